Source: an optimization exercise on an open RTL-to-GDS flow (aim: small area). Production flows keep margins and buffers that such runs may drop.
Function was checked by simulation only, so behaviour that the tests miss may differ from the original.
Order is by start time. A run may have started before the one above it ended, and the first run may already hold edits.
Not every run is shown, and edits may drop behaviour that the tests do not exercise.

`design/flow/config.mk`:
```
export PLATFORM = sky130hd
export DESIGN_NAME = heddle_pixel
export DESIGN_NICKNAME = heddle_pixel
export VERILOG_FILES = /design/flow/design.v
export SDC_FILE = /design/flow/constraint.sdc
export NUM_CORES = 4
export LEC_CHECK = 0
export CAP_MARGIN = 20
export CORE_MARGIN = 2
export CORE_UTILIZATION = 40
export SLEW_MARGIN = 20
```
`design/flow/constraint.sdc`:
```
create_clock -name core_clock -period 13.0 [get_ports {clk}]
set_input_delay 2.6000 -clock core_clock [delete_from_list [all_inputs] [get_ports {clk}]]
set_output_delay 2.6000 -clock core_clock [all_outputs]
set_load 0.01 [all_outputs]
```
`design/flow/design.v`:
```
module heddle_pixel (
    input  wire        clk,
    input  wire        rst,
    input  wire        in_valid,
    input  wire [15:0] in_x,
    input  wire [15:0] in_dark,
    input  wire [15:0] in_gain,
    input  wire [15:0] in_shade,
    input  wire [15:0] in_pg,
    input  wire [6:0]  in_lin,
    input  wire        in_rchk,
    input  wire [1:0]  in_range,
    input  wire [15:0] cfg_dig_hi,
    input  wire [15:0] cfg_dig_lo,
    input  wire [2:0]  cfg_format,
    input  wire [3:0]  cfg_rshift,
    input  wire [15:0] cfg_out_ofs,
    input  wire        cfg_range_force,
    output wire [17:0] lin_rd_addr,
    input  wire [15:0] lin_rd_p0,
    input  wire [15:0] lin_rd_p1,
    output reg         out_valid,
    output reg  [23:0] out_y3,
    output reg  [31:0] out_code,
    output reg  [1:0]  out_range,
    output reg         out_clip_gain,
    output reg         out_clip_pack
);
    localparam [6:0] LIN_BYPASS = 7'd127;
    reg        s1_valid;
    reg [15:0] s1_x, s1_dark, s1_gain, s1_shade, s1_pg;
    reg [6:0]  s1_lin;
    reg [1:0]  s1_range;
    reg [2:0]  s1_format;
    reg [3:0]  s1_rshift;
    reg [15:0] s1_ofs;
    reg        s1_force;
    wire [1:0] range_chk = (in_x >= cfg_dig_hi) ? 2'd1 :
                           (in_x <= cfg_dig_lo) ? 2'd2 : 2'd0;
    always @(posedge clk) begin
        if (rst) s1_valid <= 1'b0;
        else     s1_valid <= in_valid;
        s1_x      <= in_x;
        s1_dark   <= in_dark;
        s1_gain   <= in_gain;
        s1_shade  <= in_shade;
        s1_pg     <= in_pg;
        s1_lin    <= in_lin;
        s1_range  <= in_rchk ? range_chk : in_range;
        s1_format <= cfg_format;
        s1_rshift <= cfg_rshift;
        s1_ofs    <= cfg_out_ofs;
        s1_force  <= cfg_range_force;
    end
    wire signed [17:0] y1 = $signed({2'b00, s1_x}) - $signed({2'b00, s1_dark});
    wire signed [17:0] y1_sh = y1 >>> 4;
    wire        [11:0] k = (y1_sh < 0)         ? 12'd0 :
                           (y1_sh > 18'sd4094) ? 12'd4094 : y1_sh[11:0];
    wire signed [17:0] f = y1 - $signed({2'b00, k, 4'b0000});
    assign lin_rd_addr = {s1_lin[5:0], k};
    wire [31:0] gs = s1_gain * s1_shade;
    wire [17:0] gc = (gs + 32'd8192) >> 14;
    reg        s2_valid;
    reg signed [17:0] s2_y1, s2_f;
    reg        s2_bypass;
    reg [17:0] s2_gc;
    reg [15:0] s2_pg;
    reg [1:0]  s2_range;
    reg [2:0]  s2_format;
    reg [3:0]  s2_rshift;
    reg [15:0] s2_ofs;
    reg        s2_force;
    always @(posedge clk) begin
        if (rst) s2_valid <= 1'b0;
        else     s2_valid <= s1_valid;
        s2_y1     <= y1;
        s2_f      <= f;
        s2_bypass <= (s1_lin == LIN_BYPASS);
        s2_gc     <= gc;
        s2_pg     <= s1_pg;
        s2_range  <= s1_range;
        s2_format <= s1_format;
        s2_rshift <= s1_rshift;
        s2_ofs    <= s1_ofs;
        s2_force  <= s1_force;
    end
    wire signed [16:0] pd   = $signed({1'b0, lin_rd_p1}) - $signed({1'b0, lin_rd_p0});
    wire signed [35:0] pm   = pd * s2_f;
    wire signed [35:0] y2w  = $signed({20'd0, lin_rd_p0}) + ((pm + 36'sd8) >>> 4);
    wire signed [17:0] y2_lin = (y2w > 36'sd131071)  ? 18'sd131071 :
                                (y2w < -36'sd131072) ? -18'sd131072 : y2w[17:0];
    wire signed [17:0] y2 = s2_bypass ? s2_y1 : y2_lin;
    wire [33:0] gp  = s2_gc * s2_pg;
    wire [20:0] gtw = (gp + 34'd8192) >> 14;
    wire [17:0] gt  = (gtw > 21'h3FFFF) ? 18'h3FFFF : gtw[17:0];
    reg        s3_valid;
    reg signed [17:0] s3_y2;
    reg [17:0] s3_gt;
    reg [1:0]  s3_range;
    reg [2:0]  s3_format;
    reg [3:0]  s3_rshift;
    reg [15:0] s3_ofs;
    reg        s3_force;
    always @(posedge clk) begin
        if (rst) s3_valid <= 1'b0;
        else     s3_valid <= s2_valid;
        s3_y2     <= y2;
        s3_gt     <= gt;
        s3_range  <= s2_range;
        s3_format <= s2_format;
        s3_rshift <= s2_rshift;
        s3_ofs    <= s2_ofs;
        s3_force  <= s2_force;
    end
    wire signed [36:0] yp  = s3_y2 * $signed({1'b0, s3_gt});
    wire signed [36:0] y3w = (yp + 37'sd512) >>> 10;
    wire               clip_g = (y3w > 37'sd8388607) || (y3w < -37'sd8388608);
    wire signed [23:0] y3 = (y3w > 37'sd8388607)  ? 24'sh7FFFFF :
                            (y3w < -37'sd8388608) ? 24'sh800000 : y3w[23:0];
    reg        s4_valid;
    reg signed [23:0] s4_y3;
    reg        s4_clip_g;
    reg [1:0]  s4_range;
    reg [2:0]  s4_format;
    reg [3:0]  s4_rshift;
    reg [15:0] s4_ofs;
    reg        s4_force;
    always @(posedge clk) begin
        if (rst) s4_valid <= 1'b0;
        else     s4_valid <= s3_valid;
        s4_y3     <= y3;
        s4_clip_g <= clip_g;
        s4_range  <= s3_range;
        s4_format <= s3_format;
        s4_rshift <= s3_rshift;
        s4_ofs    <= s3_ofs;
        s4_force  <= s3_force;
    end
    wire signed [27:0] vo = s4_y3 + ($signed(s4_ofs) <<< 4);
    wire [4:0]  sh   = 5'd4 + {1'b0, s4_rshift};
    wire signed [27:0] half = 28'sd1 <<< (sh - 5'd1);
    wire signed [27:0] vq   = (vo + half) >>> sh;
    reg  [4:0]  nbits;
    always @(*) begin
        case (s4_format)
            3'd0:    nbits = 5'd8;
            3'd1:    nbits = 5'd10;
            3'd2:    nbits = 5'd12;
            default: nbits = 5'd16;
        endcase
    end
    wire signed [27:0] top = (28'sd1 <<< nbits) - 28'sd1;
    reg [31:0] code;
    reg        clip_p;
    always @(*) begin
        clip_p = 1'b0;
        if (s4_format == 3'd4) begin
            if (s4_force && s4_range == 2'd1)      code = 32'h7FFF_FFFF;
            else if (s4_force && s4_range == 2'd2) code = 32'h8000_0000;
            else                                   code = {{4{vo[27]}}, vo};
        end else begin
            if (s4_force && s4_range == 2'd1)      code = {4'd0, top};
            else if (s4_force && s4_range == 2'd2) code = 32'd0;
            else if (vq < 0) begin
                code = 32'd0;
                clip_p = 1'b1;
            end else if (vq > top) begin
                code = {4'd0, top};
                clip_p = 1'b1;
            end else
                code = {4'd0, vq};
        end
    end
    always @(posedge clk) begin
        if (rst) out_valid <= 1'b0;
        else     out_valid <= s4_valid;
        out_y3        <= s4_y3;
        out_code      <= code;
        out_range     <= s4_range;
        out_clip_gain <= s4_clip_g;
        out_clip_pack <= clip_p;
    end
endmodule
```
`design/flow/run.sh`:
```
#!/bin/bash
# synth_recipe.tcl (not shown) runs the flow's synth.tcl, then flattens the netlist and writes it again
# the make line also repeats each setting of config.mk as NAME=value (left out here)
make -C /OpenROAD-flow-scripts/flow DESIGN_CONFIG=/design/flow/config.mk WORK_HOME=/design/flow/orfs CLKGATE_MAP_FILE= SYNTH_SCRIPT=/design/flow/synth_recipe.tcl finish
```
==> summary.md, run 1 <==
| Metric | Value |
|---|---|
| Worst Setup SP | `lin_rd_p0[1]` |
| Synth top area cells | `fa_1 35%, dfxtp_1 13%, ha_1 13%, inv_1 8.3%, nand2_1 5.7%` |
| R2R Path Start | `s4_rshift[0]` |
| Critical path's top delay family | `adder cells` |
| Post-synth top flop | `dfxtp_1` |
| CP Capture Type | `register` |
| Slew @ Worst Pin | `1.17 ns` |
| # nets final | `8,474` |
| Clock sink total | `381` |
| Critical path buffers and inverters | `8` |
| Register-to-register path setup slack | `2.96 ns` |
| Non-Filler Instances | `8,629` |
| Post-synth EDFFs | `0` |
| Initial antenna violation count | `6` |
| CP Max Fanout | `9` |
| Via-to-Cell Ratio | `5.04` |
| Final wirelength | `155,000 um` |
| Worst-path clk slew | `0.06 ns` |
| Most numerous cell in the Yosys netlist | `inv_1` |
| Seq/Total Area, Yosys | `13.3%` |
| Final setup fails | `0` |
| Top cell by count, worst path | `fa_1` |
| Area leader, netlist | `fa_1` |
| Hold Worst Slack | `0.325 ns` |
| Final period utilization | `97.1%` |
| Min-delay src | `s1_ofs[14]` |
| Die area | `146,000 um^2` |
| Core area | `142,000 um^2` |
| H-tree depth | `2` |
| Die Y | `382 um` |
| Fin crit period | `12.62 ns` |
| Largest net degree at the start of global routing | `35` |
| Count of yosys warnings during synthesis | `1` |
| Rows | `138` |
| R2R depth | `31` |
| Starting density of the core | `40.4%` |
| Port Buffers | `259` |
| Clock Path Buffers | `3` |
| Avg Inst Size Synth | `8.96 um^2` |
| Maxcap violations | `0` |
| Fraction of final layout cells sized beyond drive strength 1 | `6.29%` |
| TritonCTS clock tree | `built` |
| Via count of the routed design | `43,448` |
| Top post-synthesis cells by count | `1,268 x inv_1, 995 x fa_1, 864 x nand2_1, 599 x ha_1, 427 x and2_1` |
| DRC violations left | `0` |
| RePlAce Congestion | `0.922` |
| Worst path depth | `45` |
| Vias in the first global route | `46,283` |
| Chip Width | `382 um` |
| Area share of the leading cell type in the synthesized netlist | `34.8%` |
| FF+latch count, synth | `381` |
| Placed wire-length estimate | `127,000 um` |
| Area Growth Syn to Fin | `13.5%` |
| Netlist Area Pre-Place | `57,200 um^2` |
| Slowest library cell on the worst path | `fa_1` |
| Worst-Skew Late Latency | `0.66 ns` |
| Status | `timing/DRC/antenna clean` |
| # hold bufs at CTS | `0` |
| Global route overflow | `0` |
| Fin. Hold Viols | `0` |
| Mapped Cells | `6,387` |
| Max Clock Skew | `0.0298 ns` |
| Worst EP arrival | `13.10 ns` |
| Placed cells | `8,534` |
| Slew HR | `21.6%` |
| Worst hold path type | `register to register` |
| First-pass GRT wire length | `254,000 um` |
| CTS buffer count | `48` |
| I/O Pins | `260` |
| Routed Antenna Nets | `0` |
| Count of cell types in the netlist | `88` |
| Worst R2R End | `out_code[21]` |
| Max-slew violation count | `0` |
| Total Routing Usage GR | `21.7%` |
| 1st-pass router iterations | `5` |
| Startpoint types | `input port` |
| WS Path Type | `input port to register` |
| Max Freq | `0.0793 GHz` |
| CTS Root Cell | `clkbuf_16` |
| CP required | `13.48 ns` |
| CP endpoint | `s3_y2[6]` |
| Routed WL per cell | `18.0 um` |
| DR iter-0 viols | `2,319` |
| Share of flip-flops with an asynchronous set or reset | `0%` |
| Critical path's largest stage delay | `0.56 ns` |
## cells in the final DEF, fill, tap and decap left out, types with 87 or more instances in the layout
cell	instances
nor2_1	219
inv_1	1268
and2_1	426
nand2_1	864
o21ai_0	130
clkdlybuf4s50_1	259
dfxtp_1	381
a21o_1	87
a21oi_1	217
buf_4	234
xnor2_1	109
ha_1	599
fa_1	995
## flip-flops by register name (all words and copies together), names as in the netlist, 7 cells and up
name	flops
out_code	30
out_y3	24
s1_dark	16
s1_gain	16
s1_lin	7
s1_ofs	16
s1_pg	16
s1_shade	16
s1_x	16
s2_f	18
s2_gc	18
s2_ofs	16
s2_pg	16
s2_y1	13
s3_gt	18
s3_ofs	16
s3_y2	18
s4_ofs	16
s4_y3	24
## how the worst min path moves through the flow
stage	end	depth (start not counted)
final	s2_ofs[14]	0
after CTS	s2_pg[1]	0
after global placement	s4_rshift[0]	0
after global routing	s4_format[1]	0
after floorplan	out_clip_gain	0
after detailed placement	s4_ofs[12]	0
## routing by layer
| metal | part of all wire, % | track usage (%) | up-vias |
|---|---|---|---|
| li1 | - | - | 20480 |
| met1 | 44 | 28.7 | 21825 |
| met2 | 49 | 37.6 | 944 |
| met3 | 4.6 | 2.77 | 199 |
| met4 | 2.5 | 5.41 | 0 |
| met5 | 0 | 0 | - |
## what timing repair did
action,4_1_cts,5_1_grt
setup buffers,0,4
setup endpoints to repair,10,18
gates cloned,0,1
resized for setup,3,35
pin swaps,0,15
## cells by family (layout without fill, tap and decap cells)
family | Yosys count | in the layout | share of synthesized area (%)
muxes | 52 | 52 | 1.26
adders and majority gates | 1594 | 1594 | 47.9
AOI/OAI and AO/OA | 754 | 754 | 8.70
buffers and inverters | 1513 | 1855 | 10.0
xor gates and xnor gates | 164 | 164 | 2.51
and+or+nand+nor | 1927 | 1927 | 16.3
other | 2 | 12 | 0.0131
DFF | 381 | 381 | 13.3
## final cells by class
type | count | area [um^2]
fill | 13809 | 76800
inverter | 1269 | 4760
tap | 1890 | 2360
clock inverter | 33 | 435
clock buffer | 55 | 1280
timing repair buffer | 498 | 4450
multi-input combinational | 4501 | 44000
sequential | 381 | 7630
antenna | 2 | 5.00
## through the flow
stage	setup slack, ns	area [um^2]	setup TNS (ns)	util (%)
final	0.383	64900	0	45.8
after global routing	-0.0801	64900	-0.767	45.8
after CTS	0.000205	64800	0	45.7
after detailed placement	-0.714	63100	-11.69	44.5
after global placement	-0.582	63100	-9.38	44.5
after floorplan	0.0231	57300	0	-
Power of run 1 is left out: the tool's default activity adds up to more than one toggle a clock period on the data nets, which glitch-free logic cannot reach.
==> run 2: too many edits to list; what changed since run 1 <==
design/flow/design.v: 183 -> 2905 lines; modules unchanged: 0
  heddle_pixel: edited, 183 -> 2905 lines, shown in part
==> module heddle_pixel, changes in run 2, first 32 of 2972 lines <==
@@ -26,45 +26,2018 @@
     output reg         out_clip_gain,
     output reg         out_clip_pack
 );
-    localparam [6:0] LIN_BYPASS = 7'd127;
+    wire a0 = in_x[0] ^ ~in_dark[0] ^ 1'b1;
+    wire a1 = (in_x[0] & ~in_dark[0]) | (1'b1 & (in_x[0] ^ ~in_dark[0]));
+    wire a2 = in_x[1] ^ ~in_dark[1] ^ a1;
+    wire a3 = (in_x[1] & ~in_dark[1]) | (a1 & (in_x[1] ^ ~in_dark[1]));
+    wire a4 = in_x[2] ^ ~in_dark[2] ^ a3;
+    wire a5 = (in_x[2] & ~in_dark[2]) | (a3 & (in_x[2] ^ ~in_dark[2]));
+    wire a6 = in_x[3] ^ ~in_dark[3] ^ a5;
+    wire a7 = (in_x[3] & ~in_dark[3]) | (a5 & (in_x[3] ^ ~in_dark[3]));
+    wire a8 = in_x[4] ^ ~in_dark[4] ^ a7;
+    wire a9 = (in_x[4] & ~in_dark[4]) | (a7 & (in_x[4] ^ ~in_dark[4]));
+    wire a10 = in_x[5] ^ ~in_dark[5] ^ a9;
+    wire a11 = (in_x[5] & ~in_dark[5]) | (a9 & (in_x[5] ^ ~in_dark[5]));
+    wire a12 = in_x[6] ^ ~in_dark[6] ^ a11;
+    wire a13 = (in_x[6] & ~in_dark[6]) | (a11 & (in_x[6] ^ ~in_dark[6]));
+    wire a14 = in_x[7] ^ ~in_dark[7] ^ a13;
+    wire a15 = (in_x[7] & ~in_dark[7]) | (a13 & (in_x[7] ^ ~in_dark[7]));
+    wire a16 = in_x[8] ^ ~in_dark[8] ^ a15;
+    wire a17 = (in_x[8] & ~in_dark[8]) | (a15 & (in_x[8] ^ ~in_dark[8]));
+    wire a18 = in_x[9] ^ ~in_dark[9] ^ a17;
+    wire a19 = (in_x[9] & ~in_dark[9]) | (a17 & (in_x[9] ^ ~in_dark[9]));
+    wire a20 = in_x[10] ^ ~in_dark[10] ^ a19;
+    wire a21 = (in_x[10] & ~in_dark[10]) | (a19 & (in_x[10] ^ ~in_dark[10]));
+    wire a22 = in_x[11] ^ ~in_dark[11] ^ a21;
+    wire a23 = (in_x[11] & ~in_dark[11]) | (a21 & (in_x[11] ^ ~in_dark[11]));
+    wire a24 = in_x[12] ^ ~in_dark[12] ^ a23;
+    wire a25 = (in_x[12] & ~in_dark[12]) | (a23 & (in_x[12] ^ ~in_dark[12]));
+    wire a26 = in_x[13] ^ ~in_dark[13] ^ a25;
--- a/design/flow/config.mk
+++ b/design/flow/config.mk
@@ -5,6 +5,7 @@
 export SDC_FILE = /design/flow/constraint.sdc
 export NUM_CORES = 4
 export LEC_CHECK = 0
+export ABC_AREA = 1
 export CAP_MARGIN = 20
 export CORE_MARGIN = 2
 export CORE_UTILIZATION = 40
==> summary.md, run 2 <==
| Metric | Value |
|---|---|
| Status | `timing/DRC/antenna clean` |
| Synth top area cells | `fa_1 34%, xor2_1 15%, dfxtp_1 11%, o22ai_1 9.4%, inv_1 8.0%` |
| Final period utilization | `96.8% (-0.29 points)` |
| Avg Inst Size Synth | `8.45 um^2 (-5.7%)` |
| I/O Pins | `260 (unchanged)` |
| First-pass GRT wire length | `172,000 um (-32%)` |
| Final instance area | `40,200 um^2 (-38%)` |
| Slew @ Worst Pin | `1.11 ns (-0.0580 ns)` |
| Setup bufs post-CTS | `0 (unchanged)` |
| Vias in the first global route | `30,529 (-34%)` |
| Max-slew violation count | `0 (unchanged)` |
| DR iter-0 viols | `2,648 (+14%)` |
| Total Routing Usage GR | `24.0% (+2.3 points)` |
| Core area | `88,600 um^2 (-37%)` |
| Die Y | `303 um (-21%)` |
| Seq/Total Area, Yosys | `10.8% (-2.5 points)` |
| TritonCTS clock tree | `built` |
| RSZ-0062 raised after global routing | `no` |
| Area share of the leading cell type in the synthesized netlist | `33.7% (-1.1 points)` |
| RePlAce Congestion | `0.922 (about the same)` |
| Worst-path clk slew | `0.07 ns (about the same)` |
| Critical path buffers and inverters | `7 (-1)` |
| Fin crit period | `12.58 ns (-0.0371 ns)` |
| Area leader, netlist | `fa_1` |
| Most flops, register | `s3_y3` |
| Fin util | `45.3% (-0.48 points)` |
| Post-synth EDFFs | `0 (unchanged)` |
| Startpoint types | `input port` |
| Routed Antenna Nets | `0 (unchanged)` |
| CTS buffer count | `17 (-65%)` |
| CTS Root Cell | `clkbuf_16` |
| Top cell by count, worst path | `fa_1` |
| Placed wire-length estimate | `84,300 um (-34%)` |
| Critical path's top delay family | `adder cells` |
| Slew HR | `26.0% (+4.4 points)` |
| Fraction of final layout cells sized beyond drive strength 1 | `4.41% (-1.9 points)` |
| Worst EP arrival | `9.98 ns (-3.12 ns)` |
| Clock Path Buffers | `2 (-1)` |
| Final setup fails | `0 (unchanged)` |
| Largest net degree at the start of global routing | `39 (+11%)` |
| Via-to-Cell Ratio | `5.38 (+6.9%)` |
| WS Path Type | `input port to output pin` |
| Die area | `92,100 um^2 (-37%)` |
| Global route overflow | `0 (unchanged)` |
| Worst-path cell chain | `clkdlybuf4s50_1, inv_1, ha_1, fa_1, fa_1, inv_1, fa_1, fa_1, fa_1, fa_1, fa_1, fa_1, fa_1, fa_1, fa_1, fa_1, inv_1, fa_1, inv_1, fa_1, fa_1, nand2_1, inv_1, clkdlybuf4s50_1` |
| Count of yosys warnings during synthesis | `1 (unchanged)` |
| Commonest non-fill, non-tap cell in the layout | `inv_1` |
| Setup Total Neg Slack | `0 ns (unchanged)` |
| Routed WL per cell | `19.7 um (+9.2%)` |
| Critical path's largest stage delay | `0.66 ns (+0.10 ns)` |
| Via count of the routed design | `29,844 (-31%)` |
| CP required | `10.40 ns (-3.08 ns)` |
| Rows | `109 (-21%)` |
| Final wirelength | `109,000 um (-30%)` |
| Max Freq | `0.0795 GHz (+0.29%)` |
| Chip Width | `303 um (-21%)` |
| FILL cells | `8,781 (-36%)` |
| Slowest library cell on the worst path | `fa_1` |
| Maxcap violations | `0 (unchanged)` |
| DRC violations left | `0 (unchanged)` |
| CP Max Fanout | `8 (-1)` |
| Port Buffers | `259 (unchanged)` |
| Most numerous cell in the Yosys netlist | `inv_1` |
| Post-synth top flop | `dfxtp_1` |
| # hold bufs at CTS | `0 (unchanged)` |
| H-tree depth | `4 (+2)` |
| Max Clock Skew | `0.0175 ns (-0.0122 ns)` |
| Count of cell types in the netlist | `63 (-28%)` |
| Max FFs per register | `24 (-20%)` |
| Initial antenna violation count | `2 (-4)` |
| Worst hold path type | `register to register` |
| Top post-synthesis cells by count | `768 x inv_1, 606 x xor2_1, 603 x fa_1, 538 x o22ai_1, 460 x nand2_1` |
| Worst-Skew Late Latency | `0.49 ns (-0.17 ns)` |
| Starting density of the core | `40.4% (+0.080 points)` |
| Share of flip-flops with an asynchronous set or reset | `0% (unchanged)` |
| Fin. Hold Viols | `0 (unchanged)` |
| Netlist Area Pre-Place | `35,900 um^2 (-37%)` |
| Mapped Cells | `4,245 (-34%)` |
| # nets final | `5,313 (-37%)` |
| Most frequent cells in the layout | `768 x inv_1, 606 x xor2_1, 603 x fa_1` |
| CP Capture Type | `output pin` |
| 1st-pass router iterations | `6 (+1)` |
| FF+latch count, synth | `194 (-49%)` |
| Area post-placement | `39,600 um^2 (-37%)` |
| Clock sink total | `194 (-49%)` |
| CTS resizes | `0 (-3)` |
| Area Growth Syn to Fin | `12.0%` |
## run 2: cell types whose count changed after synthesis, sizes merged, moves of 79 or more
cell	delta
inv	-487
fa	-392
nand2	-381
a21o	-84
a21oi	-130
xor2	+551
dfxtp	-187
and2	-425
ha	-434
o22ai	+528
xnor2	-79
## run 2: layout make-up
type | count | area [um^2] | area share [%]
Clock buffer | 18 | 429 | 1.07
Inverter | 833 | 3140 | 7.81
Clock inverter | 14 | 164 | 0.408
Sequential cell | 194 | 3880 | 9.67
Tap cell | 1165 | 1460 | 3.63
Antenna cell | 1 | 2.50 | 0.00623
Multi-Input combinational cell | 2974 | 27900 | 69.4
Timing Repair Buffer | 344 | 3230 | 8.04
## run 2: metrics by stage
step / worst slack (ns) / hold slack [ns] / cells
after floorplan: 1.87 / 0.310 / 4245
after global placement: 0.416 / 0.311 / 5510
after detailed placement: 0.321 / 0.312 / 5510
after CTS: 0.313 / 0.331 / 5542
after global routing: 0.0308 / 0.335 / 5542
final: 0.421 / 0.328 / 5543
## run 2: routing by layer
metal | vias up | wire length, um | track usage (%)
met5 | - | 26 | 0
met3 | 222 | 10200 | 5.03
li1 | 13693 | - | -
met1 | 14436 | 45300 | 32.1
met2 | 1489 | 49800 | 38.6
met4 | 4 | 3550 | 8.32
## run 2: kinds of logic (layout without fill, tap and decap cells)
kind of cell / after synthesis / in the layout / synth area share (%)
other: 0 / 1 / 0
and+or+nand+nor: 769 / 769 / 8.92
muxes: 3 / 3 / 0.0872
buffers and inverters: 1077 / 1209 / 11.6
adders and majority gates: 768 / 768 / 39.4
DFF: 194 / 194 / 10.8
xor gates and xnor gates: 636 / 636 / 15.5
AOI/OAI and AO/OA: 798 / 798 / 13.6
## run 2: worst reg2reg max path, delay by kind of cell, from the launching register on
kind,cells,cell delay [ns]
flops,1,0.43
compound gates,5,1.79
fa+ha+maj,13,6.07
buf+inv,1,0.46
simple gates,9,1.78
xor+xnor,1,0.19
## run 2: path summary, 6_finish.rpt
check / startpoint / end / slack [ns] / depth (start not counted)
worst max register to register: s2_y2[0] / s3_y3[2] / 2.13 / 29
worst min-delay path: s1_rshift[2] / s2_rshift[2] / 0.33 / 0
worst max-delay path: in_x[0] / lin_rd_addr[10] / 0.42 / 24
worst min register to register: s1_rshift[2] / s2_rshift[2] / 0.33 / 0
Power of run 2 is left out for the same reason.
## Run 3: large edit since run 2, in outline
design/flow/design.v: 2905 -> 3308 lines; modules unchanged: 0
  heddle_pixel: edited, 2905 -> 3300 lines, shown in part
  hp_fa: new, 4 lines
  hp_ha: new, 4 lines
==> module heddle_pixel as of run 3, first 55 of 3300 lines <==
module heddle_pixel (
    input  wire        clk,
    input  wire        rst,
    input  wire        in_valid,
    input  wire [15:0] in_x,
    input  wire [15:0] in_dark,
    input  wire [15:0] in_gain,
    input  wire [15:0] in_shade,
    input  wire [15:0] in_pg,
    input  wire [6:0]  in_lin,
    input  wire        in_rchk,
    input  wire [1:0]  in_range,
    input  wire [15:0] cfg_dig_hi,
    input  wire [15:0] cfg_dig_lo,
    input  wire [2:0]  cfg_format,
    input  wire [3:0]  cfg_rshift,
    input  wire [15:0] cfg_out_ofs,
    input  wire        cfg_range_force,
    output wire [17:0] lin_rd_addr,
    input  wire [15:0] lin_rd_p0,
    input  wire [15:0] lin_rd_p1,
    output reg         out_valid,
    output reg  [23:0] out_y3,
    output reg  [31:0] out_code,
    output reg  [1:0]  out_range,
    output reg         out_clip_gain,
    output reg         out_clip_pack
);
    wire a0 = ~(in_x[0] ^ ~in_dark[0]);
    wire a1 = in_x[0] | ~in_dark[0];
    wire a2;
    wire a3;
    hp_fa u_a2 (.a(in_x[1]), .b(~in_dark[1]), .c(a1), .s(a2), .co(a3));
    wire a4;
    wire a5;
    hp_fa u_a4 (.a(in_x[2]), .b(~in_dark[2]), .c(a3), .s(a4), .co(a5));
    wire a6;
    wire a7;
    hp_fa u_a6 (.a(in_x[3]), .b(~in_dark[3]), .c(a5), .s(a6), .co(a7));
    wire a8;
    wire a9;
    hp_fa u_a8 (.a(in_x[4]), .b(~in_dark[4]), .c(a7), .s(a8), .co(a9));
    wire a10;
    wire a11;
    hp_fa u_a10 (.a(in_x[5]), .b(~in_dark[5]), .c(a9), .s(a10), .co(a11));
    wire a12;
    wire a13;
    hp_fa u_a12 (.a(in_x[6]), .b(~in_dark[6]), .c(a11), .s(a12), .co(a13));
    wire a14;
    wire a15;
    hp_fa u_a14 (.a(in_x[7]), .b(~in_dark[7]), .c(a13), .s(a14), .co(a15));
    wire a16;
    wire a17;
    hp_fa u_a16 (.a(in_x[8]), .b(~in_dark[8]), .c(a15), .s(a16), .co(a17));
    wire a18;
==> module hp_fa as of run 3 <==
module hp_fa (input wire a, input wire b, input wire c, output wire s, output wire co);
    assign s  = a ^ b ^ c;
    assign co = (a & b) | (c & (a ^ b));
endmodule
==> module hp_ha as of run 3 <==
module hp_ha (input wire a, input wire b, output wire s, output wire co);
    assign s  = a ^ b;
    assign co = a & b;
endmodule
--- a/design/flow/config.mk
+++ b/design/flow/config.mk
@@ -10,3 +10,5 @@
 export CORE_MARGIN = 2
 export CORE_UTILIZATION = 40
 export SLEW_MARGIN = 20
+export SYNTH_HIERARCHICAL = 1
+export SYNTH_MINIMUM_KEEP_SIZE = 0
==> summary.md, run 3 <==
| Metric | Value |
|---|---|
| FF+latch count, synth | `194 (unchanged)` |
| Core area | `85,400 um^2 (-3.6%)` |
| Final setup fails | `0 (unchanged)` |
| Setup ws final | `0.439 ns (+0.0183 ns)` |
| R2R Path Start | `s2_y2[3]` |
| Via count of the routed design | `27,766 (-7.0%)` |
| Largest family of logic cells by synthesized area | `adder cells` |
| Max-slew violation count | `0 (unchanged)` |
| Complex-gate fraction of the synthesized area | `13.4% (-0.18 points)` |
| Port Buffers | `259 (unchanged)` |
| Largest net degree at the start of global routing | `38 (-2.6%)` |
| Simple-gate share of the synthesized area | `11.2% (+2.2 points)` |
| Clock Path Buffers | `2 (unchanged)` |
| Global route overflow | `0 (unchanged)` |
| Hold Crit Depth | `0 (unchanged)` |
| Max FFs per register | `24 (unchanged)` |
| Worst-path clk slew | `0.08 ns (about the same)` |
| Area Growth Syn to Fin | `12.0% (about the same)` |
| RePlAce Congestion | `0.897 (-2.8%)` |
| Routed WL per cell | `18.6 um (-5.4%)` |
| Post-synth EDFFs | `0 (unchanged)` |
| Worst hold path type | `register to register` |
| TritonCTS clock tree | `built` |
| Most numerous cell in the Yosys netlist | `fa_1` |
| Area leader, netlist | `fa_1` |
| Startpoint types | `input port` |
| Maxcap violations | `0 (unchanged)` |
| Area share of the leading cell type in the synthesized netlist | `34.8% (+1.1 points)` |
| DRC violations left | `0 (unchanged)` |
| Via-to-Cell Ratio | `5.35 (-0.56%)` |
| Hold EP | `s3_ofs[12]` |
| Vias in the first global route | `28,533 (-6.5%)` |
| Fraction of final layout cells sized beyond drive strength 1 | `5.42% (+1.0 points)` |
| Most frequent cells in the layout | `598 x fa_1, 558 x xor2_1, 543 x nand2_1` |
| DR iter-0 viols | `2,208 (-17%)` |
| Worst Setup SP | `in_x[0]` |
| Fin. Hold Viols | `0 (unchanged)` |
| Adder-Cell Fraction of Synth Area | `40.7% (+1.3 points)` |
| Routed Antenna Nets | `0 (unchanged)` |
| Post-synthesis mux area share | `0% (-0.087 points)` |
| Top post-synthesis cells by count | `601 x fa_1, 558 x xor2_1, 543 x nand2_1, 469 x o22ai_1, 455 x inv_1` |
| Count of cell types in the netlist | `62 (-1.6%)` |
| Total Routing Usage GR | `21.9% (-2.1 points)` |
| Slew @ Worst Pin | `0.824 ns (-0.286 ns)` |
| CTS buffer count | `17 (unchanged)` |
| Xor and xnor fraction of the mapped netlist area | `14.6% (-0.95 points)` |
| Chip Width | `298 um (-1.8%)` |
| # hold bufs at CTS | `0 (unchanged)` |
| Synth top area cells | `fa_1 35%, xor2_1 14%, dfxtp_1 11%, o22ai_1 8.5%, ha_1 5.9%` |
| CP Max Fanout | `2 (-6)` |
| ANT cells | `0 (-1)` |
| Fin crit period | `12.56 ns (-0.0183 ns)` |
| Initial antenna violation count | `0 (-2)` |
| CTS Root Cell | `clkbuf_16` |
| H-tree depth | `4 (unchanged)` |
| R2R depth | `32 (+10%)` |
| Register-to-register path setup slack | `3.36 ns (+1.23 ns)` |
| Mapped Cells | `3,919 (-7.7%)` |
| Die Y | `298 um (-1.8%)` |
| Starting density of the core | `40.5% (about the same)` |
| Max Freq | `0.0796 GHz (+0.15%)` |
| Slew HR | `44.6% (+19 points)` |
| Avg Inst Size Synth | `8.82 um^2 (+4.4%)` |
| Worst EP arrival | `9.96 ns (-0.02 ns)` |
| First-pass GRT wire length | `156,000 um (-9.0%)` |
| Share of flip-flops with an asynchronous set or reset | `0% (unchanged)` |
| CP required | `10.40 ns (about the same)` |
| Die area | `88,800 um^2 (-3.5%)` |
| Seq/Total Area, Yosys | `11.2% (+0.40 points)` |
| I/O Pins | `260 (unchanged)` |
| Worst R2R End | `s3_y3[3]` |
| RSZ-0062 raised after global routing | `no` |
| Count of yosys warnings during synthesis | `7 (+6)` |
| Final period utilization | `96.6% (-0.14 points)` |
| Rows | `107 (-1.8%)` |
| Clock sink total | `194 (unchanged)` |
| Min-delay src | `s2_ofs[12]` |
| Final wirelength | `96,400 um (-12%)` |
| Commonest non-fill, non-tap cell in the layout | `fa_1` |
| Most flops, register | `s3_y3` |
| Worst slack, placed | `-0.0277 ns (-0.348 ns)` |
| Post-synth top flop | `dfxtp_1` |
| Max Clock Skew | `0.0238 ns (+0.00624 ns)` |
| Placed wire-length estimate | `75,700 um (-10%)` |
| Status | `timing/DRC/antenna clean` |
| Worst-Skew Late Latency | `0.52 ns (+0.03 ns)` |
| Netlist Area Pre-Place | `34,600 um^2 (-3.6%)` |
| 1st-pass router iterations | `6 (unchanged)` |
| CP Capture Type | `output pin` |
| WS Path Type | `input port to output pin` |
| # nets final | `4,974 (-6.4%)` |
## run 3: area by class of cell
cell class,instances,area [um^2]
fill,8389,46700
clock buffer,17,425
inverter,502,1890
tap,1144,1430
multi-input combinational,2975,27600
clock inverter,15,246
sequential,194,3880
timing repair buffer,339,3200
## run 3: worst max-delay path by stage
stage	endpoint	depth (start not counted)
after floorplan	lin_rd_addr[0]	21
after global placement	lin_rd_addr[0]	24
after detailed placement	lin_rd_addr[0]	24
after CTS	lin_rd_addr[0]	24
after global routing	lin_rd_addr[0]	24
final	lin_rd_addr[11]	23
## run 3: logic make-up (layout without fill, tap and decap cells)
family,after synthesis,after routing
adders and majority gates,764,764
DFF,194,194
buffers and inverters,750,873
AOI/OAI and AO/OA,732,732
xor gates and xnor gates,575,575
and+or+nand+nor,904,904
## run 3: modules after synthesis, one instance, submodules excluded
module	copies in the design	cells inside	flops+latches	area, um^2
heddle_pixel	1	3330	194	23100
hp_ha	38	1	0	12.5
hp_fa	551	1	0	20.0
## run 3: stage by stage
step,cell area (um^2),utilization (%),hold WS (ns),instances,setup TNS (ns)
CTS,38700,45.3,0.327,5186,0
detailed placement,38000,44.5,0.312,5154,-0.0277
global placement,38000,44.5,0.312,5154,0
global route,38700,45.3,0.333,5186,0
floorplan,34600,-,0.310,3919,0
finish,38700,45.3,0.320,5186,0
## run 3: critical path, stage by stage
cell	delay, ns
clkdlybuf4s50_1	0.40
inv_1	0.08
ha_1	0.15
inv_1	0.05
fa_1	0.38
fa_1	0.39
fa_1	0.40
fa_2	0.37
fa_2	0.36
fa_1	0.39
fa_1	0.40
fa_1	0.39
fa_1	0.39
fa_1	0.39
fa_1	0.38
fa_1	0.41
fa_2	0.37
fa_1	0.40
fa_1	0.52
buf_4	0.12
nand2_1	0.05
inv_1	0.05
clkdlybuf4s50_1	0.52
## run 3: layer usage
metal / up-vias / global-route usage, % / wire length [um]
met5: - / 0 / 0
met4: 0 / 7.14 / 2720
met3: 126 / 3.28 / 6070
met2: 988 / 35.9 / 45400
met1: 13724 / 29.6 / 42300
li1: 12928 / - / -
## run 3: repair_timing
action / 4_1_cts / 5_1_grt
gates resized for setup: 1 / 5
pin swaps: 0 / 1
endpoints found under the setup margin: 1 / 1
setup buffers: 0 / 0
Power of run 3 is left out for the same reason.
==> inputs of run 4 (changes only) <==
==> design/flow/flow/run.sh (new file) <==
#!/bin/bash
# The standard layout (standard.sh, standard synthesis unchanged),
# with the port buffers that placement inserts made from buf_1 cells.
set -euo pipefail
bash standard.sh "BUFFER_PORTS_ARGS=-buffer_cell sky130_fd_sc_hd__buf_1" finish > standard.log 2>&1
==> design/flow/standard.sh (new file) <==
#!/bin/bash
# synth_recipe.tcl (not shown) runs the flow's synth.tcl, then flattens the netlist and writes it again
# the make line also repeats each setting of config.mk as NAME=value (left out here)
make -C /OpenROAD-flow-scripts/flow DESIGN_CONFIG=/design/flow/config.mk WORK_HOME=/design/flow/orfs CLKGATE_MAP_FILE= SYNTH_SCRIPT=/design/flow/synth_recipe.tcl "${@:-finish}"
removed: design/flow/run.sh
==> summary.md, run 4 <==
| Metric | Value |
|---|---|
| Status | `timing/DRC/antenna clean` |
| Met2 GRT Util | `36.4% (+0.48 points)` |
| Port Buffers | `259 (unchanged)` |
| Area leader, netlist | `fa_1` |
| Max Clock Skew | `0.0289 ns (+0.00513 ns)` |
| Global route overflow | `0 (unchanged)` |
| Share of flip-flops with an asynchronous set or reset | `0% (unchanged)` |
| DRC violations left | `0 (unchanged)` |
| Most numerous cell in the Yosys netlist | `fa_1` |
| Worst EP arrival | `9.78 ns (-0.18 ns)` |
| Largest net degree at the start of global routing | `38 (unchanged)` |
| Rows | `107 (unchanged)` |
| Fraction of final layout cells sized beyond drive strength 1 | `5.11% (-0.31 points)` |
| Worst R2R End | `s3_y3[1]` |
| CP Capture Type | `output pin` |
| Count of cell types in the netlist | `62 (unchanged)` |
| Max-slew violation count | `0 (unchanged)` |
| Via count of the routed design | `27,676 (-0.32%)` |
| Post-synth EDFFs | `0 (unchanged)` |
| Top cell by count, worst path | `fa_1` |
| Area post-placement | `36,300 um^2 (-4.4%)` |
| H-tree depth | `4 (unchanged)` |
| WS Path Type | `input port to output pin` |
| TritonCTS clock tree | `built` |
| Max FFs per register | `24 (unchanged)` |
| DR iter-0 viols | `2,090 (-5.3%)` |
| CP endpoint | `lin_rd_addr[0]` |
| Most frequent cells in the layout | `601 x fa_1, 558 x xor2_1, 543 x nand2_1` |
| Area share of the leading cell type in the synthesized netlist | `34.8% (unchanged)` |
| Chip Width | `298 um (unchanged)` |
| Avg Inst Size Synth | `8.82 um^2 (unchanged)` |
| Routed WL per cell | `18.5 um (-0.61%)` |
| Total Routing Usage GR | `22.0% (+0.090 points)` |
| I/O Pins | `260 (unchanged)` |
| Final instance area | `37,000 um^2 (-4.5%)` |
| Critical path's largest stage delay | `0.54 ns (+0.02 ns)` |
| FILL cells | `8,628 (+2.8%)` |
| CTS Root Cell | `clkbuf_16` |
| Worst Setup SP | `in_x[0]` |
| Worst-Skew Late Latency | `0.53 ns (about the same)` |
| Most flops, register | `s3_y3` |
| RSZ-0062 raised after global routing | `no` |
| Die Y | `298 um (unchanged)` |
| CP required | `10.40 ns (about the same)` |
| Met1 Usage GRT | `29.5% (-0.10 points)` |
| Slew HR | `45.6% (+0.99 points)` |
| R2R Path Start | `s2_y2[3]` |
| Clock sink total | `194 (unchanged)` |
| CTS buffer count | `17 (unchanged)` |
| # hold bufs at CTS | `0 (unchanged)` |
| Netlist Area Pre-Place | `34,600 um^2 (unchanged)` |
| Placed wire-length estimate | `75,400 um (-0.40%)` |
| Final period utilization | `95.3% (-1.4 points)` |
| RePlAce Congestion | `0.906 (+1.0%)` |
| Met3 track demand over resource | `3.22% (-0.058 points)` |
| Clock Path Buffers | `2 (unchanged)` |
| Slowest library cell on the worst path | `fa_1` |
| Register-to-register path setup slack | `3.38 ns (+0.02 ns)` |
| Post-synth top flop | `dfxtp_1` |
| CTS resizes | `0 (-1)` |
| Maxcap violations | `0 (unchanged)` |
| Routed Antenna Nets | `0 (unchanged)` |
| # nets final | `4,965 (-0.18%)` |
| Hold Worst Slack | `0.323 ns (+0.00354 ns)` |
| Setup bufs post-CTS | `0 (unchanged)` |
| CP Max Fanout | `3 (+1)` |
| ANT cells | `0 (unchanged)` |
| Commonest non-fill, non-tap cell in the layout | `fa_1` |
| Die area | `88,800 um^2 (unchanged)` |
| Final wirelength | `95,600 um (-0.79%)` |
| Top post-synthesis cells by count | `601 x fa_1, 558 x xor2_1, 543 x nand2_1, 469 x o22ai_1, 455 x inv_1` |
| Worst-path clk slew | `0.09 ns (about the same)` |
| Initial antenna violation count | `1 (+1)` |
| First-pass GRT wire length | `156,000 um (+0.13%)` |
| Fin crit period | `12.38 ns (-0.177 ns)` |
| Count of yosys warnings during synthesis | `7 (unchanged)` |
| Fin. Hold Viols | `0 (unchanged)` |
| Top Usage Layer GRT | `met2` |
| Startpoint types | `input port` |
| Slew @ Worst Pin | `0.814 ns (-0.00955 ns)` |
| Via-to-Cell Ratio | `5.35 (-0.15%)` |
| Worst-path cell chain | `buf_1, inv_1, ha_1, inv_1, fa_1, fa_1, fa_1, fa_1, fa_1, fa_1, fa_1, fa_1, fa_1, fa_1, fa_1, fa_1, fa_1, fa_1, fa_1, nand4_1, o311ai_0, inv_1, buf_1` |
| Core area | `85,400 um^2 (unchanged)` |
| R2R depth | `32 (unchanged)` |
| Area Growth Syn to Fin | `6.98%` |
| Max Freq | `0.0807 GHz (+1.4%)` |
| Final setup fails | `0 (unchanged)` |
| Worst hold path type | `register to register` |
| Seq/Total Area, Yosys | `11.2% (unchanged)` |
| Setup Total Neg Slack | `0 ns (unchanged)` |
| Synth top area cells | `fa_1 35%, xor2_1 14%, dfxtp_1 11%, o22ai_1 8.5%, ha_1 5.9%` |
| 1st-pass router iterations | `6 (unchanged)` |
| Vias in the first global route | `28,571 (+0.13%)` |
| FF+latch count, synth | `194 (unchanged)` |
| Starting density of the core | `40.5% (unchanged)` |
| Mapped Cells | `3,919 (unchanged)` |
-- run 4: layer usage --
metal	share of wire, %	vias to the layer above
met2	48	1075
li1	-	12910
met4	2.9	0
met5	0	-
met1	43	13548
met3	6.7	143
-- run 4: through the flow --
| stage | instances | utilization [%] | worst slack (ns) |
|---|---|---|---|
| 2_1_floorplan | 3919 | - | 1.28 |
| 3_3_place_gp | 5145 | 42.5 | 0.639 |
| 3_5_place_dp | 5145 | 42.5 | 0.606 |
| 4_1_cts | 5177 | 43.3 | 0.602 |
| 5_1_grt | 5177 | 43.3 | 0.280 |
| 6_report | 5177 | 43.3 | 0.616 |
-- run 4: worst min-delay path by stage --
stage          slack (ns)           end  cells past startpoint          from
3_3_place_gp         0.31  s2_format[0]                      0  s1_format[0]
2_1_floorplan        0.31      s2_force                      0      s1_force
4_1_cts              0.33  s3_rshift[1]                      0  s2_rshift[1]
5_1_grt              0.34  s2_rshift[2]                      0  s1_rshift[2]
3_5_place_dp         0.31  s2_rshift[2]                      0  s1_rshift[2]
6_report             0.32  s3_rshift[1]                      0  s2_rshift[1]
-- run 4: final cells by class --
| type | instances | area, um^2 | share of cell area (%) |
|---|---|---|---|
| inverter | 502 | 1890 | 5.12 |
| timing repair buffer | 330 | 1510 | 4.07 |
| sequential | 194 | 3880 | 10.5 |
| clock buffer | 17 | 425 | 1.15 |
| multi-input combinational | 2975 | 27600 | 74.7 |
| tap | 1144 | 1430 | 3.87 |
| clock inverter | 15 | 219 | 0.592 |
-- run 4: cells by family after synthesis --
| kind of cell | count (synthesis) | share of synthesized area (%) |
|---|---|---|
| adders and majority gates | 764 | 40.7 |
| DFF | 194 | 11.2 |
| xor gates and xnor gates | 575 | 14.6 |
| buffers and inverters | 750 | 8.88 |
| AOI/OAI and AO/OA | 732 | 13.4 |
| and+or+nand+nor | 904 | 11.2 |
-- run 4: critical path: cells and delay by family --
| kind | cells | cell delay, ns |
|---|---|---|
| adders and majority gates | 16 | 6.20 |
| buffers and inverters | 5 | 0.42 |
| AOI/OAI and AO/OA | 1 | 0.46 |
| and+or+nand+nor | 1 | 0.10 |
-- run 4: Yosys stat by module, one instance, submodules excluded --
module        flops+latches  area, um^2
heddle_pixel            194       23100
hp_ha                     0        12.5
hp_fa                     0        20.0
Power of run 4 is left out for the same reason.
==> inputs of run 5 (changes only) <==
--- a/design/flow/design.v
+++ b/design/flow/design.v
@@ -785,80 +785,84 @@
     wire a569;
     wire a570;
     hp_fa u_a569 (.a(a346), .b(a357), .c(a568), .s(a569), .co(a570));
-    wire a571 = a386 ^ a399;
-    wire a572 = a386 & a399;
-    wire a573 = a432 ^ a445;
-    wire a574 = a432 & a445;
-    wire a575 = a460 ^ a471;
-    wire a576 = a460 & a471;
-    wire a577 = a484 ^ a493;
-    wire a578 = a484 & a493;
-    wire a579 = a504 ^ a511;
-    wire a580 = a504 & a511;
-    wire a581 = a520 ^ a525;
-    wire a582 = a520 & a525;
-    wire a583 = a532 ^ a535;
-    wire a584 = a532 & a535;
-    wire a585 = a540 ^ a541;
-    wire a586 = a540 & a541;
-    wire a587 = a371 & a570;
-    wire a588 = a571 & a385;
-    wire a589 = a431 & a415;
-    wire a590 = a459 & a574;
-    wire a591 = a459 & a573;
-    wire a592 = a483 & a576;
-    wire a593 = a483 & a575;
-    wire a594 = a503 & a578;
-    wire a595 = a503 & a577;
-    wire a596 = a519 & a580;
-    wire a597 = a519 & a579;
-    wire a598 = a531 & a582;
-    wire a599 = a531 & a581;
-    wire a600 = a539 & a584;
-    wire a601 = a539 & a583;
-    wire a602 = a572 | (a588 & a587);
-    wire a603 = a591 & a589;
-    wire a604 = a594 | (a595 & a592);
-    wire a605 = a595 & a593;
-    wire a606 = a598 | (a599 & a596);
-    wire a607 = a599 & a597;
-    wire a608 = a590 | (a603 & a602);
-    wire a609 = a606 | (a607 & a604);
-    wire a610 = a607 & a605;
-    wire a611 = a609 | (a610 & a608);
-    wire a612 = a604 | (a605 & a608);
-    wire a613 = a589 & a602;
-    wire a614 = a592 | (a593 & a608);
-    wire a615 = a596 | (a597 & a612);
-    wire a616 = a600 | (a601 & a611);
-    wire a617 = a385 & a587;
-    wire a618 = a415 & a602;
-    wire a619 = a574 | (a573 & a613);
-    wire a620 = a576 | (a575 & a608);
-    wire a621 = a578 | (a577 & a614);
-    wire a622 = a580 | (a579 & a612);
-    wire a623 = a582 | (a581 & a615);
-    wire a624 = a584 | (a583 & a611);
-    wire a625 = a586 | (a585 & a616);
-    wire a626 = a371 ^ a570;
-    wire a627 = a385 ^ a587;
-    wire a628 = a571 ^ a617;
-    wire a629 = a415 ^ a602;
-    wire a630 = a431 ^ a618;
-    wire a631 = a573 ^ a613;
-    wire a632 = a459 ^ a619;
-    wire a633 = a575 ^ a608;
-    wire a634 = a483 ^ a620;
-    wire a635 = a577 ^ a614;
-    wire a636 = a503 ^ a621;
-    wire a637 = a579 ^ a612;
-    wire a638 = a519 ^ a622;
-    wire a639 = a581 ^ a615;
-    wire a640 = a531 ^ a623;
-    wire a641 = a583 ^ a611;
-    wire a642 = a539 ^ a624;
-    wire a643 = a585 ^ a616;
-    wire [17:0] gc = {a643, a642, a641, a640, a639, a638, a637, a636, a635, a634, a633, a632, a631, a630, a629, a628, a627, a626};
+    wire a571;
+    wire a572;
+    hp_ha u_a571 (.a(a371), .b(a570), .s(a571), .co(a572));
+    wire a573;
+    wire a574;
+    hp_ha u_a573 (.a(a385), .b(a572), .s(a573), .co(a574));
+    wire a575;
+    wire a576;
+    hp_fa u_a575 (.a(a386), .b(a399), .c(a574), .s(a575), .co(a576));
+    wire a577;
+    wire a578;
+    hp_ha u_a577 (.a(a415), .b(a576), .s(a577), .co(a578));
+    wire a579;
+    wire a580;
+    hp_ha u_a579 (.a(a432), .b(a445), .s(a579), .co(a580));
+    wire a581;
+    wire a582;
+    hp_ha u_a581 (.a(a460), .b(a471), .s(a581), .co(a582));
+    wire a583;
+    wire a584;
+    hp_ha u_a583 (.a(a484), .b(a493), .s(a583), .co(a584));
+    wire a585;
+    wire a586;
+    hp_ha u_a585 (.a(a504), .b(a511), .s(a585), .co(a586));
+    wire a587;
+    wire a588;
+    hp_ha u_a587 (.a(a520), .b(a525), .s(a587), .co(a588));
+    wire a589;
+    wire a590;
+    hp_ha u_a589 (.a(a532), .b(a535), .s(a589), .co(a590));
+    wire a591;
+    wire a592;
+    hp_ha u_a591 (.a(a540), .b(a541), .s(a591), .co(a592));
+    wire a593 = a431 & a578;
+    wire a594 = a459 & a580;
+    wire a595 = a459 & a579;
+    wire a596 = a483 & a582;
+    wire a597 = a483 & a581;
+    wire a598 = a503 & a584;
+    wire a599 = a503 & a583;
+    wire a600 = a519 & a586;
+    wire a601 = a519 & a585;
+    wire a602 = a531 & a588;
+    wire a603 = a531 & a587;
+    wire a604 = a539 & a590;
+    wire a605 = a539 & a589;
+    wire a606 = a594 | (a595 & a593);
+    wire a607 = a598 | (a599 & a596);
+    wire a608 = a599 & a597;
+    wire a609 = a602 | (a603 & a600);
+    wire a610 = a603 & a601;
+    wire a611 = a607 | (a608 & a606);
+    wire a612 = a609 | (a610 & a611);
+    wire a613 = a596 | (a597 & a606);
+    wire a614 = a600 | (a601 & a611);
+    wire a615 = a604 | (a605 & a612);
+    wire a616 = a580 | (a579 & a593);
+    wire a617 = a582 | (a581 & a606);
+    wire a618 = a584 | (a583 & a613);
+    wire a619 = a586 | (a585 & a611);
+    wire a620 = a588 | (a587 & a614);
+    wire a621 = a590 | (a589 & a612);
+    wire a622 = a592 | (a591 & a615);
+    wire a623 = a431 ^ a578;
+    wire a624 = a579 ^ a593;
+    wire a625 = a459 ^ a616;
+    wire a626 = a581 ^ a606;
+    wire a627 = a483 ^ a617;
+    wire a628 = a583 ^ a613;
+    wire a629 = a503 ^ a618;
+    wire a630 = a585 ^ a611;
+    wire a631 = a519 ^ a619;
+    wire a632 = a587 ^ a614;
+    wire a633 = a531 ^ a620;
+    wire a634 = a589 ^ a612;
+    wire a635 = a539 ^ a621;
+    wire a636 = a591 ^ a615;
+    wire [17:0] gc = {a636, a635, a634, a633, a632, a631, a630, a629, a628, a627, a626, a625, a624, a623, a577, a575, a573, a571};
     wire [1:0]  range_chk = x_ge_hi ? 2'd1 : x_le_lo ? 2'd2 : 2'd0;
     wire        y1_top = &y1_lo[15:4];          
     wire [11:0] k = y1_neg ? 12'd0 : y1_top ? 12'd4094 : y1_lo[15:4];
@@ -894,38 +898,54 @@
     wire [16:0] lin_b   = f_small ? pd : f;
     wire        pd_big  = ~((&pd[16:11]) | ~(|pd[16:11]));
     wire        y2_big  = ~f_small & pd_big;
-    wire b0 = lin_rd_p1[0] ^ ~lin_rd_p0[0];
-    wire b1 = lin_rd_p1[0] & ~lin_rd_p0[0];
-    wire b2 = lin_rd_p1[1] ^ ~lin_rd_p0[1];
-    wire b3 = lin_rd_p1[1] & ~lin_rd_p0[1];
-    wire b4 = lin_rd_p1[2] ^ ~lin_rd_p0[2];
-    wire b5 = lin_rd_p1[2] & ~lin_rd_p0[2];
-    wire b6 = lin_rd_p1[3] ^ ~lin_rd_p0[3];
-    wire b7 = lin_rd_p1[3] & ~lin_rd_p0[3];
-    wire b8 = lin_rd_p1[4] ^ ~lin_rd_p0[4];
-    wire b9 = lin_rd_p1[4] & ~lin_rd_p0[4];
-    wire b10 = lin_rd_p1[5] ^ ~lin_rd_p0[5];
-    wire b11 = lin_rd_p1[5] & ~lin_rd_p0[5];
-    wire b12 = lin_rd_p1[6] ^ ~lin_rd_p0[6];
-    wire b13 = lin_rd_p1[6] & ~lin_rd_p0[6];
-    wire b14 = lin_rd_p1[7] ^ ~lin_rd_p0[7];
-    wire b15 = lin_rd_p1[7] & ~lin_rd_p0[7];
-    wire b16 = lin_rd_p1[8] ^ ~lin_rd_p0[8];
-    wire b17 = lin_rd_p1[8] & ~lin_rd_p0[8];
-    wire b18 = lin_rd_p1[9] ^ ~lin_rd_p0[9];
-    wire b19 = lin_rd_p1[9] & ~lin_rd_p0[9];
-    wire b20 = lin_rd_p1[10] ^ ~lin_rd_p0[10];
-    wire b21 = lin_rd_p1[10] & ~lin_rd_p0[10];
-    wire b22 = lin_rd_p1[11] ^ ~lin_rd_p0[11];
-    wire b23 = lin_rd_p1[11] & ~lin_rd_p0[11];
-    wire b24 = lin_rd_p1[12] ^ ~lin_rd_p0[12];
-    wire b25 = lin_rd_p1[12] & ~lin_rd_p0[12];
-    wire b26 = lin_rd_p1[13] ^ ~lin_rd_p0[13];
-    wire b27 = lin_rd_p1[13] & ~lin_rd_p0[13];
-    wire b28 = lin_rd_p1[14] ^ ~lin_rd_p0[14];
-    wire b29 = lin_rd_p1[14] & ~lin_rd_p0[14];
-    wire b30 = lin_rd_p1[15] ^ ~lin_rd_p0[15];
-    wire b31 = lin_rd_p1[15] & ~lin_rd_p0[15];
+    wire b0;
+    wire b1;
+    hp_ha u_b0 (.a(lin_rd_p1[0]), .b(~lin_rd_p0[0]), .s(b0), .co(b1));
+    wire b2;
+    wire b3;
+    hp_ha u_b2 (.a(lin_rd_p1[1]), .b(~lin_rd_p0[1]), .s(b2), .co(b3));
+    wire b4;
+    wire b5;
+    hp_ha u_b4 (.a(lin_rd_p1[2]), .b(~lin_rd_p0[2]), .s(b4), .co(b5));
+    wire b6;
+    wire b7;
+    hp_ha u_b6 (.a(lin_rd_p1[3]), .b(~lin_rd_p0[3]), .s(b6), .co(b7));
+    wire b8;
+    wire b9;
+    hp_ha u_b8 (.a(lin_rd_p1[4]), .b(~lin_rd_p0[4]), .s(b8), .co(b9));
+    wire b10;
+    wire b11;
+    hp_ha u_b10 (.a(lin_rd_p1[5]), .b(~lin_rd_p0[5]), .s(b10), .co(b11));
+    wire b12;
+    wire b13;
+    hp_ha u_b12 (.a(lin_rd_p1[6]), .b(~lin_rd_p0[6]), .s(b12), .co(b13));
+    wire b14;
+    wire b15;
+    hp_ha u_b14 (.a(lin_rd_p1[7]), .b(~lin_rd_p0[7]), .s(b14), .co(b15));
+    wire b16;
+    wire b17;
+    hp_ha u_b16 (.a(lin_rd_p1[8]), .b(~lin_rd_p0[8]), .s(b16), .co(b17));
+    wire b18;
+    wire b19;
+    hp_ha u_b18 (.a(lin_rd_p1[9]), .b(~lin_rd_p0[9]), .s(b18), .co(b19));
+    wire b20;
+    wire b21;
+    hp_ha u_b20 (.a(lin_rd_p1[10]), .b(~lin_rd_p0[10]), .s(b20), .co(b21));
+    wire b22;
+    wire b23;
+    hp_ha u_b22 (.a(lin_rd_p1[11]), .b(~lin_rd_p0[11]), .s(b22), .co(b23));
+    wire b24;
+    wire b25;
+    hp_ha u_b24 (.a(lin_rd_p1[12]), .b(~lin_rd_p0[12]), .s(b24), .co(b25));
+    wire b26;
+    wire b27;
+    hp_ha u_b26 (.a(lin_rd_p1[13]), .b(~lin_rd_p0[13]), .s(b26), .co(b27));
+    wire b28;
+    wire b29;
+    hp_ha u_b28 (.a(lin_rd_p1[14]), .b(~lin_rd_p0[14]), .s(b28), .co(b29));
+    wire b30;
+    wire b31;
+    hp_ha u_b30 (.a(lin_rd_p1[15]), .b(~lin_rd_p0[15]), .s(b30), .co(b31));
     wire b32 = b1 | (b0 & 1'b1);
     wire b33 = b5 | (b4 & b3);
     wire b34 = b4 & b2;
@@ -1377,44 +1397,63 @@
     wire b395;
     wire b396;
     hp_fa u_b395 (.a(b214), .b(b215), .c(b394), .s(b395), .co(b396));
-    wire b397 = b217 ^ b219;
-    wire b398 = b217 & b219;
-    wire b399 = b220 ^ b223;
-    wire b400 = b220 & b223;
-    wire b401 = b224 ^ b229;
-    wire b402 = b224 & b229;
-    wire b403 = b233 ^ b235;
-    wire b404 = b233 & b235;
-    wire b405 = b236 ^ b243;
-    wire b406 = b236 & b243;
-    wire b407 = b244 ^ b251;
-    wire b408 = b244 & b251;
-    wire b409 = b252 ^ b261;
-    wire b410 = b252 & b261;
-    wire b411 = b262 ^ b271;
-    wire b412 = b262 & b271;
-    wire b413 = b272 ^ b281;
-    wire b414 = b272 & b281;
-    wire b415 = b282 ^ b291;
-    wire b416 = b282 & b291;
-    wire b417 = b292 ^ b301;
-    wire b418 = b292 & b301;
-    wire b419 = b302 ^ b311;
-    wire b420 = b302 & b311;
-    wire b421 = b312 ^ b321;
-    wire b422 = b312 & b321;
-    wire b423 = b346 ^ b355;
-    wire b424 = b346 & b355;
-    wire b425 = b356 ^ b363;
-    wire b426 = b356 & b363;
-    wire b427 = b364 ^ b369;
-    wire b428 = b364 & b369;
-    wire b429 = b376 ^ b379;
-    wire b430 = b376 & b379;
-    wire b431 = b384 ^ b385;
-    wire b432 = b384 & b385;
-    wire b433 = ~b212 ^ b388;
-    wire b434 = ~b212 & b388;
+    wire b397;
+    wire b398;
+    hp_ha u_b397 (.a(b217), .b(b219), .s(b397), .co(b398));
+    wire b399;
+    wire b400;
+    hp_ha u_b399 (.a(b220), .b(b223), .s(b399), .co(b400));
+    wire b401;
+    wire b402;
+    hp_ha u_b401 (.a(b224), .b(b229), .s(b401), .co(b402));
+    wire b403;
+    wire b404;
+    hp_ha u_b403 (.a(b233), .b(b235), .s(b403), .co(b404));
+    wire b405;
+    wire b406;
+    hp_ha u_b405 (.a(b236), .b(b243), .s(b405), .co(b406));
+    wire b407;
+    wire b408;
+    hp_ha u_b407 (.a(b244), .b(b251), .s(b407), .co(b408));
+    wire b409;
+    wire b410;
+    hp_ha u_b409 (.a(b252), .b(b261), .s(b409), .co(b410));
+    wire b411;
+    wire b412;
+    hp_ha u_b411 (.a(b262), .b(b271), .s(b411), .co(b412));
+    wire b413;
+    wire b414;
+    hp_ha u_b413 (.a(b272), .b(b281), .s(b413), .co(b414));
+    wire b415;
+    wire b416;
+    hp_ha u_b415 (.a(b282), .b(b291), .s(b415), .co(b416));
+    wire b417;
+    wire b418;
+    hp_ha u_b417 (.a(b292), .b(b301), .s(b417), .co(b418));
+    wire b419;
+    wire b420;
+    hp_ha u_b419 (.a(b302), .b(b311), .s(b419), .co(b420));
+    wire b421;
+    wire b422;
+    hp_ha u_b421 (.a(b312), .b(b321), .s(b421), .co(b422));
+    wire b423;
+    wire b424;
+    hp_ha u_b423 (.a(b346), .b(b355), .s(b423), .co(b424));
+    wire b425;
+    wire b426;
+    hp_ha u_b425 (.a(b356), .b(b363), .s(b425), .co(b426));
+    wire b427;
+    wire b428;
+    hp_ha u_b427 (.a(b364), .b(b369), .s(b427), .co(b428));
+    wire b429;
+    wire b430;
+    hp_ha u_b429 (.a(b376), .b(b379), .s(b429), .co(b430));
+    wire b431;
+    wire b432;
+    hp_ha u_b431 (.a(b384), .b(b385), .s(b431), .co(b432));
+    wire b433;
+    wire b434;
+    hp_ha u_b433 (.a(~b212), .b(b388), .s(b433), .co(b434));
     wire b435 = b398 | (b397 & b396);
     wire b436 = b402 | (b401 & b400);
     wire b437 = b401 & b399;
@@ -2177,93 +2216,82 @@
     wire b1041;
     wire b1042;
     hp_fa u_b1041 (.a(b790), .b(b801), .c(b1040), .s(b1041), .co(b1042));
-    wire b1043 = b830 ^ b843;
-    wire b1044 = b830 & b843;
-    wire b1045 = b844 ^ b857;
-    wire b1046 = b844 & b857;
-    wire b1047 = b858 ^ b871;
-    wire b1048 = b858 & b871;
-    wire b1049 = b904 ^ b917;
-    wire b1050 = b904 & b917;
-    wire b1051 = b932 ^ b943;
-    wire b1052 = b932 & b943;
-    wire b1053 = b956 ^ b965;
-    wire b1054 = b956 & b965;
-    wire b1055 = b976 ^ b983;
-    wire b1056 = b976 & b983;
-    wire b1057 = b992 ^ b997;
-    wire b1058 = b992 & b997;
-    wire b1059 = b1004 ^ b1007;
-    wire b1060 = b1004 & b1007;
-    wire b1061 = b1012 ^ b1013;
-    wire b1062 = b1012 & b1013;
-    wire b1063 = b815 & b1042;
-    wire b1064 = b1043 & b829;
-    wire b1065 = b1048 | (b1047 & b1046);
-    wire b1066 = b1047 & b1045;
-    wire b1067 = b903 & b887;
-    wire b1068 = b931 & b1050;
-    wire b1069 = b931 & b1049;
-    wire b1070 = b955 & b1052;
-    wire b1071 = b955 & b1051;
-    wire b1072 = b975 & b1054;
-    wire b1073 = b975 & b1053;
-    wire b1074 = b991 & b1056;
-    wire b1075 = b991 & b1055;
-    wire b1076 = b1003 & b1058;
-    wire b1077 = b1003 & b1057;
-    wire b1078 = b1011 & b1060;
-    wire b1079 = b1011 & b1059;
-    wire b1080 = b1044 | (b1064 & b1063);
-    wire b1081 = b1067 & b1065;
-    wire b1082 = b1067 & b1066;
-    wire b1083 = b1070 | (b1071 & b1068);
-    wire b1084 = b1071 & b1069;
-    wire b1085 = b1074 | (b1075 & b1072);
-    wire b1086 = b1075 & b1073;
-    wire b1087 = b1078 | (b1079 & b1076);
-    wire b1088 = b1079 & b1077;
-    wire b1089 = b1081 | (b1082 & b1080);
-    wire b1090 = b1085 | (b1086 & b1083);
-    wire b1091 = b1086 & b1084;
-    wire b1092 = b1090 | (b1091 & b1089);
-    wire b1093 = b1083 | (b1084 & b1089);
-    wire b1094 = b1087 | (b1088 & b1092);
-    wire b1095 = b1065 | (b1066 & b1080);
-    wire b1096 = b1068 | (b1069 & b1089);
-    wire b1097 = b1072 | (b1073 & b1093);
-    wire b1098 = b1076 | (b1077 & b1092);
-    wire b1099 = b829 & b1063;
-    wire b1100 = b1046 | (b1045 & b1080);
-    wire b1101 = b887 & b1095;
-    wire b1102 = b1050 | (b1049 & b1089);
-    wire b1103 = b1052 | (b1051 & b1096);
-    wire b1104 = b1054 | (b1053 & b1093);
-    wire b1105 = b1056 | (b1055 & b1097);
-    wire b1106 = b1058 | (b1057 & b1092);
-    wire b1107 = b1060 | (b1059 & b1098);
-    wire b1108 = b1062 | (b1061 & b1094);
-    wire b1109 = b815 ^ b1042;
-    wire b1110 = b829 ^ b1063;
-    wire b1111 = b1043 ^ b1099;
-    wire b1112 = b1045 ^ b1080;
-    wire b1113 = b1047 ^ b1100;
-    wire b1114 = b887 ^ b1095;
-    wire b1115 = b903 ^ b1101;
-    wire b1116 = b1049 ^ b1089;
-    wire b1117 = b931 ^ b1102;
-    wire b1118 = b1051 ^ b1096;
-    wire b1119 = b955 ^ b1103;
-    wire b1120 = b1053 ^ b1093;
-    wire b1121 = b975 ^ b1104;
-    wire b1122 = b1055 ^ b1097;
-    wire b1123 = b991 ^ b1105;
-    wire b1124 = b1057 ^ b1092;
-    wire b1125 = b1003 ^ b1106;
-    wire b1126 = b1059 ^ b1098;
-    wire b1127 = b1011 ^ b1107;
-    wire b1128 = b1061 ^ b1094;
-    wire [19:0] gtw = {b1128, b1127, b1126, b1125, b1124, b1123, b1122, b1121, b1120, b1119, b1118, b1117, b1116, b1115, b1114, b1113, b1112, b1111, b1110, b1109};
+    wire b1043;
+    wire b1044;
+    hp_ha u_b1043 (.a(b815), .b(b1042), .s(b1043), .co(b1044));
+    wire b1045;
+    wire b1046;
+    hp_ha u_b1045 (.a(b829), .b(b1044), .s(b1045), .co(b1046));
+    wire b1047;
+    wire b1048;
+    hp_fa u_b1047 (.a(b830), .b(b843), .c(b1046), .s(b1047), .co(b1048));
+    wire b1049;
+    wire b1050;
+    hp_fa u_b1049 (.a(b844), .b(b857), .c(b1048), .s(b1049), .co(b1050));
+    wire b1051;
+    wire b1052;
+    hp_fa u_b1051 (.a(b858), .b(b871), .c(b1050), .s(b1051), .co(b1052));
+    wire b1053;
+    wire b1054;
+    hp_ha u_b1053 (.a(b887), .b(b1052), .s(b1053), .co(b1054));
+    wire b1055;
+    wire b1056;
+    hp_ha u_b1055 (.a(b903), .b(b1054), .s(b1055), .co(b1056));
+    wire b1057;
+    wire b1058;
+    hp_fa u_b1057 (.a(b904), .b(b917), .c(b1056), .s(b1057), .co(b1058));
+    wire b1059;
+    wire b1060;
+    hp_ha u_b1059 (.a(b931), .b(b1058), .s(b1059), .co(b1060));
+    wire b1061;
+    wire b1062;
+    hp_fa u_b1061 (.a(b932), .b(b943), .c(b1060), .s(b1061), .co(b1062));
+    wire b1063;
+    wire b1064;
+    hp_ha u_b1063 (.a(b956), .b(b965), .s(b1063), .co(b1064));
+    wire b1065;
+    wire b1066;
+    hp_ha u_b1065 (.a(b976), .b(b983), .s(b1065), .co(b1066));
+    wire b1067;
+    wire b1068;
+    hp_ha u_b1067 (.a(b992), .b(b997), .s(b1067), .co(b1068));
+    wire b1069;
+    wire b1070;
+    hp_ha u_b1069 (.a(b1004), .b(b1007), .s(b1069), .co(b1070));
+    wire b1071;
+    wire b1072;
+    hp_ha u_b1071 (.a(b1012), .b(b1013), .s(b1071), .co(b1072));
+    wire b1073 = b955 & b1062;
+    wire b1074 = b975 & b1064;
+    wire b1075 = b975 & b1063;
+    wire b1076 = b991 & b1066;
+    wire b1077 = b991 & b1065;
+    wire b1078 = b1003 & b1068;
+    wire b1079 = b1003 & b1067;
+    wire b1080 = b1011 & b1070;
+    wire b1081 = b1011 & b1069;
+    wire b1082 = b1074 | (b1075 & b1073);
+    wire b1083 = b1078 | (b1079 & b1076);
+    wire b1084 = b1079 & b1077;
+    wire b1085 = b1083 | (b1084 & b1082);
+    wire b1086 = b1076 | (b1077 & b1082);
+    wire b1087 = b1080 | (b1081 & b1085);
+    wire b1088 = b1064 | (b1063 & b1073);
+    wire b1089 = b1066 | (b1065 & b1082);
+    wire b1090 = b1068 | (b1067 & b1086);
+    wire b1091 = b1070 | (b1069 & b1085);
+    wire b1092 = b1072 | (b1071 & b1087);
+    wire b1093 = b955 ^ b1062;
+    wire b1094 = b1063 ^ b1073;
+    wire b1095 = b975 ^ b1088;
+    wire b1096 = b1065 ^ b1082;
+    wire b1097 = b991 ^ b1089;
+    wire b1098 = b1067 ^ b1086;
+    wire b1099 = b1003 ^ b1090;
+    wire b1100 = b1069 ^ b1085;
+    wire b1101 = b1011 ^ b1091;
+    wire b1102 = b1071 ^ b1087;
+    wire [19:0] gtw = {b1102, b1101, b1100, b1099, b1098, b1097, b1096, b1095, b1094, b1093, b1061, b1059, b1057, b1055, b1053, b1051, b1049, b1047, b1045, b1043};
     wire        y2_ok  = ((&y2w[24:17]) | ~(|y2w[24:17])) & ~y2_big;
     wire        y2_sgn = y2_big ? ~pd[16] : y2w[24];
     wire [17:0] y2_lin = y2_ok ? y2w[17:0] : {y2_sgn, {17{~y2_sgn}}};
@@ -2962,109 +2990,108 @@
     wire c520;
     wire c521;
     hp_fa u_c520 (.a(c229), .b(c236), .c(c519), .s(c520), .co(c521));
-    wire c522 = c357 ^ c372;
-    wire c523 = c357 & c372;
-    wire c524 = c389 ^ c402;
-    wire c525 = c389 & c402;
-    wire c526 = c417 ^ c428;
-    wire c527 = c417 & c428;
-    wire c528 = c441 ^ c450;
-    wire c529 = c441 & c450;
-    wire c530 = c461 ^ c468;
-    wire c531 = c461 & c468;
-    wire c532 = c477 ^ c482;
-    wire c533 = c477 & c482;
-    wire c534 = c489 ^ c492;
-    wire c535 = c489 & c492;
-    wire c536 = c497 ^ c498;
-    wire c537 = c497 & c498;
-    wire c538 = ~c178 ^ c501;
-    wire c539 = ~c178 & c501;
-    wire c540 = c246 & c521;
-    wire c541 = c268 & c256;
-    wire c542 = c294 & c280;
-    wire c543 = c324 & c308;
-    wire c544 = c356 & c340;
-    wire c545 = c388 & c523;
-    wire c546 = c388 & c522;
-    wire c547 = c416 & c525;
-    wire c548 = c416 & c524;
-    wire c549 = c440 & c527;
-    wire c550 = c440 & c526;
-    wire c551 = c460 & c529;
-    wire c552 = c460 & c528;
-    wire c553 = c476 & c531;
-    wire c554 = c476 & c530;
-    wire c555 = c488 & c533;
-    wire c556 = c488 & c532;
-    wire c557 = c496 & c535;
-    wire c558 = c496 & c534;
-    wire c559 = c500 & c537;
-    wire c560 = c500 & c536;
-    wire c561 = c541 & c540;
-    wire c562 = c543 & c542;
-    wire c563 = c546 & c544;
-    wire c564 = c549 | (c550 & c547);
-    wire c565 = c550 & c548;
-    wire c566 = c553 | (c554 & c551);
-    wire c567 = c554 & c552;
-    wire c568 = c557 | (c558 & c555);
-    wire c569 = c558 & c556;
-    wire c570 = c562 & c561;
-    wire c571 = c564 | (c565 & c545);
-    wire c572 = c565 & c563;
-    wire c573 = c568 | (c569 & c566);
-    wire c574 = c569 & c567;
-    wire c575 = c571 | (c572 & c570);
-    wire c576 = c573 | (c574 & c575);
-    wire c577 = c545 | (c563 & c570);
-    wire c578 = c566 | (c567 & c575);
-    wire c579 = c542 & c561;
-    wire c580 = c544 & c570;
-    wire c581 = c547 | (c548 & c577);
-    wire c582 = c551 | (c552 & c575);
-    wire c583 = c555 | (c556 & c578);
-    wire c584 = c559 | (c560 & c576);
-    wire c585 = c256 & c540;
-    wire c586 = c280 & c561;
-    wire c587 = c308 & c579;
-    wire c588 = c340 & c570;
-    wire c589 = c523 | (c522 & c580);
-    wire c590 = c525 | (c524 & c577);
-    wire c591 = c527 | (c526 & c581);
-    wire c592 = c529 | (c528 & c575);
-    wire c593 = c531 | (c530 & c582);
-    wire c594 = c533 | (c532 & c578);
-    wire c595 = c535 | (c534 & c583);
-    wire c596 = c537 | (c536 & c576);
-    wire c597 = c539 | (c538 & c584);
-    wire c598 = c246 ^ c521;
-    wire c599 = c256 ^ c540;
-    wire c600 = c268 ^ c585;
-    wire c601 = c280 ^ c561;
-    wire c602 = c294 ^ c586;
-    wire c603 = c308 ^ c579;
-    wire c604 = c324 ^ c587;
-    wire c605 = c340 ^ c570;
-    wire c606 = c356 ^ c588;
-    wire c607 = c522 ^ c580;
-    wire c608 = c388 ^ c589;
-    wire c609 = c524 ^ c577;
-    wire c610 = c416 ^ c590;
-    wire c611 = c526 ^ c581;
-    wire c612 = c440 ^ c591;
-    wire c613 = c528 ^ c575;
-    wire c614 = c460 ^ c592;
-    wire c615 = c530 ^ c582;
-    wire c616 = c476 ^ c593;
-    wire c617 = c532 ^ c578;
-    wire c618 = c488 ^ c594;
-    wire c619 = c534 ^ c583;
-    wire c620 = c496 ^ c595;
-    wire c621 = c536 ^ c576;
-    wire c622 = c500 ^ c596;
-    wire c623 = c538 ^ c584;
-    wire [25:0] y3w = {c623, c622, c621, c620, c619, c618, c617, c616, c615, c614, c613, c612, c611, c610, c609, c608, c607, c606, c605, c604, c603, c602, c601, c600, c599, c598};
+    wire c522;
+    wire c523;
+    hp_ha u_c522 (.a(c246), .b(c521), .s(c522), .co(c523));
+    wire c524;
+    wire c525;
+    hp_ha u_c524 (.a(c256), .b(c523), .s(c524), .co(c525));
+    wire c526;
+    wire c527;
+    hp_ha u_c526 (.a(c268), .b(c525), .s(c526), .co(c527));
+    wire c528;
+    wire c529;
+    hp_ha u_c528 (.a(c280), .b(c527), .s(c528), .co(c529));
+    wire c530;
+    wire c531;
+    hp_ha u_c530 (.a(c294), .b(c529), .s(c530), .co(c531));
+    wire c532;
+    wire c533;
+    hp_ha u_c532 (.a(c308), .b(c531), .s(c532), .co(c533));
+    wire c534;
+    wire c535;
+    hp_ha u_c534 (.a(c324), .b(c533), .s(c534), .co(c535));
+    wire c536;
+    wire c537;
+    hp_ha u_c536 (.a(c340), .b(c535), .s(c536), .co(c537));
+    wire c538;
+    wire c539;
+    hp_ha u_c538 (.a(c356), .b(c537), .s(c538), .co(c539));
+    wire c540;
+    wire c541;
+    hp_fa u_c540 (.a(c357), .b(c372), .c(c539), .s(c540), .co(c541));
+    wire c542;
+    wire c543;
+    hp_ha u_c542 (.a(c388), .b(c541), .s(c542), .co(c543));
+    wire c544;
+    wire c545;
+    hp_fa u_c544 (.a(c389), .b(c402), .c(c543), .s(c544), .co(c545));
+    wire c546;
+    wire c547;
+    hp_ha u_c546 (.a(c417), .b(c428), .s(c546), .co(c547));
+    wire c548;
+    wire c549;
+    hp_ha u_c548 (.a(c441), .b(c450), .s(c548), .co(c549));
+    wire c550;
+    wire c551;
+    hp_ha u_c550 (.a(c461), .b(c468), .s(c550), .co(c551));
+    wire c552;
+    wire c553;
+    hp_ha u_c552 (.a(c477), .b(c482), .s(c552), .co(c553));
+    wire c554;
+    wire c555;
+    hp_ha u_c554 (.a(c489), .b(c492), .s(c554), .co(c555));
+    wire c556;
+    wire c557;
+    hp_ha u_c556 (.a(c497), .b(c498), .s(c556), .co(c557));
+    wire c558;
+    wire c559;
+    hp_ha u_c558 (.a(~c178), .b(c501), .s(c558), .co(c559));
+    wire c560 = c416 & c545;
+    wire c561 = c440 & c547;
+    wire c562 = c440 & c546;
+    wire c563 = c460 & c549;
+    wire c564 = c460 & c548;
+    wire c565 = c476 & c551;
+    wire c566 = c476 & c550;
+    wire c567 = c488 & c553;
+    wire c568 = c488 & c552;
+    wire c569 = c496 & c555;
+    wire c570 = c496 & c554;
+    wire c571 = c500 & c557;
+    wire c572 = c500 & c556;
+    wire c573 = c561 | (c562 & c560);
+    wire c574 = c565 | (c566 & c563);
+    wire c575 = c566 & c564;
+    wire c576 = c569 | (c570 & c567);
+    wire c577 = c570 & c568;
+    wire c578 = c574 | (c575 & c573);
+    wire c579 = c576 | (c577 & c578);
+    wire c580 = c563 | (c564 & c573);
+    wire c581 = c567 | (c568 & c578);
+    wire c582 = c571 | (c572 & c579);
+    wire c583 = c547 | (c546 & c560);
+    wire c584 = c549 | (c548 & c573);
+    wire c585 = c551 | (c550 & c580);
+    wire c586 = c553 | (c552 & c578);
+    wire c587 = c555 | (c554 & c581);
+    wire c588 = c557 | (c556 & c579);
+    wire c589 = c559 | (c558 & c582);
+    wire c590 = c416 ^ c545;
+    wire c591 = c546 ^ c560;
+    wire c592 = c440 ^ c583;
+    wire c593 = c548 ^ c573;
+    wire c594 = c460 ^ c584;
+    wire c595 = c550 ^ c580;
+    wire c596 = c476 ^ c585;
+    wire c597 = c552 ^ c578;
+    wire c598 = c488 ^ c586;
+    wire c599 = c554 ^ c581;
+    wire c600 = c496 ^ c587;
+    wire c601 = c556 ^ c579;
+    wire c602 = c500 ^ c588;
+    wire c603 = c558 ^ c582;
+    wire [25:0] y3w = {c603, c602, c601, c600, c599, c598, c597, c596, c595, c594, c593, c592, c591, c590, c544, c542, c540, c538, c536, c534, c532, c530, c528, c526, c524, c522};
     wire        y3_ok  = (&y3w[25:23]) | ~(|y3w[25:23]);
     wire [23:0] y3     = y3_ok ? y3w[23:0] : {y3w[25], {23{~y3w[25]}}};
     reg        s3_valid;
@@ -3141,119 +3168,113 @@
     wire d35 = s3_y3[21] | d33;
     wire d36 = ~(s3_y3[22] ^ d35);
     wire d37 = s3_y3[22] | d35;
-    wire d38 = s3_y3[3] ^ rnd_oh[0];
-    wire d39 = s3_y3[3] & rnd_oh[0];
-    wire d40 = d1 ^ d2;
-    wire d41 = d1 & d2;
-    wire d42 = d3 ^ d4;
-    wire d43 = d3 & d4;
-    wire d44 = d5 ^ d6;
-    wire d45 = d5 & d6;
-    wire d46 = d7 ^ d8;
-    wire d47 = d7 & d8;
-    wire d48 = d9 ^ d10;
-    wire d49 = d9 & d10;
-    wire d50 = d11 ^ d12;
-    wire d51 = d11 & d12;
-    wire d52 = d13 ^ d14;
-    wire d53 = d13 & d14;
-    wire d54 = d15 ^ d16;
-    wire d55 = d15 & d16;
-    wire d56 = d17 ^ d18;
-    wire d57 = d17 & d18;
-    wire d58 = d19 ^ d20;
-    wire d59 = d19 & d20;
-    wire d60 = d21 ^ d22;
-    wire d61 = d21 & d22;
-    wire d62 = d23 ^ d24;
-    wire d63 = d23 & d24;
-    wire d64 = d25 ^ d26;
-    wire d65 = d25 & d26;
-    wire d66 = d27 ^ d28;
-    wire d67 = d27 & d28;
-    wire d68 = d29 ^ d30;
-    wire d69 = d29 & d30;
-    wire d70 = ~s3_y3[23] ^ d37;
-    wire d71 = ~s3_y3[23] & d37;
-    wire d72 = s3_y3[2] & s3_y3[1];
-    wire d73 = d0 & d39;
-    wire d74 = d0 & d38;
-    wire d75 = d43 | (d42 & d41);
-    wire d76 = d42 & d40;
-    wire d77 = d47 | (d46 & d45);
-    wire d78 = d46 & d44;
-    wire d79 = d51 | (d50 & d49);
-    wire d80 = d50 & d48;
-    wire d81 = d55 | (d54 & d53);
-    wire d82 = d54 & d52;
-    wire d83 = d59 | (d58 & d57);
-    wire d84 = d58 & d56;
-    wire d85 = d63 | (d62 & d61);
-    wire d86 = d62 & d60;
-    wire d87 = d67 | (d66 & d65);
-    wire d88 = d66 & d64;
-    wire d89 = d32 & d69;
-    wire d90 = d32 & d68;
-    wire d91 = d36 & d34;
-    wire d92 = 1'b1 & d71;
-    wire d93 = 1'b1 & d70;
-    wire d94 = d75 | (d76 & d73);
-    wire d95 = d76 & d74;
-    wire d96 = d79 | (d80 & d77);
-    wire d97 = d80 & d78;
-    wire d98 = d83 | (d84 & d81);
-    wire d99 = d84 & d82;
-    wire d100 = d87 | (d88 & d85);
-    wire d101 = d88 & d86;
-    wire d102 = d91 & d89;
-    wire d103 = d91 & d90;
-    wire d104 = d98 | (d99 & d96);
-    wire d105 = d99 & d97;
-    wire d106 = d102 | (d103 & d100);
-    wire d107 = d103 & d101;
-    wire d108 = d104 | (d105 & d94);
-    wire d109 = d106 | (d107 & d108);
-    wire d110 = d96 | (d97 & d94);
-    wire d111 = d100 | (d101 & d108);
-    wire d112 = d77 | (d78 & d94);
-    wire d113 = d81 | (d82 & d110);
-    wire d114 = d85 | (d86 & d108);
-    wire d115 = d89 | (d90 & d111);
-    wire d116 = d92 | (d93 & d109);
-    wire d117 = d41 | (d40 & d73);
-    wire d118 = d45 | (d44 & d94);
-    wire d119 = d49 | (d48 & d112);
-    wire d120 = d53 | (d52 & d110);
-    wire d121 = d57 | (d56 & d113);
-    wire d122 = d61 | (d60 & d108);
-    wire d123 = d65 | (d64 & d114);
-    wire d124 = d69 | (d68 & d111);
-    wire d125 = d34 & d115;
-    wire d126 = d71 | (d70 & d109);
-    wire d127 = 1'b1 & d116;
-    wire d128 = d0 ^ d39;
-    wire d129 = d40 ^ d73;
-    wire d130 = d42 ^ d117;
-    wire d131 = d44 ^ d94;
-    wire d132 = d46 ^ d118;
-    wire d133 = d48 ^ d112;
-    wire d134 = d50 ^ d119;
-    wire d135 = d52 ^ d110;
-    wire d136 = d54 ^ d120;
-    wire d137 = d56 ^ d113;
-    wire d138 = d58 ^ d121;
-    wire d139 = d60 ^ d108;
-    wire d140 = d62 ^ d122;
-    wire d141 = d64 ^ d114;
-    wire d142 = d66 ^ d123;
-    wire d143 = d68 ^ d111;
-    wire d144 = d32 ^ d124;
-    wire d145 = d34 ^ d115;
-    wire d146 = d36 ^ d125;
-    wire d147 = d70 ^ d109;
-    wire d148 = 1'b1 ^ d126;
-    wire d149 = 1'b1 ^ d116;
-    wire [25:0] vr = {d149, d148, d147, d146, d145, d144, d143, d142, d141, d140, d139, d138, d137, d136, d135, d134, d133, d132, d131, d130, d129, d128, d38, s3_y3[2], s3_y3[1], s3_y3[0]};
+    wire d38;
+    wire d39;
+    hp_ha u_d38 (.a(s3_y3[3]), .b(rnd_oh[0]), .s(d38), .co(d39));
+    wire d40;
+    wire d41;
+    hp_ha u_d40 (.a(d0), .b(d39), .s(d40), .co(d41));
+    wire d42;
+    wire d43;
+    hp_fa u_d42 (.a(d1), .b(d2), .c(d41), .s(d42), .co(d43));
+    wire d44;
+    wire d45;
+    hp_fa u_d44 (.a(d3), .b(d4), .c(d43), .s(d44), .co(d45));
+    wire d46;
+    wire d47;
+    hp_fa u_d46 (.a(d5), .b(d6), .c(d45), .s(d46), .co(d47));
+    wire d48;
+    wire d49;
+    hp_fa u_d48 (.a(d7), .b(d8), .c(d47), .s(d48), .co(d49));
+    wire d50;
+    wire d51;
+    hp_fa u_d50 (.a(d9), .b(d10), .c(d49), .s(d50), .co(d51));
+    wire d52;
+    wire d53;
+    hp_ha u_d52 (.a(d11), .b(d12), .s(d52), .co(d53));
+    wire d54;
+    wire d55;
+    hp_ha u_d54 (.a(d13), .b(d14), .s(d54), .co(d55));
+    wire d56;
+    wire d57;
+    hp_ha u_d56 (.a(d15), .b(d16), .s(d56), .co(d57));
+    wire d58;
+    wire d59;
+    hp_ha u_d58 (.a(d17), .b(d18), .s(d58), .co(d59));
+    wire d60;
+    wire d61;
+    hp_ha u_d60 (.a(d19), .b(d20), .s(d60), .co(d61));
+    wire d62;
+    wire d63;
+    hp_ha u_d62 (.a(d21), .b(d22), .s(d62), .co(d63));
+    wire d64;
+    wire d65;
+    hp_ha u_d64 (.a(d23), .b(d24), .s(d64), .co(d65));
+    wire d66;
+    wire d67;
+    hp_ha u_d66 (.a(d25), .b(d26), .s(d66), .co(d67));
+    wire d68;
+    wire d69;
+    hp_ha u_d68 (.a(d27), .b(d28), .s(d68), .co(d69));
+    wire d70;
+    wire d71;
+    hp_ha u_d70 (.a(d29), .b(d30), .s(d70), .co(d71));
+    wire d72;
+    wire d73;
+    hp_ha u_d72 (.a(~s3_y3[23]), .b(d37), .s(d72), .co(d73));
+    wire d74 = d53 | (d52 & d51);
+    wire d75 = d57 | (d56 & d55);
+    wire d76 = d56 & d54;
+    wire d77 = d61 | (d60 & d59);
+    wire d78 = d60 & d58;
+    wire d79 = d65 | (d64 & d63);
+    wire d80 = d64 & d62;
+    wire d81 = d69 | (d68 & d67);
+    wire d82 = d68 & d66;
+    wire d83 = d32 & d71;
+    wire d84 = d32 & d70;
+    wire d85 = d36 & d34;
+    wire d86 = 1'b1 & d73;
+    wire d87 = 1'b1 & d72;
+    wire d88 = d75 | (d76 & d74);
+    wire d89 = d79 | (d80 & d77);
+    wire d90 = d80 & d78;
+    wire d91 = d83 | (d84 & d81);
+    wire d92 = d84 & d82;
+    wire d93 = d87 & d85;
+    wire d94 = d89 | (d90 & d88);
+    wire d95 = d86 | (d93 & d91);
+    wire d96 = d93 & d92;
+    wire d97 = d95 | (d96 & d94);
+    wire d98 = d91 | (d92 & d94);
+    wire d99 = d77 | (d78 & d88);
+    wire d100 = d81 | (d82 & d94);
+    wire d101 = d85 & d98;
+    wire d102 = d55 | (d54 & d74);
+    wire d103 = d59 | (d58 & d88);
+    wire d104 = d63 | (d62 & d99);
+    wire d105 = d67 | (d66 & d94);
+    wire d106 = d71 | (d70 & d100);
+    wire d107 = d34 & d98;
+    wire d108 = d73 | (d72 & d101);
+    wire d109 = 1'b1 & d97;
+    wire d110 = d52 ^ d51;
+    wire d111 = d54 ^ d74;
+    wire d112 = d56 ^ d102;
+    wire d113 = d58 ^ d88;
+    wire d114 = d60 ^ d103;
+    wire d115 = d62 ^ d99;
+    wire d116 = d64 ^ d104;
+    wire d117 = d66 ^ d94;
+    wire d118 = d68 ^ d105;
+    wire d119 = d70 ^ d100;
+    wire d120 = d32 ^ d106;
+    wire d121 = d34 ^ d98;
+    wire d122 = d36 ^ d107;
+    wire d123 = d72 ^ d101;
+    wire d124 = 1'b1 ^ d108;
+    wire d125 = 1'b1 ^ d97;
+    wire [25:0] vr = {d125, d124, d123, d122, d121, d120, d119, d118, d117, d116, d115, d114, d113, d112, d111, d110, d50, d48, d46, d44, d42, d40, d38, s3_y3[2], s3_y3[1], s3_y3[0]};
     wire [4:0]  sh = 5'd4 + {1'b0, s3_rshift};
     wire [25:0] vq = vr >> sh;                   
     reg  [15:0] top;
--- a/design/flow/config.mk
+++ b/design/flow/config.mk
@@ -6,9 +6,9 @@
 export NUM_CORES = 4
 export LEC_CHECK = 0
 export ABC_AREA = 1
-export CAP_MARGIN = 20
+export CAP_MARGIN = 0
 export CORE_MARGIN = 2
 export CORE_UTILIZATION = 40
-export SLEW_MARGIN = 20
+export SLEW_MARGIN = 0
 export SYNTH_HIERARCHICAL = 1
 export SYNTH_MINIMUM_KEEP_SIZE = 0
==> summary.md, run 5 <==
| Metric | Value |
|---|---|
| Status | `timing/DRC/antenna clean` |
| Chip Width | `294 um (-1.3%)` |
| Most frequent cells in the layout | `564 x fa_1, 556 x xor2_1, 493 x o22ai_1` |
| Slew @ Worst Pin | `1.05 ns (+0.236 ns)` |
| Largest net degree at the start of global routing | `39 (+2.6%)` |
| Final wirelength | `93,400 um (-2.3%)` |
| Startpoint types | `input port` |
| FF+latch count, synth | `194 (unchanged)` |
| Share of flip-flops with an asynchronous set or reset | `0% (unchanged)` |
| Hold Worst Slack | `0.322 ns (-0.00115 ns)` |
| Initial antenna violation count | `2 (+1)` |
| CP required | `10.40 ns (about the same)` |
| Final period utilization | `95.3% (about the same)` |
| Port Buffers | `259 (unchanged)` |
| Rows | `106 (-0.93%)` |
| RSZ-0062 raised after global routing | `no` |
| Routed WL per cell | `18.7 um (+0.99%)` |
| I/O Pins | `260 (unchanged)` |
| CTS buffer count | `17 (unchanged)` |
| Worst-Skew Late Latency | `0.51 ns (-0.02 ns)` |
| Setup ws final | `0.613 ns (-0.00248 ns)` |
| Synth top area cells | `fa_1 34%, xor2_1 14%, dfxtp_1 12%, o22ai_1 9.2%, ha_1 7.8%` |
| Clock sink total | `194 (unchanged)` |
| Max-slew violation count | `0 (unchanged)` |
| Post-synth top flop | `dfxtp_1` |
| 1st-pass router iterations | `8 (+2)` |
| Starting density of the core | `40.3% (-0.16 points)` |
| Mapped Cells | `3,798 (-3.1%)` |
| Hold Crit Depth | `0 (unchanged)` |
| Fin util | `43.3% (about the same)` |
| TritonCTS clock tree | `built` |
| Seq/Total Area, Yosys | `11.5% (+0.31 points)` |
| Min-delay src | `s2_ofs[8]` |
| Worst-path clk slew | `0.08 ns (about the same)` |
| Avg Inst Size Synth | `8.86 um^2 (+0.39%)` |
| Netlist Area Pre-Place | `33,600 um^2 (-2.7%)` |
| DR iter-0 viols | `1,938 (-7.3%)` |
| Fraction of final layout cells sized beyond drive strength 1 | `5.07% (-0.039 points)` |
| Max FFs per register | `24 (unchanged)` |
| RePlAce Congestion | `0.904 (-0.19%)` |
| Worst Setup SP | `in_x[0]` |
| Maxcap violations | `0 (unchanged)` |
| Final setup fails | `0 (unchanged)` |
| Area leader, netlist | `fa_1` |
| Count of yosys warnings during synthesis | `7 (unchanged)` |
| # hold bufs at CTS | `0 (unchanged)` |
| CP Max Fanout | `3 (unchanged)` |
| Via count of the routed design | `26,978 (-2.5%)` |
| First-pass GRT wire length | `151,000 um (-3.6%)` |
| Core area | `83,400 um^2 (-2.3%)` |
| Clock Path Buffers | `2 (unchanged)` |
| Fin crit period | `12.39 ns (+0.00248 ns)` |
| Most numerous cell in the Yosys netlist | `fa_1` |
| Max Clock Skew | `0.0181 ns (-0.0108 ns)` |
| FILL cells | `8,308 (-3.7%)` |
| Most flops, register | `s3_y3` |
| Worst EP arrival | `9.79 ns (about the same)` |
| # nets final | `4,869 (-1.9%)` |
| Post-synth EDFFs | `0 (unchanged)` |
| Fin. Hold Viols | `0 (unchanged)` |
| Worst hold path type | `register to register` |
| Worst slack, placed | `0.595 ns (-0.0107 ns)` |
| DRC violations left | `0 (unchanged)` |
| Setup Total Neg Slack | `0 ns (unchanged)` |
| Die Y | `294 um (-1.3%)` |
| Area share of the leading cell type in the synthesized netlist | `33.6% (-1.2 points)` |
| Commonest non-fill, non-tap cell in the layout | `fa_1` |
| Global route overflow | `0 (unchanged)` |
| Top post-synthesis cells by count | `564 x fa_1, 556 x xor2_1, 493 x o22ai_1, 454 x nand2_1, 444 x inv_1` |
| R2R Path Start | `s1_pg[1]` |
| H-tree depth | `4 (unchanged)` |
| Die area | `86,400 um^2 (-2.7%)` |
| Max Freq | `0.0807 GHz (about the same)` |
| Routed Antenna Nets | `0 (unchanged)` |
| WS Path Type | `input port to output pin` |
| R2R depth | `40 (+25%)` |
| Count of cell types in the netlist | `58 (-6.5%)` |
| Total Routing Usage GR | `22.0% (+0.029 points)` |
| Placed wire-length estimate | `72,700 um (-3.5%)` |
| CP Capture Type | `output pin` |
| Via-to-Cell Ratio | `5.39 (+0.79%)` |
| Setup bufs post-CTS | `0 (unchanged)` |
| CTS resizes | `0 (unchanged)` |
| Area Growth Syn to Fin | `7.40%` |
| Vias in the first global route | `27,422 (-4.0%)` |
| Slew HR | `29.9% (-16 points)` |
| CTS Root Cell | `clkbuf_16` |
[run 5: cell types whose count changed in the layout (fill, tap and decap cells not counted), sizes merged, moves of 6 or more]
cell / delta
nand2: -85
nand3: -65
nor2: +49
ha: +48
fa: -37
inv: -27
nand4: -21
o21ai: +19
o22ai: +16
buf: +12
clkinv: +7
a21oi: -6
[run 5: critical path, stage by stage]
cell and delay, ns:
buf_1 0.07, inv_1 0.08, ha_1 0.15, inv_1 0.05, fa_1 0.37, fa_1 0.39, fa_1 0.42, fa_1 0.40
fa_1 0.40, fa_1 0.39, fa_1 0.40, fa_1 0.39, fa_1 0.39, fa_1 0.40, fa_1 0.40, fa_1 0.39
fa_1 0.39, fa_1 0.41, fa_1 0.54, nand4_1 0.11, o311ai_0 0.43, inv_1 0.09, buf_1 0.14
[run 5: cell type report]
cell class | instances | area (um^2) | area share, %
Antenna cell | 1 | 2.50 | 0.00693
Clock buffer | 17 | 425 | 1.18
Clock inverter | 15 | 200 | 0.554
Inverter | 482 | 1810 | 5.02
Multi-Input combinational cell | 2876 | 26900 | 74.3
Sequential cell | 194 | 3880 | 10.8
Tap cell | 1080 | 1350 | 3.74
Timing Repair Buffer | 342 | 1600 | 4.42
[run 5: logic make-up (layout without fill, tap and decap cells)]
kind of cell    Yosys count  in the layout  share of synthesized area (%)
fa+ha+maj               775            775                           41.4
buf+inv                 728            856                           8.65
flops                   194            194                           11.5
simple gates            784            784                           9.73
other cells               0              1                              0
mux                       2              2                         0.0595
xor+xnor                570            570                           14.9
compound gates          745            745                           13.7
[run 5: path summary, 6_finish.rpt]
check | to | slack, ns
max reg2reg | s2_gt[0] | 1.21
min reg2reg | s3_ofs[8] | 0.32
min | s3_ofs[8] | 0.32
max | lin_rd_addr[0] | 0.61
[run 5: Yosys stat by module, one instance, submodules excluded]
module	cells	area (um^2)	flip-flops and latches
hp_ha	1	12.5	0
hp_fa	1	20.0	0
heddle_pixel	3111	20800	194
[run 5: metrics by stage]
stage,cells,cell area [um^2]
3_3_place_gp,4974,35500
6_report,5007,36100
3_5_place_dp,4974,35500
2_1_floorplan,3798,33600
4_1_cts,5006,36100
5_1_grt,5007,36100
[run 5: metal layers]
metal	routed length (um)	share of wire, %	track usage, %	vias up
met5	18	0.019	0	-
met4	2200	2.4	6.72	2
met3	6020	6.4	3.16	110
met2	44200	47	36.2	1007
met1	40900	44	30.0	13318
li1	-	-	-	12541
Power of run 5 is left out for the same reason.
==> inputs of run 6 (changes only) <==
--- a/design/flow/config.mk
+++ b/design/flow/config.mk
@@ -6,9 +6,9 @@
 export NUM_CORES = 4
 export LEC_CHECK = 0
 export ABC_AREA = 1
-export CAP_MARGIN = 0
+export CAP_MARGIN = 20
 export CORE_MARGIN = 2
 export CORE_UTILIZATION = 40
-export SLEW_MARGIN = 0
+export SLEW_MARGIN = 20
 export SYNTH_HIERARCHICAL = 1
 export SYNTH_MINIMUM_KEEP_SIZE = 0
==> summary.md, run 6 <==
| Metric | Value |
|---|---|
| Final setup fails | `0 (unchanged)` |
| H-tree depth | `4 (unchanged)` |
| 1st-pass router iterations | `8 (unchanged)` |
| Area post-placement | `35,500 um^2 (unchanged)` |
| Die Y | `294 um (unchanged)` |
| Most numerous cell in the Yosys netlist | `fa_1` |
| Via count of the routed design | `26,978 (unchanged)` |
| DR iter-0 viols | `1,938 (unchanged)` |
| Synth top area cells | `fa_1 34%, xor2_1 14%, dfxtp_1 12%, o22ai_1 9.2%, ha_1 7.8%` |
| Clock Path Buffers | `2 (unchanged)` |
| Met2 GRT Util | `36.2% (unchanged)` |
| Commonest non-fill, non-tap cell in the layout | `fa_1` |
| CP Max Fanout | `3 (unchanged)` |
| Netlist Area Pre-Place | `33,600 um^2 (unchanged)` |
| Max FFs per register | `24 (unchanged)` |
| FF+latch count, synth | `194 (unchanged)` |
| R2R Path Start | `s1_pg[1]` |
| Most flops, register | `s3_y3` |
| Reg area | `3880 um^2 (unchanged)` |
| Final wirelength | `93,400 um (unchanged)` |
| Max Freq | `0.0807 GHz (unchanged)` |
| Routed WL per cell | `18.7 um (unchanged)` |
| Multi-input gate area | `26,900 um^2 (unchanged)` |
| Area leader, netlist | `fa_1` |
| Maxcap violations | `0 (unchanged)` |
| Met3 track demand over resource | `3.16% (unchanged)` |
| Worst hold path type | `register to register` |
| Vias in the first global route | `27,422 (unchanged)` |
| Post-synth top flop | `dfxtp_1` |
| Most frequent cells in the layout | `564 x fa_1, 556 x xor2_1, 493 x o22ai_1` |
| Clock sink total | `194 (unchanged)` |
| CP Capture Type | `output pin` |
| Max-slew violation count | `0 (unchanged)` |
| Top Usage Layer GRT | `met2` |
| Avg Inst Size Synth | `8.86 um^2 (unchanged)` |
| Global route overflow | `0 (unchanged)` |
| Port Buffers | `259 (unchanged)` |
| Placed wire-length estimate | `72,700 um (unchanged)` |
| Total Routing Usage GR | `22.0% (unchanged)` |
| Initial antenna violation count | `2 (unchanged)` |
| # hold bufs at CTS | `0 (unchanged)` |
| Final instance area | `36,100 um^2 (unchanged)` |
| Die area | `86,400 um^2 (unchanged)` |
| Max Clock Skew | `0.0181 ns (unchanged)` |
| Non-Filler Instances | `5,007 (unchanged)` |
| Final period utilization | `95.3% (unchanged)` |
| Min-delay src | `s2_ofs[8]` |
| Largest net degree at the start of global routing | `39 (unchanged)` |
| Routed Antenna Nets | `0 (unchanged)` |
| Status | `timing/DRC/antenna clean` |
| Fin. Hold Viols | `0 (unchanged)` |
| Area Growth Syn to Fin | `7.40% (unchanged)` |
| Fin util | `43.3% (unchanged)` |
| Count of cell types in the netlist | `58 (unchanged)` |
| Worst-Skew Late Latency | `0.51 ns (about the same)` |
| Fin crit period | `12.39 ns (unchanged)` |
| Placed cells | `4,974 (unchanged)` |
| I/O Pins | `260 (unchanged)` |
| Startpoint types | `input port` |
| Seq/Total Area, Yosys | `11.5% (unchanged)` |
| FILL cells | `8,308 (unchanged)` |
| Worst EP arrival | `9.79 ns (about the same)` |
| RSZ-0062 raised after global routing | `no` |
| Count of yosys warnings during synthesis | `7 (unchanged)` |
| Mapped Cells | `3,798 (unchanged)` |
| WS Path Type | `input port to output pin` |
| CP required | `10.40 ns (about the same)` |
| Met1 Usage GRT | `30.0% (unchanged)` |
| Core area | `83,400 um^2 (unchanged)` |
| Slew HR | `29.9% (unchanged)` |
| Slew @ Worst Pin | `1.05 ns (unchanged)` |
| CTS buffer count | `17 (unchanged)` |
| Rows | `106 (unchanged)` |
| RePlAce Congestion | `0.904 (unchanged)` |
| Share of flip-flops with an asynchronous set or reset | `0% (unchanged)` |
| Via-to-Cell Ratio | `5.39 (unchanged)` |
| Top post-synthesis cells by count | `564 x fa_1, 556 x xor2_1, 493 x o22ai_1, 454 x nand2_1, 444 x inv_1` |
| CTS resizes | `0 (unchanged)` |
| DRC violations left | `0 (unchanged)` |
| TritonCTS clock tree | `built` |
| Chip Width | `294 um (unchanged)` |
| Worst-path clk slew | `0.08 ns (about the same)` |
| Worst Setup SP | `in_x[0]` |
| Fraction of final layout cells sized beyond drive strength 1 | `5.07% (unchanged)` |
| Setup bufs post-CTS | `0 (unchanged)` |
| Starting density of the core | `40.3% (unchanged)` |
| Post-synth EDFFs | `0 (unchanged)` |
| Setup Total Neg Slack | `0 ns (unchanged)` |
| First-pass GRT wire length | `151,000 um (unchanged)` |
| Area share of the leading cell type in the synthesized netlist | `33.6% (unchanged)` |
| # nets final | `4,869 (unchanged)` |
| CTS Root Cell | `clkbuf_16` |
## run 6: cell counts in the layout (fill, tap and decap cells not counted)
Identical to the previous run, type by type.
## run 6: cells by family (layout without fill, tap and decap cells)
kind of cell	after synthesis	after routing	share of synthesized area, %
simple gates	784	784	9.73
fa+ha+maj	775	775	41.4
compound gates	745	745	13.7
buf+inv	728	856	8.65
xor+xnor	570	570	14.9
flops	194	194	11.5
mux	2	2	0.0595
other cells	0	1	0
## run 6: metal layers
| layer | vias up | part of all wire [%] |
|---|---|---|
| met4 | 2 | 2.4 |
| li1 | 12541 | - |
| met2 | 1007 | 47 |
| met5 | - | 0.019 |
| met1 | 13318 | 44 |
| met3 | 110 | 6.4 |
## run 6: through the flow
step / setup WS (ns) / hold slack, ns
2_1_floorplan: 1.28 / 0.310
5_1_grt: 0.344 / 0.323
3_3_place_gp: 0.620 / 0.312
3_5_place_dp: 0.595 / 0.312
6_report: 0.613 / 0.322
4_1_cts: 0.572 / 0.326
## run 6: per-module statistics from Yosys, one instance, submodules excluded
| module | flops+latches | area [um^2] |
|---|---|---|
| heddle_pixel | 194 | 20800 |
| hp_fa | 0 | 20.0 |
| hp_ha | 0 | 12.5 |
## run 6: worst paths after layout
check,cells past startpoint,endpoint,slack (ns)
worst max-delay path,23,lin_rd_addr[0],0.61
worst min-delay path,0,s3_ofs[8],0.32
worst max register to register,40,s2_gt[0],1.21
worst min register to register,0,s3_ofs[8],0.32
## run 6: worst max-delay path, cell delays in order
cell and delay (ns):
buf_1 0.07, inv_1 0.08, ha_1 0.15, inv_1 0.05, fa_1 0.37, fa_1 0.39, fa_1 0.42, fa_1 0.40
fa_1 0.40, fa_1 0.39, fa_1 0.40, fa_1 0.39, fa_1 0.39, fa_1 0.40, fa_1 0.40, fa_1 0.39
fa_1 0.39, fa_1 0.41, fa_1 0.54, nand4_1 0.11, o311ai_0 0.43, inv_1 0.09, buf_1 0.14
## run 6: final cells by class
cell class	instances	share of cell area, %
sequential	194	10.8
antenna	1	0.00693
tap	1080	3.74
multi-input combinational	2876	74.3
clock buffer	17	1.18
clock inverter	15	0.554
inverter	482	5.02
timing repair buffer	342	4.42
Power of run 6 is left out for the same reason.
==> inputs of run 7 (changes only) <==
--- a/design/flow/config.mk
+++ b/design/flow/config.mk
@@ -8,7 +8,7 @@
 export ABC_AREA = 1
 export CAP_MARGIN = 20
 export CORE_MARGIN = 2
-export CORE_UTILIZATION = 40
+export CORE_UTILIZATION = 60
 export SLEW_MARGIN = 20
 export SYNTH_HIERARCHICAL = 1
 export SYNTH_MINIMUM_KEEP_SIZE = 0
==> summary.md, run 7 <==
| Metric | Value |
|---|---|
| Max-slew violation count | `0 (unchanged)` |
| Startpoint types | `input port` |
| Rows | `86 (-19%)` |
| Fin. Hold Viols | `0 (unchanged)` |
| Most flops, register | `s3_y3` |
| Most frequent cells in the layout | `564 x fa_1, 556 x xor2_1, 493 x o22ai_1` |
| CP Capture Type | `output pin` |
| Netlist Area Pre-Place | `33,600 um^2 (unchanged)` |
| Die Y | `241 um (-18%)` |
| Max Freq | `0.0812 GHz (+0.60%)` |
| Met2 GRT Util | `55.6% (+19 points)` |
| Met1 Usage GRT | `44.7% (+15 points)` |
| # nets final | `4,857 (-0.25%)` |
| Status | `timing/DRC/antenna clean` |
| Count of yosys warnings during synthesis | `7 (unchanged)` |
| Top Usage Layer GRT | `met2` |
| Post-synth EDFFs | `0 (unchanged)` |
| Clock sink total | `194 (unchanged)` |
| RePlAce Congestion | `0.953 (+5.4%)` |
| Setup bufs post-CTS | `0 (unchanged)` |
| CP required | `10.40 ns (about the same)` |
| Core area | `55,300 um^2 (-34%)` |
| DR iter-0 viols | `2,112 (+9.0%)` |
| Routed Antenna Nets | `0 (unchanged)` |
| Max Clock Skew | `0.0127 ns (-0.00542 ns)` |
| CP Max Fanout | `3 (unchanged)` |
| WS Path Type | `input port to output pin` |
| Via-to-Cell Ratio | `5.96 (+11%)` |
| Routed WL per cell | `20.3 um (+8.9%)` |
| Setup Total Neg Slack | `0 ns (unchanged)` |
| Post-synth top flop | `dfxtp_1` |
| Max FFs per register | `24 (unchanged)` |
| Die area | `58,000 um^2 (-33%)` |
| Worst Setup SP | `in_x[0]` |
| Worst R2R End | `s2_gt[0]` |
| Area share of the leading cell type in the synthesized netlist | `33.6% (unchanged)` |
| Top post-synthesis cells by count | `564 x fa_1, 556 x xor2_1, 493 x o22ai_1, 454 x nand2_1, 444 x inv_1` |
| Area post-placement | `35,000 um^2 (-1.4%)` |
| Worst EP arrival | `9.71 ns (-0.08 ns)` |
| Maxcap violations | `0 (unchanged)` |
| Final wirelength | `94,700 um (+1.4%)` |
| CTS Root Cell | `clkbuf_16` |
| Via count of the routed design | `27,800 (+3.0%)` |
| Slew @ Worst Pin | `1.04 ns (-0.0128 ns)` |
| Seq/Total Area, Yosys | `11.5% (unchanged)` |
| Port Buffers | `259 (unchanged)` |
| I/O Pins | `260 (unchanged)` |
| Count of cell types in the netlist | `58 (unchanged)` |
| Largest net degree at the start of global routing | `39 (unchanged)` |
| 1st-pass router iterations | `5 (-3)` |
| Met3 track demand over resource | `5.35% (+2.2 points)` |
| Chip Width | `241 um (-18%)` |
| Global route overflow | `0 (unchanged)` |
| R2R depth | `40 (unchanged)` |
| H-tree depth | `4 (unchanged)` |
| FF+latch count, synth | `194 (unchanged)` |
| Most numerous cell in the Yosys netlist | `fa_1` |
| Worst-Skew Late Latency | `0.52 ns (about the same)` |
| Area leader, netlist | `fa_1` |
| Initial antenna violation count | `2 (unchanged)` |
| Commonest non-fill, non-tap cell in the layout | `fa_1` |
| Placed wire-length estimate | `73,300 um (+0.78%)` |
| Share of flip-flops with an asynchronous set or reset | `0% (unchanged)` |
| Final setup fails | `0 (unchanged)` |
| Worst hold path type | `register to register` |
| # hold bufs at CTS | `0 (unchanged)` |
| Final period utilization | `94.7% (-0.57 points)` |
| R2R Path Start | `s1_pg[1]` |
| First-pass GRT wire length | `154,000 um (+2.0%)` |
| Area Growth Syn to Fin | `5.87%` |
| Final instance area | `35,600 um^2 (-1.4%)` |
| Worst-path clk slew | `0.08 ns (about the same)` |
| Fin crit period | `12.31 ns (-0.0743 ns)` |
| Fraction of final layout cells sized beyond drive strength 1 | `4.80% (-0.27 points)` |
| Vias in the first global route | `28,915 (+5.4%)` |
| Slew HR | `30.7% (+0.85 points)` |
| CTS buffer count | `17 (unchanged)` |
| CP endpoint | `lin_rd_addr[0]` |
| Register-to-register path setup slack | `1.23 ns (+0.02 ns)` |
| Avg Inst Size Synth | `8.86 um^2 (unchanged)` |
| Clock Path Buffers | `2 (unchanged)` |
| DRC violations left | `0 (unchanged)` |
| Total Routing Usage GR | `33.8% (+12 points)` |
| CTS resizes | `0 (unchanged)` |
| TritonCTS clock tree | `built` |
| RSZ-0062 raised after global routing | `no` |
| Mapped Cells | `3,798 (unchanged)` |
| Synth top area cells | `fa_1 34%, xor2_1 14%, dfxtp_1 12%, o22ai_1 9.2%, ha_1 7.8%` |
| Starting density of the core | `60.8% (+20 points)` |
[run 7: critical path, stage by stage]
cell and delay [ns]:
buf_1 0.07, inv_1 0.08, ha_1 0.15, inv_1 0.05, fa_1 0.37, fa_1 0.39
fa_1 0.40, fa_1 0.39, fa_1 0.39, fa_1 0.39, fa_1 0.40, fa_1 0.39
fa_1 0.40, fa_1 0.40, fa_1 0.40, fa_1 0.40, fa_1 0.40, fa_1 0.40
fa_1 0.54, nand4_1 0.10, o311ai_0 0.36, inv_1 0.10, buf_1 0.14
[run 7: layer usage]
layer	share of wire (%)	up-vias
li1	-	12527
met1	41	13686
met2	48	1341
met3	7.5	244
met4	3.7	2
met5	0.013	-
[run 7: worst min-delay path by stage]
stage / startpoint / to / slack, ns / cells past startpoint
floorplan: s1_force / s2_force / 0.31 / 0
finish: s1_ofs[8] / s2_ofs[8] / 0.33 / 0
global route: s1_ofs[14] / s2_ofs[14] / 0.34 / 0
CTS: s2_rshift[1] / s3_rshift[1] / 0.33 / 0
detailed placement: s1_ofs[3] / s2_ofs[3] / 0.31 / 0
global placement: s1_format[1] / s2_format[1] / 0.31 / 0
[run 7: modules after synthesis, one instance, submodules excluded]
module        copies in the design  flip-flops and latches  area, um^2  cells
heddle_pixel                     1                     194       20800   3111
hp_fa                          564                       0        20.0      1
hp_ha                          123                       0        12.5      1
[run 7: layout make-up]
class | count | area [um^2]
Clock inverter | 14 | 180
Timing Repair Buffer | 330 | 1510
Tap cell | 748 | 936
Clock buffer | 18 | 439
Fill cell | 4808 | 19700
Inverter | 482 | 1810
Multi-Input combinational cell | 2876 | 26800
Antenna cell | 1 | 2.50
Sequential cell | 194 | 3880
[run 7: through the flow]
stage / setup WS, ns / hold WS (ns) / util (%) / std cells
after global routing: 0.338 / 0.335 / 64.4 / 4662
after floorplan: 1.28 / 0.310 / - / 3798
after CTS: 0.704 / 0.330 / 64.4 / 4662
final: 0.687 / 0.326 / 64.4 / 4663
after detailed placement: 0.715 / 0.312 / 63.3 / 4630
after global placement: 0.816 / 0.311 / 63.3 / 4630
[run 7: cell families after synthesis]
| group | after synthesis | share of synthesized area, % |
|---|---|---|
| XOR/XNOR | 570 | 14.9 |
| AO/OA/AOI/OAI | 745 | 13.7 |
| adder cells (fa/ha/maj) | 775 | 41.4 |
| multiplexers | 2 | 0.0595 |
| AND/OR/NAND/NOR | 784 | 9.73 |
| buffers and inverters | 728 | 8.65 |
| flip-flops | 194 | 11.5 |
Power of run 7 is left out for the same reason.
--- run 8: outline of the changes from run 7 ---
design/flow/design.v: 3329 -> 3183 lines; modules unchanged: 2
  heddle_pixel: edited, 3321 -> 3175 lines, shown in part
==> module heddle_pixel as of run 8, first 55 of 3175 lines <==
module heddle_pixel (
    input  wire        clk,
    input  wire        rst,
    input  wire        in_valid,
    input  wire [15:0] in_x,
    input  wire [15:0] in_dark,
    input  wire [15:0] in_gain,
    input  wire [15:0] in_shade,
    input  wire [15:0] in_pg,
    input  wire [6:0]  in_lin,
    input  wire        in_rchk,
    input  wire [1:0]  in_range,
    input  wire [15:0] cfg_dig_hi,
    input  wire [15:0] cfg_dig_lo,
    input  wire [2:0]  cfg_format,
    input  wire [3:0]  cfg_rshift,
    input  wire [15:0] cfg_out_ofs,
    input  wire        cfg_range_force,
    output wire [17:0] lin_rd_addr,
    input  wire [15:0] lin_rd_p0,
    input  wire [15:0] lin_rd_p1,
    output reg         out_valid,
    output reg  [23:0] out_y3,
    output reg  [31:0] out_code,
    output reg  [1:0]  out_range,
    output reg         out_clip_gain,
    output reg         out_clip_pack
);
    wire a0 = ~(in_x[0] ^ ~in_dark[0]);
    wire a1 = in_x[0] | ~in_dark[0];
    wire a2;
    wire a3;
    hp_fa u_a2 (.a(in_x[1]), .b(~in_dark[1]), .c(a1), .s(a2), .co(a3));
    wire a4;
    wire a5;
    hp_fa u_a4 (.a(in_x[2]), .b(~in_dark[2]), .c(a3), .s(a4), .co(a5));
    wire a6;
    wire a7;
    hp_fa u_a6 (.a(in_x[3]), .b(~in_dark[3]), .c(a5), .s(a6), .co(a7));
    wire a8;
    wire a9;
    hp_fa u_a8 (.a(in_x[4]), .b(~in_dark[4]), .c(a7), .s(a8), .co(a9));
    wire a10;
    wire a11;
    hp_fa u_a10 (.a(in_x[5]), .b(~in_dark[5]), .c(a9), .s(a10), .co(a11));
    wire a12;
    wire a13;
    hp_fa u_a12 (.a(in_x[6]), .b(~in_dark[6]), .c(a11), .s(a12), .co(a13));
    wire a14;
    wire a15;
    hp_fa u_a14 (.a(in_x[7]), .b(~in_dark[7]), .c(a13), .s(a14), .co(a15));
    wire a16;
    wire a17;
    hp_fa u_a16 (.a(in_x[8]), .b(~in_dark[8]), .c(a15), .s(a16), .co(a17));
    wire a18;
--- a/design/flow/config.mk
+++ b/design/flow/config.mk
@@ -8,7 +8,7 @@
 export ABC_AREA = 1
 export CAP_MARGIN = 20
 export CORE_MARGIN = 2
-export CORE_UTILIZATION = 60
+export CORE_UTILIZATION = 40
 export SLEW_MARGIN = 20
 export SYNTH_HIERARCHICAL = 1
 export SYNTH_MINIMUM_KEEP_SIZE = 0
==> summary.md, run 8 <==
| Metric | Value |
|---|---|
| Status | `timing/DRC/antenna clean` |
| Core area | `80,800 um^2 (+46%)` |
| Area leader, netlist | `fa_1` |
| Rows | `104 (+21%)` |
| Critical path buffers and inverters | `5 (unchanged)` |
| Worst hold path type | `register to register` |
| Worst R2R End | `s2_gt[1]` |
| Routed Antenna Nets | `0 (unchanged)` |
| Hold Crit Depth | `0 (unchanged)` |
| Worst EP arrival | `9.64 ns (-0.07 ns)` |
| Fraction of final layout cells sized beyond drive strength 1 | `5.34% (+0.54 points)` |
| Top cell by count, worst path | `fa_1` |
| Area Growth Syn to Fin | `7.92%` |
| Worst-path cell chain | `buf_1, inv_1, ha_1, inv_1, fa_1, fa_1, fa_1, fa_1, fa_1, fa_1, fa_1, fa_1, fa_1, fa_1, fa_1, fa_1, fa_1, fa_1, fa_1, nand4_1, o311ai_0, inv_1, buf_1` |
| Most numerous cell in the Yosys netlist | `xor2_1` |
| ANT cells | `0 (-1)` |
| Max FFs per register | `24 (unchanged)` |
| Share of flip-flops with an asynchronous set or reset | `0% (unchanged)` |
| TritonCTS clock tree | `built` |
| Worst path depth | `23 (unchanged)` |
| Setup Total Neg Slack | `0 ns (unchanged)` |
| Vias in the first global route | `27,704 (-4.2%)` |
| Commonest non-fill, non-tap cell in the layout | `xor2_1` |
| # nets final | `4,804 (-1.1%)` |
| Hold EP | `s3_ofs[9]` |
| Count of cell types in the netlist | `60 (+3.4%)` |
| 1st-pass router iterations | `6 (+1)` |
| R2R Path Start | `s1_pg[1]` |
| Slew @ Worst Pin | `1.04 ns (+0.00479 ns)` |
| RSZ-0062 raised after global routing | `no` |
| First-pass GRT wire length | `152,000 um (-1.1%)` |
| Synth top area cells | `fa_1 32%, xor2_1 14%, dfxtp_1 12%, o22ai_1 9.3%, ha_1 6.6%` |
| CTS buffer count | `17 (unchanged)` |
| Netlist Area Pre-Place | `32,700 um^2 (-2.7%)` |
| Die area | `84,200 um^2 (+45%)` |
| Max Freq | `0.0817 GHz (+0.57%)` |
| RePlAce Congestion | `0.896 (-6.0%)` |
| Most frequent cells in the layout | `532 x xor2_1, 530 x fa_1, 487 x o22ai_1` |
| Total Routing Usage GR | `22.4% (-11 points)` |
| Critical path's largest stage delay | `0.53 ns (about the same)` |
| Maxcap violations | `0 (unchanged)` |
| Slew HR | `30.5% (-0.22 points)` |
| Port Buffers | `259 (unchanged)` |
| Startpoint types | `input port` |
| Die Y | `290 um (+20%)` |
| FF+latch count, synth | `194 (unchanged)` |
| Post-synth EDFFs | `0 (unchanged)` |
| CP Capture Type | `output pin` |
| Post-synth top flop | `dfxtp_1` |
| Met2 wire length | `45,500 um (+0.76%)` |
| R2R depth | `40 (unchanged)` |
| Min-delay src | `s2_ofs[9]` |
| Fin crit period | `12.24 ns (-0.0694 ns)` |
| WS Path Type | `input port to output pin` |
| Avg Inst Size Synth | `8.63 um^2 (-2.5%)` |
| Critical path's top delay family | `adder cells` |
| Final setup fails | `0 (unchanged)` |
| Slowest library cell on the worst path | `fa_1` |
| Global route overflow | `0 (unchanged)` |
| H-tree depth | `4 (unchanged)` |
| Initial antenna violation count | `1 (-1)` |
| Top post-synthesis cells by count | `532 x xor2_1, 530 x fa_1, 487 x o22ai_1, 477 x nand2_1, 447 x inv_1` |
| I/O Pins | `260 (unchanged)` |
| CP required | `10.40 ns (about the same)` |
| # hold bufs at CTS | `0 (unchanged)` |
| Starting density of the core | `40.5% (-20 points)` |
| Fin. Hold Viols | `0 (unchanged)` |
| Register-to-register path setup slack | `1.75 ns (+0.52 ns)` |
| Final wirelength | `93,500 um (-1.3%)` |
| Clock Path Buffers | `2 (unchanged)` |
| Max-slew violation count | `0 (unchanged)` |
| Max Clock Skew | `0.0267 ns (+0.0140 ns)` |
| Worst-Skew Late Latency | `0.51 ns (about the same)` |
| CTS resizes | `0 (unchanged)` |
| Routed WL per cell | `18.7 um (-7.8%)` |
| DR iter-0 viols | `1,898 (-10%)` |
| Met3 WL | `6120 um (-14%)` |
| Mapped Cells | `3,794 (-0.11%)` |
| Seq/Total Area, Yosys | `11.9% (+0.31 points)` |
| Via-to-Cell Ratio | `5.47 (-8.3%)` |
| Clock sink total | `194 (unchanged)` |
| Placed wire-length estimate | `73,200 um (-0.16%)` |
| Chip Width | `290 um (+20%)` |
| DRC violations left | `0 (unchanged)` |
| Setup bufs post-CTS | `0 (unchanged)` |
| Area share of the leading cell type in the synthesized netlist | `32.4% (-1.2 points)` |
| Largest net degree at the start of global routing | `46 (+18%)` |
| Count of yosys warnings during synthesis | `7 (unchanged)` |
| CTS Root Cell | `clkbuf_16` |
| CP Max Fanout | `3 (unchanged)` |
| M1 wire length | `39,900 um (+2.3%)` |
| Worst-path clk slew | `0.09 ns (about the same)` |
| Final period utilization | `94.2% (-0.53 points)` |
| Most flops, register | `s3_y3` |
| Via count of the routed design | `27,293 (-1.8%)` |
| Top Layer Used | `met4` |
-- run 8: changes by cell type after synthesis, sizes merged, moves of 7 or more --
cell,delta
nand4,+7
fa,-34
nand2,+20
nor2,-25
o21ai,+27
ha,-38
nand3,+10
inv,+7
xor2,-25
a21oi,+28
-- run 8: kinds of logic (layout without fill, tap and decap cells) --
group	count (synthesis)	count (layout)	share of synthesized area (%)
flops	194	194	11.9
xor+xnor	550	550	14.7
compound gates	807	807	15.1
mux	3	3	0.0917
buf+inv	735	874	8.94
fa+ha+maj	703	703	39.0
simple gates	802	802	10.3
-- run 8: metal layers --
metal  up-vias  track usage, %
li1      12688               -
met1     13403            29.7
met4         0            5.53
met5         -               0
met2      1065            38.5
met3       137            3.37
-- run 8: cell type report --
cell class	instances	area [um^2]
timing repair buffer	349	1650
tap	1060	1330
clock buffer	17	425
clock inverter	15	236
multi-input combinational	2865	26000
sequential	194	3880
fill	8081	45500
inverter	493	1860
-- run 8: per-stage QoR --
stage          setup WS (ns)  hold WS (ns)  area, um^2  util [%]  std cells
6_report               0.757         0.322       35300      43.7       4993
5_1_grt                0.515         0.330       35300      43.7       4993
4_1_cts                0.827         0.328       35300      43.7       4992
3_5_place_dp           0.834         0.312       34700      42.9       4960
3_3_place_gp           0.879         0.310       34700      42.9       4960
2_1_floorplan           1.27         0.310       32700         -       3794
-- run 8: worst max path at each step --
stage / start / endpoint / slack [ns]
4_1_cts: in_x[0] / lin_rd_addr[0] / 0.83
2_1_floorplan: in_x[0] / lin_rd_addr[0] / 1.27
3_5_place_dp: in_x[0] / lin_rd_addr[0] / 0.83
3_3_place_gp: in_x[0] / lin_rd_addr[0] / 0.88
5_1_grt: in_x[0] / lin_rd_addr[0] / 0.51
6_report: in_x[0] / lin_rd_addr[0] / 0.76
-- run 8: per-module statistics from Yosys (local to each module, per instance) --
module        flops+latches  times used  area, um^2
heddle_pixel            194           1       21100
hp_fa                     0         530        20.0
hp_ha                     0          85        12.5
Power of run 8 is left out for the same reason.
==> inputs of run 9 (changes only) <==
--- a/design/flow/config.mk
+++ b/design/flow/config.mk
@@ -9,6 +9,8 @@
 export CAP_MARGIN = 20
 export CORE_MARGIN = 2
 export CORE_UTILIZATION = 40
+export CTS_CLUSTER_DIAMETER = 100
+export CTS_CLUSTER_SIZE = 40
 export SLEW_MARGIN = 20
 export SYNTH_HIERARCHICAL = 1
 export SYNTH_MINIMUM_KEEP_SIZE = 0
==> summary.md, run 9 <==
| Metric | Value |
|---|---|
| Status | `timing/DRC/antenna clean` |
| Startpoint types | `input port` |
| Worst hold path type | `register to register` |
| Min-delay src | `s2_ofs[9]` |
| RePlAce Congestion | `0.896 (unchanged)` |
| Worst-Skew Late Latency | `0.51 ns (about the same)` |
| Hold Crit Depth | `0 (unchanged)` |
| Setup bufs post-CTS | `0 (unchanged)` |
| R2R Path Start | `s1_pg[1]` |
| Met3 WL | `6120 um (unchanged)` |
| Most numerous cell in the Yosys netlist | `xor2_1` |
| Setup Total Neg Slack | `0 ns (unchanged)` |
| DR iter-0 viols | `1,898 (unchanged)` |
| Worst-path clk slew | `0.09 ns (about the same)` |
| Max Clock Skew | `0.0267 ns (unchanged)` |
| Die area | `84,200 um^2 (unchanged)` |
| Synth top area cells | `fa_1 32%, xor2_1 14%, dfxtp_1 12%, o22ai_1 9.3%, ha_1 6.6%` |
| Share of flip-flops with an asynchronous set or reset | `0% (unchanged)` |
| 1st-pass router iterations | `6 (unchanged)` |
| Maxcap violations | `0 (unchanged)` |
| R2R depth | `40 (unchanged)` |
| Max-slew violation count | `0 (unchanged)` |
| Starting density of the core | `40.5% (unchanged)` |
| Area Growth Syn to Fin | `7.92% (unchanged)` |
| Core area | `80,800 um^2 (unchanged)` |
| Mapped Cells | `3,794 (unchanged)` |
| ANT cells | `0 (unchanged)` |
| Via count of the routed design | `27,293 (unchanged)` |
| Seq/Total Area, Yosys | `11.9% (unchanged)` |
| Chip Width | `290 um (unchanged)` |
| Slew HR | `30.5% (unchanged)` |
| Commonest non-fill, non-tap cell in the layout | `xor2_1` |
| First-pass GRT wire length | `152,000 um (unchanged)` |
| Final wirelength | `93,500 um (unchanged)` |
| CTS buffer count | `17 (unchanged)` |
| Clock sink total | `194 (unchanged)` |
| FF+latch count, synth | `194 (unchanged)` |
| Register-to-register path setup slack | `1.75 ns (about the same)` |
| Final setup fails | `0 (unchanged)` |
| Clock Path Buffers | `2 (unchanged)` |
| I/O Pins | `260 (unchanged)` |
| Post-synth EDFFs | `0 (unchanged)` |
| Avg Inst Size Synth | `8.63 um^2 (unchanged)` |
| Slew @ Worst Pin | `1.04 ns (unchanged)` |
| CP required | `10.40 ns (about the same)` |
| Post-synth top flop | `dfxtp_1` |
| Total Routing Usage GR | `22.4% (unchanged)` |
| Fin crit period | `12.24 ns (unchanged)` |
| Area share of the leading cell type in the synthesized netlist | `32.4% (unchanged)` |
| M1 wire length | `39,900 um (unchanged)` |
| CTS resizes | `0 (unchanged)` |
| TritonCTS clock tree | `built` |
| RSZ-0062 raised after global routing | `no` |
| Global route overflow | `0 (unchanged)` |
| Rows | `104 (unchanged)` |
| Count of yosys warnings during synthesis | `7 (unchanged)` |
| CTS Root Cell | `clkbuf_16` |
| Placed wire-length estimate | `73,200 um (unchanged)` |
| Port Buffers | `259 (unchanged)` |
| Routed Antenna Nets | `0 (unchanged)` |
| Vias in the first global route | `27,704 (unchanged)` |
| Netlist Area Pre-Place | `32,700 um^2 (unchanged)` |
| Top post-synthesis cells by count | `532 x xor2_1, 530 x fa_1, 487 x o22ai_1, 477 x nand2_1, 447 x inv_1` |
| Most flops, register | `s3_y3` |
| Fin. Hold Viols | `0 (unchanged)` |
| Initial antenna violation count | `1 (unchanged)` |
| DRC violations left | `0 (unchanged)` |
| Most frequent cells in the layout | `532 x xor2_1, 530 x fa_1, 487 x o22ai_1` |
| Max FFs per register | `24 (unchanged)` |
| Final period utilization | `94.2% (unchanged)` |
| Met2 wire length | `45,500 um (unchanged)` |
| CP Max Fanout | `3 (unchanged)` |
| Die Y | `290 um (unchanged)` |
| Max Freq | `0.0817 GHz (unchanged)` |
| Setup ws final | `0.757 ns (unchanged)` |
| Routed WL per cell | `18.7 um (unchanged)` |
| Worst slack, placed | `0.834 ns (unchanged)` |
| Fraction of final layout cells sized beyond drive strength 1 | `5.34% (unchanged)` |
| FILL cells | `8,081 (unchanged)` |
| Area leader, netlist | `fa_1` |
| Top Layer Used | `met4` |
| # hold bufs at CTS | `0 (unchanged)` |
| WS Path Type | `input port to output pin` |
| Fin util | `43.7% (unchanged)` |
| Worst EP arrival | `9.64 ns (about the same)` |
| Via-to-Cell Ratio | `5.47 (unchanged)` |
| Worst R2R End | `s2_gt[1]` |
| Count of cell types in the netlist | `60 (unchanged)` |
| Largest net degree at the start of global routing | `46 (unchanged)` |
| Hold Worst Slack | `0.322 ns (unchanged)` |
| H-tree depth | `4 (unchanged)` |
| # nets final | `4,804 (unchanged)` |
| CP Capture Type | `output pin` |
| Hold EP | `s3_ofs[9]` |
[run 9: cell counts in the layout (fill, tap and decap cells not counted)]
No cell type changed its count.
[run 9: final cells by class]
cell class	count	area, um^2	area share, %
clock buffers	17	425	1.20
clock inverters	15	236	0.669
inverters	493	1860	5.25
repair buffers	349	1650	4.67
well taps	1060	1330	3.75
flip-flops and latches	194	3880	11.0
multi-input cells	2865	26000	73.5
[run 9: per-stage QoR]
step           instances  instance area [um^2]
6_report            4993                 35300
2_1_floorplan       3794                 32700
3_3_place_gp        4960                 34700
3_5_place_dp        4960                 34700
5_1_grt             4993                 35300
4_1_cts             4992                 35300
[run 9: routing by layer]
layer  track usage, %  vias up
met5                0        -
met4             5.53        0
met3             3.37      137
met2             38.5     1065
met1             29.7    13403
li1                 -    12688
[run 9: kinds of logic (layout without fill, tap and decap cells)]
family | after synthesis | count (layout) | synth area share (%)
AO/OA/AOI/OAI | 807 | 807 | 15.1
AND/OR/NAND/NOR | 802 | 802 | 10.3
buffers and inverters | 735 | 874 | 8.94
adder cells (fa/ha/maj) | 703 | 703 | 39.0
XOR/XNOR | 550 | 550 | 14.7
flip-flops | 194 | 194 | 11.9
multiplexers | 3 | 3 | 0.0917
[run 9: Yosys stat by module (local to each module, per instance)]
| module | cells inside | times used |
|---|---|---|
| heddle_pixel | 3179 | 1 |
| hp_fa | 1 | 530 |
| hp_ha | 1 | 85 |
[run 9: worst max-delay path, stage by stage]
cell and delay (ns):
buf_1 0.07, inv_1 0.10, ha_1 0.15, inv_1 0.05
fa_1 0.38, fa_1 0.40, fa_1 0.39, fa_1 0.39
fa_1 0.40, fa_1 0.40, fa_1 0.40, fa_1 0.39
fa_1 0.40, fa_1 0.40, fa_1 0.42, fa_1 0.40
fa_1 0.39, fa_1 0.39, fa_1 0.53, nand4_1 0.10
o311ai_0 0.28, inv_1 0.07, buf_1 0.13
[run 9: worst max path at each step]
| stage | start | end | slack, ns |
|---|---|---|---|
| after floorplan | in_x[0] | lin_rd_addr[0] | 1.27 |
| after global placement | in_x[0] | lin_rd_addr[0] | 0.88 |
| after detailed placement | in_x[0] | lin_rd_addr[0] | 0.83 |
| after CTS | in_x[0] | lin_rd_addr[0] | 0.83 |
| after global routing | in_x[0] | lin_rd_addr[0] | 0.51 |
| final | in_x[0] | lin_rd_addr[0] | 0.76 |
Power of run 9 is left out for the same reason.
==> inputs of run 10 (changes only) <==
--- a/design/flow/design.v
+++ b/design/flow/design.v
@@ -709,70 +709,59 @@
     hp_ha u_a531 (.a(a383), .b(a530), .s(a531), .co(a532));
     wire a533;
     wire a534;
-    hp_ha u_a533 (.a(a400), .b(a413), .s(a533), .co(a534));
+    hp_ha u_a533 (.a(a399), .b(a532), .s(a533), .co(a534));
     wire a535;
     wire a536;
-    hp_ha u_a535 (.a(a428), .b(a439), .s(a535), .co(a536));
+    hp_fa u_a535 (.a(a400), .b(a413), .c(a534), .s(a535), .co(a536));
     wire a537;
     wire a538;
-    hp_ha u_a537 (.a(a452), .b(a461), .s(a537), .co(a538));
+    hp_ha u_a537 (.a(a427), .b(a536), .s(a537), .co(a538));
     wire a539;
     wire a540;
-    hp_ha u_a539 (.a(a472), .b(a479), .s(a539), .co(a540));
+    hp_fa u_a539 (.a(a428), .b(a439), .c(a538), .s(a539), .co(a540));
     wire a541;
     wire a542;
-    hp_ha u_a541 (.a(a488), .b(a493), .s(a541), .co(a542));
+    hp_ha u_a541 (.a(a451), .b(a540), .s(a541), .co(a542));
     wire a543;
     wire a544;
-    hp_ha u_a543 (.a(a500), .b(a503), .s(a543), .co(a544));
+    hp_fa u_a543 (.a(a452), .b(a461), .c(a542), .s(a543), .co(a544));
     wire a545;
     wire a546;
-    hp_ha u_a545 (.a(a508), .b(a509), .s(a545), .co(a546));
-    wire a547 = a399 & a532;
-    wire a548 = a427 & a534;
-    wire a549 = a427 & a533;
-    wire a550 = a451 & a536;
-    wire a551 = a451 & a535;
-    wire a552 = a471 & a538;
-    wire a553 = a471 & a537;
-    wire a554 = a487 & a540;
-    wire a555 = a487 & a539;
-    wire a556 = a499 & a542;
-    wire a557 = a499 & a541;
-    wire a558 = a507 & a544;
-    wire a559 = a507 & a543;
-    wire a560 = a548 | (a549 & a547);
-    wire a561 = a552 | (a553 & a550);
-    wire a562 = a553 & a551;
-    wire a563 = a556 | (a557 & a554);
-    wire a564 = a557 & a555;
-    wire a565 = a561 | (a562 & a560);
-    wire a566 = a563 | (a564 & a565);
-    wire a567 = a550 | (a551 & a560);
-    wire a568 = a554 | (a555 & a565);
-    wire a569 = a558 | (a559 & a566);
-    wire a570 = a534 | (a533 & a547);
-    wire a571 = a536 | (a535 & a560);
-    wire a572 = a538 | (a537 & a567);
-    wire a573 = a540 | (a539 & a565);
-    wire a574 = a542 | (a541 & a568);
-    wire a575 = a544 | (a543 & a566);
-    wire a576 = a546 | (a545 & a569);
-    wire a577 = a399 ^ a532;
-    wire a578 = a533 ^ a547;
-    wire a579 = a427 ^ a570;
-    wire a580 = a535 ^ a560;
-    wire a581 = a451 ^ a571;
-    wire a582 = a537 ^ a567;
-    wire a583 = a471 ^ a572;
-    wire a584 = a539 ^ a565;
-    wire a585 = a487 ^ a573;
-    wire a586 = a541 ^ a568;
-    wire a587 = a499 ^ a574;
-    wire a588 = a543 ^ a566;
-    wire a589 = a507 ^ a575;
-    wire a590 = a545 ^ a569;
-    wire [17:0] gc = {a590, a589, a588, a587, a586, a585, a584, a583, a582, a581, a580, a579, a578, a577, a531, a529, a527, a525};
+    hp_ha u_a545 (.a(a472), .b(a479), .s(a545), .co(a546));
+    wire a547;
+    wire a548;
+    hp_ha u_a547 (.a(a488), .b(a493), .s(a547), .co(a548));
+    wire a549;
+    wire a550;
+    hp_ha u_a549 (.a(a500), .b(a503), .s(a549), .co(a550));
+    wire a551;
+    wire a552;
+    hp_ha u_a551 (.a(a508), .b(a509), .s(a551), .co(a552));
+    wire a553 = a471 & a544;
+    wire a554 = a487 & a546;
+    wire a555 = a487 & a545;
+    wire a556 = a499 & a548;
+    wire a557 = a499 & a547;
+    wire a558 = a507 & a550;
+    wire a559 = a507 & a549;
+    wire a560 = a554 | (a555 & a553);
+    wire a561 = a558 | (a559 & a556);
+    wire a562 = a559 & a557;
+    wire a563 = a561 | (a562 & a560);
+    wire a564 = a556 | (a557 & a560);
+    wire a565 = a546 | (a545 & a553);
+    wire a566 = a548 | (a547 & a560);
+    wire a567 = a550 | (a549 & a564);
+    wire a568 = a552 | (a551 & a563);
+    wire a569 = a471 ^ a544;
+    wire a570 = a545 ^ a553;
+    wire a571 = a487 ^ a565;
+    wire a572 = a547 ^ a560;
+    wire a573 = a499 ^ a566;
+    wire a574 = a549 ^ a564;
+    wire a575 = a507 ^ a567;
+    wire a576 = a551 ^ a563;
+    wire [17:0] gc = {a576, a575, a574, a573, a572, a571, a570, a569, a543, a541, a539, a537, a535, a533, a531, a529, a527, a525};
     wire [1:0]  range_chk = x_ge_hi ? 2'd1 : x_le_lo ? 2'd2 : 2'd0;
     wire        y1_top = &y1_lo[15:4];          
     wire [11:0] k = y1_neg ? 12'd0 : y1_top ? 12'd4094 : y1_lo[15:4];
@@ -2122,50 +2111,42 @@
     hp_fa u_b1043 (.a(b928), .b(b939), .c(b1042), .s(b1043), .co(b1044));
     wire b1045;
     wire b1046;
-    hp_ha u_b1045 (.a(b952), .b(b961), .s(b1045), .co(b1046));
+    hp_ha u_b1045 (.a(b951), .b(b1044), .s(b1045), .co(b1046));
     wire b1047;
     wire b1048;
-    hp_ha u_b1047 (.a(b972), .b(b979), .s(b1047), .co(b1048));
+    hp_fa u_b1047 (.a(b952), .b(b961), .c(b1046), .s(b1047), .co(b1048));
     wire b1049;
     wire b1050;
-    hp_ha u_b1049 (.a(b988), .b(b993), .s(b1049), .co(b1050));
+    hp_ha u_b1049 (.a(b971), .b(b1048), .s(b1049), .co(b1050));
     wire b1051;
     wire b1052;
-    hp_ha u_b1051 (.a(b1000), .b(b1003), .s(b1051), .co(b1052));
+    hp_fa u_b1051 (.a(b972), .b(b979), .c(b1050), .s(b1051), .co(b1052));
     wire b1053;
     wire b1054;
-    hp_ha u_b1053 (.a(b1008), .b(b1009), .s(b1053), .co(b1054));
-    wire b1055 = b951 & b1044;
-    wire b1056 = b971 & b1046;
-    wire b1057 = b971 & b1045;
-    wire b1058 = b987 & b1048;
-    wire b1059 = b987 & b1047;
-    wire b1060 = b999 & b1050;
-    wire b1061 = b999 & b1049;
-    wire b1062 = b1007 & b1052;
-    wire b1063 = b1007 & b1051;
-    wire b1064 = b1056 | (b1057 & b1055);
-    wire b1065 = b1060 | (b1061 & b1058);
-    wire b1066 = b1061 & b1059;
-    wire b1067 = b1065 | (b1066 & b1064);
-    wire b1068 = b1058 | (b1059 & b1064);
-    wire b1069 = b1062 | (b1063 & b1067);
-    wire b1070 = b1046 | (b1045 & b1055);
-    wire b1071 = b1048 | (b1047 & b1064);
-    wire b1072 = b1050 | (b1049 & b1068);
-    wire b1073 = b1052 | (b1051 & b1067);
-    wire b1074 = b1054 | (b1053 & b1069);
-    wire b1075 = b951 ^ b1044;
-    wire b1076 = b1045 ^ b1055;
-    wire b1077 = b971 ^ b1070;
-    wire b1078 = b1047 ^ b1064;
-    wire b1079 = b987 ^ b1071;
-    wire b1080 = b1049 ^ b1068;
-    wire b1081 = b999 ^ b1072;
-    wire b1082 = b1051 ^ b1067;
-    wire b1083 = b1007 ^ b1073;
-    wire b1084 = b1053 ^ b1069;
-    wire [19:0] gtw = {b1084, b1083, b1082, b1081, b1080, b1079, b1078, b1077, b1076, b1075, b1043, b1041, b1039, b1037, b1035, b1033, b1031, b1029, b1027, b1025};
+    hp_ha u_b1053 (.a(b988), .b(b993), .s(b1053), .co(b1054));
+    wire b1055;
+    wire b1056;
+    hp_ha u_b1055 (.a(b1000), .b(b1003), .s(b1055), .co(b1056));
+    wire b1057;
+    wire b1058;
+    hp_ha u_b1057 (.a(b1008), .b(b1009), .s(b1057), .co(b1058));
+    wire b1059 = b987 & b1052;
+    wire b1060 = b999 & b1054;
+    wire b1061 = b999 & b1053;
+    wire b1062 = b1007 & b1056;
+    wire b1063 = b1007 & b1055;
+    wire b1064 = b1060 | (b1061 & b1059);
+    wire b1065 = b1062 | (b1063 & b1064);
+    wire b1066 = b1054 | (b1053 & b1059);
+    wire b1067 = b1056 | (b1055 & b1064);
+    wire b1068 = b1058 | (b1057 & b1065);
+    wire b1069 = b987 ^ b1052;
+    wire b1070 = b1053 ^ b1059;
+    wire b1071 = b999 ^ b1066;
+    wire b1072 = b1055 ^ b1064;
+    wire b1073 = b1007 ^ b1067;
+    wire b1074 = b1057 ^ b1065;
+    wire [19:0] gtw = {b1074, b1073, b1072, b1071, b1070, b1069, b1051, b1049, b1047, b1045, b1043, b1041, b1039, b1037, b1035, b1033, b1031, b1029, b1027, b1025};
     wire        y2_ok  = ((&y2w[24:17]) | ~(|y2w[24:17])) & ~y2_big;
     wire        y2_sgn = y2_big ? ~pd[16] : y2w[24];
     wire [17:0] y2_lin = y2_ok ? y2w[17:0] : {y2_sgn, {17{~y2_sgn}}};
@@ -2882,70 +2863,59 @@
     hp_fa u_c534 (.a(c389), .b(c402), .c(c533), .s(c534), .co(c535));
     wire c536;
     wire c537;
-    hp_ha u_c536 (.a(c417), .b(c428), .s(c536), .co(c537));
+    hp_ha u_c536 (.a(c416), .b(c535), .s(c536), .co(c537));
     wire c538;
     wire c539;
-    hp_ha u_c538 (.a(c441), .b(c450), .s(c538), .co(c539));
+    hp_fa u_c538 (.a(c417), .b(c428), .c(c537), .s(c538), .co(c539));
     wire c540;
     wire c541;
-    hp_ha u_c540 (.a(c461), .b(c468), .s(c540), .co(c541));
+    hp_ha u_c540 (.a(c440), .b(c539), .s(c540), .co(c541));
     wire c542;
     wire c543;
-    hp_ha u_c542 (.a(c477), .b(c482), .s(c542), .co(c543));
+    hp_fa u_c542 (.a(c441), .b(c450), .c(c541), .s(c542), .co(c543));
     wire c544;
     wire c545;
-    hp_ha u_c544 (.a(c489), .b(c492), .s(c544), .co(c545));
+    hp_ha u_c544 (.a(c460), .b(c543), .s(c544), .co(c545));
     wire c546;
     wire c547;
-    hp_ha u_c546 (.a(c497), .b(c498), .s(c546), .co(c547));
+    hp_fa u_c546 (.a(c461), .b(c468), .c(c545), .s(c546), .co(c547));
     wire c548;
     wire c549;
-    hp_ha u_c548 (.a(~c178), .b(c501), .s(c548), .co(c549));
-    wire c550 = c416 & c535;
-    wire c551 = c440 & c537;
-    wire c552 = c440 & c536;
-    wire c553 = c460 & c539;
-    wire c554 = c460 & c538;
-    wire c555 = c476 & c541;
-    wire c556 = c476 & c540;
-    wire c557 = c488 & c543;
-    wire c558 = c488 & c542;
-    wire c559 = c496 & c545;
-    wire c560 = c496 & c544;
-    wire c561 = c500 & c547;
-    wire c562 = c500 & c546;
-    wire c563 = c551 | (c552 & c550);
-    wire c564 = c555 | (c556 & c553);
-    wire c565 = c556 & c554;
-    wire c566 = c559 | (c560 & c557);
-    wire c567 = c560 & c558;
-    wire c568 = c564 | (c565 & c563);
-    wire c569 = c566 | (c567 & c568);
-    wire c570 = c553 | (c554 & c563);
-    wire c571 = c557 | (c558 & c568);
-    wire c572 = c561 | (c562 & c569);
-    wire c573 = c537 | (c536 & c550);
-    wire c574 = c539 | (c538 & c563);
-    wire c575 = c541 | (c540 & c570);
-    wire c576 = c543 | (c542 & c568);
-    wire c577 = c545 | (c544 & c571);
-    wire c578 = c547 | (c546 & c569);
-    wire c579 = c549 | (c548 & c572);
-    wire c580 = c416 ^ c535;
-    wire c581 = c536 ^ c550;
-    wire c582 = c440 ^ c573;
-    wire c583 = c538 ^ c563;
-    wire c584 = c460 ^ c574;
-    wire c585 = c540 ^ c570;
-    wire c586 = c476 ^ c575;
-    wire c587 = c542 ^ c568;
-    wire c588 = c488 ^ c576;
-    wire c589 = c544 ^ c571;
-    wire c590 = c496 ^ c577;
-    wire c591 = c546 ^ c569;
-    wire c592 = c500 ^ c578;
-    wire c593 = c548 ^ c572;
-    wire [25:0] y3w = {c593, c592, c591, c590, c589, c588, c587, c586, c585, c584, c583, c582, c581, c580, c534, c532, c530, c528, c526, c524, c522, c520, c518, c516, c514, c512};
+    hp_ha u_c548 (.a(c477), .b(c482), .s(c548), .co(c549));
+    wire c550;
+    wire c551;
+    hp_ha u_c550 (.a(c489), .b(c492), .s(c550), .co(c551));
+    wire c552;
+    wire c553;
+    hp_ha u_c552 (.a(c497), .b(c498), .s(c552), .co(c553));
+    wire c554;
+    wire c555;
+    hp_ha u_c554 (.a(~c178), .b(c501), .s(c554), .co(c555));
+    wire c556 = c476 & c547;
+    wire c557 = c488 & c549;
+    wire c558 = c488 & c548;
+    wire c559 = c496 & c551;
+    wire c560 = c496 & c550;
+    wire c561 = c500 & c553;
+    wire c562 = c500 & c552;
+    wire c563 = c557 | (c558 & c556);
+    wire c564 = c561 | (c562 & c559);
+    wire c565 = c562 & c560;
+    wire c566 = c564 | (c565 & c563);
+    wire c567 = c559 | (c560 & c563);
+    wire c568 = c549 | (c548 & c556);
+    wire c569 = c551 | (c550 & c563);
+    wire c570 = c553 | (c552 & c567);
+    wire c571 = c555 | (c554 & c566);
+    wire c572 = c476 ^ c547;
+    wire c573 = c548 ^ c556;
+    wire c574 = c488 ^ c568;
+    wire c575 = c550 ^ c563;
+    wire c576 = c496 ^ c569;
+    wire c577 = c552 ^ c567;
+    wire c578 = c500 ^ c570;
+    wire c579 = c554 ^ c566;
+    wire [25:0] y3w = {c579, c578, c577, c576, c575, c574, c573, c572, c546, c544, c542, c540, c538, c536, c534, c532, c530, c528, c526, c524, c522, c520, c518, c516, c514, c512};
     wire        y3_ok  = (&y3w[25:23]) | ~(|y3w[25:23]);
     wire [23:0] y3     = y3_ok ? y3w[23:0] : {y3w[25], {23{~y3w[25]}}};
     reg        s3_valid;
@@ -3045,16 +3015,16 @@
     hp_fa u_d50 (.a(d9), .b(d10), .c(d49), .s(d50), .co(d51));
     wire d52;
     wire d53;
-    hp_ha u_d52 (.a(d11), .b(d12), .s(d52), .co(d53));
+    hp_fa u_d52 (.a(d11), .b(d12), .c(d51), .s(d52), .co(d53));
     wire d54;
     wire d55;
-    hp_ha u_d54 (.a(d13), .b(d14), .s(d54), .co(d55));
+    hp_fa u_d54 (.a(d13), .b(d14), .c(d53), .s(d54), .co(d55));
     wire d56;
     wire d57;
-    hp_ha u_d56 (.a(d15), .b(d16), .s(d56), .co(d57));
+    hp_fa u_d56 (.a(d15), .b(d16), .c(d55), .s(d56), .co(d57));
     wire d58;
     wire d59;
-    hp_ha u_d58 (.a(d17), .b(d18), .s(d58), .co(d59));
+    hp_fa u_d58 (.a(d17), .b(d18), .c(d57), .s(d58), .co(d59));
     wire d60;
     wire d61;
     hp_ha u_d60 (.a(d19), .b(d20), .s(d60), .co(d61));
@@ -3076,59 +3046,43 @@
     wire d72;
     wire d73;
     hp_ha u_d72 (.a(~s3_y3[23]), .b(d37), .s(d72), .co(d73));
-    wire d74 = d53 | (d52 & d51);
-    wire d75 = d57 | (d56 & d55);
-    wire d76 = d56 & d54;
-    wire d77 = d61 | (d60 & d59);
-    wire d78 = d60 & d58;
-    wire d79 = d65 | (d64 & d63);
-    wire d80 = d64 & d62;
-    wire d81 = d69 | (d68 & d67);
-    wire d82 = d68 & d66;
-    wire d83 = d32 & d71;
-    wire d84 = d32 & d70;
-    wire d85 = d36 & d34;
-    wire d86 = 1'b1 & d73;
-    wire d87 = 1'b1 & d72;
-    wire d88 = d75 | (d76 & d74);
-    wire d89 = d79 | (d80 & d77);
-    wire d90 = d80 & d78;
-    wire d91 = d83 | (d84 & d81);
-    wire d92 = d84 & d82;
-    wire d93 = d87 & d85;
-    wire d94 = d89 | (d90 & d88);
-    wire d95 = d86 | (d93 & d91);
-    wire d96 = d93 & d92;
-    wire d97 = d95 | (d96 & d94);
-    wire d98 = d91 | (d92 & d94);
-    wire d99 = d77 | (d78 & d88);
-    wire d100 = d81 | (d82 & d94);
-    wire d101 = d85 & d98;
-    wire d102 = d55 | (d54 & d74);
-    wire d103 = d59 | (d58 & d88);
-    wire d104 = d63 | (d62 & d99);
-    wire d105 = d67 | (d66 & d94);
-    wire d106 = d71 | (d70 & d100);
-    wire d107 = d34 & d98;
-    wire d108 = d73 | (d72 & d101);
-    wire d109 = 1'b1 & d97;
-    wire d110 = d52 ^ d51;
-    wire d111 = d54 ^ d74;
-    wire d112 = d56 ^ d102;
-    wire d113 = d58 ^ d88;
-    wire d114 = d60 ^ d103;
-    wire d115 = d62 ^ d99;
-    wire d116 = d64 ^ d104;
-    wire d117 = d66 ^ d94;
-    wire d118 = d68 ^ d105;
-    wire d119 = d70 ^ d100;
-    wire d120 = d32 ^ d106;
-    wire d121 = d34 ^ d98;
-    wire d122 = d36 ^ d107;
-    wire d123 = d72 ^ d101;
-    wire d124 = 1'b1 ^ d108;
-    wire d125 = 1'b1 ^ d97;
-    wire [25:0] vr = {d125, d124, d123, d122, d121, d120, d119, d118, d117, d116, d115, d114, d113, d112, d111, d110, d50, d48, d46, d44, d42, d40, d38, s3_y3[2], s3_y3[1], s3_y3[0]};
+    wire d74 = d61 | (d60 & d59);
+    wire d75 = d65 | (d64 & d63);
+    wire d76 = d64 & d62;
+    wire d77 = d69 | (d68 & d67);
+    wire d78 = d68 & d66;
+    wire d79 = d32 & d71;
+    wire d80 = d32 & d70;
+    wire d81 = d36 & d34;
+    wire d82 = 1'b1 & d73;
+    wire d83 = 1'b1 & d72;
+    wire d84 = d75 | (d76 & d74);
+    wire d85 = d79 | (d80 & d77);
+    wire d86 = d80 & d78;
+    wire d87 = d83 & d81;
+    wire d88 = d85 | (d86 & d84);
+    wire d89 = d82 | (d87 & d88);
+    wire d90 = d77 | (d78 & d84);
+    wire d91 = d81 & d88;
+    wire d92 = d63 | (d62 & d74);
+    wire d93 = d67 | (d66 & d84);
+    wire d94 = d71 | (d70 & d90);
+    wire d95 = d34 & d88;
+    wire d96 = d73 | (d72 & d91);
+    wire d97 = 1'b1 & d89;
+    wire d98 = d60 ^ d59;
+    wire d99 = d62 ^ d74;
+    wire d100 = d64 ^ d92;
+    wire d101 = d66 ^ d84;
+    wire d102 = d68 ^ d93;
+    wire d103 = d70 ^ d90;
+    wire d104 = d32 ^ d94;
+    wire d105 = d34 ^ d88;
+    wire d106 = d36 ^ d95;
+    wire d107 = d72 ^ d91;
+    wire d108 = 1'b1 ^ d96;
+    wire d109 = 1'b1 ^ d89;
+    wire [25:0] vr = {d109, d108, d107, d106, d105, d104, d103, d102, d101, d100, d99, d98, d58, d56, d54, d52, d50, d48, d46, d44, d42, d40, d38, s3_y3[2], s3_y3[1], s3_y3[0]};
     wire [4:0]  sh = 5'd4 + {1'b0, s3_rshift};
     wire [25:0] vq = vr >> sh;                   
     reg  [15:0] top;
--- a/design/flow/config.mk
+++ b/design/flow/config.mk
@@ -9,8 +9,6 @@
 export CAP_MARGIN = 20
 export CORE_MARGIN = 2
 export CORE_UTILIZATION = 40
-export CTS_CLUSTER_DIAMETER = 100
-export CTS_CLUSTER_SIZE = 40
 export SLEW_MARGIN = 20
 export SYNTH_HIERARCHICAL = 1
 export SYNTH_MINIMUM_KEEP_SIZE = 0
==> summary.md, run 10 <==
| Metric | Value |
|---|---|
| Most flops, register | `s3_y3` |
| Slew HR | `36.2% (+5.7 points)` |
| Fin. Hold Viols | `0 (unchanged)` |
| TritonCTS clock tree | `built` |
| FILL cells | `8,054 (-0.33%)` |
| Area share of the leading cell type in the synthesized netlist | `33.2% (+0.82 points)` |
| Mapped Cells | `3,718 (-2.0%)` |
| Port Buffers | `259 (unchanged)` |
| Post-synth EDFFs | `0 (unchanged)` |
| Status | `timing/DRC/antenna clean` |
| # nets final | `4,729 (-1.6%)` |
| Min-delay src | `s1_ofs[13]` |
| Total Routing Usage GR | `22.6% (+0.13 points)` |
| Synth top area cells | `fa_1 33%, xor2_1 14%, dfxtp_1 12%, o22ai_1 8.9%, ha_1 6.1%` |
| Die Y | `290 um (-0.13%)` |
| DRC violations left | `0 (unchanged)` |
| Chip Width | `290 um (-0.13%)` |
| Worst-path cell chain | `buf_1, inv_1, ha_1, inv_1, fa_1, fa_1, fa_1, fa_1, fa_1, fa_1, fa_1, fa_1, fa_1, fa_1, fa_1, fa_1, fa_1, fa_1, fa_1, nand4_1, o311ai_0, inv_1, buf_1` |
| R2R Path Start | `s2_y2[5]` |
| H-tree depth | `4 (unchanged)` |
| Max Freq | `0.0816 GHz (-0.14%)` |
| Slew @ Worst Pin | `0.945 ns (-0.0979 ns)` |
| Top cell by count, worst path | `fa_1` |
| Vias in the first global route | `27,042 (-2.4%)` |
| Netlist Area Pre-Place | `32,700 um^2 (-0.26%)` |
| Seq/Total Area, Yosys | `11.9% (+0.031 points)` |
| Hold Worst Slack | `0.330 ns (+0.00832 ns)` |
| CTS Root Cell | `clkbuf_16` |
| Worst slack, placed | `0.804 ns (-0.0294 ns)` |
| Clock Path Buffers | `2 (unchanged)` |
| Area Growth Syn to Fin | `7.77%` |
| Startpoint types | `input port` |
| Setup bufs post-CTS | `0 (unchanged)` |
| Worst-Skew Late Latency | `0.52 ns (about the same)` |
| Max Clock Skew | `0.0229 ns (-0.00381 ns)` |
| Worst-path clk slew | `0.08 ns (about the same)` |
| Worst hold path type | `register to register` |
| Die area | `84,000 um^2 (-0.25%)` |
| RePlAce Congestion | `0.879 (-1.9%)` |
| Routed WL per cell | `18.9 um (+1.0%)` |
| Critical path's largest stage delay | `0.56 ns (+0.03 ns)` |
| Fraction of final layout cells sized beyond drive strength 1 | `6.17% (+0.83 points)` |
| Max-slew violation count | `0 (unchanged)` |
| Max FFs per register | `24 (unchanged)` |
| I/O Pins | `260 (unchanged)` |
| Clock sink total | `194 (unchanged)` |
| Post-synth top flop | `dfxtp_1` |
| Worst EP arrival | `9.66 ns (+0.02 ns)` |
| CP required | `10.40 ns (about the same)` |
| # hold bufs at CTS | `0 (unchanged)` |
| Avg Inst Size Synth | `8.78 um^2 (+1.8%)` |
| CP Max Fanout | `3 (unchanged)` |
| Placed wire-length estimate | `72,600 um (-0.83%)` |
| CP Capture Type | `output pin` |
| Worst Setup SP | `in_x[0]` |
| CTS buffer count | `17 (unchanged)` |
| Maxcap violations | `0 (unchanged)` |
| 1st-pass router iterations | `6 (unchanged)` |
| Critical path buffers and inverters | `5 (unchanged)` |
| Largest net degree at the start of global routing | `45 (-2.2%)` |
| Setup ws final | `0.739 ns (-0.0174 ns)` |
| DR iter-0 viols | `2,237 (+18%)` |
| Worst path depth | `23 (unchanged)` |
| ANT cells | `0 (unchanged)` |
| Final setup fails | `0 (unchanged)` |
| Final period utilization | `94.3% (+0.13 points)` |
| Most numerous cell in the Yosys netlist | `fa_1` |
| Setup Total Neg Slack | `0 ns (unchanged)` |
| Critical path's top delay family | `adder cells` |
| Initial antenna violation count | `0 (-1)` |
| WS Path Type | `input port to output pin` |
| Via count of the routed design | `26,770 (-1.9%)` |
| Via-to-Cell Ratio | `5.44 (-0.46%)` |
| Commonest non-fill, non-tap cell in the layout | `fa_1` |
| Area leader, netlist | `fa_1` |
| Top post-synthesis cells by count | `542 x fa_1, 528 x xor2_1, 482 x nand2_1, 467 x o22ai_1, 415 x inv_1` |
| Slowest library cell on the worst path | `fa_1` |
| Starting density of the core | `40.5% (about the same)` |
| Count of cell types in the netlist | `58 (-3.3%)` |
| Final wirelength | `93,100 um (-0.48%)` |
| First-pass GRT wire length | `149,000 um (-1.9%)` |
| Count of yosys warnings during synthesis | `7 (unchanged)` |
| Rows | `104 (unchanged)` |
| CTS resizes | `0 (unchanged)` |
| FF+latch count, synth | `194 (unchanged)` |
| Core area | `80,700 um^2 (-0.16%)` |
| Global route overflow | `0 (unchanged)` |
| Fin crit period | `12.26 ns (+0.0174 ns)` |
| Share of flip-flops with an asynchronous set or reset | `0% (unchanged)` |
| RSZ-0062 raised after global routing | `no` |
| Routed Antenna Nets | `0 (unchanged)` |
| Fin util | `43.6% (-0.10 points)` |
| R2R depth | `36 (-10%)` |
| Hold Crit Depth | `0 (unchanged)` |
| Most frequent cells in the layout | `542 x fa_1, 528 x xor2_1, 482 x nand2_1` |
[run 10: kinds of logic (layout without fill, tap and decap cells)]
family	count (synthesis)	after routing	share of synthesized area (%)
mux	3	3	0.0919
fa+ha+maj	701	701	39.3
xor+xnor	548	548	14.7
compound gates	778	778	15.2
simple gates	783	783	10.1
buf+inv	711	853	8.76
flops	194	194	11.9
[run 10: metal layers]
layer	track usage (%)	part of all wire, %	vias up
met5	0	0	-
met4	7.95	3.1	0
met3	3.21	7.0	164
met2	36.5	47	1089
met1	31.0	43	13076
li1	-	-	12441
[run 10: final timing paths]
path                          to  slack, ns
setup / recovery  lin_rd_addr[0]       0.74
hold / removal        s2_ofs[13]       0.33
setup reg to reg       s3_y3[20]       1.11
hold reg to reg       s2_ofs[13]       0.33
[run 10: through the flow]
step / area [um^2] / cells
finish: 35200 / 4920
detailed placement: 34600 / 4888
CTS: 35200 / 4920
global placement: 34600 / 4888
floorplan: 32700 / 3718
global route: 35200 / 4920
[run 10: layout make-up]
class | instances | area, um^2 | share of cell area [%]
clock buffer | 17 | 425 | 1.21
clock inverter | 15 | 191 | 0.544
inverter | 468 | 1770 | 5.02
multi-input combinational | 2813 | 25900 | 73.7
sequential | 194 | 3880 | 11.0
tap | 1060 | 1330 | 3.77
timing repair buffer | 353 | 1680 | 4.77
[run 10: per-module statistics from Yosys, one instance, submodules excluded]
| module | copies in the design | cell area [um^2] |
|---|---|---|
| hp_ha | 81 | 12.5 |
| hp_fa | 542 | 20.0 |
| heddle_pixel | 1 | 20800 |
[run 10: worst register-to-register path, delay by kind of cell (launching register included)]
kind	cells	cell delay (ns)
adders and majority gates	23	8.23
AOI/OAI and AO/OA	6	1.32
DFF	1	0.82
and+or+nand+nor	4	0.81
xor gates and xnor gates	2	0.44
buffers and inverters	1	0.09
Power of run 10 is left out for the same reason.
==> inputs of run 11 (changes only) <==
--- a/design/flow/config.mk
+++ b/design/flow/config.mk
@@ -9,6 +9,9 @@
 export CAP_MARGIN = 20
 export CORE_MARGIN = 2
 export CORE_UTILIZATION = 40
+export CTS_BUF_LIST = sky130_fd_sc_hd__clkbuf_8 sky130_fd_sc_hd__clkbuf_16
+export CTS_CLUSTER_DIAMETER = 40
+export CTS_CLUSTER_SIZE = 10
 export SLEW_MARGIN = 20
 export SYNTH_HIERARCHICAL = 1
 export SYNTH_MINIMUM_KEEP_SIZE = 0
==> summary.md, run 11 <==
| Metric | Value |
|---|---|
| Worst slack, placed | `0.804 ns (unchanged)` |
| Top Usage Layer GRT | `met2` |
| Reg area | `3880 um^2 (unchanged)` |
| Setup bufs post-CTS | `0 (unchanged)` |
| Maxcap violations | `0 (unchanged)` |
| Netlist Area Pre-Place | `32,700 um^2 (unchanged)` |
| Fraction of final layout cells sized beyond drive strength 1 | `6.17% (unchanged)` |
| Worst-path clk slew | `0.08 ns (about the same)` |
| Max-slew violation count | `0 (unchanged)` |
| Vias in the first global route | `27,042 (unchanged)` |
| Total Routing Usage GR | `22.6% (unchanged)` |
| Met2 GRT Util | `36.5% (unchanged)` |
| Chip Width | `290 um (unchanged)` |
| Initial antenna violation count | `0 (unchanged)` |
| Die Y | `290 um (unchanged)` |
| CP required | `10.40 ns (about the same)` |
| Most frequent cells in the layout | `542 x fa_1, 528 x xor2_1, 482 x nand2_1` |
| Hold Crit Depth | `0 (unchanged)` |
| Placed cells | `4,888 (unchanged)` |
| CP Max Fanout | `3 (unchanged)` |
| Most numerous cell in the Yosys netlist | `fa_1` |
| CP Capture Type | `output pin` |
| H-tree depth | `4 (unchanged)` |
| Commonest non-fill, non-tap cell in the layout | `fa_1` |
| Seq/Total Area, Yosys | `11.9% (unchanged)` |
| Status | `timing/DRC/antenna clean` |
| Fin crit period | `12.26 ns (unchanged)` |
| Via count of the routed design | `26,770 (unchanged)` |
| # hold bufs at CTS | `0 (unchanged)` |
| Global route overflow | `0 (unchanged)` |
| FILL cells | `8,054 (unchanged)` |
| CTS Root Cell | `clkbuf_16` |
| Count of yosys warnings during synthesis | `7 (unchanged)` |
| Avg Inst Size Synth | `8.78 um^2 (unchanged)` |
| Fin. Hold Viols | `0 (unchanged)` |
| Worst EP arrival | `9.66 ns (about the same)` |
| Max Freq | `0.0816 GHz (unchanged)` |
| Non-Filler Instances | `4,920 (unchanged)` |
| Met3 track demand over resource | `3.21% (unchanged)` |
| 1st-pass router iterations | `6 (unchanged)` |
| Area share of the leading cell type in the synthesized netlist | `33.2% (unchanged)` |
| Share of flip-flops with an asynchronous set or reset | `0% (unchanged)` |
| Routed WL per cell | `18.9 um (unchanged)` |
| R2R depth | `36 (unchanged)` |
| Area leader, netlist | `fa_1` |
| # nets final | `4,729 (unchanged)` |
| CTS resizes | `0 (unchanged)` |
| Met1 Usage GRT | `31.0% (unchanged)` |
| Synth top area cells | `fa_1 33%, xor2_1 14%, dfxtp_1 12%, o22ai_1 8.9%, ha_1 6.1%` |
| Clock Path Buffers | `2 (unchanged)` |
| Final period utilization | `94.3% (unchanged)` |
| Routed Antenna Nets | `0 (unchanged)` |
| Final wirelength | `93,100 um (unchanged)` |
| Die area | `84,000 um^2 (unchanged)` |
| Port Buffers | `259 (unchanged)` |
| Area Growth Syn to Fin | `7.77% (unchanged)` |
| Post-synth top flop | `dfxtp_1` |
| Rows | `104 (unchanged)` |
| Largest net degree at the start of global routing | `45 (unchanged)` |
| Core area | `80,700 um^2 (unchanged)` |
| Max FFs per register | `24 (unchanged)` |
| RePlAce Congestion | `0.879 (unchanged)` |
| RSZ-0062 raised after global routing | `no` |
| I/O Pins | `260 (unchanged)` |
| Top post-synthesis cells by count | `542 x fa_1, 528 x xor2_1, 482 x nand2_1, 467 x o22ai_1, 415 x inv_1` |
| Most flops, register | `s3_y3` |
| Placed wire-length estimate | `72,600 um (unchanged)` |
| WS Path Type | `input port to output pin` |
| Slew @ Worst Pin | `0.945 ns (unchanged)` |
| FF+latch count, synth | `194 (unchanged)` |
| Starting density of the core | `40.5% (unchanged)` |
| Worst-Skew Late Latency | `0.52 ns (about the same)` |
| Final setup fails | `0 (unchanged)` |
| DRC violations left | `0 (unchanged)` |
| Startpoint types | `input port` |
| Worst hold path type | `register to register` |
| DR iter-0 viols | `2,237 (unchanged)` |
| Max Clock Skew | `0.0229 ns (unchanged)` |
| Setup ws final | `0.739 ns (unchanged)` |
| Count of cell types in the netlist | `58 (unchanged)` |
| Post-synth EDFFs | `0 (unchanged)` |
| Slew HR | `36.2% (unchanged)` |
| Via-to-Cell Ratio | `5.44 (unchanged)` |
| Setup Total Neg Slack | `0 ns (unchanged)` |
| CTS buffer count | `17 (unchanged)` |
| Multi-input gate area | `25,900 um^2 (unchanged)` |
| First-pass GRT wire length | `149,000 um (unchanged)` |
| Mapped Cells | `3,718 (unchanged)` |
| ANT cells | `0 (unchanged)` |
| TritonCTS clock tree | `built` |
| Clock sink total | `194 (unchanged)` |
-- run 11: final cells by class --
type / instances / share of cell area, %
inverter: 468 / 5.02
sequential: 194 / 11.0
multi-input combinational: 2813 / 73.7
clock inverter: 15 / 0.544
clock buffer: 17 / 1.21
tap: 1060 / 3.77
timing repair buffer: 353 / 4.77
-- run 11: metrics by stage --
step	cell area, um^2	utilization [%]	hold slack [ns]
finish	35200	43.6	0.330
global route	35200	43.6	0.336
CTS	35200	43.6	0.331
detailed placement	34600	42.9	0.312
global placement	34600	42.9	0.311
floorplan	32700	-	0.310
-- run 11: critical path: stages --
cell,delay (ns)
buf_1,0.07
inv_1,0.08
ha_1,0.15
inv_1,0.05
fa_1,0.39
fa_1,0.39
fa_1,0.39
fa_1,0.39
fa_1,0.39
fa_1,0.38
fa_1,0.40
fa_1,0.40
fa_1,0.39
fa_1,0.39
fa_1,0.40
fa_1,0.39
fa_1,0.40
fa_1,0.40
fa_1,0.56
nand4_1,0.10
o311ai_0,0.35
inv_1,0.07
buf_1,0.13
-- run 11: per-module statistics from Yosys (local to each module, per instance) --
module        copies in the design  cells  flip-flops and latches  cell area [um^2]
heddle_pixel                     1   3095                     194             20800
hp_fa                          542      1                       0              20.0
hp_ha                           81      1                       0              12.5
-- run 11: cell families (layout without fill, tap and decap cells) --
logic type | Yosys count | count (layout) | synth area share (%)
AO/OA/AOI/OAI | 778 | 778 | 15.2
XOR/XNOR | 548 | 548 | 14.7
flip-flops | 194 | 194 | 11.9
AND/OR/NAND/NOR | 783 | 783 | 10.1
multiplexers | 3 | 3 | 0.0919
adder cells (fa/ha/maj) | 701 | 701 | 39.3
buffers and inverters | 711 | 853 | 8.76
-- run 11: final timing paths --
path	endpoint	slack, ns	startpoint
worst max-delay path	lin_rd_addr[0]	0.74	in_x[0]
worst min-delay path	s2_ofs[13]	0.33	s1_ofs[13]
worst max register to register	s3_y3[20]	1.11	s2_y2[5]
worst min register to register	s2_ofs[13]	0.33	s1_ofs[13]
-- run 11: per-layer routing --
layer | share of wire (%) | up-vias
met2 | 47 | 1089
li1 | - | 12441
met4 | 3.1 | 0
met5 | 0 | -
met1 | 43 | 13076
met3 | 7.0 | 164
Power of run 11 is left out for the same reason.

-- afterwards: timing with drivers on the ports --
How much do the figures lean on ideal ports? The routed layouts below were timed once more, with nothing changed but the port constraints. Step 1 sets driving cells, clkbuf_16 on the clock port and buf_2 on the other inputs (assumed; they add their load-dependent delay and slew). Step 2 times the ports against the registers' clock, not the clock port: input delays grow and output delays shrink by t, the midpoint of the rising clock arrivals with the driver on. Slacks: ideal / step 1 / step 2; pairs: ideal / step 1.
run | shift t [ns] | setup slack, ns | worst hold slack (ns) | latest minus earliest clock arrival (ns)
run 1 | 0.708 | 0.383 / 0.425 / -0.283 | 0.325 / 0.325 / 0.325 | 0.045 / 0.044
run 2 | 0.550 | 0.421 / 0.401 / 0.401 | 0.328 / 0.328 / 0.328 | 0.017 / 0.018
run 3 | 0.564 | 0.439 / 0.417 / 0.417 | 0.320 / 0.320 / 0.320 | 0.023 / 0.024
run 4 | 0.577 | 0.616 / 0.592 / 0.592 | 0.323 / 0.323 / 0.323 | 0.030 / 0.029
run 5 | 0.566 | 0.613 / 0.593 / 0.593 | 0.322 / 0.322 / 0.322 | 0.023 / 0.023
run 6 | 0.566 | 0.613 / 0.593 / 0.593 | 0.322 / 0.322 / 0.322 | 0.023 / 0.023
run 7 | 0.575 | 0.687 / 0.660 / 0.660 | 0.326 / 0.326 / 0.326 | 0.019 / 0.020
run 8 | 0.551 | 0.757 / 0.737 / 0.737 | 0.322 / 0.322 / 0.322 | 0.030 / 0.029
run 9 | 0.551 | 0.757 / 0.737 / 0.737 | 0.322 / 0.322 / 0.322 | 0.030 / 0.029
run 10 | 0.564 | 0.739 / 0.718 / 0.718 | 0.330 / 0.330 / 0.330 | 0.025 / 0.025
run 11 | 0.564 | 0.739 / 0.718 / 0.718 | 0.330 / 0.330 / 0.330 | 0.025 / 0.025
With both steps, setup timing fails in run 1, where it was met with ideal ports. For run 1, which loses most, drivers alone change the setup slack by +0.042 ns; drivers and shift together by -0.666 ns.
